What follows belongs to an exercise in optimizing a design on an open flow for small area, a short achievable clock period and few clock cycles; a production flow would make more cautious choices. RTL that was checked went through simulation tests only; none was proved equivalent to the original. Order is by start time. A run may have started before the one above it ended, and the first run may already hold edits. Not every run is shown, and edits may drop behaviour that the tests do not exercise. For runs 3 to 9, 15, 17 and 24, only the layout was checked, not whether the RTL still works.

## design/flow/config.mk

```make
export PLATFORM = sky130hd
export DESIGN_NAME = kz_imgdigest
export DESIGN_NICKNAME = kz_imgdigest
export VERILOG_FILES = /design/flow/design.v
export SDC_FILE = /design/flow/constraint.sdc
export NUM_CORES = 4
export LEC_CHECK = 0
export CAP_MARGIN = 20
export CORE_MARGIN = 2
export CORE_UTILIZATION = 40
export SLEW_MARGIN = 20
```

## design/flow/constraint.sdc

```tcl
create_clock -name core_clock -period 10.0 [get_ports {clk}]
set_input_delay 2.0000 -clock core_clock [delete_from_list [all_inputs] [get_ports {clk}]]
set_output_delay 2.0000 -clock core_clock [all_outputs]
set_load 0.01 [all_outputs]
```

## design/flow/design.v

```verilog
module kz_imgdigest (
    input  wire         clk,
    input  wire         rst,         
    input  wire         in_valid,
    output wire         in_ready,
    input  wire [35:0]  in_w0,       
    input  wire [35:0]  in_w1,       
    input  wire         in_last,     
    output reg          out_valid,   
    output wire [255:0] digest       
);
    function [31:0] rotr(input [31:0] x, input integer n);
        rotr = (x >> n) | (x << (32 - n));
    endfunction
    function [31:0] bsig0(input [31:0] x);
        bsig0 = rotr(x, 2) ^ rotr(x, 13) ^ rotr(x, 22);
    endfunction
    function [31:0] bsig1(input [31:0] x);
        bsig1 = rotr(x, 6) ^ rotr(x, 11) ^ rotr(x, 25);
    endfunction
    function [31:0] ssig0(input [31:0] x);
        ssig0 = rotr(x, 7) ^ rotr(x, 18) ^ (x >> 3);
    endfunction
    function [31:0] ssig1(input [31:0] x);
        ssig1 = rotr(x, 17) ^ rotr(x, 19) ^ (x >> 10);
    endfunction
    wire [5:0]  kidx;
    reg  [31:0] kt;
    always @* begin
        case (kidx)
            6'd0:  kt = 32'h428a2f98; 6'd1:  kt = 32'h71374491;
            6'd2:  kt = 32'hb5c0fbcf; 6'd3:  kt = 32'he9b5dba5;
            6'd4:  kt = 32'h3956c25b; 6'd5:  kt = 32'h59f111f1;
            6'd6:  kt = 32'h923f82a4; 6'd7:  kt = 32'hab1c5ed5;
            6'd8:  kt = 32'hd807aa98; 6'd9:  kt = 32'h12835b01;
            6'd10: kt = 32'h243185be; 6'd11: kt = 32'h550c7dc3;
            6'd12: kt = 32'h72be5d74; 6'd13: kt = 32'h80deb1fe;
            6'd14: kt = 32'h9bdc06a7; 6'd15: kt = 32'hc19bf174;
            6'd16: kt = 32'he49b69c1; 6'd17: kt = 32'hefbe4786;
            6'd18: kt = 32'h0fc19dc6; 6'd19: kt = 32'h240ca1cc;
            6'd20: kt = 32'h2de92c6f; 6'd21: kt = 32'h4a7484aa;
            6'd22: kt = 32'h5cb0a9dc; 6'd23: kt = 32'h76f988da;
            6'd24: kt = 32'h983e5152; 6'd25: kt = 32'ha831c66d;
            6'd26: kt = 32'hb00327c8; 6'd27: kt = 32'hbf597fc7;
            6'd28: kt = 32'hc6e00bf3; 6'd29: kt = 32'hd5a79147;
            6'd30: kt = 32'h06ca6351; 6'd31: kt = 32'h14292967;
            6'd32: kt = 32'h27b70a85; 6'd33: kt = 32'h2e1b2138;
            6'd34: kt = 32'h4d2c6dfc; 6'd35: kt = 32'h53380d13;
            6'd36: kt = 32'h650a7354; 6'd37: kt = 32'h766a0abb;
            6'd38: kt = 32'h81c2c92e; 6'd39: kt = 32'h92722c85;
            6'd40: kt = 32'ha2bfe8a1; 6'd41: kt = 32'ha81a664b;
            6'd42: kt = 32'hc24b8b70; 6'd43: kt = 32'hc76c51a3;
            6'd44: kt = 32'hd192e819; 6'd45: kt = 32'hd6990624;
            6'd46: kt = 32'hf40e3585; 6'd47: kt = 32'h106aa070;
            6'd48: kt = 32'h19a4c116; 6'd49: kt = 32'h1e376c08;
            6'd50: kt = 32'h2748774c; 6'd51: kt = 32'h34b0bcb5;
            6'd52: kt = 32'h391c0cb3; 6'd53: kt = 32'h4ed8aa4a;
            6'd54: kt = 32'h5b9cca4f; 6'd55: kt = 32'h682e6ff3;
            6'd56: kt = 32'h748f82ee; 6'd57: kt = 32'h78a5636f;
            6'd58: kt = 32'h84c87814; 6'd59: kt = 32'h8cc70208;
            6'd60: kt = 32'h90befffa; 6'd61: kt = 32'ha4506ceb;
            6'd62: kt = 32'hbef9a3f7; default: kt = 32'hc67178f2;
        endcase
    end
    localparam [255:0] IV = {
        32'h6a09e667, 32'hbb67ae85, 32'h3c6ef372, 32'ha54ff53a,
        32'h510e527f, 32'h9b05688c, 32'h1f83d9ab, 32'h5be0cd19
    };
    localparam [1:0] P_RECV = 2'd0,    
                     P_PAD  = 2'd1,    
                     P_LEN  = 2'd2,    
                     P_WAIT = 2'd3;    
    reg  [575:0] sbuf;         
    reg  [6:0]   cnt;          
    reg  [1:0]   pst;
    reg  [23:0]  npairs;       
    reg          first_pend;   
    reg          final_pend;   
    wire [63:0]  bitlen = {34'd0, npairs, 6'd0} + {37'd0, npairs, 3'd0};
    wire core_idle;
    wire core_done;            
    reg  core_fin;             
    wire blk_full = (cnt >= 7'd64);
    wire launch   = blk_full && core_idle;
    assign in_ready = (pst == P_RECV) && !blk_full;
    wire   accept   = in_valid && in_ready;
    always @(posedge clk) begin
        if (rst) begin
            sbuf       <= 576'd0;
            cnt        <= 7'd0;
            pst        <= P_RECV;
            npairs     <= 24'd0;
            first_pend <= 1'b1;
            final_pend <= 1'b0;
        end else begin
            if (launch) begin
                sbuf       <= sbuf << 512;
                cnt        <= cnt - 7'd64;
                first_pend <= 1'b0;
                final_pend <= 1'b0;
            end else if (accept) begin
                sbuf   <= sbuf | ({in_w0, in_w1, 504'd0} >> (8 * cnt));
                cnt    <= cnt + 7'd9;
                npairs <= npairs + 24'd1;
                if (in_last)
                    pst <= P_PAD;
            end else if (pst == P_PAD && !blk_full) begin
                if (cnt <= 7'd55) begin
                    sbuf <= sbuf | ({8'h80, 568'd0} >> (8 * cnt))
                                 | {448'd0, bitlen, 64'd0};
                    final_pend <= 1'b1;
                    pst        <= P_WAIT;
                end else begin
                    sbuf <= sbuf | ({8'h80, 568'd0} >> (8 * cnt));
                    pst  <= P_LEN;
                end
                cnt <= 7'd64;
            end else if (pst == P_LEN && !blk_full) begin
                sbuf       <= sbuf | {448'd0, bitlen, 64'd0};
                cnt        <= 7'd64;
                final_pend <= 1'b1;
                pst        <= P_WAIT;
            end
            if (pst == P_WAIT && core_done && core_fin) begin
                pst        <= P_RECV;
                npairs     <= 24'd0;
                first_pend <= 1'b1;
            end
        end
    end
    reg  [31:0] H0, H1, H2, H3, H4, H5, H6, H7;
    reg  [31:0] va, vb, vc, vd, ve, vf, vg, vh;
    reg  [31:0] W [0:15];
    reg  [6:0]  rnd;
    reg         busy;
    assign kidx = rnd[5:0];
    assign core_idle = !busy;
    assign core_done = busy && (rnd == 7'd64);
    wire [31:0] ch  = (ve & vf) ^ (~ve & vg);
    wire [31:0] maj = (va & vb) ^ (va & vc) ^ (vb & vc);
    wire [31:0] t1  = vh + bsig1(ve) + ch + kt + W[0];
    wire [31:0] t2  = bsig0(va) + maj;
    wire [31:0] wnext = ssig1(W[14]) + W[9] + ssig0(W[1]) + W[0];
    integer i;
    always @(posedge clk) begin
        if (rst) begin
            busy      <= 1'b0;
            rnd       <= 7'd0;
            core_fin  <= 1'b0;
            out_valid <= 1'b0;
        end else begin
            out_valid <= 1'b0;
            if (launch) begin
                for (i = 0; i < 16; i = i + 1)
                    W[i] <= sbuf[575 - 32 * i -: 32];
                if (first_pend) begin
                    {H0, H1, H2, H3, H4, H5, H6, H7} <= IV;
                    {va, vb, vc, vd, ve, vf, vg, vh} <= IV;
                end else begin
                    {va, vb, vc, vd, ve, vf, vg, vh} <=
                        {H0, H1, H2, H3, H4, H5, H6, H7};
                end
                busy     <= 1'b1;
                rnd      <= 7'd0;
                core_fin <= final_pend;
            end else if (busy) begin
                if (rnd != 7'd64) begin
                    vh <= vg;
                    vg <= vf;
                    vf <= ve;
                    ve <= vd + t1;
                    vd <= vc;
                    vc <= vb;
                    vb <= va;
                    va <= t1 + t2;
                    for (i = 0; i < 15; i = i + 1)
                        W[i] <= W[i + 1];
                    W[15] <= wnext;
                    rnd   <= rnd + 7'd1;
                end else begin
                    H0 <= H0 + va;
                    H1 <= H1 + vb;
                    H2 <= H2 + vc;
                    H3 <= H3 + vd;
                    H4 <= H4 + ve;
                    H5 <= H5 + vf;
                    H6 <= H6 + vg;
                    H7 <= H7 + vh;
                    busy      <= 1'b0;
                    out_valid <= core_fin;
                end
            end
        end
    end
    assign digest = {H0, H1, H2, H3, H4, H5, H6, H7};
endmodule
```

## design/flow/run.sh

```bash
#!/bin/bash
# synth_recipe.tcl (not shown) runs the flow's synth.tcl, then flattens the netlist and writes it again
# the make line also repeats each setting of config.mk as NAME=value (left out here)
make -C /OpenROAD-flow-scripts/flow DESIGN_CONFIG=/design/flow/config.mk WORK_HOME=/design/flow/orfs CLKGATE_MAP_FILE= SYNTH_SCRIPT=/design/flow/synth_recipe.tcl finish
```

==> summary.txt, run 1 <==
Outcome
  – Status: complete, no violations

Critical path
  – Setup Crit Path Kind: reg2reg
  – CP required: 10.57 ns
  – CP bufs+invs: 5
  – Critical path peak fanout: 6
  – CP max-delay cell: a211oi_1
  – Max incr delay on CP: 0.56 ns
  – WP data arrival: 9.01 ns
  – CP endpoint kind: flip-flop
  – CP delay by family, top: compound AO/OA/AOI/OAI gates
  – Startpoint Class: flip-flop

Synth
  – Yosys top cell area share: 31.71%
  – Yosys top cell by area: edfxtp_1
  – Top FF cell, synth: edfxtp_1
  – Seq/Total Area, Yosys: 45.19%
  – Synthesized area per cell: 8.871 um^2
  – Synth Warn #: 2
  – Async S/R FF share, synth: 0%
  – #FFs+latches synth: 1677
  – Post-synth EDFFs: 1024
  – Post-synthesis instance total: 10930
  – Cell variety after synth: 98
  – Synth area leaders: edfxtp_1 (32%), dfxtp_1 (13%), nand2_1 (9.3%), ha_1 (5.4%), nor2_1 (4.8%)
  – Synthesized cell area: 96970 um^2

Finish
  – Top reg by flops: sbuf
  – Synth-to-Final Area Change: 13.08%
  – Leading cell types in the layout, fill and taps excluded: nand2_1 (2387), nor2_1 (1229), edfxtp_1 (1024)
  – Top Registers: sbuf x576, W x512
  – Nets@finish: 11700
  – Fraction of layout instances using a drive strength above 1: 5.147%
  – Max reg flops: 576
  – Final std cells w/o fill: 14360
  – Commonest non-fill, non-tap cell in the layout: nand2_1
  – Final Core Density: 45.55%

Clocking
  – CTS root buffer: clkbuf_16
  – Total clock buffers created by CTS: 189
  – Clk sinks: 1677
  – Htree depth: 4
  – Post-cts sizing count: 0
  – Clk slew on worst S/H paths: 0.06 ns
  – CTS tree: done
  – CTS max path bufs: 3
  – Clock latency (worst-skew pair): 0.88 ns
  – Post-CTS Setup Bufs: 0
  – Hold buffer count at CTS: 0

STA
  – Fin crit share: 84.44%
  – Max Freq: 0.1184 GHz
  – Final hold slack: 0.4578 ns
  – Final Max Tran Viols: 0
  – Worst slew margin: 13.74%
  – Clk_skew: 0.07304 ns
  – Final setup fails: 0
  – RSZ-0062 raised after global routing: false
  – Setup TNS: 0 ns
  – Worst Tran Pin Value: 1.294 ns
  – Period minus WS final: 8.444 ns
  – Hold Vio Cnt, Final: 0

Global route
  – Pin count of the biggest net entering global routing: 210
  – GRT overflow: 0
  – Antenna violations before repair: 14
  – First-pass GRT wire length: 549800 um
  – GRT Total Usage: 30.14%
  – Number of global-route vias before repair: 79480

Min path
  – Hold Crit Class: reg2reg

Floorplanning
  – Core footprint: 240800 um^2
  – Die Ht: 496.4 um
  – Die Area: 246400 um^2
  – Num rows: 180
  – Die Width: 496.4 um
  – I/O pin count: 334
  – Initial Util: 40.28%

Place
  – Cells after DPL: 14000
  – GP Congestion: 0.9846
  – PortBufs: 333
  – Final HPWL DP: 277000 um

Detailed routing
  – Routed Antenna Nets: 0
  – Average wire per standard cell: 26.74 um
  – Vias: 84740
  – Drt pass-1 iters: 6
  – Starting DRT DRC Count: 11130
  – DR vias/cell: 5.900
  – Total Routed Length: 384000 um
  – Residual DRC: 0

Flow run
  – Maxcap violations: 0
## cell usage after synthesis, types with 48 or more instances
master    count
a211oi_1     61
a21o_1      228
a21oi_1     914
a22o_1       63
a31oi_1     121
buf_1        48
clkbuf_1    518
dfxtp_1     653
edfxtp_1   1024
fa_1        196
ha_1        421
inv_1       444
mux2_2       57
mux2i_1      97
nand2_1    2392
nand2b_1     65
nand3_1     119
nor2_1     1244
nor2b_1      57
nor3_1      135
o21a_1       75
o21ai_0     640
o21bai_1     48
o22ai_1     111
xnor2_1     387
xor2_1      228
## final timing paths
kind | cells after the start | startpoint | slack [ns] | end
max | 32 | ve[0]$_DFFE_PP_ | 1.56 | va[28]$_DFFE_PP_
min | 2 | final_pend$_SDFFE_PP0P_ | 0.46 | core_fin$_SDFFE_PP0P_
max reg2reg | 32 | ve[0]$_DFFE_PP_ | 1.56 | va[28]$_DFFE_PP_
min reg2reg | 2 | final_pend$_SDFFE_PP0P_ | 0.46 | core_fin$_SDFFE_PP0P_
## metal layers
layer,share of wire [%],GRT usage [%],vias up,wire length (um)
met3,10,5.981,787,38250
met5,0.0099,0,-,38
li1,-,-,37960,-
met2,44,45.88,4623,167500
met4,4.5,12.09,6,17310
met1,42,41.94,41360,160800
## layout make-up
class | instances | area [um^2]
multi-input cells | 8220 | 49380
flip-flops and latches | 1677 | 43830
clock buffers | 247 | 5174
repair buffers | 471 | 4491
inverters | 452 | 1697
diodes | 5 | 12.51
clock inverters | 105 | 1085
well taps | 3185 | 3985
fillers | 22950 | 131100
## per-stage QoR
stage,area [um^2],setup WS (ns)
finish,109700,1.556
global route,109700,0.9150
CTS,109600,1.420
detailed placement,103400,1.486
global placement,103400,1.535
floorplan,97010,-10.92
## tightest hold or removal path: cells and delay by family, from the launching register on
kind	cells	cell delay [ns]
and+or+nand+nor	1	0.05
AOI/OAI and AO/OA	1	0.05
DFF	1	0.31
## kinds of logic after synthesis
kind of cell,after synthesis,synth area share [%]
and+or+nand+nor,4217,17.58
DFF,1677,45.19
AOI/OAI and AO/OA,2613,16.44
buffers and inverters,1034,4.050
xor gates and xnor gates,616,5.571
adders and majority gates,620,9.509
muxes,154,1.663
Testbench counts, summed over its fixed seeds: cycles 101,834.
Power of run 1 is left out: the tool's default activity adds up to more than one toggle a clock period on the data nets, which glitch-free logic cannot reach.
==> run 2, diff against run 1 <==
==> design/flow/design.v (replaced) <==
module kz_imgdigest (
    input  wire         clk,
    input  wire         rst,         
    input  wire         in_valid,
    output wire         in_ready,
    input  wire [35:0]  in_w0,       
    input  wire [35:0]  in_w1,       
    input  wire         in_last,     
    output reg          out_valid,   
    output wire [255:0] digest       
);
    function [31:0] rotr(input [31:0] x, input integer n);
        rotr = (x >> n) | (x << (32 - n));
    endfunction
    function [31:0] bsig0(input [31:0] x);
        bsig0 = rotr(x, 2) ^ rotr(x, 13) ^ rotr(x, 22);
    endfunction
    function [31:0] bsig1(input [31:0] x);
        bsig1 = rotr(x, 6) ^ rotr(x, 11) ^ rotr(x, 25);
    endfunction
    function [31:0] ssig0(input [31:0] x);
        ssig0 = rotr(x, 7) ^ rotr(x, 18) ^ (x >> 3);
    endfunction
    function [31:0] ssig1(input [31:0] x);
        ssig1 = rotr(x, 17) ^ rotr(x, 19) ^ (x >> 10);
    endfunction
    function [63:0] csa(input [31:0] x, input [31:0] y, input [31:0] z);
        csa = {((x & y) | (x & z) | (y & z)) << 1, x ^ y ^ z};
    endfunction
    wire [5:0]  kidx;
    reg  [31:0] kt;
    always @* begin
        case (kidx)
            6'd0:  kt = 32'h428a2f98; 6'd1:  kt = 32'h71374491;
            6'd2:  kt = 32'hb5c0fbcf; 6'd3:  kt = 32'he9b5dba5;
            6'd4:  kt = 32'h3956c25b; 6'd5:  kt = 32'h59f111f1;
            6'd6:  kt = 32'h923f82a4; 6'd7:  kt = 32'hab1c5ed5;
            6'd8:  kt = 32'hd807aa98; 6'd9:  kt = 32'h12835b01;
            6'd10: kt = 32'h243185be; 6'd11: kt = 32'h550c7dc3;
            6'd12: kt = 32'h72be5d74; 6'd13: kt = 32'h80deb1fe;
            6'd14: kt = 32'h9bdc06a7; 6'd15: kt = 32'hc19bf174;
            6'd16: kt = 32'he49b69c1; 6'd17: kt = 32'hefbe4786;
            6'd18: kt = 32'h0fc19dc6; 6'd19: kt = 32'h240ca1cc;
            6'd20: kt = 32'h2de92c6f; 6'd21: kt = 32'h4a7484aa;
            6'd22: kt = 32'h5cb0a9dc; 6'd23: kt = 32'h76f988da;
            6'd24: kt = 32'h983e5152; 6'd25: kt = 32'ha831c66d;
            6'd26: kt = 32'hb00327c8; 6'd27: kt = 32'hbf597fc7;
            6'd28: kt = 32'hc6e00bf3; 6'd29: kt = 32'hd5a79147;
            6'd30: kt = 32'h06ca6351; 6'd31: kt = 32'h14292967;
            6'd32: kt = 32'h27b70a85; 6'd33: kt = 32'h2e1b2138;
            6'd34: kt = 32'h4d2c6dfc; 6'd35: kt = 32'h53380d13;
            6'd36: kt = 32'h650a7354; 6'd37: kt = 32'h766a0abb;
            6'd38: kt = 32'h81c2c92e; 6'd39: kt = 32'h92722c85;
            6'd40: kt = 32'ha2bfe8a1; 6'd41: kt = 32'ha81a664b;
            6'd42: kt = 32'hc24b8b70; 6'd43: kt = 32'hc76c51a3;
            6'd44: kt = 32'hd192e819; 6'd45: kt = 32'hd6990624;
            6'd46: kt = 32'hf40e3585; 6'd47: kt = 32'h106aa070;
            6'd48: kt = 32'h19a4c116; 6'd49: kt = 32'h1e376c08;
            6'd50: kt = 32'h2748774c; 6'd51: kt = 32'h34b0bcb5;
            6'd52: kt = 32'h391c0cb3; 6'd53: kt = 32'h4ed8aa4a;
            6'd54: kt = 32'h5b9cca4f; 6'd55: kt = 32'h682e6ff3;
            6'd56: kt = 32'h748f82ee; 6'd57: kt = 32'h78a5636f;
            6'd58: kt = 32'h84c87814; 6'd59: kt = 32'h8cc70208;
            6'd60: kt = 32'h90befffa; 6'd61: kt = 32'ha4506ceb;
            6'd62: kt = 32'hbef9a3f7; default: kt = 32'hc67178f2;
        endcase
    end
    localparam [255:0] IV = {
        32'h6a09e667, 32'hbb67ae85, 32'h3c6ef372, 32'ha54ff53a,
        32'h510e527f, 32'h9b05688c, 32'h1f83d9ab, 32'h5be0cd19
    };
    reg         act;         
    reg         ra;          
    reg  [5:0]  u;           
    reg         nb;          
    reg         fin;         
    reg  [3:0]  sc;          
    reg  [95:0] sq;          
    reg  [3:0]  occ;         
    reg         lastin;      
    reg         padded;      
    reg         late;        
    reg  [27:0] bc;          
    reg         rdy;
    reg  [31:0] R [0:15];    
    reg  [31:0] P;           
    reg  [31:0] va, vb, vc, vd, ve, vf, vg, vh;
    reg  [31:0] H0, H1, H2, H3, H4, H5, H6, H7;
    assign in_ready = rdy;
    assign digest   = {H0, H1, H2, H3, H4, H5, H6, H7};
    assign kidx     = u;
    wire ini    = out_valid;                  
    wire idle   = !act;
    wire pro    = act & !ra;                  
    wire u0     = (u == 6'd0);
    wire u63    = (u == 6'd63);
    wire umid   = (u >= 6'd1) & (u <= 6'd14);
    wire usch   = (u >= 6'd15) & (u <= 6'd62);
    wire fold   = ra & u0;                    
    wire occ4   = (occ >= 4'd4);
    wire avail  = padded | lastin | occ4;
    wire req    = pro | (ra & umid) | (fold & nb);
    wire opt    = (idle | (ra & u63 & !fin)) & avail;
    wire stall  = (sc != 4'd0) | (req & !avail);
    wire ins    = !stall & (req | opt);
    wire acc    = in_valid & rdy;
    wire [127:0] eq = {sq, 8'h80, 24'd0};
    reg  [31:0]  qw;
    always @* begin
        case (occ)
            4'd0:  qw = eq[31:0];
            4'd1:  qw = eq[39:8];
            4'd2:  qw = eq[47:16];
            4'd3:  qw = eq[55:24];
            4'd4:  qw = eq[63:32];
            4'd5:  qw = eq[71:40];
            4'd6:  qw = eq[79:48];
            4'd7:  qw = eq[87:56];
            4'd8:  qw = eq[95:64];
            4'd9:  qw = eq[103:72];
            4'd10: qw = eq[111:80];
            4'd11: qw = eq[119:88];
            default: qw = eq[127:96];
        endcase
    end
    wire lenw  = padded & !late & (u == 6'd14);     
    wire [31:0] mw = padded ? (lenw ? {1'b0, bc, 3'b000} : 32'd0) : qw;
    reg         act_n, ra_n, nb_n, fin_n, lastin_n;
    reg  [5:0]  u_n;
    reg  [3:0]  sc_n, occ_p;
    always @* begin
        act_n = act; ra_n = ra; u_n = u; nb_n = nb; fin_n = fin;
        if (sc != 4'd0)
            sc_n = sc + 4'd1;
        else if (req & !avail)
            sc_n = 4'd1;
        else
            sc_n = 4'd0;
        if (!stall) begin
            if (idle) begin
                if (opt) begin act_n = 1'b1; u_n = 6'd0; end
            end else if (!ra) begin
                ra_n = 1'b1; u_n = 6'd1;
            end else begin
                u_n = u + 6'd1;
                if (u63) nb_n = opt;
                if (u0) begin
                    fin_n = 1'b0;
                    nb_n  = 1'b0;
                    if (!nb) begin act_n = 1'b0; ra_n = 1'b0; u_n = 6'd63; end
                end
            end
        end
        if (ins & lenw) fin_n = 1'b1;
        occ_p = occ;
        if (ins & !padded) occ_p = occ4 ? occ - 4'd4 : 4'd0;
        lastin_n = lastin & !(ins & lenw);
    end
    wire occ_n_le3 = (occ_p <= 4'd3);
    wire occ_n_le7 = (occ_p <= 4'd7);
    wire u_n_mid   = (u_n >= 6'd1) & (u_n <= 6'd14);
    wire sure_n    = (sc_n == 4'd0) &
                     (!act_n | (act_n & !ra_n) | (ra_n & u_n_mid) |
                      (ra_n & (u_n == 6'd0) & nb_n) |
                      (ra_n & (u_n == 6'd63) & !fin_n));
    wire rdy_n     = !lastin_n & (occ_n_le3 | (occ_n_le7 & sure_n));
    always @(posedge clk) begin
        if (rst) begin
            act <= 1'b0; ra <= 1'b0; u <= 6'd63; nb <= 1'b0; fin <= 1'b0;
            sc <= 4'd0; out_valid <= 1'b0;
            occ <= 4'd0; lastin <= 1'b0; padded <= 1'b0; late <= 1'b0;
            bc <= 28'd0; rdy <= 1'b0;
        end else begin
            act <= act_n; ra <= ra_n; u <= u_n; nb <= nb_n; fin <= fin_n;
            sc <= sc_n;
            out_valid <= fold & !stall & fin;
            rdy <= rdy_n & !acc;
            occ <= acc ? occ_p + 4'd9 : occ_p;
            if (acc) begin
                bc <= bc + 28'd9;
                if (in_last) lastin <= 1'b1;
            end
            if (ins) begin
                if (!padded) begin
                    if (!occ4) begin
                        padded <= 1'b1;
                        late   <= (u == 6'd13) | (u == 6'd14);
                    end else if (u63) begin
                        late   <= 1'b0;
                    end
                end else if (lenw) begin
                    padded <= 1'b0;
                    lastin <= 1'b0;
                    bc     <= 28'd0;
                    late   <= 1'b0;
                end else if (u63) begin
                    late   <= 1'b0;
                end
            end
        end
    end
    always @(posedge clk)
        if (acc) sq <= {sq[23:0], in_w0, in_w1};
    wire [31:0] wsch = ssig1(R[14]) + R[9] + ssig0(R[1]) + R[0];
    integer i;
    always @(posedge clk) begin
        for (i = 0; i < 15; i = i + 1)
            R[i] <= R[i + 1];
        R[15] <= ins ? mw : (stall ? R[0] : wsch);
    end
    wire [31:0] hx  = pro ? 32'd0 : vg;                   
    wire [31:0] h7m = u0 ? H7 : 32'd0;
    wire [31:0] pn  = hx + h7m + kt + R[15];
    wire [31:0] h0m = fold ? H0 : 32'd0;
    wire [31:0] h1m = fold ? H1 : 32'd0;
    wire [31:0] h2m = fold ? H2 : 32'd0;
    wire [31:0] h3m = fold ? H3 : 32'd0;
    wire [31:0] h4m = fold ? H4 : 32'd0;
    wire [31:0] h5m = fold ? H5 : 32'd0;
    wire [31:0] h6m = fold ? H6 : 32'd0;
    wire [31:0] ch  = (ve & vf) ^ (~ve & vg);
    wire [31:0] maj = (va & vb) ^ (va & vc) ^ (vb & vc);
    wire [31:0] s1  = bsig1(ve);
    wire [31:0] s0  = bsig0(va);
    wire [63:0] ca1 = csa(s1, ch, s0);
    wire [63:0] ca2 = csa(maj, P, h0m);
    wire [63:0] ca3 = csa(ca1[31:0], ca1[63:32], ca2[31:0]);
    wire [63:0] ca4 = csa(ca3[31:0], ca3[63:32], ca2[63:32]);
    wire [31:0] an  = ca4[31:0] + ca4[63:32];
    wire [63:0] ce1 = csa(vd, P, h4m);
    wire [63:0] ce2 = csa(s1, ch, ce1[31:0]);
    wire [63:0] ce3 = csa(ce2[31:0], ce2[63:32], ce1[63:32]);
    wire [31:0] en  = ce3[31:0] + ce3[63:32];
    wire [255:0] rn = {an, va + h1m, vb + h2m, vc + h3m,
                       en, ve + h5m, vf + h6m, vg + h7m};
    wire         ld = rst | ini;
    wire [255:0] dn = ld ? IV : rn;
    always @(posedge clk) begin
        if (!stall) P <= pn;
        if (ld | (ra & !stall))
            {va, vb, vc, vd, ve, vf, vg, vh} <= dn;
        if (ld | (fold & !stall))
            {H0, H1, H2, H3, H4, H5, H6, H7} <= dn;
    end
endmodule
==> run 2 against run 1 <==
Net effect: wire length fell by 42%; global-route usage fell by 3.9 points; worst hold slack got worse by 0.15 ns; critical path depth fell by 10; die area fell by 32%; highest routed layer is now met4; clock-buffer cell count fell by 75; via count fell by 42%; utilization rose by 1.2 points.
==> summary.txt, run 2 <==
Place
  – Dpl cell area: 71540 um^2
  – Final HPWL DP: 168700 um
  – Placement Setup Slack: 3.064 ns
  – GP Congestion: 0.9708
  – Cells after DPL: 8338
  – PortBufs: 333

Detailed routing
  – Average wire per standard cell: 26.10 um
  – Residual DRC: 0
  – DR vias/cell: 5.740
  – Total Routed Length: 224200 um
  – Highest Signal Layer: met4
  – Starting DRT DRC Count: 6018
  – Routed Antenna Nets: 0
  – Vias: 49300
  – Drt pass-1 iters: 9
  – Wl on met1: 97850 um
  – Metal3 WL: 20070 um
  – Met2 WL: 98690 um

Clocking
  – CTS root buffer: clkbuf_16
  – Total clock buffers created by CTS: 134
  – Hold buffer count at CTS: 0
  – Clock latency (worst-skew pair): 0.81 ns
  – Post-cts sizing count: 0
  – Clk sinks: 1203
  – CTS max path bufs: 3
  – Post-CTS Setup Bufs: 0
  – Htree depth: 4
  – CTS tree: done
  – Clk slew on worst S/H paths: 0.07 ns

STA
  – Hold Vio Cnt, Final: 0
  – Worst slew margin: 21.09%
  – Final setup fails: 0
  – Fin crit share: 70.53%
  – Setup TNS: 0 ns
  – Setup ws final: 2.947 ns
  – RSZ-0062 raised after global routing: false
  – Period minus WS final: 7.053 ns
  – Clk_skew: 0.05864 ns
  – Final Max Tran Viols: 0
  – Worst Tran Pin Value: 1.181 ns
  – Max Freq: 0.1418 GHz

Critical path
  – Critical path, cell by cell: inv_1 > ha_1 > nor3b_2 > and2_2 > nand2_1 > fa_1 > inv_1 > fa_1 > inv_1 > fa_1 > inv_1 > ha_1 > fa_1 > a21oi_1 > o211ai_1 > o211ai_1 > a21oi_1 > nor2_1 > o41ai_1 > o41ai_1 > o21ai_0 > mux2i_1
  – Startpoint Class: flip-flop
  – CP delay by family, top: compound AO/OA/AOI/OAI gates
  – R2r setup slk: 2.95 ns
  – CP required: 10.61 ns
  – WP data arrival: 7.67 ns
  – Max incr delay on CP: 0.93 ns
  – CP endpoint kind: flip-flop
  – Setup Crit Path Kind: reg2reg
  – CP bufs+invs: 4
  – Critical path peak fanout: 41
  – CP max-delay cell: and2_2

Finish
  – Synth-to-Final Area Change: 15.78%
  – Max reg flops: 512
  – Commonest non-fill, non-tap cell in the layout: edfxtp_1
  – Top reg by flops: R
  – Final std cells w/o fill: 8588
  – Nets@finish: 7056
  – Fraction of layout instances using a drive strength above 1: 5.571%
  – Top Registers: R x512, sq x96
  – Leading cell types in the layout, fill and taps excluded: edfxtp_1 (608), dfxtp_1 (595), nand2_1 (408)
  – Final instance area: 76160 um^2

Synth
  – Post-synthesis instance total: 5999
  – Top post-synthesis cells by count: edfxtp_1 (608), dfxtp_1 (595), nand2_1 (410)
  – Synth area leaders: edfxtp_1 (28%), dfxtp_1 (18%), fa_1 (11%), ha_1 (6.4%), xnor2_1 (5.0%)
  – #FFs+latches synth: 1203
  – Synthesized area per cell: 10.97 um^2
  – Async S/R FF share, synth: 0%
  – Cell variety after synth: 94
  – Yosys top cell by area: edfxtp_1
  – Most numerous cell in the Yosys netlist: edfxtp_1
  – Yosys top cell area share: 27.75%
  – Top FF cell, synth: edfxtp_1
  – Synthesized cell area: 65780 um^2
  – Post-synth EDFFs: 608
  – Synth Warn #: 2
  – Seq/Total Area, Yosys: 45.86%

Floorplanning
  – Die Area: 167700 um^2
  – Initial Util: 40.37%
  – Core footprint: 163000 um^2
  – Die Ht: 409.5 um
  – I/O pin count: 334
  – Num rows: 148
  – Die Width: 409.5 um

Global route
  – Number of global-route vias before repair: 47720
  – GRT Total Usage: 26.26%
  – GRT overflow: 0
  – Pin count of the biggest net entering global routing: 149
  – First-pass GRT wire length: 324900 um
  – Antenna violations before repair: 18

Min path
  – Hold Crit Class: reg2reg

Outcome
  – Status: complete, no violations

Flow run
  – Maxcap violations: 0
-- run 2: changes by cell type after synthesis, moves of 182 or more --
cell,delta
nand2_1,-1982
nor2_1,-885
a21oi_1,-607
edfxtp_1,-416
o21ai_0,-363
clkbuf_1,-330
and3_1,+182
-- run 2: cell families (layout without fill, tap and decap cells) --
family	Yosys count	after routing	synth area share, %
other cells	0	5	0
mux	53	53	0.8483
compound gates	1390	1390	14.18
flops	1203	1203	45.86
xor+xnor	519	519	6.910
buf+inv	580	989	3.369
fa+ha+maj	704	704	17.25
simple gates	1550	1550	11.58
-- run 2: routing by layer --
metal / vias to the layer above / track usage, %
li1: 22210 / -
met1: 24540 / 36.92
met2: 2220 / 39.91
met3: 327 / 6.129
met4: 0 / 8.354
met5: - / 0
-- run 2: worst reg2reg max path, cell delays in order (launching register included) --
cell      delay, ns
dfxtp_1        0.39
inv_1          0.16
ha_1           0.18
nor3b_2        0.40
and2_2         0.93
nand2_1        0.21
fa_1           0.53
inv_1          0.06
fa_1           0.54
inv_1          0.05
fa_1           0.35
inv_1          0.07
ha_1           0.18
fa_1           0.23
a21oi_1        0.10
o211ai_1       0.34
o211ai_1       0.24
a21oi_1        0.44
nor2_1         0.15
o41ai_1        0.68
o41ai_1        0.19
o21ai_0        0.24
mux2i_1        0.25
-- run 2: final timing paths --
| path | start | depth (start not counted) | end |
|---|---|---|---|
| setup / recovery | u[0]$_SDFF_PP1_ | 22 | ve[30]$_DFFE_PP_ |
| hold / removal | R[10][14]$_DFF_P_ | 0 | R[9][14]$_DFF_P_ |
| setup reg to reg | u[0]$_SDFF_PP1_ | 22 | ve[30]$_DFFE_PP_ |
| hold reg to reg | R[10][14]$_DFF_P_ | 0 | R[9][14]$_DFF_P_ |
-- run 2: layout make-up --
cell class | count | area [um^2]
Antenna cell | 5 | 12.51
Clock buffer | 172 | 3722
Inverter | 354 | 1331
Clock inverter | 73 | 880.8
Fill cell | 15040 | 86800
Tap cell | 2175 | 2721
Sequential cell | 1203 | 30170
Timing Repair Buffer | 390 | 3819
Multi-Input combinational cell | 4216 | 33500
-- run 2: per-stage QoR --
stage,hold WS (ns),util (%)
after floorplan,0.3096,-
after global placement,0.3096,43.90
after detailed placement,0.3121,43.90
after CTS,0.3155,46.73
after global routing,0.3233,46.73
final,0.3115,46.74
Testbench counts for the RTL of run 2, summed over its fixed seeds: cycles 98,488.
Power of run 2 is left out for the same reason.
==> run 3, diff against run 2 <==
--- a/design/flow/design.v
+++ b/design/flow/design.v
@@ -75,6 +75,10 @@
     reg         nb;          
     reg         fin;         
     reg  [3:0]  sc;          
+    reg         fold;        
+    reg         pro;         
+    reg         u0;          
+    reg         rq;          
     reg  [95:0] sq;          
     reg  [3:0]  occ;         
     reg         lastin;      
@@ -88,15 +92,12 @@
     reg  [31:0] H0, H1, H2, H3, H4, H5, H6, H7;
     assign in_ready = rdy;
     assign digest   = {H0, H1, H2, H3, H4, H5, H6, H7};
-    assign kidx     = u;
-    wire ini    = out_valid;                  
+    wire ini    = out_valid | rq;             
     wire idle   = !act;
-    wire pro    = act & !ra;                  
-    wire u0     = (u == 6'd0);
+    wire uz     = (u == 6'd0);
     wire u63    = (u == 6'd63);
     wire umid   = (u >= 6'd1) & (u <= 6'd14);
     wire usch   = (u >= 6'd15) & (u <= 6'd62);
-    wire fold   = ra & u0;                    
     wire occ4   = (occ >= 4'd4);
     wire avail  = padded | lastin | occ4;
     wire req    = pro | (ra & umid) | (fold & nb);
@@ -144,7 +145,7 @@
             end else begin
                 u_n = u + 6'd1;
                 if (u63) nb_n = opt;
-                if (u0) begin
+                if (uz) begin
                     fin_n = 1'b0;
                     nb_n  = 1'b0;
                     if (!nb) begin act_n = 1'b0; ra_n = 1'b0; u_n = 6'd63; end
@@ -156,6 +157,7 @@
         if (ins & !padded) occ_p = occ4 ? occ - 4'd4 : 4'd0;
         lastin_n = lastin & !(ins & lenw);
     end
+    assign kidx    = u_n;
     wire occ_n_le3 = (occ_p <= 4'd3);
     wire occ_n_le7 = (occ_p <= 4'd7);
     wire u_n_mid   = (u_n >= 6'd1) & (u_n <= 6'd14);
@@ -168,11 +170,15 @@
         if (rst) begin
             act <= 1'b0; ra <= 1'b0; u <= 6'd63; nb <= 1'b0; fin <= 1'b0;
             sc <= 4'd0; out_valid <= 1'b0;
+            fold <= 1'b0; pro <= 1'b0; u0 <= 1'b0;
             occ <= 4'd0; lastin <= 1'b0; padded <= 1'b0; late <= 1'b0;
             bc <= 28'd0; rdy <= 1'b0;
         end else begin
             act <= act_n; ra <= ra_n; u <= u_n; nb <= nb_n; fin <= fin_n;
             sc <= sc_n;
+            fold <= ra_n & (u_n == 6'd0);
+            pro  <= act_n & !ra_n;
+            u0   <= (u_n == 6'd0);
             out_valid <= fold & !stall & fin;
             rdy <= rdy_n & !acc;
             occ <= acc ? occ_p + 4'd9 : occ_p;
@@ -201,6 +207,11 @@
     end
     always @(posedge clk)
         if (acc) sq <= {sq[23:0], in_w0, in_w1};
+    reg [31:0] kr;           
+    always @(posedge clk) begin
+        rq <= rst;
+        kr <= kt;
+    end
     wire [31:0] wsch = ssig1(R[14]) + R[9] + ssig0(R[1]) + R[0];
     integer i;
     always @(posedge clk) begin
@@ -210,7 +221,7 @@
     end
     wire [31:0] hx  = pro ? 32'd0 : vg;                   
     wire [31:0] h7m = u0 ? H7 : 32'd0;
-    wire [31:0] pn  = hx + h7m + kt + R[15];
+    wire [31:0] pn  = hx + h7m + kr + R[15];
     wire [31:0] h0m = fold ? H0 : 32'd0;
     wire [31:0] h1m = fold ? H1 : 32'd0;
     wire [31:0] h2m = fold ? H2 : 32'd0;
@@ -233,7 +244,7 @@
     wire [31:0] en  = ce3[31:0] + ce3[63:32];
     wire [255:0] rn = {an, va + h1m, vb + h2m, vc + h3m,
                        en, ve + h5m, vf + h6m, vg + h7m};
-    wire         ld = rst | ini;
+    wire         ld = ini;
     wire [255:0] dn = ld ? IV : rn;
     always @(posedge clk) begin
         if (!stall) P <= pn;
--- a/design/flow/config.mk
+++ b/design/flow/config.mk
@@ -5,7 +5,9 @@
 export SDC_FILE = /design/flow/constraint.sdc
 export NUM_CORES = 4
 export LEC_CHECK = 0
+export ABC_CLOCK_PERIOD_IN_PS = 3000
 export CAP_MARGIN = 20
 export CORE_MARGIN = 2
 export CORE_UTILIZATION = 40
+export SETUP_SLACK_MARGIN = 5
 export SLEW_MARGIN = 20
==> run 3 against run 2 <==
Net effect: worst hold slack lost 0.0036 ns; setup slack gained 1.8 ns; cell count is essentially flat; design area grew 2.2%; wire length grew 1.7%; non-clock buffer count grew 132; sequential share of layout area shrank 0.73 points; critical endpoint is now H0[30]$_DFFE_PP_; synthesized area shrank 1.3%; utilization grew 1.6 points; largest cell class unchanged.
==> summary.txt, run 3 <==
Outcome
  – Status: complete, no violations

Synth
  – #FFs+latches synth: 1207
  – Yosys top cell by area: edfxtp_1
  – Synth area leaders: edfxtp_1 (28%), dfxtp_1 (18%), fa_1 (11%), ha_1 (6.4%), xnor2_1 (4.8%)
  – Simple logic cell fraction of the synthesized area: 11.46%
  – Top FF cell, synth: edfxtp_1
  – Most numerous cell in the Yosys netlist: edfxtp_1
  – Post-synthesis xor/xnor area fraction: 7.193%
  – Synth Warn #: 2
  – Cell variety after synth: 89
  – Yosys top cell area share: 28.13%
  – Complex-gate fraction of the synthesized area: 14.14%
  – Post-synth EDFFs: 608
  – Adder-cell share of the synthesized area: 17.13%
  – Mux contribution to synthesized area: 0.6054%
  – Seq/Total Area, Yosys: 46.61%
  – Main combinational cell family by area after synthesis: adder cells
  – Post-synthesis instance total: 5854
  – Top post-synthesis cells by count: edfxtp_1 (608), dfxtp_1 (599), nand2_1 (404)
  – Async S/R FF share, synth: 0%
  – Synthesized cell area: 64900 um^2
  – Synthesized area per cell: 11.09 um^2

STA
  – Worst Tran Pin Value: 1.036 ns
  – Fin crit share: 52.85%
  – Final Max Tran Viols: 0
  – Hold Vio Cnt, Final: 0
  – Final setup fails: 0
  – RSZ-0062 raised after global routing: true
  – Worst slew margin: 30.67%
  – Period minus WS final: 5.285 ns
  – Clk_skew: 0.06337 ns
  – Setup ws final: 4.715 ns
  – Setup TNS: 0 ns
  – Max Freq: 0.1892 GHz

Finish
  – Synth-to-Final Area Change: 19.98%
  – Top reg by flops: R
  – Nets@finish: 7073
  – Final Core Density: 48.38%
  – Top Registers: R x512, sq x96
  – Commonest non-fill, non-tap cell in the layout: edfxtp_1
  – Max reg flops: 512
  – Fraction of layout instances using a drive strength above 1: 10.22%
  – Area of the multi-input gates: 34080 um^2
  – Register area: 30280 um^2
  – Fill cells: 14600
  – Leading cell types in the layout, fill and taps excluded: edfxtp_1 (608), dfxtp_1 (581), nand2_1 (402)

Place
  – PortBufs: 333
  – GP Congestion: 0.9720
  – Final HPWL DP: 170300 um
  – Placement Setup Slack: 3.567 ns

Clocking
  – Hold buffer count at CTS: 0
  – Clk sinks: 1207
  – CTS max path bufs: 3
  – Total clock buffers created by CTS: 136
  – CTS tree: done
  – Htree depth: 4
  – Clk slew on worst S/H paths: 0.06 ns
  – Clock latency (worst-skew pair): 0.81 ns
  – CTS root buffer: clkbuf_16

Critical path
  – CP bufs+invs: 2
  – WP data arrival: 5.83 ns
  – Setup Crit Path Kind: reg2reg
  – Critical path peak fanout: 3
  – Stages on worst setup path: 18
  – Critical path, cell by cell: xor2_2 > xnor2_2 > fa_1 > fa_1 > inv_2 > fa_2 > buf_4 > fa_2 > a21o_1 > a21o_1 > a21oi_4 > o2111a_2 > nor3b_4 > o31a_1 > o21a_1 > o21ai_2 > nand2_1 > o311a_1
  – CP required: 10.54 ns
  – CP endpoint kind: flip-flop
  – CP delay by family, top: adder cells
  – Critical path startpoint: va[25]$_DFFE_PP_
  – CP max-delay cell: edfxtp_1
  – R2r worst-path depth: 18
  – Worst r2r src: va[25]$_DFFE_PP_
  – Max incr delay on CP: 0.53 ns
  – Startpoint Class: flip-flop

Detailed routing
  – Total Routed Length: 228000 um
  – Drt pass-1 iters: 9
  – Vias: 48460
  – Routed Antenna Nets: 0
  – Residual DRC: 0
  – Starting DRT DRC Count: 5240
  – Average wire per standard cell: 26.54 um
  – DR vias/cell: 5.640

Global route
  – Met2 Use GR: 38.58%
  – GRT overflow: 0
  – Met3 usage: 6.948%
  – First-pass GRT wire length: 325600 um
  – Number of global-route vias before repair: 46290
  – Antenna violations before repair: 18
  – Grt met1 use: 40.51%
  – Most crowded layer after global routing: met1
  – Pin count of the biggest net entering global routing: 125
  – GRT Total Usage: 27.09%

Floorplanning
  – Num rows: 147
  – I/O pin count: 334
  – Die Width: 406.8 um
  – Core footprint: 160900 um^2
  – Die Ht: 406.8 um
  – Initial Util: 40.33%
  – Die Area: 165500 um^2

Min path
  – Hold_sp: R[10][28]$_DFF_P_
  – Hold Crit Class: reg2reg
  – WHS Path Cells: 0

Flow run
  – Maxcap violations: 0
run 3: cell count changes after synthesis, sizes merged, moves of 21 or more:
cell    before  now
clkbuf     188  147
nor2       360  395
and3       224   33
nand2b      44   65
nor3       116   85
a21o       132  165
o21ai      278  303
and2        99  245
inv        352  279
xor2       145  180
xnor2      374  353
nand4       22   48
maj3        23    1
nor2b       29   67
run 3: metrics by stage:
step / cell area (um^2) / std cells / hold slack (ns)
floorplan: 64950 / 5854 / 0.3096
global placement: 70760 / 8213 / 0.3097
detailed placement: 70760 / 8213 / 0.3121
CTS: 76590 / 8508 / 0.3074
global route: 77850 / 8587 / 0.3152
finish: 77860 / 8592 / 0.3080
run 3: layer usage:
metal,up-vias,part of all wire [%],wire (um)
met5,-,0.012,27
met4,4,2.6,5923
met3,291,9.4,21460
met2,2068,42,96230
met1,24300,46,104400
li1,21800,-,-
run 3: logic make-up after synthesis:
family	after synthesis
and+or+nand+nor	1533
adders and majority gates	681
AOI/OAI and AO/OA	1385
muxes	37
buffers and inverters	478
xor gates and xnor gates	533
DFF	1207
run 3: layout make-up:
class,instances,share of cell area (%)
Clock inverter,79,1.319
Timing Repair Buffer,522,6.445
Tap cell,2160,3.471
Inverter,279,1.351
Antenna cell,6,0.01928
Clock buffer,168,4.737
Multi-Input combinational cell,4171,43.77
Sequential cell,1207,38.88
run 3: worst paths after layout:
check	to	slack, ns
worst max-delay path	H0[30]$_DFFE_PP_	4.72
worst min-delay path	R[9][28]$_DFF_P_	0.31
worst max register to register	H0[30]$_DFFE_PP_	4.72
worst min register to register	R[9][28]$_DFF_P_	0.31
run 3: what timing repair did:
action / in CTS / in global routing
cloned: 2 / 5
setup buffers: 46 / 73
pin swaps: 33 / 62
resized for setup: 122 / 129
setup endpoints to repair: 279 / 219
hold endpoints to repair: 0 / 0
run 3: worst reg2reg max path, cell delays in order (launching register included):
cell and delay (ns):
edfxtp_1 0.53, xor2_2 0.24, xnor2_2 0.33, fa_1 0.51, fa_1 0.53, inv_2 0.04
fa_2 0.47, buf_4 0.16, fa_2 0.36, a21o_1 0.17, a21o_1 0.19, a21oi_4 0.24
o2111a_2 0.30, nor3b_4 0.08, o31a_1 0.31, o21a_1 0.20, o21ai_2 0.16, nand2_1 0.07
o311a_1 0.13
Power of run 3 is left out for the same reason.
==> run 4, diff against run 3 <==
--- a/design/flow/config.mk
+++ b/design/flow/config.mk
@@ -5,7 +5,6 @@
 export SDC_FILE = /design/flow/constraint.sdc
 export NUM_CORES = 4
 export LEC_CHECK = 0
-export ABC_CLOCK_PERIOD_IN_PS = 3000
 export CAP_MARGIN = 20
 export CORE_MARGIN = 2
 export CORE_UTILIZATION = 40
==> run 4 against run 3 <==
Net effect: clock-buffer cell count is the same; cell count is the same; critical path depth is the same; design area is the same; worst hold slack is the same; setup slack is the same; wire length is the same; critical endpoint unchanged; highest routed layer unchanged.
==> summary.txt, run 4 <==
Synth
  – Synthesized area per cell: 11.09 um^2
  – Synthesized cell area: 64900 um^2
  – Top post-synthesis cells by count: edfxtp_1 (608), dfxtp_1 (599), nand2_1 (404)
  – Yosys top cell area share: 28.13%
  – Post-synthesis instance total: 5854
  – Seq/Total Area, Yosys: 46.61%
  – #FFs+latches synth: 1207
  – Async S/R FF share, synth: 0%
  – Cell variety after synth: 89
  – Post-synth EDFFs: 608
  – Most numerous cell in the Yosys netlist: edfxtp_1
  – Synth Warn #: 2
  – Top FF cell, synth: edfxtp_1
  – Yosys top cell by area: edfxtp_1
  – Synth area leaders: edfxtp_1 (28%), dfxtp_1 (18%), fa_1 (11%), ha_1 (6.4%), xnor2_1 (4.8%)

STA
  – Final Max Tran Viols: 0
  – Final setup fails: 0
  – RSZ-0062 raised after global routing: true
  – Worst slew margin: 30.67%
  – Fin crit share: 52.85%
  – Worst Tran Pin Value: 1.036 ns
  – Clk_skew: 0.06337 ns
  – Hold Vio Cnt, Final: 0
  – Period minus WS final: 5.285 ns
  – Setup TNS: 0 ns
  – Max Freq: 0.1892 GHz

Finish
  – Top reg by flops: R
  – Leading cell types in the layout, fill and taps excluded: edfxtp_1 (608), dfxtp_1 (581), nand2_1 (402)
  – Nets@finish: 7073
  – Final instance area: 77860 um^2
  – Max reg flops: 512
  – Top Registers: R x512, sq x96
  – Fraction of layout instances using a drive strength above 1: 10.22%
  – Synth-to-Final Area Change: 19.98%
  – Commonest non-fill, non-tap cell in the layout: edfxtp_1

Outcome
  – Status: complete, no violations

Critical path
  – R2r setup slk: 4.72 ns
  – Setup Crit Path Kind: reg2reg
  – R2r worst-path depth: 18
  – CP max-delay cell: edfxtp_1
  – WP data arrival: 5.83 ns
  – Max incr delay on CP: 0.53 ns
  – Worst r2r src: va[25]$_DFFE_PP_
  – Worst R2R End: H0[30]$_DFFE_PP_
  – CP required: 10.54 ns
  – Critical path, cell by cell: xor2_2 > xnor2_2 > fa_1 > fa_1 > inv_2 > fa_2 > buf_4 > fa_2 > a21o_1 > a21o_1 > a21oi_4 > o2111a_2 > nor3b_4 > o31a_1 > o21a_1 > o21ai_2 > nand2_1 > o311a_1
  – CP endpoint kind: flip-flop
  – Startpoint Class: flip-flop
  – Critical path peak fanout: 3

Detailed routing
  – Drt pass-1 iters: 9
  – Total Routed Length: 228000 um
  – Routed Antenna Nets: 0
  – Average wire per standard cell: 26.54 um
  – DR vias/cell: 5.640
  – Residual DRC: 0
  – Starting DRT DRC Count: 5240
  – Vias: 48460

Floorplanning
  – Initial Util: 40.33%
  – Num rows: 147
  – Die Ht: 406.8 um
  – Die Width: 406.8 um
  – Core footprint: 160900 um^2
  – Die Area: 165500 um^2
  – I/O pin count: 334

Place
  – Dpl cell area: 70760 um^2
  – Final HPWL DP: 170300 um
  – PortBufs: 333
  – GP Congestion: 0.9720

Global route
  – GRT overflow: 0
  – Pin count of the biggest net entering global routing: 125
  – Antenna violations before repair: 18
  – GRT Total Usage: 27.09%
  – First-pass GRT wire length: 325600 um
  – Number of global-route vias before repair: 46290

Clocking
  – CTS max path bufs: 3
  – Total clock buffers created by CTS: 136
  – Clk sinks: 1207
  – Hold buffer count at CTS: 0
  – Clk slew on worst S/H paths: 0.06 ns
  – CTS tree: done
  – Htree depth: 4
  – Clock latency (worst-skew pair): 0.81 ns
  – CTS root buffer: clkbuf_16

Min path
  – WHS Path Cells: 0
  – Hold_sp: R[10][28]$_DFF_P_
  – Hold Crit Class: reg2reg
  – WHS Endpoint: R[9][28]$_DFF_P_

Flow run
  – Maxcap violations: 0
==> run 4: cell counts after synthesis <==
No cell type changed its count.
==> run 4: how the worst max path moves through the flow <==
stage,endpoint,slack [ns],start,depth (start not counted)
6_report,H0[30]$_DFFE_PP_,4.72,va[25]$_DFFE_PP_,18
4_1_cts,va[30]$_DFFE_PP_,4.82,va[25]$_DFFE_PP_,17
3_3_place_gp,H4[31]$_DFFE_PP_,3.77,fold$_SDFF_PP0_,16
5_1_grt,va[31]$_DFFE_PP_,4.57,ve[11]$_DFFE_PP_,19
3_5_place_dp,H4[31]$_DFFE_PP_,3.57,fold$_SDFF_PP0_,16
2_1_floorplan,H0[31]$_DFFE_PP_,5.00,fold$_SDFF_PP0_,20
==> run 4: kinds of logic after synthesis <==
| family | after synthesis | synth area share [%] |
|---|---|---|
| AOI/OAI and AO/OA | 1385 | 14.14 |
| xor gates and xnor gates | 533 | 7.193 |
| adders and majority gates | 681 | 17.13 |
| buffers and inverters | 478 | 2.869 |
| DFF | 1207 | 46.61 |
| muxes | 37 | 0.6054 |
| and+or+nand+nor | 1533 | 11.46 |
==> run 4: layout make-up <==
class | count | area (um^2)
clock inverters | 79 | 1027
multi-input cells | 4171 | 34080
fillers | 14600 | 83070
diodes | 6 | 15.01
inverters | 279 | 1052
well taps | 2160 | 2703
repair buffers | 522 | 5019
flip-flops and latches | 1207 | 30280
clock buffers | 168 | 3689
==> run 4: worst max-delay path, delay by kind of cell (launching register included) <==
family | cells | cell delay (ns)
buffers and inverters | 2 | 0.20
adder cells (fa/ha/maj) | 4 | 1.86
AND/OR/NAND/NOR | 2 | 0.15
XOR/XNOR | 2 | 0.57
flip-flops | 1 | 0.53
AO/OA/AOI/OAI | 8 | 1.70
==> run 4: what timing repair did <==
item,CTS,global route
endpoints found under the setup margin,279,219
gates resized for setup,122,129
setup buffers,46,73
pin swaps,33,62
cloned,2,5
==> run 4: through the flow <==
stage / util (%) / instances / hold WS, ns / worst slack, ns
after floorplan: - / 5854 / 0.3096 / 5.003
after global placement: 43.96 / 8213 / 0.3097 / 3.769
after detailed placement: 43.96 / 8213 / 0.3121 / 3.567
after CTS: 47.59 / 8508 / 0.3074 / 4.824
after global routing: 48.37 / 8587 / 0.3152 / 4.570
final: 48.38 / 8592 / 0.3080 / 4.715
==> run 4: metal layers <==
| metal | track usage (%) | wire [um] |
|---|---|---|
| met1 | 40.51 | 104400 |
| met2 | 38.58 | 96230 |
| met3 | 6.948 | 21460 |
| met4 | 7.109 | 5923 |
| met5 | 0 | 27 |
Power of run 4 is left out for the same reason.
==> run 5, diff against run 4 <==
--- a/design/flow/design.v
+++ b/design/flow/design.v
@@ -77,7 +77,9 @@
     reg  [3:0]  sc;          
     reg         fold;        
     reg         pro;         
-    reg         u0;          
+    reg         r61;         
+    reg         r62;         
+    reg         first;       
     reg         rq;          
     reg  [95:0] sq;          
     reg  [3:0]  occ;         
@@ -87,7 +89,6 @@
     reg  [27:0] bc;          
     reg         rdy;
     reg  [31:0] R [0:15];    
-    reg  [31:0] P;           
     reg  [31:0] va, vb, vc, vd, ve, vf, vg, vh;
     reg  [31:0] H0, H1, H2, H3, H4, H5, H6, H7;
     assign in_ready = rdy;
@@ -170,7 +171,8 @@
         if (rst) begin
             act <= 1'b0; ra <= 1'b0; u <= 6'd63; nb <= 1'b0; fin <= 1'b0;
             sc <= 4'd0; out_valid <= 1'b0;
-            fold <= 1'b0; pro <= 1'b0; u0 <= 1'b0;
+            fold <= 1'b0; pro <= 1'b0; r61 <= 1'b0; r62 <= 1'b0;
+            first <= 1'b1;
             occ <= 4'd0; lastin <= 1'b0; padded <= 1'b0; late <= 1'b0;
             bc <= 28'd0; rdy <= 1'b0;
         end else begin
@@ -178,7 +180,9 @@
             sc <= sc_n;
             fold <= ra_n & (u_n == 6'd0);
             pro  <= act_n & !ra_n;
-            u0   <= (u_n == 6'd0);
+            r61  <= ra_n & (u_n == 6'd62);
+            r62  <= ra_n & (u_n == 6'd63);
+            if (fold & !stall) first <= fin;
             out_valid <= fold & !stall & fin;
             rdy <= rdy_n & !acc;
             occ <= acc ? occ_p + 4'd9 : occ_p;
@@ -219,38 +223,57 @@
             R[i] <= R[i + 1];
         R[15] <= ins ? mw : (stall ? R[0] : wsch);
     end
-    wire [31:0] hx  = pro ? 32'd0 : vg;                   
-    wire [31:0] h7m = u0 ? H7 : 32'd0;
-    wire [31:0] pn  = hx + h7m + kr + R[15];
-    wire [31:0] h0m = fold ? H0 : 32'd0;
-    wire [31:0] h1m = fold ? H1 : 32'd0;
-    wire [31:0] h2m = fold ? H2 : 32'd0;
-    wire [31:0] h3m = fold ? H3 : 32'd0;
-    wire [31:0] h4m = fold ? H4 : 32'd0;
-    wire [31:0] h5m = fold ? H5 : 32'd0;
-    wire [31:0] h6m = fold ? H6 : 32'd0;
+    reg  [31:0] PA;          
+    reg  [31:0] PE;          
+    wire [31:0] hx  = fold ? H6 : (pro ? vh : vg);
+    wire [31:0] dx  = fold ? H2 : (pro ? vd : vc);
+    wire [31:0] h0s = first ? IV[255:224] : H0;
+    wire [31:0] h0m = r62 ? h0s : 32'd0;
+    wire [63:0] cp1 = csa(hx, kr, R[15]);
+    wire [63:0] cp2 = csa(cp1[31:0], cp1[63:32], h0m);
+    wire [31:0] pan = cp2[31:0] + cp2[63:32];
+    wire [63:0] cq2 = csa(cp1[31:0], cp1[63:32], dx);
+    wire [31:0] pen = cq2[31:0] + cq2[63:32];
+    wire [31:0] h4f = (fold & first) ? IV[127:96] : H4;
+    wire [31:0] h4e = fold ? h4f : 32'd0;
     wire [31:0] ch  = (ve & vf) ^ (~ve & vg);
-    wire [31:0] maj = (va & vb) ^ (va & vc) ^ (vb & vc);
     wire [31:0] s1  = bsig1(ve);
     wire [31:0] s0  = bsig0(va);
-    wire [63:0] ca1 = csa(s1, ch, s0);
-    wire [63:0] ca2 = csa(maj, P, h0m);
-    wire [63:0] ca3 = csa(ca1[31:0], ca1[63:32], ca2[31:0]);
-    wire [63:0] ca4 = csa(ca3[31:0], ca3[63:32], ca2[63:32]);
-    wire [31:0] an  = ca4[31:0] + ca4[63:32];
-    wire [63:0] ce1 = csa(vd, P, h4m);
-    wire [63:0] ce2 = csa(s1, ch, ce1[31:0]);
-    wire [63:0] ce3 = csa(ce2[31:0], ce2[63:32], ce1[63:32]);
-    wire [31:0] en  = ce3[31:0] + ce3[63:32];
-    wire [255:0] rn = {an, va + h1m, vb + h2m, vc + h3m,
-                       en, ve + h5m, vf + h6m, vg + h7m};
+    wire [31:0] m0  = vb & vc;               
+    wire [31:0] m1  = vb | vc;               
+    wire [31:0] xs  = (va & (m1 ^ PA)) | (~va & (m0 ^ PA));
+    wire [31:0] fs  = xs ^ ch;
+    wire [31:0] mo  = (va & (m1 | PA)) | (~va & (m0 | PA));
+    wire [31:0] mn  = (va & (m1 & PA)) | (~va & (m0 & PA));
+    wire [31:0] fc  = (ch & mo) | (~ch & mn);
+    wire [63:0] ca1 = csa(s1, s0, fs);
+    wire [63:0] ca2 = csa(ca1[31:0], ca1[63:32], {fc[30:0], 1'b0});
+    wire [31:0] an  = ca2[31:0] + ca2[63:32];
+    wire [63:0] ce1 = csa(s1, ch, PE);
+    wire [63:0] ce2 = csa(ce1[31:0], ce1[63:32], h4e);
+    wire [31:0] en  = ce2[31:0] + ce2[63:32];
+    wire [31:0] iva = r61 ? IV[159:128] : (r62 ? IV[191:160] : IV[223:192]);
+    wire [31:0] ive = r61 ? IV[31:0]    : (r62 ? IV[63:32]   : IV[95:64]);
+    wire [31:0] sa  = (first ? iva : H3) + va;
+    wire [31:0] se  = (first ? ive : H7) + ve;
+    wire        hen = (r61 | r62 | fold) & !stall;
+    wire [255:0] rn = fold ? {an, sa, H1, H2, en, se, H5, H6}
+                           : {an, va, vb, vc, en, ve, vf, vg};
     wire         ld = ini;
-    wire [255:0] dn = ld ? IV : rn;
-    always @(posedge clk) begin
-        if (!stall) P <= pn;
+    always @(posedge clk) begin
+        if (!stall) begin
+            PA <= pan;
+            PE <= pen;
+        end
         if (ld | (ra & !stall))
-            {va, vb, vc, vd, ve, vf, vg, vh} <= dn;
-        if (ld | (fold & !stall))
-            {H0, H1, H2, H3, H4, H5, H6, H7} <= dn;
+            {va, vb, vc, vd, ve, vf, vg, vh} <= ld ? IV : rn;
+        if (fold & !stall) begin
+            H0 <= an;
+            H4 <= en;
+        end
+        if (hen) begin
+            H1 <= sa; H2 <= H1; H3 <= H2;
+            H5 <= se; H6 <= H5; H7 <= H6;
+        end
     end
 endmodule
==> design/flow/flow/run.sh (new file) <==
#!/bin/bash
# The standard layout, with repair_timing aiming at a tighter period
# than the 10 ns constraint (the SDC itself is unchanged). make's full output
# goes to standard_make.log; each ORFS step keeps its own log in orfs/logs.
set -uo pipefail
bash standard.sh SETUP_SLACK_MARGIN=6.5 finish > standard_make.log 2>&1
==> design/flow/standard.sh (new file) <==
#!/bin/bash
# synth_recipe.tcl (not shown) runs the flow's synth.tcl, then flattens the netlist and writes it again
# the make line also repeats each setting of config.mk as NAME=value (left out here)
make -C /OpenROAD-flow-scripts/flow DESIGN_CONFIG=/design/flow/config.mk WORK_HOME=/design/flow/orfs CLKGATE_MAP_FILE= SYNTH_SCRIPT=/design/flow/synth_recipe.tcl "${@:-finish}"
--- a/design/flow/config.mk
+++ b/design/flow/config.mk
@@ -8,5 +8,4 @@
 export CAP_MARGIN = 20
 export CORE_MARGIN = 2
 export CORE_UTILIZATION = 40
-export SETUP_SLACK_MARGIN = 5
 export SLEW_MARGIN = 20
removed: design/flow/run.sh
==> run 5 against run 4 <==
Net effect: non-clock buffer count up 731; largest cell class unchanged; still clean on timing, DRC and antenna; maximum frequency grew 4.3%; global-route usage grew 2.8 points; utilization grew 6.0 points.
==> summary.txt, run 5 <==
STA
  – Worst slew margin: 16.83%
  – Fin crit share: 50.66%
  – RSZ-0062 raised after global routing: true
  – Final setup fails: 0
  – Final Max Tran Viols: 0
  – Hold Vio Cnt, Final: 0
  – Max Freq: 0.1974 GHz
  – Period minus WS final: 5.066 ns
  – Worst Tran Pin Value: 1.213 ns
  – Clk_skew: 0.03176 ns
  – Setup TNS: 0 ns

Synth
  – Complex-gate fraction of the synthesized area: 13.12%
  – Synth Warn #: 2
  – Post-synthesis instance total: 6290
  – Yosys top cell by area: edfxtp_1
  – Mux contribution to synthesized area: 3.926%
  – Synthesized area per cell: 10.83 um^2
  – Cell variety after synth: 99
  – Simple logic cell fraction of the synthesized area: 9.519%
  – Post-synth EDFFs: 672
  – Seq/Total Area, Yosys: 47.27%
  – Synthesized cell area: 68140 um^2
  – Most numerous cell in the Yosys netlist: edfxtp_1
  – #FFs+latches synth: 1273
  – Main combinational cell family by area after synthesis: adder cells
  – Adder-cell share of the synthesized area: 14.99%
  – Synth area leaders: edfxtp_1 (30%), dfxtp_1 (18%), fa_1 (8.3%), ha_1 (6.7%), xnor2_1 (4.9%)
  – Async S/R FF share, synth: 0%
  – Post-synthesis xor/xnor area fraction: 6.478%
  – Top FF cell, synth: edfxtp_1
  – Top post-synthesis cells by count: edfxtp_1 (672), dfxtp_1 (601), inv_1 (519)
  – Yosys top cell area share: 29.61%

Global route
  – GRT Total Usage: 29.92%
  – Number of global-route vias before repair: 53880
  – First-pass GRT wire length: 377200 um
  – Pin count of the biggest net entering global routing: 86
  – Most crowded layer after global routing: met2
  – Met3 usage: 6.984%
  – Antenna violations before repair: 8
  – Grt met1 use: 41.09%
  – GRT overflow: 0
  – Met2 Use GR: 43.75%

Finish
  – Area of the multi-input gates: 38550 um^2
  – Nets@finish: 8121
  – Top reg by flops: R
  – Synth-to-Final Area Change: 35.03%
  – Leading cell types in the layout, fill and taps excluded: edfxtp_1 (672), buf_4 (623), dfxtp_1 (544)
  – Top Registers: R x512, sq x96
  – Max reg flops: 512
  – Register area: 32360 um^2
  – Fill cells: 14210
  – Commonest non-fill, non-tap cell in the layout: edfxtp_1
  – Fraction of layout instances using a drive strength above 1: 30.95%

Detailed routing
  – DR vias/cell: 5.770
  – Vias: 56160
  – Residual DRC: 0
  – Routed Antenna Nets: 0
  – Drt pass-1 iters: 9
  – Average wire per standard cell: 27.79 um
  – Starting DRT DRC Count: 7146
  – Total Routed Length: 270500 um

Clocking
  – Total clock buffers created by CTS: 141
  – CTS max path bufs: 3
  – Clk sinks: 1273
  – Htree depth: 4
  – CTS root buffer: clkbuf_16
  – Clk slew on worst S/H paths: 0.07 ns
  – CTS tree: done
  – Clock latency (worst-skew pair): 0.82 ns

Critical path
  – CP required: 10.56 ns
  – CP endpoint kind: flip-flop
  – Setup Crit Path Kind: reg2reg
  – CP bufs+invs: 1
  – CP most frequent cell: xnor2_1
  – WP data arrival: 5.63 ns
  – CP max-delay cell: edfxtp_1
  – CP delay by family, top: compound AO/OA/AOI/OAI gates
  – Critical path, cell by cell: xnor2_1 > xnor2_1 > fa_1 > fa_1 > ha_1 > o21a_1 > o21a_1 > o21ai_1 > a21oi_4 > a211o_1 > a41o_1 > buf_4 > a21o_1 > a21oi_2 > xnor2_1 > and2_1
  – Max incr delay on CP: 0.78 ns
  – Startpoint Class: flip-flop
  – Critical path peak fanout: 8

Floorplanning
  – Initial Util: 40.25%
  – Die Area: 173700 um^2
  – I/O pin count: 334
  – Num rows: 151
  – Die Ht: 416.7 um
  – Core footprint: 169300 um^2
  – Die Width: 416.7 um

Place
  – PortBufs: 333
  – GP Congestion: 1.003
  – Final HPWL DP: 182900 um

Flow run
  – Maxcap violations: 0

Min path
  – Hold Crit Class: reg2reg

Outcome
  – Status: complete, no violations
run 5: changes by cell type after synthesis, moves of 63 or more:
cell / delta
a21o_1: -68
and2_1: -196
clkbuf_1: +63
edfxtp_1: +64
fa_1: -65
inv_1: +243
mux2i_1: +246
run 5: metrics by stage:
| step | hold slack [ns] | instance area (um^2) | util, % | std cells | setup WS [ns] |
|---|---|---|---|---|---|
| 2_1_floorplan | 0.3096 | 68670 | - | 6290 | 5.191 |
| 3_3_place_gp | 0.3097 | 74110 | 43.78 | 8625 | 4.160 |
| 3_5_place_dp | 0.3121 | 74110 | 43.78 | 8625 | 4.080 |
| 4_1_cts | 0.3102 | 88450 | 52.25 | 9540 | 5.007 |
| 5_1_grt | 0.3180 | 92000 | 54.35 | 9728 | 4.806 |
| 6_report | 0.3143 | 92010 | 54.36 | 9733 | 4.934 |
run 5: area by class of cell:
cell class / count / area share (%)
timing repair buffer: 1253 / 12.57
timing repair inverter: 4 / 0.03807
sequential: 1273 / 35.17
inverter: 522 / 2.235
tap: 2218 / 3.016
clock buffer: 177 / 4.238
antenna: 6 / 0.01632
multi-input combinational: 4203 / 41.89
clock inverter: 77 / 0.8254
run 5: final timing paths:
kind,start,end,slack (ns),depth (start not counted)
worst min register to register,R[2][13]$_DFF_P_,R[1][13]$_DFF_P_,0.31,0
worst max-delay path,va[9]$_SDFFCE_PP1P_,va[24]$_SDFFCE_PP0P_,4.93,16
worst min-delay path,R[2][13]$_DFF_P_,R[1][13]$_DFF_P_,0.31,0
worst max register to register,va[9]$_SDFFCE_PP1P_,va[24]$_SDFFCE_PP0P_,4.93,16
run 5: kinds of logic after synthesis:
group / count (synthesis)
compound gates: 1378
buf+inv: 818
mux: 267
flops: 1273
xor+xnor: 504
simple gates: 1402
fa+ha+maj: 648
run 5: repair_timing:
action / in CTS / in global routing
hold buffers: 0 / 0
gates cloned: 23 / 2
resized for setup: 1996 / 490
setup endpoints to repair: 1145 / 697
pin swaps: 354 / 336
setup buffers: 638 / 185
run 5: metal layers:
metal,vias up,part of all wire [%]
li1,24290,-
met1,27860,41
met2,3308,42
met3,701,11
met4,4,6.5
met5,-,0.0085
run 5: worst register-to-register path, cell delays in order (launching register included):
cell and delay [ns]:
edfxtp_1 0.78, xnor2_1 0.16, xnor2_1 0.46, fa_1 0.53
fa_1 0.44, ha_1 0.41, o21a_1 0.22, o21a_1 0.18
o21ai_1 0.21, a21oi_4 0.07, a211o_1 0.36, a41o_1 0.31
buf_4 0.17, a21o_1 0.16, a21oi_2 0.13, xnor2_1 0.09
and2_1 0.15
Power of run 5 is left out for the same reason.
==> run 6, diff against run 5 <==
==> design/flow/run.sh (new file) <==
#!/bin/bash
# synth_recipe.tcl (not shown) runs the flow's synth.tcl, then flattens the netlist and writes it again
# the make line also repeats each setting of config.mk as NAME=value (left out here)
make -C /OpenROAD-flow-scripts/flow DESIGN_CONFIG=/design/flow/config.mk WORK_HOME=/design/flow/orfs CLKGATE_MAP_FILE= SYNTH_SCRIPT=/design/flow/synth_recipe.tcl finish
--- a/design/flow/config.mk
+++ b/design/flow/config.mk
@@ -8,4 +8,5 @@
 export CAP_MARGIN = 20
 export CORE_MARGIN = 2
 export CORE_UTILIZATION = 40
+export SETUP_SLACK_MARGIN = 5
 export SLEW_MARGIN = 20
removed: design/flow/flow/run.sh
removed: design/flow/standard.sh
==> run 6 against run 5 <==
Net effect: global-route usage is 0.94 points lower; clock skew is 0.0050 ns higher; register-to-register slack better by 0.03 ns; die area stayed put; critical path depth is 2 higher; utilization is 6.2 points lower; cell count is 6.9% lower; sequential cell count stayed put; non-clock buffer count is 666 lower; worst hold slack worse by 0.0057 ns.
==> summary.txt, run 6 <==
Floorplanning
  – Die Width: 416.7 um
  – Die Ht: 416.7 um
  – Die Area: 173700 um^2
  – I/O pin count: 334
  – Num rows: 151
  – Initial Util: 40.25%
  – Core footprint: 169300 um^2

Place
  – PortBufs: 333
  – GP Congestion: 1.020
  – Final HPWL DP: 193400 um

STA
  – Worst slew margin: 13.32%
  – Max Freq: 0.1986 GHz
  – Worst Tran Pin Value: 1.291 ns
  – Final Max Tran Viols: 0
  – Clk_skew: 0.03677 ns
  – Setup TNS: 0 ns
  – Hold Vio Cnt, Final: 0
  – Period minus WS final: 5.035 ns
  – Final setup fails: 0
  – RSZ-0062 raised after global routing: true
  – Final hold slack: 0.3087 ns
  – Fin crit share: 50.35%

Finish
  – Top Registers: R x512, sq x96
  – Synth-to-Final Area Change: 19.61%
  – Max reg flops: 512
  – Fill cells: 15300
  – Fraction of layout instances using a drive strength above 1: 11.98%
  – Nets@finish: 7447
  – Commonest non-fill, non-tap cell in the layout: edfxtp_1
  – Leading cell types in the layout, fill and taps excluded: edfxtp_1 (672), dfxtp_1 (587), inv_1 (506)
  – Top reg by flops: R

Critical path
  – Critical path startpoint: vc[3]$_SDFFCE_PP0P_
  – Max incr delay on CP: 0.58 ns
  – CP max-delay cell: fa_1
  – Startpoint Class: flip-flop
  – Critical path, cell by cell: or2_4 > inv_4 > ha_4 > mux2i_2 > xor2_1 > fa_1 > fa_1 > ha_4 > a21oi_4 > nor2_4 > o31a_1 > o32a_4 > a21o_4 > a41oi_4 > a21oi_2 > a211o_1 > xnor2_1 > and2_1
  – CP delay by family, top: compound AO/OA/AOI/OAI gates
  – CP required: 10.56 ns
  – CP endpoint kind: flip-flop
  – Critical path peak fanout: 4
  – CP bufs+invs: 1
  – WP data arrival: 5.60 ns
  – Worst r2r src: vc[3]$_SDFFCE_PP0P_
  – Setup Crit Path Kind: reg2reg

Synth
  – Cell variety after synth: 99
  – Yosys top cell area share: 29.61%
  – Complex-gate fraction of the synthesized area: 13.12%
  – Most numerous cell in the Yosys netlist: edfxtp_1
  – Synth Warn #: 2
  – Async S/R FF share, synth: 0%
  – Yosys top cell by area: edfxtp_1
  – Synthesized area per cell: 10.83 um^2
  – Top FF cell, synth: edfxtp_1
  – Main combinational cell family by area after synthesis: adder cells
  – Simple logic cell fraction of the synthesized area: 9.519%
  – Top post-synthesis cells by count: edfxtp_1 (672), dfxtp_1 (601), inv_1 (519)
  – Adder-cell share of the synthesized area: 14.99%
  – Post-synthesis xor/xnor area fraction: 6.478%
  – Synth area leaders: edfxtp_1 (30%), dfxtp_1 (18%), fa_1 (8.3%), ha_1 (6.7%), xnor2_1 (4.9%)
  – Post-synthesis instance total: 6290
  – #FFs+latches synth: 1273
  – Synthesized cell area: 68140 um^2
  – Mux contribution to synthesized area: 3.926%
  – Seq/Total Area, Yosys: 47.27%
  – Post-synth EDFFs: 672

Clocking
  – Clk sinks: 1273
  – Clk slew on worst S/H paths: 0.06 ns
  – CTS max path bufs: 3
  – Clock latency (worst-skew pair): 0.82 ns
  – Total clock buffers created by CTS: 141
  – Hold buffer count at CTS: 0
  – Htree depth: 4
  – CTS tree: done
  – CTS root buffer: clkbuf_16

Detailed routing
  – Starting DRT DRC Count: 6780
  – Total Routed Length: 258700 um
  – Routed Antenna Nets: 0
  – Average wire per standard cell: 28.55 um
  – Vias: 52250
  – DR vias/cell: 5.765
  – Residual DRC: 0
  – Drt pass-1 iters: 9

Global route
  – GRT overflow: 0
  – Number of global-route vias before repair: 49270
  – Pin count of the biggest net entering global routing: 156
  – GRT Total Usage: 28.98%
  – Antenna violations before repair: 22
  – First-pass GRT wire length: 360600 um

Outcome
  – Status: complete, no violations

Flow run
  – Maxcap violations: 0

Min path
  – Hold Crit Class: reg2reg
  – Hold_sp: R[6][0]$_DFF_P_
run 6: changes by cell type in the layout (fill, tap and decap cells not counted), moves of 72 or more:
cell / previous run / this run
buf_4: 623 / 228
buf_6: 274 / 8
o21ai_0: 196 / 284
xnor2_1: 257 / 329
a21oi_2: 93 / 21
a21oi_1: 250 / 346
clkdlybuf4s50_1: 74 / 333
buf_2: 135 / 1
run 6: stage by stage:
stage               std cells  setup WS, ns  area (um^2)  util, %
floorplan                6290         5.004        68170        -
global placement         8638         3.853        73900    43.66
detailed placement       8639         3.846        73920    43.67
CTS                      8985         4.852        80180    47.37
global route             9061         4.839        81500    48.14
finish                   9063         4.965        81510    48.15
run 6: cells by family after synthesis:
kind of cell,Yosys count
AND/OR/NAND/NOR,1402
multiplexers,267
buffers and inverters,818
adder cells (fa/ha/maj),648
flip-flops,1273
AO/OA/AOI/OAI,1378
XOR/XNOR,504
run 6: layout make-up:
type / count / area (um^2) / share of cell area [%]
timing repair buffer: 587 / 5523 / 6.776
multi-input combinational: 4199 / 34270 / 42.05
antenna: 2 / 5.005 / 0.006140
sequential: 1273 / 32240 / 39.55
clock buffer: 182 / 3938 / 4.831
inverter: 522 / 1981 / 2.430
tap: 2218 / 2775 / 3.405
clock inverter: 80 / 774.5 / 0.9502
run 6: path summary, 6_finish.rpt:
path                                        endpoint  slack, ns  cells past startpoint
worst min register to register       R[5][0]$_DFF_P_       0.31                      0
worst min-delay path                 R[5][0]$_DFF_P_       0.31                      0
worst max-delay path            va[31]$_SDFFCE_PP0P_       4.97                     18
worst max register to register  va[31]$_SDFFCE_PP0P_       4.97                     18
run 6: repair_timing:
| action | 4_1_cts | 5_1_grt |
|---|---|---|
| cloned | 3 | 0 |
| pin swaps | 65 | 92 |
| setup buffers | 81 | 76 |
| resized for setup | 159 | 141 |
| endpoints found under the setup margin | 199 | 86 |
run 6: per-layer routing:
layer	vias to the layer above	part of all wire, %	track usage [%]
met5	-	0.012	0
met3	435	10	6.370
met2	2795	41	41.18
met1	26090	44	42.39
met4	6	4.6	11.93
li1	22930	-	-
Power of run 6 is left out for the same reason.
==> run 7, diff against run 6 <==
--- a/design/flow/design.v
+++ b/design/flow/design.v
@@ -239,16 +239,11 @@
     wire [31:0] ch  = (ve & vf) ^ (~ve & vg);
     wire [31:0] s1  = bsig1(ve);
     wire [31:0] s0  = bsig0(va);
-    wire [31:0] m0  = vb & vc;               
-    wire [31:0] m1  = vb | vc;               
-    wire [31:0] xs  = (va & (m1 ^ PA)) | (~va & (m0 ^ PA));
-    wire [31:0] fs  = xs ^ ch;
-    wire [31:0] mo  = (va & (m1 | PA)) | (~va & (m0 | PA));
-    wire [31:0] mn  = (va & (m1 & PA)) | (~va & (m0 & PA));
-    wire [31:0] fc  = (ch & mo) | (~ch & mn);
-    wire [63:0] ca1 = csa(s1, s0, fs);
-    wire [63:0] ca2 = csa(ca1[31:0], ca1[63:32], {fc[30:0], 1'b0});
-    wire [31:0] an  = ca2[31:0] + ca2[63:32];
+    wire [31:0] maj = (va & vb) ^ (va & vc) ^ (vb & vc);
+    wire [63:0] ca1 = csa(s1, s0, maj);
+    wire [63:0] ca2 = csa(ca1[31:0], ca1[63:32], ch);
+    wire [63:0] ca3 = csa(ca2[31:0], ca2[63:32], PA);
+    wire [31:0] an  = ca3[31:0] + ca3[63:32];
     wire [63:0] ce1 = csa(s1, ch, PE);
     wire [63:0] ce2 = csa(ce1[31:0], ce1[63:32], h4e);
     wire [31:0] en  = ce2[31:0] + ce2[63:32];
==> run 7 against run 6 <==
Net effect: still clean; synthesized cell count decreased by 5.5%; setup slack got worse by 0.28 ns; cell count down 4.1%; critical path depth up 4; worst hold slack worse by 0.0028 ns; clock skew is essentially flat; sequential cell count did not move; wire length down 9.7%; global-route usage decreased by 1.9 points; clock-buffer cell count is 4 lower; register-to-register slack worse by 0.28 ns; sequential share of layout area rose by 1.2 points.
==> summary.txt, run 7 <==
Detailed routing
  – Drt pass-1 iters: 8
  – Metal3 WL: 22210 um
  – Met2 WL: 101300 um
  – Vias: 49320
  – DR vias/cell: 5.674
  – Total Routed Length: 233600 um
  – Average wire per standard cell: 26.87 um
  – Starting DRT DRC Count: 6525
  – Wl on met1: 100100 um
  – Highest Signal Layer: met5
  – Residual DRC: 0
  – Routed Antenna Nets: 0

STA
  – Worst Tran Pin Value: 1.261 ns
  – Final hold slack: 0.3058 ns
  – RSZ-0062 raised after global routing: true
  – Period minus WS final: 5.314 ns
  – Final setup fails: 0
  – Setup TNS: 0 ns
  – Max Freq: 0.1882 GHz
  – Clk_skew: 0.03661 ns
  – Worst slew margin: 15.30%
  – Fin crit share: 53.14%
  – Hold Vio Cnt, Final: 0
  – Final Max Tran Viols: 0

Critical path
  – Max incr delay on CP: 0.56 ns
  – CP endpoint kind: flip-flop
  – Setup Crit Path Kind: reg2reg
  – CP max-delay cell: edfxtp_1
  – Critical path peak fanout: 3
  – Critical path startpoint: va[4]$_SDFFCE_PP0P_
  – Worst r2r src: va[4]$_SDFFCE_PP0P_
  – R2r worst-path depth: 22
  – WP data arrival: 5.86 ns
  – Startpoint Class: flip-flop
  – Critical path, cell by cell: xor2_2 > xnor2_2 > fa_1 > inv_1 > fa_1 > inv_1 > fa_1 > inv_1 > ha_1 > a21o_1 > a21oi_2 > o21a_1 > buf_4 > o21ai_4 > a31oi_2 > buf_4 > nand4_1 > a31o_4 > buf_4 > buf_6 > xor2_2 > and2_1
  – CP required: 10.55 ns

Global route
  – First-pass GRT wire length: 330000 um
  – Antenna violations before repair: 9
  – GRT Total Usage: 27.04%
  – Pin count of the biggest net entering global routing: 156
  – Number of global-route vias before repair: 46910
  – GRT overflow: 0

Flow run
  – Maxcap violations: 0

Synth
  – Synth area leaders: edfxtp_1 (31%), dfxtp_1 (18%), fa_1 (9.5%), ha_1 (4.7%), xnor2_1 (4.5%)
  – Top FF cell, synth: edfxtp_1
  – Async S/R FF share, synth: 0%
  – Yosys top cell by area: edfxtp_1
  – Synth Warn #: 2
  – Simple logic cell fraction of the synthesized area: 9.317%
  – Post-synthesis instance total: 5947
  – Post-synth EDFFs: 672
  – #FFs+latches synth: 1273
  – Cell variety after synth: 89
  – Main combinational cell family by area after synthesis: adder cells
  – Yosys top cell area share: 30.78%
  – Adder-cell share of the synthesized area: 14.19%
  – Synthesized cell area: 65550 um^2
  – Seq/Total Area, Yosys: 49.14%
  – Top post-synthesis cells by count: edfxtp_1 (672), dfxtp_1 (601), inv_1 (499)
  – Mux contribution to synthesized area: 3.438%
  – Most numerous cell in the Yosys netlist: edfxtp_1
  – Post-synthesis xor/xnor area fraction: 6.360%
  – Complex-gate fraction of the synthesized area: 12.89%
  – Synthesized area per cell: 11.02 um^2

Floorplanning
  – Initial Util: 40.27%
  – Die Ht: 408.8 um
  – Num rows: 148
  – Die Area: 167100 um^2
  – Die Width: 408.8 um
  – I/O pin count: 334
  – Core footprint: 162800 um^2

Clocking
  – CTS root buffer: clkbuf_16
  – Total clock buffers created by CTS: 142
  – Htree depth: 4
  – Clk slew on worst S/H paths: 0.06 ns
  – CTS tree: done
  – CTS max path bufs: 3
  – Clk sinks: 1273
  – Clock latency (worst-skew pair): 0.80 ns

Finish
  – Fraction of layout instances using a drive strength above 1: 11.54%
  – Nets@finish: 7033
  – Synth-to-Final Area Change: 20.70%
  – Top Registers: R x512, sq x96
  – Commonest non-fill, non-tap cell in the layout: edfxtp_1
  – Fill cells: 14710
  – Max reg flops: 512
  – Leading cell types in the layout, fill and taps excluded: edfxtp_1 (672), dfxtp_1 (591), inv_1 (494)
  – Top reg by flops: R
  – Final Core Density: 48.61%

Place
  – PortBufs: 333
  – Final HPWL DP: 168600 um
  – GP Congestion: 0.9939

Min path
  – WHS Path Cells: 0
  – Hold Crit Class: reg2reg
  – Hold_sp: R[7][0]$_DFF_P_

Outcome
  – Status: complete, no violations
[run 7: worst paths after layout]
| kind | end | slack, ns |
|---|---|---|
| setup reg to reg | va[26]$_SDFFCE_PP0P_ | 4.69 |
| hold / removal | R[6][0]$_DFF_P_ | 0.31 |
| hold reg to reg | R[6][0]$_DFF_P_ | 0.31 |
| setup / recovery | va[26]$_SDFFCE_PP0P_ | 4.69 |
[run 7: through the flow]
step	instances	cell area, um^2	worst slack (ns)
final	8693	79120	4.686
after global routing	8690	79110	4.549
after CTS	8630	78060	4.805
after detailed placement	8238	71170	3.606
after global placement	8238	71170	3.631
after floorplan	5947	65600	5.006
[run 7: what timing repair did]
action	CTS	global route
setup buffers	132	59
gates cloned	2	1
resized for setup	181	105
pin swaps	56	57
setup endpoints to repair	135	90
hold buffers	0	0
[run 7: cells by family (layout without fill, tap and decap cells)]
logic type	after synthesis	count (layout)
AOI/OAI and AO/OA	1306	1306
DFF	1273	1273
adders and majority gates	557	557
xor gates and xnor gates	476	476
and+or+nand+nor	1316	1316
other	0	3
muxes	225	225
buffers and inverters	794	1362
[run 7: worst max-delay path: cells and delay by family (launching register included)]
family	cells	cell delay, ns
flops	1	0.56
xor+xnor	3	0.60
buf+inv	7	0.72
fa+ha+maj	4	1.78
simple gates	2	0.31
compound gates	6	1.08
[run 7: area by class of cell]
class                   instances  area (um^2)  share of cell area (%)
repair buffers                602         5678                   7.176
clock inverters                80        934.6                   1.181
diodes                          3        7.507                0.009488
flip-flops and latches       1273        32230                   40.74
clock buffers                 178         3852                   4.869
multi-input cells            3880        31810                   40.20
inverters                     502         1891                   2.389
well taps                    2175         2721                   3.439
[run 7: metal layers]
| metal | global-route usage (%) | vias up |
|---|---|---|
| met3 | 5.834 | 406 |
| met4 | 10.38 | 2 |
| met5 | 0 | - |
| li1 | - | 21730 |
| met2 | 39.95 | 2518 |
| met1 | 38.63 | 24670 |
Power of run 7 is left out for the same reason.
==> run 8, diff against run 7 <==
--- a/design/flow/design.v
+++ b/design/flow/design.v
@@ -231,9 +231,11 @@
     wire [31:0] h0m = r62 ? h0s : 32'd0;
     wire [63:0] cp1 = csa(hx, kr, R[15]);
     wire [63:0] cp2 = csa(cp1[31:0], cp1[63:32], h0m);
-    wire [31:0] pan = cp2[31:0] + cp2[63:32];
+    wire [31:0] pan;
+    kz_add32 u_addpa (.a(cp2[31:0]), .b(cp2[63:32]), .s(pan));
     wire [63:0] cq2 = csa(cp1[31:0], cp1[63:32], dx);
-    wire [31:0] pen = cq2[31:0] + cq2[63:32];
+    wire [31:0] pen;
+    kz_add32 u_addpe (.a(cq2[31:0]), .b(cq2[63:32]), .s(pen));
     wire [31:0] h4f = (fold & first) ? IV[127:96] : H4;
     wire [31:0] h4e = fold ? h4f : 32'd0;
     wire [31:0] ch  = (ve & vf) ^ (~ve & vg);
@@ -243,10 +245,12 @@
     wire [63:0] ca1 = csa(s1, s0, maj);
     wire [63:0] ca2 = csa(ca1[31:0], ca1[63:32], ch);
     wire [63:0] ca3 = csa(ca2[31:0], ca2[63:32], PA);
-    wire [31:0] an  = ca3[31:0] + ca3[63:32];
+    wire [31:0] an;
+    kz_add32 u_adda (.a(ca3[31:0]), .b(ca3[63:32]), .s(an));
     wire [63:0] ce1 = csa(s1, ch, PE);
     wire [63:0] ce2 = csa(ce1[31:0], ce1[63:32], h4e);
-    wire [31:0] en  = ce2[31:0] + ce2[63:32];
+    wire [31:0] en;
+    kz_add32 u_adde (.a(ce2[31:0]), .b(ce2[63:32]), .s(en));
     wire [31:0] iva = r61 ? IV[159:128] : (r62 ? IV[191:160] : IV[223:192]);
     wire [31:0] ive = r61 ? IV[31:0]    : (r62 ? IV[63:32]   : IV[95:64]);
     wire [31:0] sa  = (first ? iva : H3) + va;
@@ -272,3 +276,61 @@
         end
     end
 endmodule
+module kz_add32 (
+    input  wire [31:0] a,
+    input  wire [31:0] b,
+    output wire [31:0] s
+);
+    wire [31:0] g0, p0, g1, p1, g2, p2, g3, p3, g4, p4, g5;
+    kz_pg        u0 (.a(a), .b(b), .g(g0), .p(p0));
+    kz_ks #(1)   u1 (.gi(g0), .pi(p0), .go(g1), .po(p1));
+    kz_ks #(2)   u2 (.gi(g1), .pi(p1), .go(g2), .po(p2));
+    kz_ks #(4)   u3 (.gi(g2), .pi(p2), .go(g3), .po(p3));
+    kz_ks #(8)   u4 (.gi(g3), .pi(p3), .go(g4), .po(p4));
+    kz_ksg #(16) u5 (.gi(g4), .pi(p4), .go(g5));
+    assign s = p0 ^ {g5[30:0], 1'b0};
+endmodule
+module kz_pg (
+    input  wire [31:0] a,
+    input  wire [31:0] b,
+    output wire [31:0] g,
+    output wire [31:0] p
+);
+    assign g = a & b;
+    assign p = a ^ b;
+endmodule
+module kz_ks #(parameter D = 1) (
+    input  wire [31:0] gi,
+    input  wire [31:0] pi,
+    output wire [31:0] go,
+    output wire [31:0] po
+);
+    genvar k;
+    generate
+        for (k = 0; k < 32; k = k + 1) begin : n
+            if (k >= D) begin : c
+                assign go[k] = gi[k] | (pi[k] & gi[k - D]);
+                assign po[k] = pi[k] & pi[k - D];
+            end else begin : t
+                assign go[k] = gi[k];
+                assign po[k] = pi[k];
+            end
+        end
+    endgenerate
+endmodule
+module kz_ksg #(parameter D = 16) (
+    input  wire [31:0] gi,
+    input  wire [31:0] pi,
+    output wire [31:0] go
+);
+    genvar k;
+    generate
+        for (k = 0; k < 32; k = k + 1) begin : n
+            if (k >= D) begin : c
+                assign go[k] = gi[k] | (pi[k] & gi[k - D]);
+            end else begin : t
+                assign go[k] = gi[k];
+            end
+        end
+    endgenerate
+endmodule
--- a/design/flow/config.mk
+++ b/design/flow/config.mk
@@ -10,3 +10,4 @@
 export CORE_UTILIZATION = 40
 export SETUP_SLACK_MARGIN = 5
 export SLEW_MARGIN = 20
+export SYNTH_HIERARCHICAL = 1
==> run 8 against run 7 <==
Net effect: sequential share of layout area shrank 0.93 points; register-to-register slack better by 0.35 ns; utilization fell by 1.9 points; clock skew is 0.0087 ns higher; synthesized cell count increased by 7.0%; clock-buffer cell count fell by 4; worst hold slack improved by 0.0061 ns; die area is 6.1% higher; still clean; sequential cell count unchanged; first-iteration DRC count is 1.4% lower; cell count grew 4.3%; wire length increased by 18%; critical endpoint is now va[25]$_SDFFCE_PP1P_.
==> summary.txt, run 8 <==
Outcome
  – Status: complete, no violations

Clocking
  – CTS root buffer: clkbuf_16
  – Clock latency (worst-skew pair): 0.83 ns
  – Total clock buffers created by CTS: 142
  – Clk sinks: 1273
  – CTS tree: done
  – CTS max path bufs: 3
  – Htree depth: 4
  – Hold buffer count at CTS: 0
  – Clk slew on worst S/H paths: 0.07 ns

Floorplanning
  – Core footprint: 173400 um^2
  – Die Ht: 421.1 um
  – I/O pin count: 334
  – Die Area: 177300 um^2
  – Num rows: 153
  – Die Width: 421.1 um
  – Initial Util: 40.13%

Finish
  – Leading cell types in the layout, fill and taps excluded: edfxtp_1 (672), dfxtp_1 (579), a21o_1 (573)
  – Fraction of layout instances using a drive strength above 1: 8.826%
  – Nets@finish: 7245
  – Register area: 32260 um^2
  – Commonest non-fill, non-tap cell in the layout: edfxtp_1
  – Area of the multi-input gates: 34430 um^2
  – Max reg flops: 512
  – Top reg by flops: R
  – Fill cells: 16220
  – Top Registers: R x512, sq x96
  – Synth-to-Final Area Change: 16.44%

Detailed routing
  – Starting DRT DRC Count: 6431
  – Residual DRC: 0
  – Drt pass-1 iters: 8
  – Routed Antenna Nets: 0
  – Vias: 52070
  – Total Routed Length: 275900 um
  – DR vias/cell: 5.746
  – Average wire per standard cell: 30.44 um

Place
  – PortBufs: 333
  – GP Congestion: 1.030
  – Final HPWL DP: 213200 um

Global route
  – First-pass GRT wire length: 384700 um
  – GRT overflow: 0
  – Antenna violations before repair: 16
  – Pin count of the biggest net entering global routing: 135
  – GRT Total Usage: 30.29%
  – Number of global-route vias before repair: 50950

STA
  – Fin crit share: 49.67%
  – Hold Vio Cnt, Final: 0
  – RSZ-0062 raised after global routing: true
  – Final Max Tran Viols: 0
  – Period minus WS final: 4.967 ns
  – Worst slew margin: 16.03%
  – Max Freq: 0.2013 GHz
  – Worst Tran Pin Value: 1.225 ns
  – Clk_skew: 0.04527 ns
  – Setup TNS: 0 ns
  – Final setup fails: 0
  – Final hold slack: 0.3119 ns

Flow run
  – Maxcap violations: 0

Synth
  – Synthesized area per cell: 10.94 um^2
  – Synth Warn #: 8
  – Post-synthesis instance total: 6363
  – Synthesized cell area: 69600 um^2

Critical path
  – CP required: 10.52 ns
  – Setup Crit Path Kind: reg2reg
  – WP data arrival: 5.49 ns
  – CP endpoint kind: flip-flop
  – Critical path peak fanout: 7
  – Startpoint Class: flip-flop

Min path
  – Hold Crit Class: reg2reg
run 8: metal layers:
metal,part of all wire [%],global-route usage (%)
met1,41,40.38
met2,44,46.32
met3,9.0,6.562
met4,5.8,15.57
met5,0.020,0
run 8: critical path, stage by stage (launching register included):
cell and delay (ns):
edfxtp_1 0.37, buf_12 0.16, a21o_1 0.11, o21ai_0 0.12
buf_4 0.22, fa_1 0.55, inv_1 0.06, fa_1 0.61
fa_1 0.51, ha_1 0.39, and2_1 0.20, and2_1 0.20
and2_1 0.19, and2_1 0.16, a21o_1 0.22, xor2_1 0.22
or3_1 0.37
run 8: metrics by stage:
stage / setup WS (ns) / utilization, % / instance area, um^2 / instances
6_report: 5.034 / 46.73 / 81040 / 9063
5_1_grt: 4.961 / 46.72 / 81020 / 9056
4_1_cts: 4.873 / 46.34 / 80380 / 9020
3_5_place_dp: 4.241 / 43.03 / 74630 / 8698
3_3_place_gp: 4.368 / 43.03 / 74630 / 8698
2_1_floorplan: 3.910 / - / 69700 / 6366
run 8: worst paths after layout:
path	cells after the start	startpoint	slack, ns	end
worst max-delay path	16	va[23]$_SDFFCE_PP0P_	5.03	va[25]$_SDFFCE_PP1P_
worst min-delay path	0	R[10][8]$_DFF_P_	0.31	R[9][8]$_DFF_P_
worst max register to register	16	va[23]$_SDFFCE_PP0P_	5.03	va[25]$_SDFFCE_PP1P_
worst min register to register	0	R[10][8]$_DFF_P_	0.31	R[9][8]$_DFF_P_
run 8: what timing repair did:
item                                    CTS  global route
resized for setup                        63            82
setup buffers                            58            32
endpoints found under the setup margin  176            87
pin swaps                                 1             3
gates cloned                              0             0
run 8: area by class of cell:
class                      count  share of cell area, %
tap                         2325                  3.590
multi-input combinational   4279                  42.49
clock buffer                 174                  4.714
timing repair buffer         516                  6.109
sequential                  1273                  39.80
antenna                        8                0.02470
inverter                     398                  1.851
clock inverter                90                  1.423
Power of run 8 is left out for the same reason.
==> run 9, diff against run 8 <==
--- a/design/flow/design.v
+++ b/design/flow/design.v
@@ -253,8 +253,9 @@
     kz_add32 u_adde (.a(ce2[31:0]), .b(ce2[63:32]), .s(en));
     wire [31:0] iva = r61 ? IV[159:128] : (r62 ? IV[191:160] : IV[223:192]);
     wire [31:0] ive = r61 ? IV[31:0]    : (r62 ? IV[63:32]   : IV[95:64]);
-    wire [31:0] sa  = (first ? iva : H3) + va;
-    wire [31:0] se  = (first ? ive : H7) + ve;
+    wire [31:0] sa, se;
+    kz_add32 u_adds (.a(first ? iva : H3), .b(va), .s(sa));
+    kz_add32 u_addt (.a(first ? ive : H7), .b(ve), .s(se));
     wire        hen = (r61 | r62 | fold) & !stall;
     wire [255:0] rn = fold ? {an, sa, H1, H2, en, se, H5, H6}
                            : {an, va, vb, vc, en, ve, vf, vg};
==> run 9 against run 8 <==
Net effect: synthesized cell count increased by 2.2%; still clean; sequential cell count unchanged; cell count increased by 0.36%; synthesized area increased by 2.9%.
==> summary.txt, run 9 <==
STA
  – Fin crit share: 49.83%
  – Worst Tran Pin Value: 1.214 ns
  – Worst slew margin: 18.90%
  – Final hold slack: 0.3097 ns
  – Period minus WS final: 4.983 ns
  – Setup TNS: 0 ns
  – Max Freq: 0.2007 GHz
  – RSZ-0062 raised after global routing: true
  – Clk_skew: 0.05435 ns
  – Hold Vio Cnt, Final: 0
  – Final setup fails: 0
  – Final Max Tran Viols: 0

Finish
  – Nets@finish: 7258
  – Fraction of layout instances using a drive strength above 1: 6.871%
  – Leading cell types in the layout, fill and taps excluded: a21o_1 (792), edfxtp_1 (672), and2_1 (639)
  – Max reg flops: 512
  – Top reg by flops: R
  – Commonest non-fill, non-tap cell in the layout: a21o_1
  – Synth-to-Final Area Change: 13.98%
  – Top Registers: R x512, sq x96

Critical path
  – Setup Crit Path Kind: reg2reg
  – CP endpoint kind: flip-flop
  – WP data arrival: 5.67 ns
  – Startpoint Class: flip-flop
  – CP required: 10.68 ns
  – Critical path peak fanout: 6

Clocking
  – Clock latency (worst-skew pair): 0.82 ns
  – Clk sinks: 1273
  – CTS root buffer: clkbuf_16
  – Htree depth: 4
  – CTS max path bufs: 3
  – Total clock buffers created by CTS: 142
  – Clk slew on worst S/H paths: 0.06 ns
  – CTS tree: done
  – Hold buffer count at CTS: 0

Synth
  – Synthesized cell area: 71630 um^2
  – Synth Warn #: 8
  – Synthesized area per cell: 11.02 um^2
  – Post-synthesis instance total: 6503

Global route
  – Pin count of the biggest net entering global routing: 146
  – Most crowded layer after global routing: met2
  – GRT Total Usage: 29.57%
  – GRT overflow: 0
  – Antenna violations before repair: 8
  – Met3 usage: 5.579%
  – Number of global-route vias before repair: 50800
  – First-pass GRT wire length: 382900 um
  – Met2 Use GR: 46.52%
  – Grt met1 use: 39.45%

Detailed routing
  – Drt pass-1 iters: 8
  – Average wire per standard cell: 30.37 um
  – Starting DRT DRC Count: 6306
  – Vias: 52050
  – DR vias/cell: 5.722
  – Routed Antenna Nets: 0
  – Residual DRC: 0
  – Total Routed Length: 276300 um

Flow run
  – Maxcap violations: 0

Floorplanning
  – Die Width: 427.2 um
  – Core footprint: 178200 um^2
  – Num rows: 155
  – Initial Util: 40.19%
  – I/O pin count: 334
  – Die Ht: 427.2 um
  – Die Area: 182500 um^2

Place
  – PortBufs: 333
  – Final HPWL DP: 215400 um
  – GP Congestion: 1.060

Min path
  – Hold Crit Class: reg2reg

Outcome
  – Status: complete, no violations
[run 9: worst max-delay path, cell delays in order, from the launching register on]
cell,delay [ns]
edfxtp_1,0.78
xor2_1,0.21
xnor2_2,0.37
fa_1,0.48
inv_1,0.08
fa_1,0.44
fa_1,0.48
ha_1,0.40
and2_1,0.23
and2_1,0.17
and2_1,0.21
and2_1,0.15
a21o_1,0.20
xor2_1,0.45
and2_1,0.21
[run 9: worst paths after layout]
kind / start / to / slack [ns] / depth (start not counted)
worst min-delay path: R[5][24]$_DFF_P_ / R[4][24]$_DFF_P_ / 0.31 / 0
worst min register to register: R[5][24]$_DFF_P_ / R[4][24]$_DFF_P_ / 0.31 / 0
worst max register to register: ve[26]$_SDFFCE_PP0P_ / va[18]$_SDFFCE_PP0P_ / 5.02 / 14
worst max-delay path: ve[26]$_SDFFCE_PP0P_ / va[18]$_SDFFCE_PP0P_ / 5.02 / 14
[run 9: cell type report]
| type | instances | area [um^2] |
|---|---|---|
| clock buffer | 170 | 3791 |
| antenna | 3 | 7.507 |
| timing repair buffer | 436 | 4238 |
| tap | 2355 | 2947 |
| fill | 16490 | 96580 |
| sequential | 1273 | 32240 |
| clock inverter | 89 | 1079 |
| multi-input combinational | 4416 | 36010 |
| inverter | 354 | 1340 |
[run 9: repair_timing]
item	in CTS	in global routing
resized for setup	42	30
setup buffers	10	25
endpoints found under the setup margin	85	61
pin swaps	2	3
gates cloned	0	2
[run 9: through the flow]
step | cells | worst slack (ns) | util (%) | cell area [um^2]
after floorplan | 6506 | 3.934 | - | 71730
after global placement | 8794 | 4.603 | 42.69 | 76080
after detailed placement | 8795 | 4.502 | 42.70 | 76100
after CTS | 9064 | 5.002 | 45.59 | 81250
after global routing | 9094 | 4.931 | 45.81 | 81650
final | 9096 | 5.017 | 45.81 | 81650
[run 9: layer usage]
layer / routed length, um / share of wire, % / vias to the layer above
met3: 21490 / 7.8 / 484
met1: 114400 / 41 / 26100
met5: 67 / 0.024 / -
met2: 126300 / 46 / 2650
li1: - / - / 22800
met4: 14090 / 5.1 / 12
Power of run 9 is left out for the same reason.
==> run 10, diff against run 9 <==
--- a/design/flow/design.v
+++ b/design/flow/design.v
@@ -231,11 +231,9 @@
     wire [31:0] h0m = r62 ? h0s : 32'd0;
     wire [63:0] cp1 = csa(hx, kr, R[15]);
     wire [63:0] cp2 = csa(cp1[31:0], cp1[63:32], h0m);
-    wire [31:0] pan;
-    kz_add32 u_addpa (.a(cp2[31:0]), .b(cp2[63:32]), .s(pan));
+    wire [31:0] pan = cp2[31:0] + cp2[63:32];
     wire [63:0] cq2 = csa(cp1[31:0], cp1[63:32], dx);
-    wire [31:0] pen;
-    kz_add32 u_addpe (.a(cq2[31:0]), .b(cq2[63:32]), .s(pen));
+    wire [31:0] pen = cq2[31:0] + cq2[63:32];
     wire [31:0] h4f = (fold & first) ? IV[127:96] : H4;
     wire [31:0] h4e = fold ? h4f : 32'd0;
     wire [31:0] ch  = (ve & vf) ^ (~ve & vg);
@@ -253,9 +251,8 @@
     kz_add32 u_adde (.a(ce2[31:0]), .b(ce2[63:32]), .s(en));
     wire [31:0] iva = r61 ? IV[159:128] : (r62 ? IV[191:160] : IV[223:192]);
     wire [31:0] ive = r61 ? IV[31:0]    : (r62 ? IV[63:32]   : IV[95:64]);
-    wire [31:0] sa, se;
-    kz_add32 u_adds (.a(first ? iva : H3), .b(va), .s(sa));
-    kz_add32 u_addt (.a(first ? ive : H7), .b(ve), .s(se));
+    wire [31:0] sa  = (first ? iva : H3) + va;
+    wire [31:0] se  = (first ? ive : H7) + ve;
     wire        hen = (r61 | r62 | fold) & !stall;
     wire [255:0] rn = fold ? {an, sa, H1, H2, en, se, H5, H6}
                            : {an, va, vb, vc, en, ve, vf, vg};
==> run 10 against run 9 <==
Net effect: sequential cell count stayed put; synthesized cell count decreased by 4.9%; maximum frequency increased by 0.13%; design area fell by 1.1%; setup slack gained 0.0067 ns; largest cell class unchanged; cell count decreased by 2.3%; worst hold slack lost 0.0043 ns; critical path depth up 2.
==> summary.txt, run 10 <==
Global route
  – Number of global-route vias before repair: 49430
  – First-pass GRT wire length: 369800 um
  – Pin count of the biggest net entering global routing: 132
  – GRT Total Usage: 29.69%
  – GRT overflow: 0
  – Antenna violations before repair: 10

Critical path
  – Critical path peak fanout: 4
  – CP required: 10.53 ns
  – WP data arrival: 5.51 ns
  – Startpoint Class: flip-flop
  – CP endpoint kind: flip-flop
  – CP max-delay cell: fa_1
  – CP most frequent cell: a21o_1
  – Setup Crit Path Kind: reg2reg
  – Critical path, cell by cell: buf_4 > xor2_2 > xnor2_2 > buf_4 > fa_1 > inv_1 > fa_1 > fa_1 > ha_1 > a21o_1 > a21o_1 > a21o_1 > a21o_1 > a21o_1 > xor2_1 > or3_1
  – Max incr delay on CP: 0.51 ns

Finish
  – Top Registers: R x512, sq x96
  – Commonest non-fill, non-tap cell in the layout: edfxtp_1
  – Top reg by flops: R
  – Max reg flops: 512
  – Nets@finish: 7182
  – Synth-to-Final Area Change: 18.63%
  – Leading cell types in the layout, fill and taps excluded: edfxtp_1 (672), dfxtp_1 (589), inv_1 (468)
  – Fraction of layout instances using a drive strength above 1: 10.75%

Place
  – GP Congestion: 1.009
  – Final HPWL DP: 199000 um
  – PortBufs: 333

Detailed routing
  – Drt pass-1 iters: 9
  – Starting DRT DRC Count: 6106
  – Vias: 51360
  – Total Routed Length: 263700 um
  – Routed Antenna Nets: 0
  – DR vias/cell: 5.782
  – Residual DRC: 0
  – Average wire per standard cell: 29.69 um

STA
  – Fin crit share: 49.77%
  – RSZ-0062 raised after global routing: true
  – Setup TNS: 0 ns
  – Period minus WS final: 4.977 ns
  – Worst slew margin: 19.26%
  – Clk_skew: 0.03034 ns
  – Final setup fails: 0
  – Worst Tran Pin Value: 1.198 ns
  – Max Freq: 0.2009 GHz
  – Final Max Tran Viols: 0
  – Hold Vio Cnt, Final: 0

Clocking
  – CTS tree: done
  – Clk sinks: 1273
  – Total clock buffers created by CTS: 142
  – Clock latency (worst-skew pair): 0.80 ns
  – CTS root buffer: clkbuf_16
  – Clk slew on worst S/H paths: 0.06 ns
  – CTS max path bufs: 3
  – Htree depth: 4
  – Hold buffer count at CTS: 0

Synth
  – Synth Warn #: 8
  – Synthesized area per cell: 11.00 um^2
  – Post-synthesis instance total: 6187
  – Synthesized cell area: 68080 um^2

Floorplanning
  – Die Ht: 416.6 um
  – Die Width: 416.6 um
  – I/O pin count: 334
  – Num rows: 151
  – Die Area: 173500 um^2
  – Initial Util: 40.22%
  – Core footprint: 169300 um^2

Flow run
  – Maxcap violations: 0

Outcome
  – Status: complete, no violations

Min path
  – Hold Crit Class: reg2reg
-- run 10: routing by layer --
layer	GRT usage [%]	routed length, um
met1	41.33	112200
met5	0	13
met2	45.24	116700
met4	13.09	12930
met3	5.275	21890
-- run 10: area by class of cell --
type	instances	area, um^2
repair buffers	578	5500
multi-input cells	4079	33580
fillers	15500	88510
well taps	2218	2775
clock inverters	85	1016
diodes	3	7.507
inverters	475	1799
clock buffers	172	3856
flip-flops and latches	1273	32230
-- run 10: path summary, 6_finish.rpt --
kind                                      startpoint                    to  slack [ns]  cells past startpoint
worst max-delay path            ve[30]$_SDFFCE_PP1P_  va[30]$_SDFFCE_PP1P_        5.02                     16
worst max register to register  ve[30]$_SDFFCE_PP1P_  va[30]$_SDFFCE_PP1P_        5.02                     16
worst min-delay path                R[2][16]$_DFF_P_      R[1][16]$_DFF_P_        0.31                      0
worst min register to register      R[2][16]$_DFF_P_      R[1][16]$_DFF_P_        0.31                      0
-- run 10: what timing repair did --
| action | CTS | global route |
|---|---|---|
| setup buffers | 85 | 73 |
| pin swaps | 12 | 26 |
| setup endpoints to repair | 303 | 116 |
| gates resized for setup | 117 | 106 |
| gates cloned | 2 | 0 |
-- run 10: worst max-delay path: cells and delay by family, from the launching register on --
family,cells,cell delay (ns)
fa+ha+maj,4,1.85
compound gates,5,1.06
xor+xnor,3,0.63
buf+inv,3,0.44
flops,1,0.36
simple gates,1,0.36
-- run 10: through the flow --
stage / setup WS [ns] / cells / instance area (um^2) / hold slack (ns) / utilization [%]
2_1_floorplan: 3.602 / 6188 / 68170 / 0.3096 / -
3_3_place_gp: 3.840 / 8462 / 73280 / 0.3097 / 43.29
3_5_place_dp: 3.807 / 8463 / 73310 / 0.3121 / 43.31
4_1_cts: 4.984 / 8807 / 79630 / 0.3046 / 47.04
5_1_grt: 4.939 / 8880 / 80760 / 0.3208 / 47.71
6_report: 5.023 / 8883 / 80770 / 0.3054 / 47.71
Testbench counts for the RTL of run 10, summed over its fixed seeds: cycles 98,488.
Power of run 10 is left out for the same reason.
==> run 11, diff against run 10 <==
--- a/design/flow/design.v
+++ b/design/flow/design.v
@@ -77,6 +77,8 @@
     reg  [3:0]  sc;          
     reg         fold;        
     reg         pro;         
+    reg         foldx;       
+    reg         prox;        
     reg         r61;         
     reg         r62;         
     reg         first;       
@@ -158,7 +160,7 @@
         if (ins & !padded) occ_p = occ4 ? occ - 4'd4 : 4'd0;
         lastin_n = lastin & !(ins & lenw);
     end
-    assign kidx    = u_n;
+    assign kidx    = u + 6'd1;
     wire occ_n_le3 = (occ_p <= 4'd3);
     wire occ_n_le7 = (occ_p <= 4'd7);
     wire u_n_mid   = (u_n >= 6'd1) & (u_n <= 6'd14);
@@ -172,6 +174,7 @@
             act <= 1'b0; ra <= 1'b0; u <= 6'd63; nb <= 1'b0; fin <= 1'b0;
             sc <= 4'd0; out_valid <= 1'b0;
             fold <= 1'b0; pro <= 1'b0; r61 <= 1'b0; r62 <= 1'b0;
+            foldx <= 1'b0; prox <= 1'b0;
             first <= 1'b1;
             occ <= 4'd0; lastin <= 1'b0; padded <= 1'b0; late <= 1'b0;
             bc <= 28'd0; rdy <= 1'b0;
@@ -179,6 +182,10 @@
             act <= act_n; ra <= ra_n; u <= u_n; nb <= nb_n; fin <= fin_n;
             sc <= sc_n;
             fold <= ra_n & (u_n == 6'd0);
+            if (!stall) begin
+                foldx <= r62;
+                prox  <= idle & opt;
+            end
             pro  <= act_n & !ra_n;
             r61  <= ra_n & (u_n == 6'd62);
             r62  <= ra_n & (u_n == 6'd63);
@@ -214,7 +221,7 @@
     reg [31:0] kr;           
     always @(posedge clk) begin
         rq <= rst;
-        kr <= kt;
+        if (!stall) kr <= kt;
     end
     wire [31:0] wsch = ssig1(R[14]) + R[9] + ssig0(R[1]) + R[0];
     integer i;
@@ -225,8 +232,8 @@
     end
     reg  [31:0] PA;          
     reg  [31:0] PE;          
-    wire [31:0] hx  = fold ? H6 : (pro ? vh : vg);
-    wire [31:0] dx  = fold ? H2 : (pro ? vd : vc);
+    wire [31:0] hx  = foldx ? H6 : (prox ? vh : vg);
+    wire [31:0] dx  = foldx ? H2 : (prox ? vd : vc);
     wire [31:0] h0s = first ? IV[255:224] : H0;
     wire [31:0] h0m = r62 ? h0s : 32'd0;
     wire [63:0] cp1 = csa(hx, kr, R[15]);
@@ -240,13 +247,13 @@
     wire [31:0] s1  = bsig1(ve);
     wire [31:0] s0  = bsig0(va);
     wire [31:0] maj = (va & vb) ^ (va & vc) ^ (vb & vc);
-    wire [63:0] ca1 = csa(s1, s0, maj);
-    wire [63:0] ca2 = csa(ca1[31:0], ca1[63:32], ch);
-    wire [63:0] ca3 = csa(ca2[31:0], ca2[63:32], PA);
+    wire [63:0] ca1 = csa(maj, ch, PA);
+    wire [63:0] ca2 = csa(s1, s0, ca1[31:0]);
+    wire [63:0] ca3 = csa(ca2[31:0], ca2[63:32], ca1[63:32]);
     wire [31:0] an;
     kz_add32 u_adda (.a(ca3[31:0]), .b(ca3[63:32]), .s(an));
-    wire [63:0] ce1 = csa(s1, ch, PE);
-    wire [63:0] ce2 = csa(ce1[31:0], ce1[63:32], h4e);
+    wire [63:0] ce1 = csa(ch, PE, h4e);
+    wire [63:0] ce2 = csa(s1, ce1[31:0], ce1[63:32]);
     wire [31:0] en;
     kz_add32 u_adde (.a(ce2[31:0]), .b(ce2[63:32]), .s(en));
     wire [31:0] iva = r61 ? IV[159:128] : (r62 ? IV[191:160] : IV[223:192]);
--- a/design/flow/config.mk
+++ b/design/flow/config.mk
@@ -7,7 +7,10 @@
 export LEC_CHECK = 0
 export CAP_MARGIN = 20
 export CORE_MARGIN = 2
-export CORE_UTILIZATION = 40
+export CORE_UTILIZATION = 50
+export CTS_BUF_LIST = sky130_fd_sc_hd__clkbuf_16
+export CTS_CLUSTER_DIAMETER = 70
+export CTS_CLUSTER_SIZE = 20
 export SETUP_SLACK_MARGIN = 5
 export SLEW_MARGIN = 20
 export SYNTH_HIERARCHICAL = 1
==> run 11 against run 10 <==
Net effect: still clean; wire length decreased by 2.1%; synthesized area increased by 0.80%; sequential share of layout area increased by 2.1 points; clock-buffer cell count decreased by 72; worst hold slack got worse by 0.010 ns; maximum frequency decreased by 0.90%; sequential cell count increased by 2; non-clock buffer count decreased by 127; highest routed layer unchanged.
==> summary.txt, run 11 <==
Outcome
  – Status: complete, no violations

STA
  – Worst slew margin: 13.99%
  – Final Max Tran Viols: 0
  – Worst Tran Pin Value: 1.277 ns
  – Final setup fails: 0
  – Hold Vio Cnt, Final: 0
  – Clk_skew: 0.1021 ns
  – Max Freq: 0.1991 GHz
  – Period minus WS final: 5.022 ns
  – Setup TNS: 0 ns
  – Final hold slack: 0.2954 ns
  – Setup ws final: 4.978 ns
  – RSZ-0062 raised after global routing: false
  – Fin crit share: 50.22%

Clocking
  – Clock latency (worst-skew pair): 0.80 ns
  – CTS tree: done
  – Clk slew on worst S/H paths: 0.08 ns
  – Clk sinks: 1275
  – Htree depth: 3
  – CTS max path bufs: 3
  – Total clock buffers created by CTS: 98
  – CTS root buffer: clkbuf_16

Detailed routing
  – Routed Antenna Nets: 0
  – Drt pass-1 iters: 8
  – Vias: 51320
  – Residual DRC: 0
  – Average wire per standard cell: 31.07 um
  – Starting DRT DRC Count: 7278
  – DR vias/cell: 6.177
  – Total Routed Length: 258100 um

Global route
  – Antenna violations before repair: 15
  – GRT overflow: 0
  – Pin count of the biggest net entering global routing: 156
  – GRT Total Usage: 36.00%
  – First-pass GRT wire length: 359900 um
  – Number of global-route vias before repair: 47790

Finish
  – Leading cell types in the layout, fill and taps excluded: edfxtp_1 (704), dfxtp_1 (560), inv_1 (505)
  – Fraction of layout instances using a drive strength above 1: 6.552%
  – Synth-to-Final Area Change: 13.19%
  – Max reg flops: 512
  – Nets@finish: 7081
  – Top Registers: R x512, sq x96
  – Final instance area: 77680 um^2
  – Commonest non-fill, non-tap cell in the layout: edfxtp_1
  – Top reg by flops: R

Floorplanning
  – I/O pin count: 334
  – Die Area: 140200 um^2
  – Die Ht: 374.5 um
  – Die Width: 374.5 um
  – Initial Util: 50.53%
  – Num rows: 135
  – Core footprint: 135800 um^2

Place
  – Final HPWL DP: 198400 um
  – GP Congestion: 1.020
  – PortBufs: 333
  – Placement Setup Slack: 4.102 ns
  – Dpl cell area: 73400 um^2

Critical path
  – CP endpoint kind: flip-flop
  – Critical path peak fanout: 6
  – CP required: 10.62 ns
  – Setup Crit Path Kind: reg2reg
  – Startpoint Class: flip-flop
  – WP data arrival: 5.64 ns

Synth
  – Synthesized area per cell: 10.95 um^2
  – Synthesized cell area: 68630 um^2
  – Synth Warn #: 8
  – Post-synthesis instance total: 6268

Flow run
  – Maxcap violations: 0

Min path
  – Hold Crit Class: reg2reg
[run 11: what timing repair did]
| action | 4_1_cts | 5_1_grt |
|---|---|---|
| endpoints found under the setup margin | 78 | 204 |
| gates cloned | 1 | 1 |
| gates resized for setup | 64 | 70 |
| endpoints found under the hold margin | 0 | 0 |
| setup buffers | 6 | 25 |
| pin swaps | 0 | 8 |
| hold buffers | 0 | 0 |
[run 11: layout make-up]
type	count	area [um^2]
fill	11790	58130
clock inverter	65	889.6
timing repair buffer	451	4423
antenna	10	25.02
multi-input combinational	4126	33120
inverter	500	1891
tap	1781	2228
sequential	1275	32600
clock buffer	100	2502
[run 11: final timing paths]
kind	start	endpoint	slack [ns]	cells after the start
worst max-delay path	ve[22]$_SDFFCE_PP0P_	va[26]$_SDFFCE_PP0P_	4.98	14
worst min-delay path	R[3][16]$_DFF_P_	R[2][16]$_DFF_P_	0.30	0
worst max register to register	ve[22]$_SDFFCE_PP0P_	va[26]$_SDFFCE_PP0P_	4.98	14
worst min register to register	R[3][16]$_DFF_P_	R[2][16]$_DFF_P_	0.30	0
[run 11: stage by stage]
| step | std cells | utilization, % |
|---|---|---|
| floorplan | 6270 | - |
| global placement | 8099 | 54.04 |
| detailed placement | 8099 | 54.05 |
| CTS | 8271 | 56.78 |
| global route | 8298 | 57.18 |
| finish | 8308 | 57.20 |
[run 11: per-layer routing]
| metal | track usage, % | share of wire, % | vias up |
|---|---|---|---|
| li1 | - | - | 22240 |
| met1 | 51.83 | 42 | 25560 |
| met2 | 53.16 | 43 | 3056 |
| met3 | 7.889 | 10 | 446 |
| met4 | 13.37 | 4.5 | 12 |
| met5 | 0 | 0.031 | - |
[run 11: critical path, stage by stage (launching register included)]
cell and delay [ns]:
edfxtp_1 0.82, mux2i_1 0.16, buf_4 0.22, fa_1 0.51
inv_1 0.06, fa_1 0.55, fa_1 0.42, ha_1 0.40
and2_1 0.21, and2_1 0.19, and2_1 0.19, and2_1 0.16
a21o_1 0.19, xor2_1 0.57, and2_1 0.22
Testbench counts for the RTL of run 11, summed over its fixed seeds: cycles 98,488.
Power of run 11 is left out for the same reason.
==> run 12, diff against run 11 <==
==> design/flow/config.mk (replaced) <==
export PLATFORM = sky130hd
export DESIGN_NAME = kz_imgdigest
export DESIGN_NICKNAME = kz_imgdigest
export VERILOG_FILES = /design/flow/design.v
export SDC_FILE = /design/flow/constraint.sdc
export NUM_CORES = 4
export LEC_CHECK = 0
export CAP_MARGIN = 20
export CORE_MARGIN = 2
export CORE_UTILIZATION = 40
export SETUP_SLACK_MARGIN = 5
export SLEW_MARGIN = 20
export SYNTH_HIERARCHICAL = 1
==> run 12 against run 11 <==
Net effect: synthesized cell count unchanged; register-to-register slack got worse by 0.05 ns; setup slack got worse by 0.051 ns; clock skew fell by 0.072 ns; wire length grew 1.7%; sequential share of layout area decreased by 1.3 points.
==> summary.txt, run 12 <==
Finish
  – Max reg flops: 512
  – Top Registers: R x512, sq x96
  – Synth-to-Final Area Change: 16.68%
  – Fraction of layout instances using a drive strength above 1: 7.764%
  – Fill cells: 15670
  – Leading cell types in the layout, fill and taps excluded: edfxtp_1 (704), dfxtp_1 (561), inv_1 (494)
  – Top reg by flops: R
  – Nets@finish: 7143
  – Commonest non-fill, non-tap cell in the layout: edfxtp_1

Detailed routing
  – Drt pass-1 iters: 10
  – Starting DRT DRC Count: 6474
  – DR vias/cell: 5.813
  – Vias: 51560
  – Total Routed Length: 262500 um
  – Residual DRC: 0
  – Routed Antenna Nets: 0
  – Average wire per standard cell: 29.59 um

Critical path
  – Critical path peak fanout: 6
  – Critical path, cell by cell: xnor2_1 > xnor2_1 > fa_1 > fa_1 > ha_1 > a21o_1 > a21o_1 > a21o_1 > a21o_1 > a21o_1 > xor2_1 > or3_1
  – CP endpoint kind: flip-flop
  – CP max-delay cell: xnor2_1
  – WP data arrival: 5.62 ns
  – Max incr delay on CP: 0.84 ns
  – CP most frequent cell: a21o_1
  – Setup Crit Path Kind: reg2reg
  – R2r setup slk: 4.93 ns
  – Startpoint Class: flip-flop
  – CP bufs+invs: 0
  – CP delay by family, top: adder cells
  – CP required: 10.55 ns

Place
  – Final HPWL DP: 201100 um
  – GP Congestion: 1.047
  – PortBufs: 333

STA
  – RSZ-0062 raised after global routing: true
  – Final setup fails: 0
  – Clk_skew: 0.02985 ns
  – Final Max Tran Viols: 0
  – Worst slew margin: 9.383%
  – Fin crit share: 50.73%
  – Worst Tran Pin Value: 1.345 ns
  – Max Freq: 0.1971 GHz
  – Period minus WS final: 5.073 ns
  – Hold Vio Cnt, Final: 0
  – Setup TNS: 0 ns

Floorplanning
  – Die Ht: 418.2 um
  – Die Area: 174900 um^2
  – Core footprint: 171000 um^2
  – Num rows: 152
  – Die Width: 418.2 um
  – I/O pin count: 334
  – Initial Util: 40.14%

Clocking
  – Hold buffer count at CTS: 0
  – Clock latency (worst-skew pair): 0.82 ns
  – CTS tree: done
  – Clk slew on worst S/H paths: 0.06 ns
  – Total clock buffers created by CTS: 144
  – Htree depth: 4
  – CTS root buffer: clkbuf_16
  – CTS max path bufs: 3
  – Clk sinks: 1275

Global route
  – GRT Total Usage: 29.46%
  – Number of global-route vias before repair: 49350
  – GRT overflow: 0
  – Pin count of the biggest net entering global routing: 138
  – First-pass GRT wire length: 367900 um
  – Antenna violations before repair: 13

Synth
  – Post-synthesis instance total: 6268
  – Synthesized area per cell: 10.95 um^2
  – Synth Warn #: 8
  – Synthesized cell area: 68630 um^2

Min path
  – Hold Crit Class: reg2reg

Outcome
  – Status: complete, no violations

Flow run
  – Maxcap violations: 0
-- run 12: worst reg2reg max path, cell delays in order (launching register included) --
cell and delay [ns]:
edfxtp_1 0.77, xnor2_1 0.20, xnor2_1 0.84, fa_1 0.59, fa_1 0.45, ha_1 0.38, a21o_1 0.21, a21o_1 0.22
a21o_1 0.19, a21o_1 0.18, a21o_1 0.25, xor2_1 0.22, or3_1 0.32
-- run 12: worst paths after layout --
| path | to | cells after the start | start |
|---|---|---|---|
| worst max-delay path | va[27]$_SDFFCE_PP1P_ | 12 | ve[22]$_SDFFCE_PP0P_ |
| worst min-delay path | R[3][6]$_DFF_P_ | 0 | R[4][6]$_DFF_P_ |
| worst min register to register | R[3][6]$_DFF_P_ | 0 | R[4][6]$_DFF_P_ |
| worst max register to register | va[27]$_SDFFCE_PP1P_ | 12 | ve[22]$_SDFFCE_PP0P_ |
-- run 12: layout make-up --
class                      count  area [um^2]  share of cell area, %
antenna                        4        10.01                0.01250
clock buffer                 189         3966                  4.953
clock inverter                76         1026                  1.281
tap                         2233         2794                  3.489
inverter                     500         1894                  2.366
sequential                  1275        32600                  40.71
multi-input combinational   4126        33190                  41.46
timing repair buffer         467         4592                  5.735
-- run 12: through the flow --
step           setup WS [ns]  instances  util [%]  area, um^2  hold slack (ns)
2_1_floorplan          3.321       6270         -       68730           0.3096
3_3_place_gp           3.906       8547     43.23       73910           0.3096
3_5_place_dp           3.917       8548     43.23       73910           0.3121
4_1_cts                4.996       8823     46.43       79390           0.3117
5_1_grt                4.959       8866     46.83       80060           0.3208
6_report               4.927       8870     46.83       80070           0.3169
-- run 12: what timing repair did --
item	4_1_cts	5_1_grt
pin swaps	0	5
endpoints found under the hold margin	0	0
resized for setup	82	57
gates cloned	0	1
setup buffers	10	41
endpoints found under the setup margin	174	37
-- run 12: routing by layer --
metal	vias up	GRT usage, %	share of wire, %	wire length (um)
met4	12	12.37	4.7	12260
met2	2728	44.16	44	114700
li1	22400	-	-	-
met1	25970	40.91	42	110100
met3	461	6.681	9.6	25300
met5	-	0	0.026	69
Power of run 12 is left out for the same reason.
==> run 13, diff against run 12 <==
--- a/design/flow/config.mk
+++ b/design/flow/config.mk
@@ -7,7 +7,11 @@
 export LEC_CHECK = 0
 export CAP_MARGIN = 20
 export CORE_MARGIN = 2
-export CORE_UTILIZATION = 40
+export CORE_UTILIZATION = 60
+export CTS_BUF_LIST = sky130_fd_sc_hd__clkbuf_16
+export CTS_CLUSTER_DIAMETER = 70
+export CTS_CLUSTER_SIZE = 20
+export PLACE_DENSITY = 0.7
 export SETUP_SLACK_MARGIN = 5
 export SLEW_MARGIN = 20
 export SYNTH_HIERARCHICAL = 1
==> run 13 against run 12 <==
Net effect: utilization up 21 points; clock skew up 0.019 ns; critical path depth up 1; non-clock buffer count down 33; global-route usage up 13 points; clock-buffer cell count down 95; setup slack better by 0.047 ns.
==> summary.txt, run 13 <==
Outcome
  – Status: complete, no violations

Finish
  – Top Registers: R x512, sq x96
  – Top reg by flops: R
  – Final Core Density: 67.49%
  – Final std cells w/o fill: 8006
  – Fraction of layout instances using a drive strength above 1: 6.175%
  – Nets@finish: 7060
  – # diodes: 0
  – Leading cell types in the layout, fill and taps excluded: edfxtp_1 (704), dfxtp_1 (554), inv_1 (508)
  – Max reg flops: 512
  – Commonest non-fill, non-tap cell in the layout: edfxtp_1
  – Synth-to-Final Area Change: 11.99%

Critical path
  – Critical path peak fanout: 6
  – WP data arrival: 5.60 ns
  – CP most frequent cell: a21o_1
  – R2r worst-path depth: 13
  – CP endpoint kind: flip-flop
  – Max incr delay on CP: 0.70 ns
  – CP max-delay cell: mux2i_2
  – CP required: 10.57 ns
  – Critical path, cell by cell: mux2i_2 > fa_1 > inv_1 > fa_1 > fa_1 > ha_1 > and2_1 > a21o_1 > a21o_1 > a21o_1 > a21o_1 > xor2_1 > and2_1
  – Startpoint Class: flip-flop
  – Setup Crit Path Kind: reg2reg

Global route
  – GRT Total Usage: 42.63%
  – Number of global-route vias before repair: 49860
  – First-pass GRT wire length: 356900 um
  – Antenna violations before repair: 11
  – GRT overflow: 0
  – Pin count of the biggest net entering global routing: 145

Floorplanning
  – I/O pin count: 334
  – Initial Util: 60.26%
  – Die Width: 342.2 um
  – Die Ht: 342.2 um
  – Die Area: 117100 um^2
  – Num rows: 124
  – Core footprint: 113900 um^2

Place
  – Cells after DPL: 7817
  – GP Congestion: 1.045
  – Final HPWL DP: 192300 um
  – PortBufs: 333

Clocking
  – Total clock buffers created by CTS: 93
  – CTS max path bufs: 3
  – Htree depth: 3
  – CTS tree: done
  – CTS root buffer: clkbuf_16
  – Clk sinks: 1275
  – Clock latency (worst-skew pair): 0.73 ns
  – Clk slew on worst S/H paths: 0.09 ns
  – Hold buffer count at CTS: 0

STA
  – Fin crit share: 50.26%
  – RSZ-0062 raised after global routing: true
  – Clk_skew: 0.04889 ns
  – Worst slew margin: 19.91%
  – Worst Tran Pin Value: 1.201 ns
  – Final hold slack: 0.3122 ns
  – Period minus WS final: 5.026 ns
  – Setup TNS: 0 ns
  – Final Max Tran Viols: 0
  – Max Freq: 0.1990 GHz
  – Final setup fails: 0
  – Hold Vio Cnt, Final: 0

Detailed routing
  – Total Routed Length: 254800 um
  – Drt pass-1 iters: 9
  – Vias: 52870
  – Residual DRC: 0
  – Routed Antenna Nets: 0
  – Starting DRT DRC Count: 8773
  – DR vias/cell: 6.603
  – Average wire per standard cell: 31.83 um

Min path
  – WHS Path Cells: 0
  – Hold Crit Class: reg2reg

Synth
  – Synthesized area per cell: 10.95 um^2
  – Post-synthesis instance total: 6268
  – Synthesized cell area: 68630 um^2
  – Synth Warn #: 8

Flow run
  – Maxcap violations: 0
[run 13: cell count changes in the layout (fill, tap and decap cells not counted), sizes merged]
cell    previous run  this run
clkbuf           191        95
inv              510       540
bufbuf             0         1
clkinv            51        16
diode              4         0
bufinv            13         6
buf              132        99
o21ai            337       338
[run 13: what timing repair did]
action,in CTS,in global routing
pin swaps,3,8
gates cloned,2,1
endpoints found under the setup margin,134,59
resized for setup,60,65
setup buffers,12,16
[run 13: final timing paths]
check | slack (ns) | from | end
hold / removal | 0.31 | R[13][31]$_DFF_P_ | R[12][31]$_DFF_P_
hold reg to reg | 0.31 | R[13][31]$_DFF_P_ | R[12][31]$_DFF_P_
setup reg to reg | 4.97 | ve[12]$_SDFFCE_PP1P_ | va[26]$_SDFFCE_PP0P_
setup / recovery | 4.97 | ve[12]$_SDFFCE_PP1P_ | va[26]$_SDFFCE_PP0P_
[run 13: area by class of cell]
class,instances,area [um^2]
fillers,8592,37020
multi-input cells,4127,33030
flip-flops and latches,1275,32610
repair buffers,434,4259
clock buffers,94,2352
inverters,500,1893
well taps,1512,1892
clock inverters,64,820.8
[run 13: routing by layer]
layer / vias to the layer above / track usage, % / share of wire (%)
met3: 774 / 11.24 / 13
met1: 25900 / 58.12 / 37
met2: 4015 / 63.14 / 43
met5: - / 0 / 0.027
met4: 12 / 21.36 / 6.4
li1: 22170 / - / -
[run 13: worst max-delay path, delay by kind of cell, from the launching register on]
kind	cells	cell delay [ns]
AOI/OAI and AO/OA	4	0.75
xor gates and xnor gates	1	0.49
adders and majority gates	4	1.81
buffers and inverters	1	0.09
DFF	1	0.64
muxes	1	0.70
and+or+nand+nor	2	0.40
[run 13: per-stage QoR]
stage          setup WS (ns)  area [um^2]
6_report               4.974        76860
3_3_place_gp           3.942        72950
2_1_floorplan          3.321        68730
5_1_grt                4.883        76860
3_5_place_dp           3.894        72960
4_1_cts                5.003        76480
Power of run 13 is left out for the same reason.
==> run 14, diff against run 13 <==
==> design/flow/flow/run.sh (new file) <==
#!/bin/bash
# The standard layout (standard.sh), with two changes to how it is made:
#  - the port buffers are buf_2 cells instead of the delay buffers that
#    buffer_ports picks on its own (every port still gets its buffer);
#  - clock tree synthesis without dummy loads (same clustering and buffer
#    list as config.mk).
# make's full output goes to standard_make.log; each ORFS step writes its
# own log under orfs/logs.
set -uo pipefail
bash standard.sh \
  "BUFFER_PORTS_ARGS=-buffer_cell sky130_fd_sc_hd__buf_2" \
  "CTS_ARGS=-sink_clustering_enable -repair_clock_nets -dont_use_dummy_load -sink_clustering_size 20 -sink_clustering_max_diameter 70 -buf_list sky130_fd_sc_hd__clkbuf_16" \
  finish > standard_make.log 2>&1
==> design/flow/standard.sh (new file) <==
#!/bin/bash
# synth_recipe.tcl (not shown) runs the flow's synth.tcl, then flattens the netlist and writes it again
# the make line also repeats each setting of config.mk as NAME=value (left out here)
make -C /OpenROAD-flow-scripts/flow DESIGN_CONFIG=/design/flow/config.mk WORK_HOME=/design/flow/orfs CLKGATE_MAP_FILE= SYNTH_SCRIPT=/design/flow/synth_recipe.tcl "${@:-finish}"
--- a/design/flow/config.mk
+++ b/design/flow/config.mk
@@ -7,11 +7,10 @@
 export LEC_CHECK = 0
 export CAP_MARGIN = 20
 export CORE_MARGIN = 2
-export CORE_UTILIZATION = 60
+export CORE_UTILIZATION = 50
 export CTS_BUF_LIST = sky130_fd_sc_hd__clkbuf_16
 export CTS_CLUSTER_DIAMETER = 70
 export CTS_CLUSTER_SIZE = 20
-export PLACE_DENSITY = 0.7
 export SETUP_SLACK_MARGIN = 5
 export SLEW_MARGIN = 20
 export SYNTH_HIERARCHICAL = 1
removed: design/flow/run.sh
==> run 14 against run 13 <==
Net effect: still clean; wire length up 1.6%; utilization shrank 12 points; global-route usage decreased by 6.7 points; clock skew up 0.081 ns; synthesized area is the same; first-iteration DRC count is 11% lower; synthesized cell count is the same; maximum frequency is 0.39% higher; via count down 3.1%; design area decreased by 2.3%; sequential cell count stayed put.
==> summary.txt, run 14 <==
STA
  – RSZ-0062 raised after global routing: true
  – Fin crit share: 50.06%
  – Clk_skew: 0.1295 ns
  – Max Freq: 0.1998 GHz
  – Final setup fails: 0
  – Worst slew margin: 16.95%
  – Period minus WS final: 5.006 ns
  – Final Max Tran Viols: 0
  – Worst Tran Pin Value: 1.233 ns
  – Setup TNS: 0 ns
  – Hold Vio Cnt, Final: 0

Global route
  – Number of global-route vias before repair: 47380
  – GRT overflow: 0
  – Antenna violations before repair: 14
  – First-pass GRT wire length: 358600 um
  – GRT Total Usage: 35.94%
  – Pin count of the biggest net entering global routing: 142

Clocking
  – Total clock buffers created by CTS: 100
  – Clock latency (worst-skew pair): 0.78 ns
  – CTS root buffer: clkbuf_16
  – Hold buffer count at CTS: 0
  – Htree depth: 3
  – Clk slew on worst S/H paths: 0.08 ns
  – CTS tree: done
  – CTS max path bufs: 3
  – Clk sinks: 1275

Finish
  – Fraction of layout instances using a drive strength above 1: 10.91%
  – Fill cells: 11920
  – Commonest non-fill, non-tap cell in the layout: edfxtp_1
  – Top reg by flops: R
  – Top Registers: R x512, sq x96
  – Leading cell types in the layout, fill and taps excluded: edfxtp_1 (704), dfxtp_1 (561), inv_1 (493)
  – Nets@finish: 7077
  – Synth-to-Final Area Change: 9.391%
  – Max reg flops: 512

Synth
  – Synthesized cell area: 68630 um^2
  – Synth Warn #: 8
  – Synthesized area per cell: 10.95 um^2
  – Post-synthesis instance total: 6268

Outcome
  – Status: complete, no violations

Critical path
  – Critical path peak fanout: 22
  – CP required: 10.62 ns
  – WP data arrival: 5.62 ns
  – Startpoint Class: flip-flop
  – R2r worst-path depth: 13
  – CP endpoint kind: flip-flop
  – Setup Crit Path Kind: reg2reg

Floorplanning
  – Die Area: 140200 um^2
  – Num rows: 135
  – Die Ht: 374.5 um
  – Initial Util: 50.53%
  – Core footprint: 135800 um^2
  – Die Width: 374.5 um
  – I/O pin count: 334

Detailed routing
  – Total Routed Length: 258900 um
  – Starting DRT DRC Count: 7818
  – DR vias/cell: 6.221
  – Residual DRC: 0
  – Average wire per standard cell: 31.46 um
  – Drt pass-1 iters: 8
  – Routed Antenna Nets: 0
  – Vias: 51210

Flow run
  – Maxcap violations: 0

Place
  – Final HPWL DP: 199600 um
  – GP Congestion: 1.019
  – PortBufs: 333

Min path
  – Hold Crit Class: reg2reg
  – WHS Path Cells: 0
-- run 14: through the flow --
stage               instances  util, %  hold WS (ns)  worst slack [ns]  area [um^2]
global placement         8100    52.83        0.3095             4.193        71750
finish                   8231    55.28        0.2661             4.994        75070
CTS                      8207    54.88        0.2502             5.001        74530
global route             8227    55.27        0.2634             4.883        75060
floorplan                6270        -        0.3096             3.321        68730
detailed placement       8100    52.83        0.3121             4.164        71750
-- run 14: repair_timing --
| action | 4_1_cts | 5_1_grt |
|---|---|---|
| cloned | 0 | 3 |
| gates resized for setup | 61 | 60 |
| setup endpoints to repair | 71 | 224 |
| pin swaps | 0 | 6 |
| setup buffers | 7 | 17 |
-- run 14: layout make-up --
class	instances	area [um^2]	share of cell area, %
inverter	500	1891	2.518
multi-input combinational	4126	33090	44.08
antenna	4	10.01	0.01333
tap	1781	2228	2.968
timing repair buffer	445	2749	3.662
sequential	1275	32600	43.42
clock buffer	100	2502	3.333
-- run 14: routing by layer --
layer	vias to the layer above	part of all wire (%)	wire, um	track usage (%)
met5	-	0.0089	23	0
met4	4	4.7	12180	13.57
met3	473	10	26860	7.029
met2	3072	43	111400	53.23
met1	25540	42	108500	52.08
li1	22120	-	-	-
-- run 14: worst paths after layout --
path	startpoint	end	slack (ns)
max	r62$_SDFF_PP0_	vb[25]$_SDFFCE_PP1P_	4.99
min	R[5][24]$_DFF_P_	R[4][24]$_DFF_P_	0.27
max reg2reg	r62$_SDFF_PP0_	vb[25]$_SDFFCE_PP1P_	4.99
min reg2reg	R[5][24]$_DFF_P_	R[4][24]$_DFF_P_	0.27
-- run 14: critical path, cell delays in order, from the launching register on --
cell,delay (ns)
dfxtp_1,0.31
buf_4,0.34
nand3b_1,0.88
o21a_1,0.40
ha_1,0.44
and4_1,0.29
nand4_1,0.16
a211o_1,0.36
a211o_1,0.33
a21oi_1,0.30
nor2_1,0.14
o21ai_0,0.23
xor2_1,0.50
a21bo_2,0.23
Power of run 14 is left out for the same reason.
==> run 15, diff against run 14 <==
--- a/design/flow/design.v
+++ b/design/flow/design.v
@@ -77,8 +77,8 @@
     reg  [3:0]  sc;          
     reg         fold;        
     reg         pro;         
-    reg         foldx;       
-    reg         prox;        
+    reg  [3:0]  foldx;
+    reg  [3:0]  prox;
     reg         r61;         
     reg         r62;         
     reg         first;       
@@ -174,7 +174,8 @@
             act <= 1'b0; ra <= 1'b0; u <= 6'd63; nb <= 1'b0; fin <= 1'b0;
             sc <= 4'd0; out_valid <= 1'b0;
             fold <= 1'b0; pro <= 1'b0; r61 <= 1'b0; r62 <= 1'b0;
-            foldx <= 1'b0; prox <= 1'b0;
+            foldx[0] <= 1'b0; prox[0] <= 1'b0;
+            foldx[2] <= 1'b0; prox[2] <= 1'b0;
             first <= 1'b1;
             occ <= 4'd0; lastin <= 1'b0; padded <= 1'b0; late <= 1'b0;
             bc <= 28'd0; rdy <= 1'b0;
@@ -183,9 +184,11 @@
             sc <= sc_n;
             fold <= ra_n & (u_n == 6'd0);
             if (!stall) begin
-                foldx <= r62;
-                prox  <= idle & opt;
+                foldx[0] <= r62;
+                prox[0]  <= idle & opt;
             end
+            foldx[2] <= ra & (stall ? uz : u63);
+            prox[2]  <= stall ? pro : (idle & opt);
             pro  <= act_n & !ra_n;
             r61  <= ra_n & (u_n == 6'd62);
             r62  <= ra_n & (u_n == 6'd63);
@@ -218,6 +221,14 @@
     end
     always @(posedge clk)
         if (acc) sq <= {sq[23:0], in_w0, in_w1};
+    always @(posedge clk) begin
+        if (!stall) begin
+            foldx[1] <= r62;
+            prox[1]  <= idle & opt;
+        end
+        foldx[3] <= ra & (stall ? uz : u63);
+        prox[3]  <= stall ? pro : (idle & opt);
+    end
     reg [31:0] kr;           
     always @(posedge clk) begin
         rq <= rst;
@@ -232,8 +243,14 @@
     end
     reg  [31:0] PA;          
     reg  [31:0] PE;          
-    wire [31:0] hx  = foldx ? H6 : (prox ? vh : vg);
-    wire [31:0] dx  = foldx ? H2 : (prox ? vd : vc);
+    reg  [31:0] hx, dx;
+    integer j;
+    always @* begin
+        for (j = 0; j < 32; j = j + 1) begin
+            hx[j] = foldx[j / 8] ? H6[j] : (prox[j / 8] ? vh[j] : vg[j]);
+            dx[j] = foldx[j / 8] ? H2[j] : (prox[j / 8] ? vd[j] : vc[j]);
+        end
+    end
     wire [31:0] h0s = first ? IV[255:224] : H0;
     wire [31:0] h0m = r62 ? h0s : 32'd0;
     wire [63:0] cp1 = csa(hx, kr, R[15]);
==> design/flow/flow/run.sh (replaced) <==
#!/bin/bash
set -uo pipefail
bash standard.sh \
  "BUFFER_PORTS_ARGS=-buffer_cell sky130_fd_sc_hd__buf_2" \
  "CTS_ARGS=-sink_clustering_enable -repair_clock_nets -dont_use_dummy_load -sink_clustering_size 20 -sink_clustering_max_diameter 70 -buf_list sky130_fd_sc_hd__clkbuf_16" \
  SETUP_SLACK_MARGIN=5.4 \
  finish > standard_make.log 2>&1
--- a/design/flow/config.mk
+++ b/design/flow/config.mk
@@ -11,6 +11,5 @@
 export CTS_BUF_LIST = sky130_fd_sc_hd__clkbuf_16
 export CTS_CLUSTER_DIAMETER = 70
 export CTS_CLUSTER_SIZE = 20
-export SETUP_SLACK_MARGIN = 5
 export SLEW_MARGIN = 20
 export SYNTH_HIERARCHICAL = 1
==> run 15 against run 14 <==
Net effect: still clean; maximum frequency increased by 4.5%; setup slack improved by 0.22 ns; sequential cell count increased by 6; clock skew increased by 0.00080 ns; highest routed layer unchanged.
==> summary.txt, run 15 <==
STA
  – Clk_skew: 0.1303 ns
  – Hold Vio Cnt, Final: 0
  – Worst Tran Pin Value: 1.202 ns
  – Period minus WS final: 4.790 ns
  – Final setup fails: 0
  – Max Freq: 0.2088 GHz
  – Final Max Tran Viols: 0
  – RSZ-0062 raised after global routing: true
  – Worst slew margin: 19.03%
  – Setup TNS: 0 ns
  – Fin crit share: 47.90%

Min path
  – Hold Crit Class: reg2reg

Global route
  – Pin count of the biggest net entering global routing: 125
  – First-pass GRT wire length: 359000 um
  – Antenna violations before repair: 18
  – Number of global-route vias before repair: 47930
  – GRT overflow: 0
  – GRT Total Usage: 35.93%

Clocking
  – CTS max path bufs: 3
  – Total clock buffers created by CTS: 100
  – Htree depth: 3
  – Clock latency (worst-skew pair): 0.77 ns
  – Clk sinks: 1281
  – CTS root buffer: clkbuf_16
  – Hold buffer count at CTS: 0
  – CTS tree: done
  – Clk slew on worst S/H paths: 0.08 ns

Finish
  – Area of the multi-input gates: 34160 um^2
  – Leading cell types in the layout, fill and taps excluded: edfxtp_1 (706), dfxtp_1 (540), inv_1 (480)
  – Fill cells: 11620
  – Top Registers: R x512, sq x96
  – Commonest non-fill, non-tap cell in the layout: edfxtp_1
  – Fraction of layout instances using a drive strength above 1: 15.90%
  – Register area: 32790 um^2
  – Top reg by flops: R
  – Nets@finish: 7188
  – Max reg flops: 512
  – Synth-to-Final Area Change: 13.29%

Floorplanning
  – I/O pin count: 334
  – Core footprint: 135800 um^2
  – Num rows: 135
  – Die Width: 374.3 um
  – Initial Util: 50.50%
  – Die Ht: 374.3 um
  – Die Area: 140100 um^2

Critical path
  – Setup Crit Path Kind: reg2reg
  – WP data arrival: 5.20 ns
  – CP endpoint kind: flip-flop
  – CP required: 10.41 ns
  – Startpoint Class: flip-flop
  – Critical path peak fanout: 7
  – Critical path, cell by cell: buf_12 > buf_12 > mux2i_1 > o21ai_0 > fa_1 > ha_1 > and3_1 > nand3_1 > nor2_1 > nand3_1 > a211o_1 > a311oi_4 > a31o_2 > a21o_1 > a21oi_2 > xnor2_1
  – CP max-delay cell: o21ai_0
  – Max incr delay on CP: 0.91 ns

Flow run
  – Maxcap violations: 0

Synth
  – Synthesized cell area: 68580 um^2
  – Post-synthesis instance total: 6210
  – Synthesized area per cell: 11.04 um^2
  – Synth Warn #: 8

Detailed routing
  – Residual DRC: 0
  – Average wire per standard cell: 31.04 um
  – Vias: 51490
  – Routed Antenna Nets: 0
  – Drt pass-1 iters: 8
  – DR vias/cell: 6.173
  – Starting DRT DRC Count: 7399
  – Total Routed Length: 259000 um

Place
  – Final HPWL DP: 199600 um
  – GP Congestion: 1.031
  – PortBufs: 333

Outcome
  – Status: complete, no violations
-- run 15: repair_timing --
item,CTS,global route
pin swaps,35,62
gates cloned,0,1
setup endpoints to repair,275,316
setup buffers,127,71
resized for setup,231,163
hold endpoints to repair,0,0
-- run 15: per-stage QoR --
step	utilization, %	area (um^2)	worst slack, ns	instances	hold WS [ns]
floorplan	-	68770	5.039	6212	0.3096
global placement	52.79	71700	4.552	8036	0.3096
detailed placement	52.80	71710	4.388	8037	0.3121
CTS	56.17	76280	5.263	8264	0.2741
global route	57.20	77680	5.106	8336	0.2832
finish	57.21	77690	5.210	8342	0.2755
-- run 15: routing by layer --
layer / track usage (%) / wire [um]
met1: 53.72 / 113200
met2: 51.81 / 109300
met3: 7.360 / 26150
met4: 11.95 / 10300
met5: 0 / 25
-- run 15: area by class of cell --
type                    count  area share (%)
multi-input cells        4072           43.97
flip-flops and latches   1281           42.20
repair buffers            609           5.307
clock buffers             100           3.221
well taps                1781           2.868
inverters                 493           2.411
diodes                      6         0.01933
-- run 15: final timing paths --
kind | slack [ns] | cells after the start | start | to
max | 5.21 | 16 | prox[2]$_SDFF_PP0_ | PE[29]$_DFFE_PN_
min | 0.28 | 0 | R[13][0]$_DFF_P_ | R[12][0]$_DFF_P_
max reg2reg | 5.21 | 16 | prox[2]$_SDFF_PP0_ | PE[29]$_DFFE_PN_
min reg2reg | 0.28 | 0 | R[13][0]$_DFF_P_ | R[12][0]$_DFF_P_
-- run 15: worst max-delay path: cells and delay by family, from the launching register on --
| kind | cells | cell delay, ns |
|---|---|---|
| xor gates and xnor gates | 1 | 0.14 |
| and+or+nand+nor | 4 | 0.72 |
| DFF | 1 | 0.32 |
| adders and majority gates | 2 | 1.00 |
| buffers and inverters | 2 | 0.28 |
| muxes | 1 | 0.12 |
| AOI/OAI and AO/OA | 6 | 1.94 |
Power of run 15 is left out for the same reason.
==> run 16, diff against run 15 <==
--- a/design/flow/design.v
+++ b/design/flow/design.v
@@ -77,8 +77,8 @@
     reg  [3:0]  sc;          
     reg         fold;        
     reg         pro;         
-    reg  [3:0]  foldx;
-    reg  [3:0]  prox;
+    reg         foldx;       
+    reg         prox;        
     reg         r61;         
     reg         r62;         
     reg         first;       
@@ -174,8 +174,7 @@
             act <= 1'b0; ra <= 1'b0; u <= 6'd63; nb <= 1'b0; fin <= 1'b0;
             sc <= 4'd0; out_valid <= 1'b0;
             fold <= 1'b0; pro <= 1'b0; r61 <= 1'b0; r62 <= 1'b0;
-            foldx[0] <= 1'b0; prox[0] <= 1'b0;
-            foldx[2] <= 1'b0; prox[2] <= 1'b0;
+            foldx <= 1'b0; prox <= 1'b0;
             first <= 1'b1;
             occ <= 4'd0; lastin <= 1'b0; padded <= 1'b0; late <= 1'b0;
             bc <= 28'd0; rdy <= 1'b0;
@@ -184,11 +183,9 @@
             sc <= sc_n;
             fold <= ra_n & (u_n == 6'd0);
             if (!stall) begin
-                foldx[0] <= r62;
-                prox[0]  <= idle & opt;
+                foldx <= r62;
+                prox  <= idle & opt;
             end
-            foldx[2] <= ra & (stall ? uz : u63);
-            prox[2]  <= stall ? pro : (idle & opt);
             pro  <= act_n & !ra_n;
             r61  <= ra_n & (u_n == 6'd62);
             r62  <= ra_n & (u_n == 6'd63);
@@ -221,14 +218,6 @@
     end
     always @(posedge clk)
         if (acc) sq <= {sq[23:0], in_w0, in_w1};
-    always @(posedge clk) begin
-        if (!stall) begin
-            foldx[1] <= r62;
-            prox[1]  <= idle & opt;
-        end
-        foldx[3] <= ra & (stall ? uz : u63);
-        prox[3]  <= stall ? pro : (idle & opt);
-    end
     reg [31:0] kr;           
     always @(posedge clk) begin
         rq <= rst;
@@ -243,14 +232,8 @@
     end
     reg  [31:0] PA;          
     reg  [31:0] PE;          
-    reg  [31:0] hx, dx;
-    integer j;
-    always @* begin
-        for (j = 0; j < 32; j = j + 1) begin
-            hx[j] = foldx[j / 8] ? H6[j] : (prox[j / 8] ? vh[j] : vg[j]);
-            dx[j] = foldx[j / 8] ? H2[j] : (prox[j / 8] ? vd[j] : vc[j]);
-        end
-    end
+    wire [31:0] hx  = foldx ? H6 : (prox ? vh : vg);
+    wire [31:0] dx  = foldx ? H2 : (prox ? vd : vc);
     wire [31:0] h0s = first ? IV[255:224] : H0;
     wire [31:0] h0m = r62 ? h0s : 32'd0;
     wire [63:0] cp1 = csa(hx, kr, R[15]);
==> run 16 against run 15 <==
Net effect: maximum frequency is 3.0% higher; die area hardly changed; sequential cell count decreased by 6; worst hold slack lost 0.0024 ns; critical path depth decreased by 3; first-iteration DRC count grew 2.9%; utilization fell by 0.28 points; wire length up 3.6%; synthesized area is essentially flat; via count is 1.4% higher; clock skew decreased by 0.013 ns; register-to-register slack better by 0.14 ns; critical path type unchanged; highest routed layer unchanged.
==> summary.txt, run 16 <==
Outcome
  – Status: complete, no violations

Floorplanning
  – Die Area: 140200 um^2
  – Num rows: 135
  – Die Ht: 374.5 um
  – Initial Util: 50.53%
  – Die Width: 374.5 um
  – I/O pin count: 334
  – Core footprint: 135800 um^2

Synth
  – Synthesized cell area: 68630 um^2
  – Synth Warn #: 8
  – Post-synthesis instance total: 6268
  – Synthesized area per cell: 10.95 um^2

Critical path
  – CP delay by family, top: adder cells
  – CP bufs+invs: 2
  – CP endpoint kind: flip-flop
  – Setup Crit Path Kind: reg2reg
  – Startpoint Class: flip-flop
  – CP max-delay cell: xnor2_1
  – WP data arrival: 5.13 ns
  – Max incr delay on CP: 0.72 ns
  – CP most frequent cell: a21o_1
  – CP required: 10.48 ns
  – Critical path peak fanout: 3
  – Critical path, cell by cell: buf_4 > buf_4 > xnor2_1 > fa_1 > fa_1 > ha_1 > a21o_1 > a21o_1 > a21o_1 > a21o_1 > a21o_1 > xor2_1 > or3_1

Global route
  – Number of global-route vias before repair: 48960
  – GRT overflow: 0
  – Pin count of the biggest net entering global routing: 142
  – Antenna violations before repair: 14
  – First-pass GRT wire length: 372100 um
  – GRT Total Usage: 37.37%

Detailed routing
  – Drt pass-1 iters: 6
  – Total Routed Length: 268400 um
  – Average wire per standard cell: 32.01 um
  – Residual DRC: 0
  – Routed Antenna Nets: 0
  – DR vias/cell: 6.226
  – Starting DRT DRC Count: 7611
  – Vias: 52210

Finish
  – Synth-to-Final Area Change: 12.65%
  – Leading cell types in the layout, fill and taps excluded: edfxtp_1 (704), dfxtp_1 (534), inv_1 (490)
  – Max reg flops: 512
  – Fraction of layout instances using a drive strength above 1: 15.19%
  – Nets@finish: 7228
  – Final instance area: 77310 um^2
  – Final std cells w/o fill: 8385
  – Top reg by flops: R
  – Fill cells: 11840
  – Commonest non-fill, non-tap cell in the layout: edfxtp_1
  – Top Registers: R x512, sq x96

Place
  – Final HPWL DP: 204100 um
  – GP Congestion: 1.017
  – Dpl cell area: 71720 um^2
  – Cells after DPL: 8096
  – PortBufs: 333

Clocking
  – Clk sinks: 1275
  – Clk slew on worst S/H paths: 0.08 ns
  – CTS max path bufs: 3
  – Total clock buffers created by CTS: 100
  – CTS root buffer: clkbuf_16
  – Htree depth: 3
  – Clock latency (worst-skew pair): 0.76 ns
  – CTS tree: done

Flow run
  – Maxcap violations: 0

STA
  – Period minus WS final: 4.650 ns
  – Max Freq: 0.2151 GHz
  – Worst slew margin: 18.31%
  – Final setup fails: 0
  – Setup TNS: 0 ns
  – Fin crit share: 46.50%
  – Final Max Tran Viols: 0
  – Clk_skew: 0.1174 ns
  – Worst Tran Pin Value: 1.213 ns
  – RSZ-0062 raised after global routing: true
  – Hold Vio Cnt, Final: 0

Min path
  – Hold Crit Class: reg2reg
==> run 16: worst paths after layout <==
| path | from | to | slack (ns) | depth (start not counted) |
|---|---|---|---|---|
| worst max-delay path | ve[26]$_SDFFCE_PP0P_ | va[29]$_SDFFCE_PP1P_ | 5.35 | 13 |
| worst min-delay path | R[5][15]$_DFF_P_ | R[4][15]$_DFF_P_ | 0.27 | 0 |
| worst min register to register | R[5][15]$_DFF_P_ | R[4][15]$_DFF_P_ | 0.27 | 0 |
| worst max register to register | ve[26]$_SDFFCE_PP0P_ | va[29]$_SDFFCE_PP1P_ | 5.35 | 13 |
==> run 16: cell type report <==
cell class,instances,area [um^2],share of cell area (%)
flip-flops and latches,1275,32640,42.22
clock buffers,100,2502,3.237
well taps,1781,2228,2.882
multi-input cells,4126,34070,44.07
inverters,500,1902,2.460
repair buffers,596,3954,5.114
diodes,7,17.52,0.02266
==> run 16: repair_timing <==
| item | CTS | global route |
|---|---|---|
| gates resized for setup | 199 | 153 |
| hold buffers | 0 | 0 |
| pin swaps | 11 | 65 |
| setup endpoints to repair | 233 | 437 |
| gates cloned | 1 | 0 |
| setup buffers | 111 | 69 |
==> run 16: worst register-to-register path, stage by stage, from the launching register on <==
cell	delay, ns
edfxtp_1	0.51
buf_4	0.22
buf_4	0.16
xnor2_1	0.72
fa_1	0.58
fa_1	0.41
ha_1	0.21
a21o_1	0.19
a21o_1	0.21
a21o_1	0.23
a21o_1	0.23
a21o_1	0.20
xor2_1	0.21
or3_1	0.33
==> run 16: metal layers <==
metal | track usage, % | part of all wire [%] | vias up
met3 | 7.387 | 10 | 488
li1 | - | - | 22440
met1 | 53.97 | 42 | 26130
met2 | 55.00 | 43 | 3134
met5 | 0 | 0.018 | -
met4 | 15.14 | 4.9 | 8
==> run 16: per-stage QoR <==
step	utilization, %	setup WS, ns	hold WS [ns]
2_1_floorplan	-	3.321	0.3096
3_3_place_gp	52.80	4.392	0.3095
3_5_place_dp	52.81	4.266	0.3121
4_1_cts	55.95	5.228	0.2574
5_1_grt	56.91	5.202	0.2740
6_report	56.93	5.350	0.2730
Testbench counts for the RTL of run 16, summed over its fixed seeds: cycles 98,488.
Power of run 16 is left out for the same reason.
==> run 17, diff against run 16 <==
--- a/design/flow/design.v
+++ b/design/flow/design.v
@@ -77,11 +77,12 @@
     reg  [3:0]  sc;          
     reg         fold;        
     reg         pro;         
-    reg         foldx;       
-    reg         prox;        
+    reg  [3:0]  foldx;
+    reg  [3:0]  prox;
     reg         r61;         
     reg         r62;         
     reg         first;       
+    reg         first1, first2;    
     reg         rq;          
     reg  [95:0] sq;          
     reg  [3:0]  occ;         
@@ -174,7 +175,8 @@
             act <= 1'b0; ra <= 1'b0; u <= 6'd63; nb <= 1'b0; fin <= 1'b0;
             sc <= 4'd0; out_valid <= 1'b0;
             fold <= 1'b0; pro <= 1'b0; r61 <= 1'b0; r62 <= 1'b0;
-            foldx <= 1'b0; prox <= 1'b0;
+            foldx[0] <= 1'b0; prox[0] <= 1'b0;
+            foldx[2] <= 1'b0; prox[2] <= 1'b0;
             first <= 1'b1;
             occ <= 4'd0; lastin <= 1'b0; padded <= 1'b0; late <= 1'b0;
             bc <= 28'd0; rdy <= 1'b0;
@@ -183,9 +185,11 @@
             sc <= sc_n;
             fold <= ra_n & (u_n == 6'd0);
             if (!stall) begin
-                foldx <= r62;
-                prox  <= idle & opt;
+                foldx[0] <= r62;
+                prox[0]  <= idle & opt;
             end
+            foldx[2] <= ra & (stall ? uz : u63);
+            prox[2]  <= stall ? pro : (idle & opt);
             pro  <= act_n & !ra_n;
             r61  <= ra_n & (u_n == 6'd62);
             r62  <= ra_n & (u_n == 6'd63);
@@ -218,12 +222,31 @@
     end
     always @(posedge clk)
         if (acc) sq <= {sq[23:0], in_w0, in_w1};
+    always @(posedge clk) begin
+        if (!stall) begin
+            foldx[1] <= r62;
+            prox[1]  <= idle & opt;
+        end
+        foldx[3] <= ra & (stall ? uz : u63);
+        prox[3]  <= stall ? pro : (idle & opt);
+    end
     reg [31:0] kr;           
     always @(posedge clk) begin
         rq <= rst;
         if (!stall) kr <= kt;
+        if (rq)
+            first1 <= 1'b1;
+        else if (fold & !stall)
+            first1 <= fin;
+        if (rst | rq)
+            first2 <= 1'b1;
+        else if (fold & !stall)
+            first2 <= fin;
     end
-    wire [31:0] wsch = ssig1(R[14]) + R[9] + ssig0(R[1]) + R[0];
+    wire [63:0] cw1  = csa(R[0], R[9], ssig0(R[1]));
+    wire [63:0] cw2  = csa(cw1[31:0], cw1[63:32], ssig1(R[14]));
+    wire [31:0] wsch;
+    kz_add32 u_addw (.a(cw2[31:0]), .b(cw2[63:32]), .s(wsch));
     integer i;
     always @(posedge clk) begin
         for (i = 0; i < 15; i = i + 1)
@@ -232,16 +255,22 @@
     end
     reg  [31:0] PA;          
     reg  [31:0] PE;          
-    wire [31:0] hx  = foldx ? H6 : (prox ? vh : vg);
-    wire [31:0] dx  = foldx ? H2 : (prox ? vd : vc);
-    wire [31:0] h0s = first ? IV[255:224] : H0;
+    reg  [31:0] hx, dx;
+    integer j;
+    always @* begin
+        for (j = 0; j < 32; j = j + 1) begin
+            hx[j] = foldx[j / 8] ? H6[j] : (prox[j / 8] ? vh[j] : vg[j]);
+            dx[j] = foldx[j / 8] ? H2[j] : (prox[j / 8] ? vd[j] : vc[j]);
+        end
+    end
+    wire [31:0] h0s = first1 ? IV[255:224] : H0;
     wire [31:0] h0m = r62 ? h0s : 32'd0;
     wire [63:0] cp1 = csa(hx, kr, R[15]);
     wire [63:0] cp2 = csa(cp1[31:0], cp1[63:32], h0m);
     wire [31:0] pan = cp2[31:0] + cp2[63:32];
     wire [63:0] cq2 = csa(cp1[31:0], cp1[63:32], dx);
     wire [31:0] pen = cq2[31:0] + cq2[63:32];
-    wire [31:0] h4f = (fold & first) ? IV[127:96] : H4;
+    wire [31:0] h4f = (fold & first1) ? IV[127:96] : H4;
     wire [31:0] h4e = fold ? h4f : 32'd0;
     wire [31:0] ch  = (ve & vf) ^ (~ve & vg);
     wire [31:0] s1  = bsig1(ve);
@@ -259,7 +288,7 @@
     wire [31:0] iva = r61 ? IV[159:128] : (r62 ? IV[191:160] : IV[223:192]);
     wire [31:0] ive = r61 ? IV[31:0]    : (r62 ? IV[63:32]   : IV[95:64]);
     wire [31:0] sa  = (first ? iva : H3) + va;
-    wire [31:0] se  = (first ? ive : H7) + ve;
+    wire [31:0] se  = (first2 ? ive : H7) + ve;
     wire        hen = (r61 | r62 | fold) & !stall;
     wire [255:0] rn = fold ? {an, sa, H1, H2, en, se, H5, H6}
                            : {an, va, vb, vc, en, ve, vf, vg};
==> run 17 against run 16 <==
Net effect: cell count up 1.4%; wire length down 4.5%; critical path depth up 1; sequential cell count up 8; maximum frequency down 0.81%; via count down 1.1%; synthesized area up 1.5%; critical path type unchanged.
==> summary.txt, run 17 <==
Critical path
  – Critical path startpoint: ve[5]$_SDFFCE_PP1P_
  – WP data arrival: 5.13 ns
  – CP max-delay cell: xnor2_1
  – Critical path peak fanout: 6
  – Worst setup endpoint: va[25]$_SDFFCE_PP1P_
  – CP endpoint kind: flip-flop
  – Max incr delay on CP: 0.78 ns
  – CP bufs+invs: 2
  – Worst R2R End: va[25]$_SDFFCE_PP1P_
  – R2r setup slk: 5.31 ns
  – Worst r2r src: ve[5]$_SDFFCE_PP1P_
  – R2r worst-path depth: 14
  – Critical path, cell by cell: buf_8 > buf_4 > xnor2_1 > xnor2_1 > fa_1 > fa_1 > ha_4 > and2_1 > a21o_1 > a21o_1 > a21o_1 > a21o_1 > xor2_1 > or3_1
  – CP most frequent cell: a21o_1
  – Startpoint Class: flip-flop
  – CP delay by family, top: adder cells
  – Setup Crit Path Kind: reg2reg
  – CP required: 10.44 ns
  – Stages on worst setup path: 14

Finish
  – Area of the multi-input gates: 34620 um^2
  – Fraction of layout instances using a drive strength above 1: 14.04%
  – Fill cells: 11880
  – Leading cell types in the layout, fill and taps excluded: edfxtp_1 (706), dfxtp_1 (570), inv_1 (475)
  – Nets@finish: 7335
  – Commonest non-fill, non-tap cell in the layout: edfxtp_1
  – Register area: 32770 um^2
  – Top Registers: R x512, sq x96
  – Synth-to-Final Area Change: 12.12%
  – Top reg by flops: R
  – Max reg flops: 512

Clocking
  – Clock latency (worst-skew pair): 0.76 ns
  – Clk sinks: 1283
  – Total clock buffers created by CTS: 103
  – CTS tree: done
  – CTS max path bufs: 3
  – Htree depth: 3
  – CTS root buffer: clkbuf_16
  – Clk slew on worst S/H paths: 0.08 ns

STA
  – RSZ-0062 raised after global routing: true
  – Final Max Tran Viols: 0
  – Worst slew margin: 22.96%
  – Fin crit share: 46.87%
  – Period minus WS final: 4.687 ns
  – Hold Vio Cnt, Final: 0
  – Setup TNS: 0 ns
  – Worst Tran Pin Value: 1.143 ns
  – Final setup fails: 0
  – Max Freq: 0.2133 GHz
  – Clk_skew: 0.1028 ns

Synth
  – Post-synthesis instance total: 6389
  – Synth Warn #: 8
  – Synthesized cell area: 69650 um^2
  – Synthesized area per cell: 10.90 um^2

Global route
  – Met2 Use GR: 51.06%
  – Pin count of the biggest net entering global routing: 133
  – Antenna violations before repair: 12
  – Met3 usage: 7.325%
  – First-pass GRT wire length: 357200 um
  – Most crowded layer after global routing: met1
  – GRT overflow: 0
  – GRT Total Usage: 35.33%
  – Grt met1 use: 52.55%
  – Number of global-route vias before repair: 48470

Place
  – GP Congestion: 1.028
  – PortBufs: 333
  – Final HPWL DP: 195700 um

Detailed routing
  – Routed Antenna Nets: 0
  – Total Routed Length: 256300 um
  – Drt pass-1 iters: 9
  – Vias: 51620
  – Average wire per standard cell: 30.14 um
  – DR vias/cell: 6.072
  – Starting DRT DRC Count: 6636
  – Residual DRC: 0

Flow run
  – Maxcap violations: 0

Min path
  – Hold Crit Class: reg2reg
  – Hold_sp: R[10][12]$_DFF_P_

Floorplanning
  – Num rows: 136
  – Core footprint: 137800 um^2
  – Initial Util: 50.53%
  – Die Ht: 377.2 um
  – Die Area: 142300 um^2
  – Die Width: 377.2 um
  – I/O pin count: 334

Outcome
  – Status: complete, no violations
==> run 17: changes by cell type in the layout (fill, tap and decap cells not counted), sizes merged, moves of 18 or more <==
cell,previous run,this run
o21ai,337,284
xor2,134,154
a21o,347,452
a21oi,271,245
nor3,59,41
nand2,363,417
and2,239,329
==> run 17: final cells by class <==
| type | instances | share of cell area (%) |
|---|---|---|
| diodes | 6 | 0.01923 |
| clock buffers | 103 | 3.301 |
| inverters | 486 | 2.346 |
| multi-input cells | 4234 | 44.33 |
| flip-flops and latches | 1283 | 41.96 |
| well taps | 1794 | 2.874 |
| repair buffers | 595 | 5.170 |
==> run 17: metrics by stage <==
| step | hold WS, ns | util (%) | cell area [um^2] | setup slack [ns] | instances |
|---|---|---|---|---|---|
| after floorplan | 0.3096 | - | 69780 | 3.662 | 6392 |
| after global placement | 0.3095 | 52.66 | 72580 | 4.023 | 8216 |
| after detailed placement | 0.3121 | 52.68 | 72610 | 3.992 | 8217 |
| after CTS | 0.2422 | 55.79 | 76900 | 5.334 | 8432 |
| after global routing | 0.2446 | 56.65 | 78080 | 5.178 | 8495 |
| final | 0.2530 | 56.66 | 78090 | 5.313 | 8501 |
==> run 17: what timing repair did <==
| item | in CTS | in global routing |
|---|---|---|
| pin swaps | 26 | 72 |
| endpoints found under the setup margin | 164 | 95 |
| hold buffers | 0 | 0 |
| gates resized for setup | 157 | 120 |
| setup buffers | 112 | 62 |
| cloned | 0 | 1 |
==> run 17: routing by layer <==
metal	vias to the layer above	part of all wire, %
met5	-	0.011
met4	4	4.0
met3	413	9.9
met2	2826	42
met1	25670	44
li1	22700	-
==> run 17: worst min-delay path by stage <==
stage | endpoint | slack (ns) | cells past startpoint
floorplan | R[10][0]$_DFF_P_ | 0.31 | 0
global placement | R[9][12]$_DFF_P_ | 0.31 | 0
detailed placement | R[11][2]$_DFF_P_ | 0.31 | 0
CTS | R[9][12]$_DFF_P_ | 0.24 | 0
global route | R[9][12]$_DFF_P_ | 0.24 | 0
finish | R[9][12]$_DFF_P_ | 0.25 | 0
Power of run 17 is left out for the same reason.
==> run 18, diff against run 17 <==
==> design/flow/design.v: back to that of run 11 <==
==> design/flow/flow/run.sh (replaced) <==
#!/bin/bash
set -uo pipefail
bash standard.sh \
  "BUFFER_PORTS_ARGS=-buffer_cell sky130_fd_sc_hd__buf_2" \
  "CTS_ARGS=-sink_clustering_enable -repair_clock_nets -dont_use_dummy_load -sink_clustering_size 20 -sink_clustering_max_diameter 70 -buf_list sky130_fd_sc_hd__clkbuf_16" \
  SETUP_SLACK_MARGIN=5.8 \
  finish > standard_make.log 2>&1
==> run 18 against run 17 <==
Net effect: still clean; setup slack improved by 0.097 ns; non-clock buffer count rose by 83; first-iteration DRC count rose by 19%; wire length rose by 4.4%; synthesized cell count fell by 1.9%; worst hold slack got worse by 0.0027 ns; critical path depth fell by 2; register-to-register slack improved by 0.097 ns; critical path type unchanged.
==> summary.txt, run 18 <==
Outcome
  – Status: complete, no violations

Global route
  – Antenna violations before repair: 16
  – GRT overflow: 0
  – Most crowded layer after global routing: met1
  – Met3 usage: 7.139%
  – GRT Total Usage: 37.05%
  – Met2 Use GR: 53.80%
  – Number of global-route vias before repair: 49250
  – Pin count of the biggest net entering global routing: 78
  – Grt met1 use: 53.96%
  – First-pass GRT wire length: 370200 um

Place
  – PortBufs: 333
  – Final HPWL DP: 199700 um
  – GP Congestion: 1.027
  – Dpl cell area: 71790 um^2

Detailed routing
  – Residual DRC: 0
  – DR vias/cell: 6.267
  – Drt pass-1 iters: 10
  – Vias: 53030
  – Routed Antenna Nets: 0
  – Average wire per standard cell: 31.61 um
  – Starting DRT DRC Count: 7895
  – Total Routed Length: 267500 um

Floorplanning
  – Die Ht: 374.5 um
  – I/O pin count: 334
  – Core footprint: 135800 um^2
  – Initial Util: 50.53%
  – Num rows: 135
  – Die Width: 374.5 um
  – Die Area: 140200 um^2

Min path
  – Hold Crit Class: reg2reg

Critical path
  – CP max-delay cell: xnor2_1
  – Setup Crit Path Kind: reg2reg
  – Max incr delay on CP: 0.74 ns
  – Critical path, cell by cell: buf_12 > xnor2_1 > fa_1 > fa_1 > ha_4 > and2_1 > a21o_1 > a21o_1 > a21o_1 > a21o_1 > xor2_2 > or3_1
  – WP data arrival: 5.01 ns
  – CP endpoint kind: flip-flop
  – CP most frequent cell: a21o_1
  – Startpoint Class: flip-flop
  – CP required: 10.42 ns
  – Critical path peak fanout: 4

STA
  – Period minus WS final: 4.590 ns
  – Final Max Tran Viols: 0
  – Final setup fails: 0
  – Fin crit share: 45.90%
  – Clk_skew: 0.1177 ns
  – Setup TNS: 0 ns
  – Worst Tran Pin Value: 1.334 ns
  – Worst slew margin: 10.14%
  – RSZ-0062 raised after global routing: true
  – Max Freq: 0.2179 GHz
  – Hold Vio Cnt, Final: 0

Finish
  – Top Registers: R x512, sq x96
  – Commonest non-fill, non-tap cell in the layout: edfxtp_1
  – Leading cell types in the layout, fill and taps excluded: edfxtp_1 (704), dfxtp_1 (524), inv_1 (483)
  – Fraction of layout instances using a drive strength above 1: 19.31%
  – Top reg by flops: R
  – Nets@finish: 7308
  – Synth-to-Final Area Change: 16.09%
  – Final instance area: 79670 um^2
  – Max reg flops: 512

Clocking
  – CTS tree: done
  – Total clock buffers created by CTS: 97
  – Clk slew on worst S/H paths: 0.08 ns
  – CTS root buffer: clkbuf_16
  – Htree depth: 3
  – Clk sinks: 1275
  – CTS max path bufs: 3
  – Clock latency (worst-skew pair): 0.77 ns
  – Hold buffer count at CTS: 0

Synth
  – Synthesized cell area: 68630 um^2
  – Synthesized area per cell: 10.95 um^2
  – Synth Warn #: 8
  – Post-synthesis instance total: 6268

Flow run
  – Maxcap violations: 0
## run 18: path summary, 6_finish.rpt
kind         slack, ns                 start                    to  cells past startpoint
max               5.41  ve[29]$_SDFFCE_PP0P_  va[29]$_SDFFCE_PP1P_                     12
min               0.25      R[6][15]$_DFF_P_      R[5][15]$_DFF_P_                      0
max reg2reg       5.41  ve[29]$_SDFFCE_PP0P_  va[29]$_SDFFCE_PP1P_                     12
min reg2reg       0.25      R[6][15]$_DFF_P_      R[5][15]$_DFF_P_                      0
## run 18: what timing repair did
| item | in CTS | in global routing |
|---|---|---|
| endpoints found under the setup margin | 698 | 297 |
| pin swaps | 127 | 125 |
| cloned | 4 | 3 |
| setup buffers | 194 | 64 |
| resized for setup | 441 | 203 |
## run 18: routing by layer
layer | wire length, um | share of wire [%]
met1 | 111200 | 42
met2 | 112900 | 42
met3 | 28530 | 11
met4 | 14760 | 5.5
met5 | 89 | 0.033
## run 18: critical path: cells and delay by family, from the launching register on
family                   cells  cell delay [ns]
AO/OA/AOI/OAI                4             0.78
AND/OR/NAND/NOR              2             0.51
XOR/XNOR                     2             0.91
adder cells (fa/ha/maj)      3             1.36
flip-flops                   1             0.53
buffers and inverters        1             0.22
## run 18: metrics by stage
stage | hold slack (ns) | instances | worst slack [ns] | util [%]
after global routing | 0.2390 | 8459 | 5.330 | 58.66
after floorplan | 0.3096 | 6270 | 3.321 | -
after global placement | 0.3096 | 8096 | 4.368 | 52.85
final | 0.2503 | 8462 | 5.410 | 58.66
after detailed placement | 0.3121 | 8096 | 4.350 | 52.86
after CTS | 0.2427 | 8391 | 5.505 | 57.52
## run 18: cell type report
type                            count  area, um^2
Fill cell                       11570       56140
Sequential cell                  1275       32690
Antenna cell                        4       10.01
Multi-Input combinational cell   4126       35460
Clock buffer                       97        2427
Tap cell                         1781        2228
Timing Repair inverter              1       5.005
Inverter                          500        1898
Timing Repair Buffer              678        4946
Testbench counts for the RTL of run 18, summed over its fixed seeds: cycles 98,488.
Power of run 18 is left out for the same reason.
==> run 19, diff against run 18 <==
--- a/design/flow/design.v
+++ b/design/flow/design.v
@@ -238,9 +238,11 @@
     wire [31:0] h0m = r62 ? h0s : 32'd0;
     wire [63:0] cp1 = csa(hx, kr, R[15]);
     wire [63:0] cp2 = csa(cp1[31:0], cp1[63:32], h0m);
-    wire [31:0] pan = cp2[31:0] + cp2[63:32];
+    wire [31:0] pan;
+    kz_add32 u_addpa (.a(cp2[31:0]), .b(cp2[63:32]), .s(pan));
     wire [63:0] cq2 = csa(cp1[31:0], cp1[63:32], dx);
-    wire [31:0] pen = cq2[31:0] + cq2[63:32];
+    wire [31:0] pen;
+    kz_add32 u_addpe (.a(cq2[31:0]), .b(cq2[63:32]), .s(pen));
     wire [31:0] h4f = (fold & first) ? IV[127:96] : H4;
     wire [31:0] h4e = fold ? h4f : 32'd0;
     wire [31:0] ch  = (ve & vf) ^ (~ve & vg);
==> design/flow/flow/run.sh (replaced) <==
#!/bin/bash
set -uo pipefail
bash standard.sh \
  "BUFFER_PORTS_ARGS=-buffer_cell sky130_fd_sc_hd__buf_2" \
  "CTS_ARGS=-sink_clustering_enable -repair_clock_nets -dont_use_dummy_load -sink_clustering_size 20 -sink_clustering_max_diameter 70 -buf_list sky130_fd_sc_hd__clkbuf_16" \
  SETUP_SLACK_MARGIN=5.4 \
  finish > standard_make.log 2>&1
==> run 19 against run 18 <==
Net effect: clock skew is 0.0039 ns higher; highest routed layer unchanged; wire length is 0.50% lower; synthesized area is 2.7% higher; sequential cell count stayed put; critical path depth is 1 higher; non-clock buffer count is 100 lower; register-to-register slack better by 0.02 ns; setup slack better by 0.019 ns; global-route usage is 0.98 points lower; synthesized cell count is 2.7% higher; die area is 2.6% higher; design area is 1.7% lower; critical endpoint is now va[27]$_SDFFCE_PP1P_.
==> summary.txt, run 19 <==
Floorplanning
  – Die Ht: 379.4 um
  – Die Area: 143900 um^2
  – Initial Util: 50.44%
  – Die Width: 379.4 um
  – I/O pin count: 334
  – Num rows: 137
  – Core footprint: 139700 um^2

Critical path
  – CP most frequent cell: and2_1
  – CP delay by family, top: adder cells
  – R2r worst-path depth: 13
  – R2r setup slk: 5.43 ns
  – Setup Crit Path Kind: reg2reg
  – Worst r2r src: ve[5]$_SDFFCE_PP1P_
  – CP max-delay cell: xnor2_1
  – Critical path, cell by cell: buf_4 > xnor2_1 > xnor2_1 > fa_1 > fa_1 > ha_1 > and2_1 > and2_1 > and2_1 > and2_1 > a21o_1 > xor2_1 > or3_1
  – Worst R2R End: va[27]$_SDFFCE_PP1P_
  – Startpoint Class: flip-flop
  – CP endpoint kind: flip-flop
  – CP bufs+invs: 1
  – Max incr delay on CP: 0.63 ns
  – Critical path peak fanout: 5
  – CP required: 10.46 ns
  – WP data arrival: 5.03 ns

Min path
  – Hold Crit Class: reg2reg
  – WHS Endpoint: R[6][31]$_DFF_P_
  – Hold_sp: R[7][31]$_DFF_P_
  – WHS Path Cells: 0

Clocking
  – Htree depth: 3
  – Clock latency (worst-skew pair): 0.78 ns
  – Total clock buffers created by CTS: 95
  – CTS tree: done
  – Clk sinks: 1275
  – CTS root buffer: clkbuf_16
  – Clk slew on worst S/H paths: 0.08 ns
  – CTS max path bufs: 3
  – Hold buffer count at CTS: 0

Finish
  – Fill cells: 12100
  – Final std cells w/o fill: 8566
  – Max reg flops: 512
  – Nets@finish: 7321
  – Commonest non-fill, non-tap cell in the layout: edfxtp_1
  – Final Core Density: 56.07%
  – Leading cell types in the layout, fill and taps excluded: edfxtp_1 (704), a21o_1 (568), dfxtp_1 (527)
  – Fraction of layout instances using a drive strength above 1: 14.18%
  – Synth-to-Final Area Change: 11.15%
  – Top Registers: R x512, sq x96
  – Top reg by flops: R
  – Area of the multi-input gates: 35500 um^2
  – Register area: 32680 um^2

Detailed routing
  – Vias: 52110
  – DR vias/cell: 6.083
  – Average wire per standard cell: 31.07 um
  – Starting DRT DRC Count: 7310
  – Routed Antenna Nets: 0
  – Total Routed Length: 266200 um
  – Drt pass-1 iters: 6
  – Residual DRC: 0

Place
  – GP Congestion: 1.028
  – Final HPWL DP: 204700 um
  – Cells after DPL: 8288
  – PortBufs: 333

Global route
  – First-pass GRT wire length: 365300 um
  – Pin count of the biggest net entering global routing: 148
  – GRT overflow: 0
  – Antenna violations before repair: 20
  – Number of global-route vias before repair: 48640
  – GRT Total Usage: 36.07%

STA
  – Fin crit share: 45.71%
  – Worst Tran Pin Value: 1.372 ns
  – Final setup fails: 0
  – Worst slew margin: 7.584%
  – Period minus WS final: 4.571 ns
  – Setup TNS: 0 ns
  – Final hold slack: 0.2540 ns
  – RSZ-0062 raised after global routing: true
  – Hold Vio Cnt, Final: 0
  – Max Freq: 0.2188 GHz
  – Final Max Tran Viols: 0
  – Clk_skew: 0.1216 ns

Outcome
  – Status: complete, no violations

Synth
  – Synth Warn #: 8
  – Synthesized area per cell: 10.95 um^2
  – Post-synthesis instance total: 6435
  – Synthesized cell area: 70470 um^2

Flow run
  – Maxcap violations: 0
[run 19: what timing repair did]
| item | in CTS | in global routing |
|---|---|---|
| resized for setup | 183 | 129 |
| setup buffers | 90 | 87 |
| endpoints found under the setup margin | 434 | 264 |
| gates cloned | 0 | 2 |
| pin swaps | 1 | 42 |
[run 19: layout make-up]
cell class | instances | area share (%)
multi-input cells | 4320 | 45.33
flip-flops and latches | 1275 | 41.72
repair buffers | 578 | 4.879
clock buffers | 95 | 3.035
well taps | 1876 | 2.997
inverters | 418 | 2.027
diodes | 4 | 0.01278
[run 19: worst max path at each step]
stage                   startpoint              endpoint  slack (ns)  cells after the start
6_report       ve[5]$_SDFFCE_PP1P_  va[27]$_SDFFCE_PP1P_        5.43                     13
5_1_grt         first$_SDFFE_PP1P_  vb[28]$_SDFFCE_PP1P_        5.27                     14
4_1_cts         first$_SDFFE_PP1P_  vb[28]$_SDFFCE_PP1P_        5.24                     14
3_5_place_dp        r61$_SDFF_PP0_  vb[28]$_SDFFCE_PP1P_        4.18                     14
3_3_place_gp        r61$_SDFF_PP0_  vb[28]$_SDFFCE_PP1P_        4.33                     14
2_1_floorplan      u[0]$_SDFF_PP1_   va[0]$_SDFFCE_PP1P_        3.74                     10
[run 19: worst reg2reg max path, delay by kind of cell (launching register included)]
kind	cells	cell delay (ns)
AND/OR/NAND/NOR	5	1.04
adder cells (fa/ha/maj)	3	1.40
flip-flops	1	0.47
AO/OA/AOI/OAI	1	0.19
buffers and inverters	1	0.23
XOR/XNOR	3	0.97
[run 19: per-stage QoR]
| step | cell area (um^2) | worst slack, ns |
|---|---|---|
| floorplan | 70570 | 3.736 |
| global placement | 73000 | 4.327 |
| detailed placement | 73010 | 4.184 |
| CTS | 76840 | 5.242 |
| global route | 78320 | 5.269 |
| finish | 78330 | 5.429 |
[run 19: per-layer routing]
layer / up-vias / part of all wire [%] / GRT usage [%]
li1: 22800 / - / -
met1: 26010 / 43 / 52.69
met2: 2867 / 43 / 53.46
met3: 432 / 9.1 / 6.061
met4: 4 / 4.7 / 13.87
met5: - / 0.011 / 0
Testbench counts for the RTL of run 19, summed over its fixed seeds: cycles 98,488.
Power of run 19 is left out for the same reason.
==> run 20, diff against run 19 <==
--- a/design/flow/design.v
+++ b/design/flow/design.v
@@ -238,11 +238,9 @@
     wire [31:0] h0m = r62 ? h0s : 32'd0;
     wire [63:0] cp1 = csa(hx, kr, R[15]);
     wire [63:0] cp2 = csa(cp1[31:0], cp1[63:32], h0m);
-    wire [31:0] pan;
-    kz_add32 u_addpa (.a(cp2[31:0]), .b(cp2[63:32]), .s(pan));
+    wire [31:0] pan = cp2[31:0] + cp2[63:32];
     wire [63:0] cq2 = csa(cp1[31:0], cp1[63:32], dx);
-    wire [31:0] pen;
-    kz_add32 u_addpe (.a(cq2[31:0]), .b(cq2[63:32]), .s(pen));
+    wire [31:0] pen = cq2[31:0] + cq2[63:32];
     wire [31:0] h4f = (fold & first) ? IV[127:96] : H4;
     wire [31:0] h4e = fold ? h4f : 32'd0;
     wire [31:0] ch  = (ve & vf) ^ (~ve & vg);
==> design/flow/flow/run.sh (replaced) <==
#!/bin/bash
set -uo pipefail
bash standard.sh \
  "BUFFER_PORTS_ARGS=-buffer_cell sky130_fd_sc_hd__buf_1" \
  "CTS_ARGS=-sink_clustering_enable -repair_clock_nets -dont_use_dummy_load -sink_clustering_size 24 -sink_clustering_max_diameter 80 -buf_list sky130_fd_sc_hd__clkbuf_16" \
  SETUP_SLACK_MARGIN=5.4 \
  finish > standard_make.log 2>&1
--- a/design/flow/config.mk
+++ b/design/flow/config.mk
@@ -8,8 +8,5 @@
 export CAP_MARGIN = 20
 export CORE_MARGIN = 2
 export CORE_UTILIZATION = 50
-export CTS_BUF_LIST = sky130_fd_sc_hd__clkbuf_16
-export CTS_CLUSTER_DIAMETER = 70
-export CTS_CLUSTER_SIZE = 20
 export SLEW_MARGIN = 20
 export SYNTH_HIERARCHICAL = 1
==> run 20 against run 19 <==
Net effect: clock-buffer cell count decreased by 12; critical path type unchanged; global-route usage grew 1.3 points; still clean on timing, DRC and antenna; critical path depth unchanged.
==> summary.txt, run 20 <==
Floorplanning
  – Die Area: 140200 um^2
  – I/O pin count: 334
  – Initial Util: 50.53%
  – Die Width: 374.5 um
  – Die Ht: 374.5 um
  – Num rows: 135
  – Core footprint: 135800 um^2

Finish
  – Top reg by flops: R
  – Nets@finish: 7216
  – Commonest non-fill, non-tap cell in the layout: edfxtp_1
  – Max reg flops: 512
  – Top Registers: R x512, sq x96
  – Synth-to-Final Area Change: 11.79%
  – Fraction of layout instances using a drive strength above 1: 10.10%
  – Leading cell types in the layout, fill and taps excluded: edfxtp_1 (704), dfxtp_1 (529), inv_1 (491)
  – Register area: 32670 um^2
  – Fill cells: 11900
  – Area of the multi-input gates: 34070 um^2

Min path
  – Hold_sp: R[12][16]$_DFF_P_
  – WHS Endpoint: R[11][16]$_DFF_P_
  – Hold Crit Class: reg2reg
  – WHS Path Cells: 0

Synth
  – Synth Warn #: 8
  – Synthesized cell area: 68630 um^2
  – Post-synthesis instance total: 6268
  – Synthesized area per cell: 10.95 um^2

Global route
  – GRT Total Usage: 37.34%
  – GRT overflow: 0
  – Pin count of the biggest net entering global routing: 138
  – Antenna violations before repair: 14
  – First-pass GRT wire length: 371200 um
  – Number of global-route vias before repair: 48680

Detailed routing
  – Residual DRC: 0
  – Average wire per standard cell: 32.10 um
  – DR vias/cell: 6.261
  – Vias: 52390
  – Routed Antenna Nets: 0
  – Drt pass-1 iters: 9
  – Starting DRT DRC Count: 7002
  – Total Routed Length: 268600 um

Clocking
  – Hold buffer count at CTS: 0
  – CTS tree: done
  – Total clock buffers created by CTS: 83
  – Clock latency (worst-skew pair): 0.74 ns
  – Htree depth: 3
  – Clk sinks: 1275
  – CTS max path bufs: 3
  – Clk slew on worst S/H paths: 0.07 ns
  – CTS root buffer: clkbuf_16

Place
  – PortBufs: 333
  – GP Congestion: 1.016
  – Final HPWL DP: 203400 um

STA
  – Final Max Tran Viols: 0
  – RSZ-0062 raised after global routing: true
  – Worst slew margin: 16.09%
  – Period minus WS final: 4.636 ns
  – Fin crit share: 46.36%
  – Hold Vio Cnt, Final: 0
  – Setup TNS: 0 ns
  – Worst Tran Pin Value: 1.246 ns
  – Final setup fails: 0
  – Max Freq: 0.2157 GHz
  – Clk_skew: 0.1104 ns

Critical path
  – WP data arrival: 5.01 ns
  – R2r setup slk: 5.36 ns
  – R2r worst-path depth: 13
  – Setup Crit Path Kind: reg2reg
  – Critical path startpoint: ve[25]$_SDFFCE_PP0P_
  – CP required: 10.38 ns
  – Critical path peak fanout: 5
  – Worst R2R End: va[29]$_SDFFCE_PP1P_
  – Startpoint Class: flip-flop
  – Worst r2r src: ve[25]$_SDFFCE_PP0P_
  – CP endpoint kind: flip-flop

Flow run
  – Maxcap violations: 0

Outcome
  – Status: complete, no violations
## run 20: area by class of cell
cell class / count / share of cell area, %
inverter: 500 / 2.466
timing repair buffer: 601 / 4.921
clock buffer: 83 / 2.707
multi-input combinational: 4126 / 44.41
antenna: 2 / 0.006524
sequential: 1275 / 42.59
tap: 1781 / 2.905
## run 20: worst max path at each step
stage | end | slack [ns] | cells after the start
4_1_cts | PE[30]$_DFFE_PN_ | 5.32 | 17
3_5_place_dp | PE[31]$_DFFE_PN_ | 4.01 | 19
2_1_floorplan | va[0]$_SDFFCE_PP1P_ | 3.32 | 10
5_1_grt | PE[30]$_DFFE_PN_ | 5.26 | 17
3_3_place_gp | PE[31]$_DFFE_PN_ | 4.03 | 19
6_report | va[29]$_SDFFCE_PP1P_ | 5.36 | 13
## run 20: stage by stage
step                worst slack [ns]  instance area [um^2]  std cells  hold WS (ns)  util (%)
floorplan                      3.321                 68750       6270        0.3096         -
global placement               4.035                 71330       8097        0.3095     52.52
detailed placement             4.012                 71330       8097        0.3121     52.52
CTS                            5.318                 75440       8313        0.2768     55.55
global route                   5.261                 76710       8366        0.2934     56.48
finish                         5.364                 76710       8368        0.2774     56.49
## run 20: metal layers
metal,global-route usage (%),vias up,share of wire (%)
met5,0,-,0.045
met4,16.27,20,5.2
met3,7.581,516,10
met2,54.50,3000,43
met1,53.76,26430,42
li1,-,22430,-
## run 20: timing repair
action | 4_1_cts | 5_1_grt
setup buffers | 129 | 52
setup endpoints to repair | 524 | 158
pin swaps | 14 | 49
gates cloned | 4 | 1
resized for setup | 198 | 183
## run 20: worst max-delay path, cell delays in order, from the launching register on
cell and delay, ns:
edfxtp_1 0.52, buf_4 0.20, buf_4 0.18, xnor2_1 0.58
fa_2 0.60, fa_2 0.58, ha_4 0.23, and2_1 0.17
and2_1 0.19, a21o_1 0.17, a21o_1 0.18, a21o_1 0.19
xor2_1 0.21, or3_1 0.32
Testbench counts for the RTL of run 20, summed over its fixed seeds: cycles 98,488.
Power of run 20 is left out for the same reason.
==> run 21, diff against run 20 <==
--- a/design/flow/design.v
+++ b/design/flow/design.v
@@ -238,9 +238,11 @@
     wire [31:0] h0m = r62 ? h0s : 32'd0;
     wire [63:0] cp1 = csa(hx, kr, R[15]);
     wire [63:0] cp2 = csa(cp1[31:0], cp1[63:32], h0m);
-    wire [31:0] pan = cp2[31:0] + cp2[63:32];
+    wire [31:0] pan;
+    kz_add32 u_addpa (.a(cp2[31:0]), .b(cp2[63:32]), .s(pan));
     wire [63:0] cq2 = csa(cp1[31:0], cp1[63:32], dx);
-    wire [31:0] pen = cq2[31:0] + cq2[63:32];
+    wire [31:0] pen;
+    kz_add32 u_addpe (.a(cq2[31:0]), .b(cq2[63:32]), .s(pen));
     wire [31:0] h4f = (fold & first) ? IV[127:96] : H4;
     wire [31:0] h4e = fold ? h4f : 32'd0;
     wire [31:0] ch  = (ve & vf) ^ (~ve & vg);
==> design/flow/flow/run.sh (replaced) <==
#!/bin/bash
set -uo pipefail
bash standard.sh \
  "BUFFER_PORTS_ARGS=-buffer_cell sky130_fd_sc_hd__buf_1" \
  "CTS_ARGS=-sink_clustering_enable -repair_clock_nets -dont_use_dummy_load -sink_clustering_size 24 -sink_clustering_max_diameter 80 -buf_list sky130_fd_sc_hd__clkbuf_16" \
  SETUP_SLACK_MARGIN=5.7 \
  finish > standard_make.log 2>&1
==> run 21 against run 20 <==
Net effect: still clean; synthesized area is 2.7% higher; non-clock buffer count is 75 higher; register-to-register slack better by 0.10 ns; die area is 2.6% higher; maximum frequency is 2.2% higher; setup slack better by 0.10 ns; clock-buffer cell count is 1 lower; via count is 1.4% higher; global-route usage is 0.93 points lower; cell count is 3.4% higher; clock skew is 0.010 ns higher; utilization is 0.52 points higher.
==> summary.txt, run 21 <==
Critical path
  – Critical path peak fanout: 4
  – Worst r2r src: R[14][19]$_DFF_P_
  – CP endpoint kind: flip-flop
  – R2r setup slk: 5.46 ns
  – CP most frequent cell: o21a_1
  – CP max-delay cell: fa_2
  – Worst setup endpoint: R[15][31]$_DFF_P_
  – Critical path, cell by cell: xnor2_4 > xnor2_4 > fa_2 > fa_2 > ha_4 > a2111oi_4 > o21ai_1 > o2111a_2 > o21a_1 > o31a_1 > o31a_1 > o21a_1 > o21a_1 > or3_1 > nand3_2
  – Max incr delay on CP: 0.59 ns
  – CP delay by family, top: compound AO/OA/AOI/OAI gates
  – Startpoint Class: flip-flop
  – R2r worst-path depth: 15
  – Stages on worst setup path: 15
  – Critical path startpoint: R[14][19]$_DFF_P_
  – CP required: 10.60 ns
  – WP data arrival: 5.14 ns
  – Worst R2R End: R[15][31]$_DFF_P_
  – Setup Crit Path Kind: reg2reg
  – CP bufs+invs: 0

Floorplanning
  – Num rows: 137
  – Initial Util: 50.44%
  – Die Ht: 379.4 um
  – Core footprint: 139700 um^2
  – Die Width: 379.4 um
  – Die Area: 143900 um^2
  – I/O pin count: 334

Finish
  – Commonest non-fill, non-tap cell in the layout: edfxtp_1
  – Leading cell types in the layout, fill and taps excluded: edfxtp_1 (704), a21o_1 (567), dfxtp_1 (521)
  – Fraction of layout instances using a drive strength above 1: 12.55%
  – Synth-to-Final Area Change: 13.01%
  – Top Registers: R x512, sq x96
  – Top reg by flops: R
  – Max reg flops: 512
  – Nets@finish: 7406

Synth
  – Synth Warn #: 8
  – Synthesized cell area: 70470 um^2
  – Post-synthesis instance total: 6435
  – Synthesized area per cell: 10.95 um^2

STA
  – Final setup fails: 0
  – Hold Vio Cnt, Final: 0
  – Setup TNS: 0 ns
  – Worst Tran Pin Value: 1.200 ns
  – Clk_skew: 0.1208 ns
  – Worst slew margin: 20.00%
  – Final Max Tran Viols: 0
  – Period minus WS final: 4.536 ns
  – RSZ-0062 raised after global routing: true
  – Max Freq: 0.2204 GHz
  – Fin crit share: 45.36%

Place
  – PortBufs: 333
  – GP Congestion: 1.025
  – Final HPWL DP: 203600 um

Global route
  – GRT Total Usage: 36.42%
  – First-pass GRT wire length: 370000 um
  – GRT overflow: 0
  – Antenna violations before repair: 17
  – Number of global-route vias before repair: 49140
  – Met3 usage: 7.571%
  – Most crowded layer after global routing: met2
  – Grt met1 use: 51.87%
  – Pin count of the biggest net entering global routing: 137
  – Met2 Use GR: 54.07%

Min path
  – Hold_sp: R[11][1]$_DFF_P_
  – Hold Crit Class: reg2reg

Detailed routing
  – DR vias/cell: 6.140
  – Total Routed Length: 269500 um
  – Starting DRT DRC Count: 6579
  – Residual DRC: 0
  – Routed Antenna Nets: 0
  – Average wire per standard cell: 31.15 um
  – Vias: 53140
  – Drt pass-1 iters: 6

Clocking
  – CTS max path bufs: 3
  – Htree depth: 3
  – Clk sinks: 1275
  – Total clock buffers created by CTS: 82
  – CTS tree: done
  – Clock latency (worst-skew pair): 0.76 ns
  – Clk slew on worst S/H paths: 0.09 ns
  – CTS root buffer: clkbuf_16

Outcome
  – Status: complete, no violations

Flow run
  – Maxcap violations: 0
[run 21: cell type report]
type,instances,area (um^2)
well taps,1876,2347
fillers,12000,60070
multi-input cells,4320,36490
diodes,7,17.52
clock buffers,82,2052
inverters,418,1587
repair buffers,676,4429
flip-flops and latches,1275,32710
[run 21: repair_timing]
item | CTS | global route
pin swaps | 95 | 125
setup buffers | 176 | 93
gates cloned | 1 | 2
setup endpoints to repair | 471 | 252
resized for setup | 356 | 204
hold buffers | 0 | 0
[run 21: worst reg2reg max path: stages (launching register included)]
cell and delay, ns:
dfxtp_4 0.39, xnor2_4 0.22, xnor2_4 0.13, fa_2 0.60
fa_2 0.46, ha_4 0.20, a2111oi_4 0.35, o21ai_1 0.15
o2111a_2 0.21, o21a_1 0.21, o31a_1 0.30, o31a_1 0.32
o21a_1 0.21, o21a_1 0.21, or3_1 0.33, nand3_2 0.14
[run 21: worst min-delay path by stage]
stage	slack, ns	to	cells after the start
floorplan	0.31	R[10][0]$_DFF_P_	0
global placement	0.31	R[6][15]$_DFF_P_	0
detailed placement	0.31	R[11][21]$_DFF_P_	0
CTS	0.25	R[12][22]$_DFF_P_	0
global route	0.27	R[10][1]$_DFF_P_	0
finish	0.27	R[10][1]$_DFF_P_	0
[run 21: stage by stage]
| stage | instance area (um^2) | setup WS, ns | hold slack, ns | util, % | cells |
|---|---|---|---|---|---|
| after CTS | 77830 | 5.462 | 0.2529 | 55.71 | 8552 |
| after detailed placement | 72630 | 4.464 | 0.3121 | 51.99 | 8293 |
| final | 79640 | 5.464 | 0.2734 | 57.00 | 8654 |
| after floorplan | 70570 | 3.736 | 0.3096 | - | 6439 |
| after global placement | 72610 | 4.334 | 0.3096 | 51.98 | 8293 |
| after global routing | 79620 | 5.369 | 0.2687 | 56.99 | 8647 |
[run 21: routing by layer]
| metal | up-vias | share of wire, % |
|---|---|---|
| li1 | 22960 | - |
| met1 | 26720 | 42 |
| met2 | 2935 | 43 |
| met3 | 500 | 9.9 |
| met4 | 22 | 4.8 |
| met5 | - | 0.064 |
Testbench counts for the RTL of run 21, summed over its fixed seeds: cycles 98,488.
Power of run 21 is left out for the same reason.
==> run 22, diff against run 21 <==
==> design/flow/flow/run.sh (replaced) <==
#!/bin/bash
set -uo pipefail
bash standard.sh \
  "BUFFER_PORTS_ARGS=-buffer_cell sky130_fd_sc_hd__buf_1" \
  "CTS_ARGS=-sink_clustering_enable -repair_clock_nets -dont_use_dummy_load -sink_clustering_size 24 -sink_clustering_max_diameter 80 -buf_list sky130_fd_sc_hd__clkbuf_16" \
  SETUP_SLACK_MARGIN=5.4 \
  finish > standard_make.log 2>&1
==> run 22 against run 21 <==
Net effect: synthesized cell count stayed put; clock skew hardly changed; cell count is 1.3% lower; die area stayed put; sequential cell count stayed put; wire length is 1.8% lower.
==> summary.txt, run 22 <==
Finish
  – Leading cell types in the layout, fill and taps excluded: edfxtp_1 (704), a21o_1 (568), dfxtp_1 (524)
  – Synth-to-Final Area Change: 9.830%
  – Top Registers: R x512, sq x96
  – Top reg by flops: R
  – Max reg flops: 512
  – Fill cells: 12260
  – Fraction of layout instances using a drive strength above 1: 8.844%
  – Nets@finish: 7295
  – Final std cells w/o fill: 8540
  – Commonest non-fill, non-tap cell in the layout: edfxtp_1
  – Final instance area: 77390 um^2

Global route
  – GRT Total Usage: 35.87%
  – Pin count of the biggest net entering global routing: 150
  – First-pass GRT wire length: 364300 um
  – Antenna violations before repair: 15
  – Number of global-route vias before repair: 48620
  – GRT overflow: 0

Critical path
  – Stages on worst setup path: 14
  – CP required: 10.62 ns
  – Critical path peak fanout: 6
  – Setup Crit Path Kind: reg2reg
  – Critical path startpoint: R[14][28]$_DFF_P_
  – CP endpoint kind: flip-flop
  – CP bufs+invs: 0
  – Max incr delay on CP: 0.50 ns
  – Worst r2r src: R[14][28]$_DFF_P_
  – CP most frequent cell: o21a_1
  – R2r worst-path depth: 14
  – WP data arrival: 5.23 ns
  – CP max-delay cell: fa_1
  – Startpoint Class: flip-flop
  – Critical path, cell by cell: xnor2_2 > xnor2_2 > fa_1 > fa_1 > ha_2 > or3_1 > o2111a_2 > o21a_1 > o31a_1 > o31a_1 > o21a_1 > o21a_1 > or3_4 > nand3_4
  – CP delay by family, top: compound AO/OA/AOI/OAI gates

Floorplanning
  – Core footprint: 139700 um^2
  – Die Width: 379.4 um
  – Num rows: 137
  – Die Area: 143900 um^2
  – Die Ht: 379.4 um
  – I/O pin count: 334
  – Initial Util: 50.44%

STA
  – Worst slew margin: 12.94%
  – Setup TNS: 0 ns
  – Final setup fails: 0
  – Max Freq: 0.2169 GHz
  – Worst Tran Pin Value: 1.306 ns
  – Setup ws final: 5.390 ns
  – RSZ-0062 raised after global routing: true
  – Final Max Tran Viols: 0
  – Period minus WS final: 4.610 ns
  – Fin crit share: 46.10%
  – Hold Vio Cnt, Final: 0
  – Clk_skew: 0.1207 ns

Detailed routing
  – Routed Antenna Nets: 0
  – Total Routed Length: 264800 um
  – Vias: 51870
  – Drt pass-1 iters: 7
  – Starting DRT DRC Count: 6457
  – DR vias/cell: 6.074
  – Residual DRC: 0
  – Average wire per standard cell: 31.01 um

Clocking
  – Total clock buffers created by CTS: 79
  – Htree depth: 3
  – Clk sinks: 1275
  – CTS root buffer: clkbuf_16
  – Clock latency (worst-skew pair): 0.76 ns
  – Clk slew on worst S/H paths: 0.09 ns
  – CTS tree: done
  – CTS max path bufs: 3

Synth
  – Synthesized area per cell: 10.95 um^2
  – Synthesized cell area: 70470 um^2
  – Post-synthesis instance total: 6435
  – Synth Warn #: 8

Place
  – Dpl cell area: 72630 um^2
  – Final HPWL DP: 202900 um
  – GP Congestion: 0.9981
  – Cells after DPL: 8297
  – PortBufs: 333
  – Placement Setup Slack: 4.521 ns

Flow run
  – Maxcap violations: 0

Min path
  – Hold Crit Class: reg2reg
  – Hold_sp: R[11][1]$_DFF_P_
  – WHS Path Cells: 0

Outcome
  – Status: complete, no violations
-- run 22: final timing paths --
path	to	slack, ns
max reg2reg	R[15][31]$_DFF_P_	5.39
max	R[15][31]$_DFF_P_	5.39
min	R[10][1]$_DFF_P_	0.24
min reg2reg	R[10][1]$_DFF_P_	0.24
-- run 22: routing by layer --
layer / share of wire [%] / GRT usage (%) / vias up
met5: 0.020 / 0 / -
met4: 5.0 / 15.17 / 8
met3: 10 / 8.945 / 490
met2: 43 / 52.83 / 2756
met1: 42 / 50.21 / 25890
li1: - / - / 22730
-- run 22: what timing repair did --
action / in CTS / in global routing
gates cloned: 1 / 0
gates resized for setup: 170 / 130
hold buffers: 0 / 0
setup buffers: 97 / 61
endpoints found under the setup margin: 252 / 118
pin swaps: 8 / 40
-- run 22: final cells by class --
cell class / count / area (um^2) / area share (%)
Tap cell: 1876 / 2347 / 3.033
Inverter: 418 / 1583 / 2.045
Timing Repair Buffer: 567 / 3304 / 4.270
Clock buffer: 79 / 1977 / 2.554
Antenna cell: 4 / 10.01 / 0.01293
Multi-Input combinational cell: 4321 / 35500 / 45.86
Sequential cell: 1275 / 32680 / 42.22
-- run 22: per-stage QoR --
stage | hold WS [ns] | util [%]
after detailed placement | 0.3121 | 51.99
final | 0.2353 | 55.40
after floorplan | 0.3096 | -
after global routing | 0.2115 | 55.39
after CTS | 0.2317 | 54.48
after global placement | 0.3097 | 51.98
Power of run 22 is left out for the same reason.
==> run 23, diff against run 22 <==
--- a/design/flow/config.mk
+++ b/design/flow/config.mk
@@ -7,6 +7,7 @@
 export LEC_CHECK = 0
 export CAP_MARGIN = 20
 export CORE_MARGIN = 2
-export CORE_UTILIZATION = 50
+export CORE_UTILIZATION = 60
+export PLACE_DENSITY = 0.7
 export SLEW_MARGIN = 20
 export SYNTH_HIERARCHICAL = 1
==> run 23 against run 22 <==
Net effect: maximum frequency fell by 1.9%; die area fell by 16%; cell count fell by 4.3%; via count rose by 2.5%; utilization rose by 10 points; register-to-register slack got worse by 0.09 ns; critical path depth fell by 2; synthesized cell count did not move; sequential cell count did not move; setup slack got worse by 0.087 ns; critical endpoint is now va[30]$_SDFFCE_PP1P_.
==> summary.txt, run 23 <==
Outcome
  – Status: complete, no violations

Floorplanning
  – Die Width: 346.7 um
  – Initial Util: 60.56%
  – I/O pin count: 334
  – Core footprint: 116400 um^2
  – Die Ht: 346.7 um
  – Num rows: 125
  – Die Area: 120200 um^2

Detailed routing
  – Total Routed Length: 254600 um
  – DR vias/cell: 6.507
  – Drt pass-1 iters: 11
  – Starting DRT DRC Count: 7866
  – Vias: 53170
  – Routed Antenna Nets: 0
  – Residual DRC: 0
  – Average wire per standard cell: 31.15 um

Clocking
  – Clk sinks: 1275
  – CTS max path bufs: 3
  – CTS root buffer: clkbuf_16
  – Total clock buffers created by CTS: 72
  – Hold buffer count at CTS: 0
  – CTS tree: done
  – Htree depth: 3
  – Clock latency (worst-skew pair): 0.69 ns
  – Clk slew on worst S/H paths: 0.09 ns

STA
  – Period minus WS final: 4.697 ns
  – Setup TNS: 0 ns
  – Worst slew margin: 25.63%
  – Worst Tran Pin Value: 1.116 ns
  – Hold Vio Cnt, Final: 0
  – Final setup fails: 0
  – Max Freq: 0.2129 GHz
  – RSZ-0062 raised after global routing: true
  – Fin crit share: 46.97%
  – Final Max Tran Viols: 0
  – Clk_skew: 0.07801 ns

Synth
  – Synthesized area per cell: 10.95 um^2
  – Synth Warn #: 8
  – Synthesized cell area: 70470 um^2
  – Post-synthesis instance total: 6435

Finish
  – Commonest non-fill, non-tap cell in the layout: edfxtp_1
  – Synth-to-Final Area Change: 8.615%
  – Nets@finish: 7274
  – Final instance area: 76540 um^2
  – Max reg flops: 512
  – Fraction of layout instances using a drive strength above 1: 8.043%
  – Top Registers: R x512, sq x96
  – Leading cell types in the layout, fill and taps excluded: edfxtp_1 (704), a21o_1 (568), dfxtp_1 (537)
  – Fill cells: 9045
  – Top reg by flops: R

Critical path
  – CP required: 10.39 ns
  – WP data arrival: 5.09 ns
  – CP endpoint kind: flip-flop
  – Startpoint Class: flip-flop
  – Setup Crit Path Kind: reg2reg
  – Critical path peak fanout: 4

Place
  – PortBufs: 333
  – Dpl cell area: 72140 um^2
  – GP Congestion: 1.083
  – Final HPWL DP: 192000 um

Global route
  – Number of global-route vias before repair: 49570
  – GRT overflow: 0
  – Antenna violations before repair: 13
  – Pin count of the biggest net entering global routing: 192
  – GRT Total Usage: 41.07%
  – First-pass GRT wire length: 354800 um

Min path
  – Hold Crit Class: reg2reg

Flow run
  – Maxcap violations: 0
[run 23: timing repair]
action	4_1_cts	5_1_grt
pin swaps	2	21
gates resized for setup	148	120
endpoints found under the hold margin	0	0
setup buffers	98	53
endpoints found under the setup margin	420	317
[run 23: cell type report]
type	instances	area, um^2	share of cell area [%]
clock buffer	72	1802	2.354
tap	1524	1907	2.491
sequential	1275	32640	42.65
antenna	9	22.52	0.02943
timing repair buffer	554	3238	4.231
inverter	418	1583	2.068
multi-input combinational	4320	35340	46.17
[run 23: through the flow]
step | cells | util, % | worst slack (ns) | hold WS [ns]
final | 8172 | 65.77 | 5.303 | 0.3019
after floorplan | 6439 | - | 3.736 | 0.3096
after CTS | 8108 | 64.75 | 5.320 | 0.3060
after detailed placement | 7938 | 61.99 | 4.407 | 0.3121
after global routing | 8164 | 65.76 | 5.268 | 0.3070
after global placement | 7938 | 61.99 | 4.312 | 0.3096
[run 23: metal layers]
metal,vias up,part of all wire [%],track usage [%]
li1,22700,-,-
met1,25910,38,56.46
met2,3823,42,59.84
met3,727,13,11.20
met4,10,6.3,20.82
met5,-,0.022,0
[run 23: worst paths after layout]
kind                         from                    to  slack, ns  cells past startpoint
max          ve[26]$_SDFFCE_PP0P_  va[30]$_SDFFCE_PP1P_       5.30                     12
min              R[6][30]$_DFF_P_      R[5][30]$_DFF_P_       0.30                      0
max reg2reg  ve[26]$_SDFFCE_PP0P_  va[30]$_SDFFCE_PP1P_       5.30                     12
min reg2reg      R[6][30]$_DFF_P_      R[5][30]$_DFF_P_       0.30                      0
[run 23: critical path: stages, from the launching register on]
cell and delay, ns:
edfxtp_1 0.55, buf_4 0.25, xnor2_1 0.72, fa_2 0.65, fa_1 0.60, ha_4 0.23
a21o_1 0.22, a21o_1 0.18, a21o_1 0.17, a21o_1 0.17, a21o_1 0.20, xor2_1 0.16
or3_1 0.34
Power of run 23 is left out for the same reason.
==> run 24, diff against run 23 <==
--- a/design/flow/design.v
+++ b/design/flow/design.v
@@ -260,8 +260,9 @@
     kz_add32 u_adde (.a(ce2[31:0]), .b(ce2[63:32]), .s(en));
     wire [31:0] iva = r61 ? IV[159:128] : (r62 ? IV[191:160] : IV[223:192]);
     wire [31:0] ive = r61 ? IV[31:0]    : (r62 ? IV[63:32]   : IV[95:64]);
-    wire [31:0] sa  = (first ? iva : H3) + va;
-    wire [31:0] se  = (first ? ive : H7) + ve;
+    wire [31:0] sa, se;
+    kz_add32 u_adds (.a(first ? iva : H3), .b(va), .s(sa));
+    kz_add32 u_addt (.a(first ? ive : H7), .b(ve), .s(se));
     wire        hen = (r61 | r62 | fold) & !stall;
     wire [255:0] rn = fold ? {an, sa, H1, H2, en, se, H5, H6}
                            : {an, va, vb, vc, en, ve, vf, vg};
--- a/design/flow/config.mk
+++ b/design/flow/config.mk
@@ -7,7 +7,6 @@
 export LEC_CHECK = 0
 export CAP_MARGIN = 20
 export CORE_MARGIN = 2
-export CORE_UTILIZATION = 60
-export PLACE_DENSITY = 0.7
+export CORE_UTILIZATION = 50
 export SLEW_MARGIN = 20
 export SYNTH_HIERARCHICAL = 1
==> run 24 against run 23 <==
Net effect: first-iteration DRC count down 18%; synthesized area up 2.5%; die area up 23%; wire length up 8.4%; clock-buffer cell count up 10; still clean; via count down 1.2%; clock skew up 0.047 ns; global-route usage down 4.3 points; design area up 2.3%; critical path type unchanged; synthesized cell count up 2.4%; worst hold slack worse by 0.054 ns.
==> summary.txt, run 24 <==
Outcome
  – Status: complete, no violations

Clocking
  – CTS max path bufs: 3
  – Clk slew on worst S/H paths: 0.10 ns
  – Hold buffer count at CTS: 0
  – Total clock buffers created by CTS: 82
  – Clk sinks: 1275
  – CTS tree: done
  – Htree depth: 3
  – CTS root buffer: clkbuf_16
  – Clock latency (worst-skew pair): 0.76 ns

STA
  – Hold Vio Cnt, Final: 0
  – Final hold slack: 0.2474 ns
  – Period minus WS final: 4.572 ns
  – Worst slew margin: 26.46%
  – Fin crit share: 45.72%
  – Final Max Tran Viols: 0
  – Final setup fails: 0
  – Worst Tran Pin Value: 1.103 ns
  – Clk_skew: 0.1251 ns
  – Max Freq: 0.2187 GHz
  – RSZ-0062 raised after global routing: true
  – Setup TNS: 0 ns

Critical path
  – R2r setup slk: 5.43 ns
  – CP bufs+invs: 1
  – Startpoint Class: flip-flop
  – Worst r2r src: ve[12]$_SDFFCE_PP1P_
  – Critical path startpoint: ve[12]$_SDFFCE_PP1P_
  – Worst R2R End: va[30]$_SDFFCE_PP1P_
  – R2r worst-path depth: 13
  – WP data arrival: 5.01 ns
  – CP delay by family, top: adder cells
  – Critical path, cell by cell: mux2i_4 > fa_1 > inv_1 > fa_1 > fa_1 > ha_2 > and2_1 > and2_1 > and2_1 > a21o_1 > a21o_1 > xor2_1 > or3_1
  – Max incr delay on CP: 0.53 ns
  – CP required: 10.44 ns
  – CP endpoint kind: flip-flop
  – Critical path peak fanout: 4
  – CP max-delay cell: fa_1
  – Setup Crit Path Kind: reg2reg

Finish
  – Top reg by flops: R
  – Fill cells: 12670
  – Fraction of layout instances using a drive strength above 1: 6.801%
  – Final instance area: 78300 um^2
  – Final Core Density: 54.57%
  – Synth-to-Final Area Change: 8.403%
  – Commonest non-fill, non-tap cell in the layout: a21o_1
  – Register area: 32600 um^2
  – Area of the multi-input gates: 36560 um^2
  – Nets@finish: 7384
  – Leading cell types in the layout, fill and taps excluded: a21o_1 (786), edfxtp_1 (704), and2_1 (622)
  – Top Registers: R x512, sq x96
  – Max reg flops: 512

Synth
  – Synthesized cell area: 72230 um^2
  – Synthesized area per cell: 10.96 um^2
  – Post-synthesis instance total: 6588
  – Synth Warn #: 8

Detailed routing
  – Drt pass-1 iters: 8
  – Starting DRT DRC Count: 6419
  – Residual DRC: 0
  – Total Routed Length: 275900 um
  – Average wire per standard cell: 31.87 um
  – Routed Antenna Nets: 0
  – Vias: 52510
  – DR vias/cell: 6.066

Floorplanning
  – Die Width: 384.1 um
  – Die Ht: 384.1 um
  – I/O pin count: 334
  – Die Area: 147500 um^2
  – Core footprint: 143500 um^2
  – Num rows: 139
  – Initial Util: 50.34%

Global route
  – GRT overflow: 0
  – First-pass GRT wire length: 383600 um
  – Number of global-route vias before repair: 50450
  – Antenna violations before repair: 14
  – Pin count of the biggest net entering global routing: 126
  – GRT Total Usage: 36.74%

Flow run
  – Maxcap violations: 0

Place
  – PortBufs: 333
  – Final HPWL DP: 215300 um
  – Dpl cell area: 74150 um^2
  – GP Congestion: 1.010

Min path
  – WHS Path Cells: 0
  – Hold_sp: R[12][27]$_DFF_P_
  – Hold Crit Class: reg2reg
  – WHS Endpoint: R[11][27]$_DFF_P_
## run 24: what timing repair did
action                     4_1_cts  5_1_grt
gates resized for setup        106       68
setup endpoints to repair      412      324
pin swaps                        3       18
setup buffers                   67       76
gates cloned                     1        1
## run 24: per-stage QoR
step           worst slack, ns  std cells
3_5_place_dp             4.577       8425
2_1_floorplan            3.136       6592
4_1_cts                  5.331       8575
6_report                 5.428       8657
5_1_grt                  5.360       8652
3_3_place_gp             4.617       8425
## run 24: how the worst max path moves through the flow
stage	slack [ns]	cells past startpoint	end
floorplan	3.14	10	va[0]$_SDFFCE_PP1P_
global placement	4.62	13	PE[31]$_DFFE_PN_
detailed placement	4.58	13	PE[31]$_DFFE_PN_
CTS	5.33	13	va[30]$_SDFFCE_PP1P_
global route	5.36	14	va[30]$_SDFFCE_PP1P_
finish	5.43	13	va[30]$_SDFFCE_PP1P_
## run 24: final cells by class
cell class                      instances  share of cell area, %
Multi-Input combinational cell       4449                  46.70
Antenna cell                            5                0.01598
Sequential cell                      1275                  41.63
Inverter                              387                  1.873
Tap cell                             1903                  3.041
Timing Repair Buffer                  556                  4.120
Clock buffer                           82                  2.621
## run 24: routing by layer
metal / wire, um / track usage [%] / vias up
met5: 37 / 0 / -
met4: 14710 / 16.78 / 6
met3: 21640 / 5.848 / 439
met2: 126200 / 57.98 / 2633
met1: 113300 / 49.80 / 26430
li1: - / - / 23010
Power of run 24 is left out for the same reason.

static timing again, ports no longer ideal:
The flow's constraints put no driver on any port. The routed layouts listed below were extracted and timed again, unchanged, in two steps.
Step 1: set_driving_cell puts a clkbuf_16 on clk and a buf_2 on each other input, an assumption about the parent block.
Step 2, shift: input delay + t, output delay - t, t = (earliest + latest rising clock arrival at the registers) / 2. This alone moves slack from input paths to output paths.
Slacks: ideal / step 1 / step 2; pairs: ideal / step 1.
run	t, ns	slack for setup (ns)	worst setup path at the end	latest minus earliest clock arrival (ns)	pins driven straight from the clock port
run 1	0.948	1.556 / 1.556 / 1.556	register to register	0.075 / 0.075	1
run 2	0.854	2.947 / 2.947 / 2.947	register to register	0.059 / 0.060	1
run 3	0.867	4.715 / 4.715 / 4.685	input to register	0.064 / 0.064	1
run 4	0.867	4.715 / 4.715 / 4.685	input to register	0.064 / 0.064	1
run 5	0.883	4.934 / 4.934 / 4.934	register to register	0.042 / 0.041	1
run 6	0.881	4.965 / 4.965 / 4.842	input to register	0.038 / 0.037	1
run 7	0.859	4.686 / 4.686 / 4.686	register to register	0.037 / 0.037	1
run 8	0.898	5.033 / 5.033 / 5.033	register to register	0.046 / 0.046	1
run 9	0.881	5.017 / 5.017 / 4.778	input to register	0.057 / 0.057	1
run 10	0.871	5.023 / 5.023 / 5.023	register to register	0.037 / 0.036	1
run 11	0.836	4.978 / 4.978 / 4.978	register to register	0.102 / 0.103	1
run 12	0.886	4.927 / 4.927 / 4.927	register to register	0.036 / 0.036	1
run 13	0.794	4.974 / 4.974 / 4.974	register to register	0.054 / 0.053	1
run 14	0.793	4.994 / 4.994 / 4.994	register to register	0.142 / 0.142	1
run 15	0.784	5.210 / 5.210 / 4.956	input to register	0.131 / 0.132	1
run 16	0.784	5.350 / 5.350 / 5.350	register to register	0.118 / 0.118	1
run 17	0.794	5.313 / 5.313 / 5.313	register to register	0.127 / 0.126	1
run 18	0.787	5.410 / 5.410 / 5.410	register to register	0.124 / 0.124	1
run 19	0.809	5.429 / 5.429 / 5.429	register to register	0.125 / 0.125	1
run 20	0.772	5.364 / 5.364 / 5.364	register to register	0.112 / 0.112	1
run 21	0.765	5.464 / 5.464 / 5.464	register to register	0.149 / 0.149	1
run 22	0.775	5.390 / 5.390 / 5.390	register to register	0.140 / 0.140	1
run 23	0.732	5.303 / 5.303 / 5.303	register to register	0.081 / 0.081	1
run 24	0.778	5.428 / 5.428 / 5.251	input to register	0.126 / 0.126	1
After both steps every run listed still meets setup and hold. For run 15, which loses most, drivers alone change the setup slack by 0.000 ns; drivers and shift together by -0.254 ns.
